Background: an optimization exercise with open tools, aiming at small area and a short achievable clock period. Do not read the settings as production practice.
In this exercise RTL edits were held to simulation tests only and were not proved equivalent to the original.
Runs are listed by start time; runs that overlapped did not see each other's results, and the first one shown may already differ from the original design.
Some runs may be left out. An edit can pass the tests and still lose a function that they never use.
Power is estimated from default activity; no workload was simulated.

$ cat design/flow/run.sh
#!/bin/bash
# synth_recipe.tcl (not shown) runs the flow's synth.tcl, then flattens the netlist and writes it again
# the make line also repeats each setting of config.mk as NAME=value (left out here)
make -C /OpenROAD-flow-scripts/flow DESIGN_CONFIG=/design/flow/config.mk WORK_HOME=/design/flow/orfs CLKGATE_MAP_FILE= SYNTH_SCRIPT=/design/flow/synth_recipe.tcl finish
$ cat design/flow/config.mk
export PLATFORM = sky130hd
export DESIGN_NAME = vcvt_lane
export DESIGN_NICKNAME = vcvt_lane
export VERILOG_FILES = /design/flow/design.v
export SDC_FILE = /design/flow/constraint.sdc
export NUM_CORES = 4
export LEC_CHECK = 0
export CAP_MARGIN = 20
export CORE_MARGIN = 2
export CORE_UTILIZATION = 40
export SLEW_MARGIN = 20
$ cat design/flow/constraint.sdc
create_clock -name core_clock -period 28.0 [get_ports {clk}]
set_input_delay 5.6000 -clock core_clock [delete_from_list [all_inputs] [get_ports {clk}]]
set_output_delay 5.6000 -clock core_clock [all_outputs]
set_load 0.01 [all_outputs]
$ cat design/flow/design.v
module vcvt_elem (
    input  wire [4:0]  src_type,
    input  wire [4:0]  dst_type,
    input  wire [2:0]  mode,       
    input  wire        sat,
    input  wire [7:0]  scale,      
    input  wire [31:0] elem,       
    input  wire [15:0] rnd,        
    output reg  [31:0] res         
);
    localparam [4:0] T_I32 = 5'h00, T_N32 = 5'h01, T_F32 = 5'h02,
                     T_I16 = 5'h04, T_N16 = 5'h05, T_B16 = 5'h06, T_H16 = 5'h07,
                     T_I8  = 5'h08, T_N8  = 5'h09, T_E4M3 = 5'h0A, T_E5M2 = 5'h0B;
    localparam [2:0] M_RNE = 3'b000, M_RTZ = 3'b001, M_RUP = 3'b010,
                     M_RDN = 3'b011, M_RNA = 3'b100, M_RSR = 3'b110;
    wire src_float = (src_type == T_F32) || (src_type == T_B16) || (src_type == T_H16) ||
                     (src_type == T_E4M3) || (src_type == T_E5M2);
    wire dst_float = (dst_type == T_F32) || (dst_type == T_B16) || (dst_type == T_H16) ||
                     (dst_type == T_E4M3) || (dst_type == T_E5M2);
    wire signed [11:0] scale_x = {{4{scale[7]}}, scale};
    reg               s_sign;
    reg        [31:0] s_mant;
    reg signed [11:0] s_fexp;
    reg               s_nan, s_inf;
    always @* begin
        s_sign = 1'b0;
        s_mant = 32'd0;
        s_fexp = 12'sd0;
        s_nan  = 1'b0;
        s_inf  = 1'b0;
        case (src_type)
            T_F32: begin
                s_sign = elem[31];
                s_nan  = (elem[30:23] == 8'hFF) && (elem[22:0] != 0);
                s_inf  = (elem[30:23] == 8'hFF) && (elem[22:0] == 0);
                if (elem[30:23] == 0) begin
                    s_mant = {9'd0, elem[22:0]};
                    s_fexp = -12'sd149;
                end else begin
                    s_mant = {8'd0, 1'b1, elem[22:0]};
                    s_fexp = $signed({4'd0, elem[30:23]}) - 12'sd150;
                end
            end
            T_B16: begin
                s_sign = elem[15];
                s_nan  = (elem[14:7] == 8'hFF) && (elem[6:0] != 0);
                s_inf  = (elem[14:7] == 8'hFF) && (elem[6:0] == 0);
                if (elem[14:7] == 0) begin
                    s_mant = {25'd0, elem[6:0]};
                    s_fexp = -12'sd133;
                end else begin
                    s_mant = {24'd0, 1'b1, elem[6:0]};
                    s_fexp = $signed({4'd0, elem[14:7]}) - 12'sd134;
                end
            end
            T_H16: begin
                s_sign = elem[15];
                s_nan  = (elem[14:10] == 5'h1F) && (elem[9:0] != 0);
                s_inf  = (elem[14:10] == 5'h1F) && (elem[9:0] == 0);
                if (elem[14:10] == 0) begin
                    s_mant = {22'd0, elem[9:0]};
                    s_fexp = -12'sd24;
                end else begin
                    s_mant = {21'd0, 1'b1, elem[9:0]};
                    s_fexp = $signed({7'd0, elem[14:10]}) - 12'sd25;
                end
            end
            T_E4M3: begin
                s_sign = elem[7];
                s_nan  = (elem[6:0] == 7'h7F);
                if (elem[6:3] == 0) begin
                    s_mant = {29'd0, elem[2:0]};
                    s_fexp = -12'sd9;
                end else begin
                    s_mant = {28'd0, 1'b1, elem[2:0]};
                    s_fexp = $signed({8'd0, elem[6:3]}) - 12'sd10;
                end
            end
            T_E5M2: begin
                s_sign = elem[7];
                s_nan  = (elem[6:2] == 5'h1F) && (elem[1:0] != 0);
                s_inf  = (elem[6:2] == 5'h1F) && (elem[1:0] == 0);
                if (elem[6:2] == 0) begin
                    s_mant = {30'd0, elem[1:0]};
                    s_fexp = -12'sd16;
                end else begin
                    s_mant = {29'd0, 1'b1, elem[1:0]};
                    s_fexp = $signed({7'd0, elem[6:2]}) - 12'sd17;
                end
            end
            T_I32: begin
                s_sign = elem[31];
                s_mant = elem[31] ? (~elem + 32'd1) : elem;
            end
            T_I16: begin
                s_sign = elem[15];
                s_mant = elem[15] ? ({16'd0, ~elem[15:0]} + 32'd1) : {16'd0, elem[15:0]};
            end
            T_I8: begin
                s_sign = elem[7];
                s_mant = elem[7] ? ({24'd0, ~elem[7:0]} + 32'd1) : {24'd0, elem[7:0]};
            end
            T_N32: s_mant = elem;
            T_N16: s_mant = {16'd0, elem[15:0]};
            T_N8:  s_mant = {24'd0, elem[7:0]};
            default: ;
        endcase
    end
    reg signed [11:0] v_exp;
    always @* begin
        if (src_float && !dst_float)
            v_exp = s_fexp - scale_x;
        else if (!src_float && dst_float)
            v_exp = scale_x;
        else
            v_exp = s_fexp;
    end
    reg [5:0] msb;
    integer i;
    always @* begin
        msb = 6'd0;
        for (i = 0; i < 32; i = i + 1)
            if (s_mant[i]) msb = i[5:0];
    end
    reg        [4:0]  d_mbits;
    reg signed [11:0] d_qmin, d_qmax, d_bias;
    reg        [23:0] d_maxmant;
    always @* begin
        d_mbits = 5'd0; d_qmin = 12'sd0; d_qmax = 12'sd0; d_bias = 12'sd0; d_maxmant = 24'd0;
        case (dst_type)
            T_F32:  begin d_mbits = 5'd23; d_qmin = -12'sd149; d_qmax = 12'sd104; d_bias = 12'sd127; d_maxmant = 24'hFFFFFF; end
            T_B16:  begin d_mbits = 5'd7;  d_qmin = -12'sd133; d_qmax = 12'sd120; d_bias = 12'sd127; d_maxmant = 24'hFF;     end
            T_H16:  begin d_mbits = 5'd10; d_qmin = -12'sd24;  d_qmax = 12'sd5;   d_bias = 12'sd15;  d_maxmant = 24'h7FF;    end
            T_E4M3: begin d_mbits = 5'd3;  d_qmin = -12'sd9;   d_qmax = 12'sd5;   d_bias = 12'sd7;   d_maxmant = 24'hE;      end
            T_E5M2: begin d_mbits = 5'd2;  d_qmin = -12'sd16;  d_qmax = 12'sd13;  d_bias = 12'sd15;  d_maxmant = 24'h7;      end
            default: ;
        endcase
    end
    wire signed [11:0] top_exp = v_exp + $signed({6'd0, msb});
    wire signed [11:0] q_norm  = top_exp - $signed({7'd0, d_mbits});
    wire signed [11:0] qe      = !dst_float ? 12'sd0 : ((q_norm > d_qmin) ? q_norm : d_qmin);
    wire signed [11:0] sh      = qe - v_exp;    
    reg  [32:0] n;
    reg  [47:0] frac;
    reg         big;     
    reg  [79:0] wide;
    reg  [65:0] lsh;
    reg  [5:0]  rsa;
    reg  [5:0]  lsa;
    always @* begin
        n = 33'd0; frac = 48'd0; big = 1'b0;
        wide = 80'd0; lsh = 66'd0; rsa = 6'd0; lsa = 6'd0;
        if (sh >= 0) begin
            rsa  = (sh > 12'sd48) ? 6'd48 : sh[5:0];
            wide = {s_mant, 48'd0} >> rsa;
            n    = {1'b0, wide[79:48]};
            frac = wide[47:0];
        end else begin
            lsa = (sh < -12'sd34) ? 6'd34 : (~sh[5:0] + 6'd1);
            lsh = {34'd0, s_mant} << lsa;
            n   = lsh[32:0];
            big = |lsh[65:33];
        end
    end
    wire half   = frac[47];
    wire sticky = |frac[46:0];
    reg  inc;
    always @* begin
        case (mode)
            M_RNE:   inc = half && (sticky || n[0]);
            M_RTZ:   inc = 1'b0;
            M_RUP:   inc = !s_sign && (half || sticky);
            M_RDN:   inc = s_sign && (half || sticky);
            M_RNA:   inc = half;
            M_RSR:   inc = rnd < frac[47:32];
            default: inc = 1'b0;
        endcase
    end
    wire [32:0] n_r = n + {32'd0, inc};
    wire               carry = n_r[d_mbits + 5'd1];
    wire        [32:0] n_f   = carry ? (n_r >> 1) : n_r;
    wire signed [11:0] qe_f  = carry ? (qe + 12'sd1) : qe;
    wire               f_ovf = (n_f != 0) && ((qe_f > d_qmax) || ((qe_f == d_qmax) && (n_f > {9'd0, d_maxmant})));
    wire               f_nrm = n_f[d_mbits];
    wire signed [11:0] f_bexp = f_nrm ? (qe_f + $signed({7'd0, d_mbits}) + d_bias) : 12'sd0;
    reg  ovf_inf;
    always @* begin
        case (mode)
            M_RTZ:   ovf_inf = 1'b0;
            M_RUP:   ovf_inf = !s_sign;
            M_RDN:   ovf_inf = s_sign;
            default: ovf_inf = 1'b1;
        endcase
    end
    reg [31:0] f_res;
    always @* begin
        f_res = 32'd0;
        case (dst_type)
            T_F32: begin
                if (s_nan)                        f_res = 32'h7FC0_0000;
                else if (s_inf)                   f_res = {s_sign, 31'h7F80_0000};
                else if (f_ovf && ovf_inf && !sat) f_res = {s_sign, 31'h7F80_0000};
                else if (f_ovf)                   f_res = {s_sign, 31'h7F7F_FFFF};
                else                              f_res = {s_sign, f_bexp[7:0], n_f[22:0]};
            end
            T_B16: begin
                if (s_nan)                        f_res = 32'h7FC0;
                else if (s_inf)                   f_res = {16'd0, s_sign, 15'h7F80};
                else if (f_ovf && ovf_inf && !sat) f_res = {16'd0, s_sign, 15'h7F80};
                else if (f_ovf)                   f_res = {16'd0, s_sign, 15'h7F7F};
                else                              f_res = {16'd0, s_sign, f_bexp[7:0], n_f[6:0]};
            end
            T_H16: begin
                if (s_nan)                        f_res = 32'h7E00;
                else if (s_inf)                   f_res = {16'd0, s_sign, 15'h7C00};
                else if (f_ovf && ovf_inf && !sat) f_res = {16'd0, s_sign, 15'h7C00};
                else if (f_ovf)                   f_res = {16'd0, s_sign, 15'h7BFF};
                else                              f_res = {16'd0, s_sign, f_bexp[4:0], n_f[9:0]};
            end
            T_E4M3: begin
                if (s_nan)                         f_res = 32'h7F;
                else if ((s_inf || (f_ovf && ovf_inf)) && !sat) f_res = 32'h7F;
                else if (s_inf || f_ovf)           f_res = {24'd0, s_sign, 7'h7E};
                else                               f_res = {24'd0, s_sign, f_bexp[3:0], n_f[2:0]};
            end
            T_E5M2: begin
                if (s_nan)                        f_res = 32'h7E;
                else if (s_inf)                   f_res = {24'd0, s_sign, 7'h7C};
                else if (f_ovf && ovf_inf && !sat) f_res = {24'd0, s_sign, 7'h7C};
                else if (f_ovf)                   f_res = {24'd0, s_sign, 7'h7B};
                else                              f_res = {24'd0, s_sign, f_bexp[4:0], n_f[1:0]};
            end
            default: ;
        endcase
    end
    reg [32:0] i_hi, i_lomag;    
    reg [31:0] i_hicode, i_locode;
    always @* begin
        i_hi = 33'd0; i_lomag = 33'd0; i_hicode = 32'd0; i_locode = 32'd0;
        case (dst_type)
            T_I32: begin i_hi = 33'h0_7FFF_FFFF; i_lomag = 33'h0_8000_0000; i_hicode = 32'h7FFF_FFFF; i_locode = 32'h8000_0000; end
            T_N32: begin i_hi = 33'h0_FFFF_FFFF; i_lomag = 33'd0;           i_hicode = 32'hFFFF_FFFF; i_locode = 32'h0; end
            T_I16: begin i_hi = 33'h7FFF;        i_lomag = 33'h8000;        i_hicode = 32'h7FFF;      i_locode = 32'h8000; end
            T_N16: begin i_hi = 33'hFFFF;        i_lomag = 33'd0;           i_hicode = 32'hFFFF;      i_locode = 32'h0; end
            T_I8:  begin i_hi = 33'h7F;          i_lomag = 33'h80;          i_hicode = 32'h7F;        i_locode = 32'h80; end
            T_N8:  begin i_hi = 33'hFF;          i_lomag = 33'd0;           i_hicode = 32'hFF;        i_locode = 32'h0; end
            default: ;
        endcase
    end
    wire        i_neg   = s_sign && ((n_r != 0) || big);
    wire        i_ovf   = big || (i_neg ? (n_r > i_lomag) : (n_r > i_hi));
    wire [32:0] i_twos  = i_neg ? (~n_r + 33'd1) : n_r;
    wire [31:0] i_mask  = (dst_type == T_I16 || dst_type == T_N16) ? 32'h0000_FFFF :
                          (dst_type == T_I8  || dst_type == T_N8)  ? 32'h0000_00FF : 32'hFFFF_FFFF;
    reg [31:0] i_res;
    always @* begin
        if (s_nan)
            i_res = 32'd0;
        else if (s_inf)
            i_res = s_sign ? i_locode : i_hicode;
        else if (i_ovf && (src_float || sat))
            i_res = i_neg ? i_locode : i_hicode;
        else
            i_res = i_twos[31:0] & i_mask;
    end
    always @* res = dst_float ? f_res : i_res;
endmodule
module vcvt_lane (
    input  wire        clk,
    input  wire        rst,
    input  wire        in_valid,
    input  wire [4:0]  in_src_type,    
    input  wire [4:0]  in_dst_type,    
    input  wire [2:0]  in_mode,        
    input  wire        in_sat,         
    input  wire [7:0]  in_scale,       
    input  wire [31:0] in_lane,        
    input  wire [31:0] in_word,        
    output reg         out_valid,
    output reg  [31:0] out_lane,
    output reg         out_illegal     
);
    reg        r_valid;
    reg [4:0]  r_src, r_dst;
    reg [2:0]  r_mode;
    reg        r_sat;
    reg [7:0]  r_scale;
    reg [31:0] r_lane, r_word;
    always @(posedge clk) begin
        if (rst) r_valid <= 1'b0;
        else     r_valid <= in_valid;
        r_src   <= in_src_type;
        r_dst   <= in_dst_type;
        r_mode  <= in_mode;
        r_sat   <= in_sat;
        r_scale <= in_scale;
        r_lane  <= in_lane;
        r_word  <= in_word;
    end
    function [5:0] elem_bits(input [4:0] t);
        case (t)
            5'h00, 5'h01, 5'h02:               elem_bits = 6'd32;
            5'h04, 5'h05, 5'h06, 5'h07:        elem_bits = 6'd16;
            5'h08, 5'h09, 5'h0A, 5'h0B:        elem_bits = 6'd8;
            default:                           elem_bits = 6'd0;   
        endcase
    endfunction
    function is_float(input [4:0] t);
        is_float = (t == 5'h02) || (t == 5'h06) || (t == 5'h07) || (t == 5'h0A) || (t == 5'h0B);
    endfunction
    wire [5:0] sbits = elem_bits(r_src);
    wire [5:0] dbits = elem_bits(r_dst);
    wire legal = (sbits != 0) && (dbits != 0) &&
                 !(is_float(r_src) && (r_src == r_dst)) &&
                 (r_mode != 3'b101) && (r_mode != 3'b111) &&
                 ((r_mode != 3'b110) || (r_src == 5'h02));
    wire [31:0] src_elem [0:3];
    genvar k;
    generate
        for (k = 0; k < 4; k = k + 1) begin : g_slot
            assign src_elem[k] = (sbits == 6'd32) ? ((k == 0) ? r_lane : 32'd0) :
                                 (sbits == 6'd16) ? ((k < 2) ? {16'd0, r_lane[16*(k%2) +: 16]} : 32'd0) :
                                                    {24'd0, r_lane[8*k +: 8]};
        end
    endgenerate
    wire [31:0] res [0:3];
    generate
        for (k = 0; k < 4; k = k + 1) begin : g_conv
            vcvt_elem u_elem (
                .src_type (r_src),
                .dst_type (r_dst),
                .mode     (r_mode),
                .sat      (r_sat),
                .scale    (r_scale),
                .elem     (src_elem[k]),
                .rnd      (r_word[31:16]),
                .res      (res[k])
            );
        end
    endgenerate
    wire [2:0] n_src = (sbits == 6'd32) ? 3'd1 : (sbits == 6'd16) ? 3'd2 : 3'd4;
    reg [31:0] packed_lane;
    always @* begin
        packed_lane = 32'd0;
        if (dbits == 6'd32)
            packed_lane = res[0];
        else if (dbits == 6'd16) begin
            packed_lane[15:0] = res[0][15:0];
            if (n_src >= 3'd2) packed_lane[31:16] = res[1][15:0];
        end else begin
            packed_lane[7:0] = res[0][7:0];
            if (n_src >= 3'd2) packed_lane[15:8]  = res[1][7:0];
            if (n_src >= 3'd4) packed_lane[23:16] = res[2][7:0];
            if (n_src >= 3'd4) packed_lane[31:24] = res[3][7:0];
        end
    end
    always @(posedge clk) begin
        if (rst) out_valid <= 1'b0;
        else     out_valid <= r_valid;
        out_lane    <= legal ? packed_lane : 32'd0;
        out_illegal <= !legal;
    end
endmodule
==> impl_metrics.env, run 1 <==
export IMPL_outcome="complete, no violations"
export IMPL_arrival_ns=26.56
export IMPL_crit_fanout=27
export IMPL_setup_viol=0
export IMPL_dp_cells=10420
export IMPL_instances_no_fill=10460
export IMPL_insertion_delay_ns=0.49
export IMPL_use_met2=0.6678
export IMPL_drc=0
export IMPL_rows=137
export IMPL_tritoncts="done"
export IMPL_r2r_slack_ns=1.70
export IMPL_cts_root_buf="clkbuf_16"
export IMPL_vias=74820
export IMPL_p_seq_frac=0.033
export IMPL_seq_area_frac_synth=0.03968
export IMPL_grt_usage=0.4605
export IMPL_cts_setup_buffers=0
export IMPL_clk_pin_slew_ns=0.11
export IMPL_wl_um=344600
export IMPL_power_density_nw_per_um2=94.16
export IMPL_post_route_min_period_ns=26.30
export IMPL_io_pins=123
export IMPL_cpLargestDelayFamily="compound AO/OA/AOI/OAI gates"
export IMPL_syn_area_um2=56000
export IMPL_drt_pass1_iterations=8
export IMPL_reg2reg_depth=105
export IMPL_p_int_mw=1.793
export IMPL_maxSlewViolCount=0
export IMPL_portBuffers=106
export IMPL_finalHoldViolations=0
export IMPL_synthCells=8601
export IMPL_syn_to_final_growth_pct=7.929
export IMPL_r2r_end="out_lane[24]"
export IMPL_die_area_um2=143000
export IMPL_fin_crit_sh=0.9394
export IMPL_synth_flop_cell="dfxtp_1"
export IMPL_use_met1=0.5747
export IMPL_worst_setup_path_type="reg -> reg"
export IMPL_p_leak_nw=24.70
export IMPL_relSlewSlack=0.06397
export IMPL_whs_endpoint="out_valid"
export IMPL_end_kind="register"
export IMPL_placed_cell_area_um2=60090
export IMPL_start_kind="register"
export IMPL_hold_depth=1
export IMPL_cts_sinks=111
export IMPL_max_cap_violations=0
export IMPL_initial_core_util=0.4023
export IMPL_fin_util=0.4342
export IMPL_min_delay_start="r_valid"
export IMPL_die_h_um=378.2
export IMPL_hold_class="reg -> reg"
export IMPL_dp_hpwl_um=270700
export IMPL_antenna_found_initial=21
export IMPL_drive_above_1_share=0.06973
export IMPL_max_freq_mhz=38.02
export IMPL_worstMarginPinSlew_ns=1.404
export IMPL_yosys_warnings=2
export IMPL_numCtsBuffers=9
export IMPL_cp_num_buf_inv=5
export IMPL_drt_initial_drc_count=11620
export IMPL_setup_tns_ns=0
export IMPL_p_comb_frac=0.941
export IMPL_pwr_share_clk=0.026
export IMPL_grt_ovfl_total=0
export IMPL_ctsResizeCount=0
export IMPL_yosysUniqueCellTypes=131
export IMPL_gp_congestion=1.088
export IMPL_wl_per_cell_um=32.95
export IMPL_ys_async_sr_fraction=0
export IMPL_use_met3=0.1241
export IMPL_ctsHoldBuffers=0
export IMPL_final_nets=9265
export IMPL_ir_drop_mv=0.07599
export IMPL_p_sw_frac=0.6850
export IMPL_grt_max_degree=66
export IMPL_coreArea_um2=139200
export IMPL_cts_buffer_depth=2
export IMPL_required_ns=28.25
export IMPL_critPathMaxStageDelay_ns=0.94
export IMPL_syn_area_per_cell_um2=6.511
export IMPL_grt_pass1_wl_um=486300
export IMPL_synth_seq_cells=111
export IMPL_top_usage_layer="met2"
export IMPL_skew_ns=0.03736
export IMPL_grt_pass1_vias=68050
export IMPL_stdcell_area_um2=60440
export IMPL_die_x_um=378.2
export IMPL_p_switching_mw=3.898
export IMPL_h_tree_depth=3
export IMPL_slowest_stage="a211oi_1"
export IMPL_cpMostUsedCell="a21oi_1"
export IMPL_ant_nets=0
export IMPL_via_per_inst=7.154
export IMPL_synth_edff_count=0
export IMPL_rsz0062_at_grt="false"
==> power groups by stage <==
stage	Sequential (mW)	Clock (mW)	Combinational, mW
2_1_floorplan	0.174	0	3.31
3_3_place_gp	0.188	0	5.04
3_5_place_dp	0.188	0	5.04
4_1_cts	0.184	0.153	5.06
5_1_grt	0.186	0.158	5.57
6_report	0.186	0.150	5.35
==> how the worst max path moves through the flow <==
stage / end / slack, ns / start / cells past startpoint
2_1_floorplan: out_lane[18] / 7.40 / r_dst[3] / 101
3_3_place_gp: out_lane[19] / 3.12 / r_src[4] / 92
3_5_place_dp: out_lane[19] / 3.03 / r_src[4] / 92
4_1_cts: out_lane[7] / 2.85 / register / 102
5_1_grt: out_lane[24] / 0.93 / r_src[4] / 93
6_report: out_lane[24] / 1.70 / register / 105
==> area by class of cell <==
cell class | instances | area [um2]
multi-input combinational | 7643 | 50700
clock inverter | 6 | 55.05
timing repair buffer | 420 | 3431
clock buffer | 9 | 225.2
inverter | 373 | 1404
fill | 14910 | 78750
sequential | 111 | 2222
tap | 1876 | 2347
antenna | 21 | 52.55
==> Yosys cell counts (112+ instances only) <==
cell / number / share of area
a211oi_1: 163 / 0.022
a21o_1: 185 / 0.025
a21oi_1: 728 / 0.065
a31oi_1: 157 / 0.018
clkbuf_1: 357 / 0.024
ha_1: 575 / 0.13
inv_1: 360 / 0.024
nand2_1: 903 / 0.061
nand3_1: 326 / 0.029
nand4_1: 166 / 0.019
nor2_1: 830 / 0.056
nor3_1: 322 / 0.029
nor4_1: 112 / 0.013
o211ai_1: 120 / 0.016
o21ai_0: 640 / 0.057
xnor2_1: 251 / 0.039
==> cell families after synthesis <==
group	synth area share
mux	0.02560
compound gates	0.3740
simple gates	0.2980
flops	0.03968
xor+xnor	0.05813
fa+ha+maj	0.1442
other cells	0.00006696
buf+inv	0.06028
==> sequential cells by signal, indices dropped and copies added, names as in the netlist, named ones only <==
| signal | cells |
|---|---|
| out_illegal | 1 |
| out_lane | 32 |
| out_valid | 1 |
| r_dst | 5 |
| r_lane | 32 |
| r_mode | 3 |
| r_sat | 1 |
| r_scale | 8 |
| r_src | 5 |
| r_valid | 1 |
| r_word | 16 |
==> routing by layer <==
metal / part of all wire / vias to the layer above
met3: 0.12 / 1275
met1: 0.38 / 35370
met5: 0.00032 / -
met4: 0.093 / 16
li1: - / 32650
met2: 0.40 / 5513
==> metrics by stage <==
stage	power, mW	setup WS (ns)	hold WS [ns]
2_1_floorplan	3.479	7.403	0.4138
4_1_cts	5.394	2.849	0.4546
5_1_grt	5.918	0.9282	0.4744
3_5_place_dp	5.223	3.033	0.4376
3_3_place_gp	5.231	3.124	0.4169
6_report	5.691	1.696	0.4512
==> placed cells by master, fill, tap and decap left out, drive strengths merged, types with 70 or more instances in the layout <==
cell / Yosys / routed
xnor2: 253 / 253
nand3: 326 / 326
nor3: 331 / 331
xor2: 108 / 108
ha: 575 / 575
clkdlybuf4s50: 0 / 106
nor2b: 99 / 99
o21a: 103 / 103
a211oi: 165 / 165
nor2: 833 / 833
o22ai: 111 / 111
nand4: 168 / 168
a31oi: 159 / 159
o21ai: 681 / 681
or3: 85 / 85
nand2b: 108 / 108
o211ai: 121 / 121
and2: 70 / 70
o31ai: 84 / 84
inv: 364 / 367
nand2: 906 / 906
or2: 71 / 71
and3: 77 / 77
a21oi: 734 / 734
a21o: 185 / 185
mux2i: 78 / 78
nor4: 121 / 121
dfxtp: 111 / 111
buf: 118 / 314
==> run 2, diff against run 1 <==
==> design/flow/design.v (replaced) <==
module vcvt_elem #(
    parameter W  = 32,
    parameter F  = 16,
    parameter C1 = 1,       
    parameter C2 = 1        
) (
    input  wire          clk,
    input  wire [W-1:0]  elem,
    input  wire [10:0]   src1,     
    input  wire [10:0]   dst1,     
    input  wire [7:0]    scale1,
    input  wire [15:0]   rnd2,     
    input  wire [10:0]   dst3,
    input  wire [2:0]    mode3,
    input  wire          sat3,
    output reg  [W-1:0]  res
);
    localparam I32 = 0, N32 = 1, F32 = 2, I16 = 3, N16 = 4, B16 = 5, H16 = 6,
               I8 = 7, N8 = 8, E4 = 9, E5 = 10;
    localparam LZW = (W == 32) ? 6 : (W == 16) ? 5 : 4;    
    localparam RSW = (W + F > 31) ? 6 : (W + F > 15) ? 5 : 4;
    localparam [RSW-1:0] RSMAX = {RSW{1'b1}};
    wire [10:0] smask = (W == 32) ? 11'h7FF : (W == 16) ? 11'h7F8 : 11'h780;
    wire [10:0] s = src1 & smask;
    wire [10:0] d = dst1 & smask;
    wire sfl = s[F32] | s[B16] | s[H16] | s[E4] | s[E5];
    wire dfl = d[F32] | d[B16] | d[H16] | d[E4] | d[E5];
    wire sin = s[I32] | s[N32] | s[I16] | s[N16] | s[I8] | s[N8];
    wire din = d[I32] | d[N32] | d[I16] | d[N16] | d[I8] | d[N8];
    wire [31:0] e = elem;
    wire i_sign = (s[I32] & e[31]) | (s[I16] & e[15]) | (s[I8] & e[7]);
    wire [31:0] xi32 = ({32{s[I32] | s[N32]}} & e)
                     | ({32{s[I16]}} & {{16{e[15]}}, e[15:0]})
                     | ({32{s[N16]}} & {16'd0, e[15:0]})
                     | ({32{s[I8]}}  & {{24{e[7]}}, e[7:0]})
                     | ({32{s[N8]}}  & {24'd0, e[7:0]});
    wire [W-1:0] xi = xi32[W-1:0];
    wire [W-1:0] mag_i = i_sign ? (~xi + 1'b1) : xi;
    wire [7:0] ex_f32 = e[30:23], ex_b16 = e[14:7];
    wire [4:0] ex_h16 = e[14:10], ex_e5 = e[6:2];
    wire [3:0] ex_e4  = e[6:3];
    wire f_sign = (s[F32] & e[31]) | ((s[B16] | s[H16]) & e[15]) | ((s[E4] | s[E5]) & e[7]);
    wire [7:0] emx = ({8{s[F32]}} & {ex_f32[7:1], ex_f32[0] | ~|ex_f32})
                   | ({8{s[B16]}} & {ex_b16[7:1], ex_b16[0] | ~|ex_b16})
                   | ({8{s[H16]}} & {3'd0, ex_h16[4:1], ex_h16[0] | ~|ex_h16})
                   | ({8{s[E4]}}  & {4'd0, ex_e4[3:1], ex_e4[0] | ~|ex_e4})
                   | ({8{s[E5]}}  & {3'd0, ex_e5[4:1], ex_e5[0] | ~|ex_e5});
    wire [31:0] magf32 = ({32{s[F32]}} & {8'd0, |ex_f32, e[22:0]})
                       | ({32{s[B16]}} & {24'd0, |ex_b16, e[6:0]})
                       | ({32{s[H16]}} & {21'd0, |ex_h16, e[9:0]})
                       | ({32{s[E4]}}  & {28'd0, |ex_e4, e[2:0]})
                       | ({32{s[E5]}}  & {29'd0, |ex_e5, e[1:0]});
    wire [W-1:0] mag_f = magf32[W-1:0];
    wire nan1 = (s[F32] & (&ex_f32) & (|e[22:0]))
              | (s[B16] & (&ex_b16) & (|e[6:0]))
              | (s[H16] & (&ex_h16) & (|e[9:0]))
              | (s[E4]  & (&e[6:0]))
              | (s[E5]  & (&ex_e5) & (|e[1:0]));
    wire inf1 = (s[F32] & (&ex_f32) & ~|e[22:0])
              | (s[B16] & (&ex_b16) & ~|e[6:0])
              | (s[H16] & (&ex_h16) & ~|e[9:0])
              | (s[E5]  & (&ex_e5) & ~|e[1:0]);
    wire         sign1 = i_sign | f_sign;
    wire [W-1:0] mag1  = mag_i | mag_f;
    localparam [9:0] CS_F32 = W - 1 - 150, CS_B16 = W - 1 - 134, CS_H16 = W - 1 - 25,
                     CS_E4 = W - 1 - 10, CS_E5 = W - 1 - 17, CS_INT = W - 1;
    wire [9:0] csrc = ({10{s[F32]}} & CS_F32)
                    | ({10{s[B16]}} & CS_B16)
                    | ({10{s[H16]}} & CS_H16)
                    | ({10{s[E4]}}  & CS_E4)
                    | ({10{s[E5]}}  & CS_E5)
                    | ({10{sin}}    & CS_INT);
    wire [9:0] cdst = ({10{d[F32]}} & 10'd149)
                    | ({10{d[B16]}} & 10'd133)
                    | ({10{d[H16]}} & 10'd24)
                    | ({10{d[E4]}}  & 10'd9)
                    | ({10{d[E5]}}  & 10'd16);
    wire       sc_neg = sfl & din;
    wire       sc_pos = sin & dfl;
    wire [9:0] sc_x   = {{2{scale1[7]}}, scale1};
    wire [9:0] adj    = ({10{sc_pos}} & sc_x) | ({10{sc_neg}} & ~sc_x);
    wire [9:0] base1  = {2'd0, emx} + csrc + cdst + adj + {9'd0, sc_neg};
    localparam [LZW-1:0] LZ_ALL = W;
    reg [LZW-1:0] lz1;
    integer i;
    always @* begin
        lz1 = LZ_ALL;
        for (i = 0; i < W; i = i + 1)
            if (mag1[i]) lz1 = W - 1 - i;
    end
    wire zero1 = ~|mag1;
    localparam P1 = W + LZW + 10 + 5 + 11;
    wire [P1-1:0] p1_d = {mag1, lz1, base1, sign1, nan1, inf1, zero1, sfl, d};
    wire [P1-1:0] p1_q;
    vcvt_pipe #(.N(P1), .EN(C1)) u_p1 (.clk(clk), .d(p1_d), .q(p1_q));
    wire [W-1:0]   mag2;
    wire [LZW-1:0] lz2;
    wire [9:0]     base2;
    wire           sign2, nan2, inf2, zero2, sfl2;
    wire [10:0]    d2;
    assign {mag2, lz2, base2, sign2, nan2, inf2, zero2, sfl2, d2} = p1_q;
    wire dfl2 = d2[F32] | d2[B16] | d2[H16] | d2[E4] | d2[E5];
    wire [W-1:0] mnorm = mag2 << lz2;
    wire [9:0]   z2    = base2 - {{(10-LZW){1'b0}}, lz2};
    wire [4:0]   pd    = ({5{d2[F32]}} & 5'd23) | ({5{d2[B16]}} & 5'd7) | ({5{d2[H16]}} & 5'd10)
                       | ({5{d2[E4]}} & 5'd3) | ({5{d2[E5]}} & 5'd2);
    wire         z_neg = z2[9];
    wire         z_gt_p = !z_neg && (z2 > {5'd0, pd});
    wire [9:0]   k2    = (dfl2 && z_gt_p) ? {5'd0, pd} : z2;
    localparam [9:0] WM1 = W - 1, W10 = W, RSMAX10 = RSMAX;
    wire [9:0]   rsw   = WM1 - k2;                  
    wire         big2  = !dfl2 && !zero2 && !z_neg && (z2 >= W10);
    wire [RSW-1:0] rs  = rsw[9] ? {RSW{1'b0}} :
                         (rsw > RSMAX10) ? RSMAX : rsw[RSW-1:0];
    wire [W+F-1:0] xsh = {mnorm, {F{1'b0}}} >> rs;
    wire [W-1:0]   n2  = xsh[W+F-1:F];
    wire [F-1:0]   fr2 = xsh[F-1:0];
    reg  [W-1:0]   smask2;
    integer j;
    always @* begin
        for (j = 0; j < W; j = j + 1)
            smask2[j] = (j + 1 < rs);
    end
    wire st2   = |(mnorm & smask2);
    wire half2 = fr2[F-1];
    wire rsr2  = (F >= 16) ? (rnd2 < fr2[F-1 -: 16]) : 1'b0;
    wire normal2 = dfl2 && !zero2 && !z_neg && !(z2 < {5'd0, pd});
    localparam P2 = W + 10 + 9;
    wire [P2-1:0] p2_d = {n2, z2, sign2, nan2, inf2, big2, normal2, half2, st2, rsr2, sfl2};
    wire [P2-1:0] p2_q;
    vcvt_pipe #(.N(P2), .EN(C2)) u_p2 (.clk(clk), .d(p2_d), .q(p2_q));
    wire [W-1:0] n3;
    wire [9:0]   z3;
    wire         sign3, nan3, inf3, big3, normal3, half3, st3, rsr3, sfl3;
    assign {n3, z3, sign3, nan3, inf3, big3, normal3, half3, st3, rsr3, sfl3} = p2_q;
    wire [10:0] d3 = dst3 & smask;
    wire dfl3 = d3[F32] | d3[B16] | d3[H16] | d3[E4] | d3[E5];
    reg inc;
    always @* begin
        case (mode3)
            3'b000:  inc = half3 & (st3 | n3[0]);
            3'b010:  inc = !sign3 & (half3 | st3);
            3'b011:  inc = sign3 & (half3 | st3);
            3'b100:  inc = half3;
            3'b110:  inc = rsr3;
            default: inc = 1'b0;
        endcase
    end
    wire [4:0] pd3 = ({5{d3[F32]}} & 5'd23) | ({5{d3[B16]}} & 5'd7) | ({5{d3[H16]}} & 5'd10)
                   | ({5{d3[E4]}} & 5'd3) | ({5{d3[E5]}} & 5'd2);
    wire [9:0] eb  = normal3 ? (z3 - {5'd0, pd3} + 10'd1) : 10'd0;
    wire [31:0] nx = n3;
    wire [41:0] fw = ({42{d3[F32]}} & {9'd0, eb, nx[22:0]})
                   | ({42{d3[B16]}} & {25'd0, eb, nx[6:0]})
                   | ({42{d3[H16]}} & {22'd0, eb, nx[9:0]})
                   | ({42{d3[E4]}}  & {29'd0, eb, nx[2:0]})
                   | ({42{d3[E5]}}  & {30'd0, eb, nx[1:0]});
    wire [41:0] fwr = fw + {41'd0, inc};
    wire f_ovf = (d3[F32] & (fwr[41:23] >= 19'd255))
               | (d3[B16] & (fwr[41:7]  >= 35'd255))
               | (d3[H16] & (fwr[41:10] >= 32'd31))
               | (d3[E4]  & (fwr[41:0]  >= 42'h7F))
               | (d3[E5]  & (fwr[41:2]  >= 40'd31));
    reg ovf_inf;
    always @* begin
        case (mode3)
            3'b001:  ovf_inf = 1'b0;
            3'b010:  ovf_inf = !sign3;
            3'b011:  ovf_inf = sign3;
            default: ovf_inf = 1'b1;
        endcase
    end
    wire to_inf = inf3 | (f_ovf & ovf_inf & !sat3);
    wire to_max = !to_inf & f_ovf;
    reg [31:0] f_res;
    always @* begin
        f_res = 32'd0;
        if (d3[F32])
            f_res = nan3 ? 32'h7FC0_0000 : to_inf ? {sign3, 31'h7F80_0000} :
                    to_max ? {sign3, 31'h7F7F_FFFF} : {sign3, fwr[30:0]};
        if (d3[B16])
            f_res = nan3 ? 32'h7FC0 : to_inf ? {16'd0, sign3, 15'h7F80} :
                    to_max ? {16'd0, sign3, 15'h7F7F} : {16'd0, sign3, fwr[14:0]};
        if (d3[H16])
            f_res = nan3 ? 32'h7E00 : to_inf ? {16'd0, sign3, 15'h7C00} :
                    to_max ? {16'd0, sign3, 15'h7BFF} : {16'd0, sign3, fwr[14:0]};
        if (d3[E4])
            f_res = (nan3 | (to_inf & !sat3)) ? 32'h7F : (to_inf | to_max) ? {24'd0, sign3, 7'h7E} :
                    {24'd0, sign3, fwr[6:0]};
        if (d3[E5])
            f_res = nan3 ? 32'h7E : to_inf ? {24'd0, sign3, 7'h7C} :
                    to_max ? {24'd0, sign3, 7'h7B} : {24'd0, sign3, fwr[6:0]};
    end
    wire [W+1:0] tn = {2'b00, n3} ^ {(W+2){sign3}};
    wire [W+1:0] t  = tn + {{(W+1){1'b0}}, sign3 ^ inc};
    wire signed [W+1:0] ts = t;
    wire signed [33:0] tx = ts;
    wire i_ovf = big3
               | (d3[I32] & (tx[33:31] != {3{tx[33]}}))
               | (d3[N32] & (|tx[33:32]))
               | (d3[I16] & (tx[33:15] != {19{tx[33]}}))
               | (d3[N16] & (|tx[33:16]))
               | (d3[I8]  & (tx[33:7]  != {27{tx[33]}}))
               | (d3[N8]  & (|tx[33:8]));
    reg [31:0] hi, lo;
    always @* begin
        hi = 32'd0; lo = 32'd0;
        if (d3[I32]) begin hi = 32'h7FFF_FFFF; lo = 32'h8000_0000; end
        if (d3[N32]) begin hi = 32'hFFFF_FFFF; lo = 32'd0; end
        if (d3[I16]) begin hi = 32'h7FFF; lo = 32'h8000; end
        if (d3[N16]) begin hi = 32'hFFFF; lo = 32'd0; end
        if (d3[I8])  begin hi = 32'h7F; lo = 32'h80; end
        if (d3[N8])  begin hi = 32'hFF; lo = 32'd0; end
    end
    wire [31:0] tw = tx[31:0];
    wire [31:0] i_mask = (d3[I32] | d3[N32]) ? 32'hFFFF_FFFF :
                         (d3[I16] | d3[N16]) ? 32'h0000_FFFF : 32'h0000_00FF;
    wire clamp = inf3 | (i_ovf & (sfl3 | sat3));
    reg [31:0] i_res;
    always @* begin
        if (nan3)       i_res = 32'd0;
        else if (clamp) i_res = sign3 ? lo : hi;
        else            i_res = tw & i_mask;
    end
    always @* res = dfl3 ? f_res[W-1:0] : i_res[W-1:0];
endmodule
module vcvt_pipe #(parameter N = 1, parameter EN = 1) (
    input  wire         clk,
    input  wire [N-1:0] d,
    output wire [N-1:0] q
);
    generate
        if (EN) begin : g_r
            reg [N-1:0] r;
            always @(posedge clk) r <= d;
            assign q = r;
        end else begin : g_w
            assign q = d;
        end
    endgenerate
endmodule
module vcvt_lane (
    input  wire        clk,
    input  wire        rst,
    input  wire        in_valid,
    input  wire [4:0]  in_src_type,    
    input  wire [4:0]  in_dst_type,    
    input  wire [2:0]  in_mode,        
    input  wire        in_sat,         
    input  wire [7:0]  in_scale,       
    input  wire [31:0] in_lane,        
    input  wire [31:0] in_word,        
    output reg         out_valid,
    output reg  [31:0] out_lane,
    output reg         out_illegal     
);
    localparam C1 = 1, C2 = 1;
    reg        r_valid;
    reg [4:0]  r_src, r_dst;
    reg [2:0]  r_mode;
    reg        r_sat;
    reg [7:0]  r_scale;
    reg [31:0] r_lane;
    reg [15:0] r_rnd;
    always @(posedge clk) begin
        if (rst) r_valid <= 1'b0;
        else     r_valid <= in_valid;
        r_src   <= in_src_type;
        r_dst   <= in_dst_type;
        r_mode  <= in_mode;
        r_sat   <= in_sat;
        r_scale <= in_scale;
        r_lane  <= in_lane;
        r_rnd   <= in_word[31:16];
    end
    function [10:0] onehot(input [4:0] t);
        case (t)
            5'h00: onehot = 11'b000_0000_0001;
            5'h01: onehot = 11'b000_0000_0010;
            5'h02: onehot = 11'b000_0000_0100;
            5'h04: onehot = 11'b000_0000_1000;
            5'h05: onehot = 11'b000_0001_0000;
            5'h06: onehot = 11'b000_0010_0000;
            5'h07: onehot = 11'b000_0100_0000;
            5'h08: onehot = 11'b000_1000_0000;
            5'h09: onehot = 11'b001_0000_0000;
            5'h0A: onehot = 11'b010_0000_0000;
            5'h0B: onehot = 11'b100_0000_0000;
            default: onehot = 11'b000_0000_0000;
        endcase
    endfunction
    wire [10:0] s1 = onehot(r_src);
    wire [10:0] d1 = onehot(r_dst);
    wire s_fl = s1[2] | s1[5] | s1[6] | s1[9] | s1[10];
    wire s32  = |s1[2:0];
    wire s16  = |s1[6:3];
    wire d32  = |d1[2:0];
    wire d16  = |d1[6:3];
    wire d8   = |d1[10:7];
    wire legal1 = (|s1) && (|d1) && !(s_fl && (r_src == r_dst)) &&
                  (r_mode != 3'b101) && (r_mode != 3'b111) &&
                  ((r_mode != 3'b110) || s1[2]);
    wire slot1 = !s32 && (d16 || d8);
    wire slot23 = !s32 && !s16 && d8;
    localparam CN = 3 + 1 + 11 + 2 + 3;
    wire [CN-1:0] c1 = {r_mode, r_sat, d1, slot1, slot23, d32, d16, legal1};
    wire [CN-1:0] c2, c3;
    vcvt_pipe #(.N(CN), .EN(C1)) u_c2 (.clk(clk), .d(c1), .q(c2));
    vcvt_pipe #(.N(CN), .EN(C2)) u_c3 (.clk(clk), .d(c2), .q(c3));
    wire [15:0] rnd2;
    vcvt_pipe #(.N(16), .EN(C1)) u_rnd (.clk(clk), .d(r_rnd), .q(rnd2));
    wire        sat3, slot1_3, slot23_3, d32_3, d16_3, legal3;
    wire [2:0]  mode3;
    wire [10:0] dst3;
    assign {mode3, sat3, dst3, slot1_3, slot23_3, d32_3, d16_3, legal3} = c3;
    reg v2, v3;
    always @(posedge clk) begin
        if (rst) begin v2 <= 1'b0; v3 <= 1'b0; end
        else begin v2 <= r_valid; v3 <= v2; end
    end
    wire valid2 = C1 ? v2 : r_valid;
    wire valid3 = C2 ? v3 : valid2;
    wire [15:0] e1 = s16 ? r_lane[31:16] : {8'd0, r_lane[15:8]};
    wire [31:0] res0;
    wire [15:0] res1;
    wire [7:0]  res2, res3;
    vcvt_elem #(.W(32), .F(16), .C1(C1), .C2(C2)) u_e0 (
        .clk(clk), .elem(r_lane), .src1(s1), .dst1(d1), .scale1(r_scale),
        .rnd2(rnd2), .dst3(dst3), .mode3(mode3), .sat3(sat3), .res(res0));
    vcvt_elem #(.W(16), .F(1), .C1(C1), .C2(C2)) u_e1 (
        .clk(clk), .elem(e1), .src1(s1), .dst1(d1), .scale1(r_scale),
        .rnd2(16'd0), .dst3(dst3), .mode3(mode3), .sat3(sat3), .res(res1));
    vcvt_elem #(.W(8), .F(1), .C1(C1), .C2(C2)) u_e2 (
        .clk(clk), .elem(r_lane[23:16]), .src1(s1), .dst1(d1), .scale1(r_scale),
        .rnd2(16'd0), .dst3(dst3), .mode3(mode3), .sat3(sat3), .res(res2));
    vcvt_elem #(.W(8), .F(1), .C1(C1), .C2(C2)) u_e3 (
        .clk(clk), .elem(r_lane[31:24]), .src1(s1), .dst1(d1), .scale1(r_scale),
        .rnd2(16'd0), .dst3(dst3), .mode3(mode3), .sat3(sat3), .res(res3));
    wire [31:0] packed_lane =
        d32_3 ? res0 :
        d16_3 ? {slot1_3 ? res1 : 16'd0, res0[15:0]} :
                {slot23_3 ? res3 : 8'd0, slot23_3 ? res2 : 8'd0,
                 slot1_3 ? res1[7:0] : 8'd0, res0[7:0]};
    always @(posedge clk) begin
        if (rst) out_valid <= 1'b0;
        else     out_valid <= valid3;
        out_lane    <= legal3 ? packed_lane : 32'd0;
        out_illegal <= !legal3;
    end
endmodule
==> run 2 against run 1 <==
Largest cell class unchanged. Via count down 49%. Combinational power fell by 59%. Maximum frequency rose to 3.1 times the previous value. Clock power rose to 5.0 times the previous value. Largest power group unchanged. Critical path type unchanged. Setup slack better by 18 ns. Sequential share of layout area increased by 18 points. Register-to-register slack improved by 18 ns. Hold slack lost 0.14 ns. Sequential cell count grew 352. Cell count fell by 40%. Still clean. Sequential power rose to 4.8 times the previous value.
==> impl_metrics.env, run 2 <==
export IMPL_outcome="complete, no violations"
export IMPL_seqCellArea_um2=9275
export IMPL_grt_pass1_wl_um=208100
export IMPL_worst_setup_path_type="reg -> reg"
export IMPL_synth_top_area_frac=0.2407
export IMPL_hold_class="reg -> reg"
export IMPL_maxSlewViolCount=0
export IMPL_holdWs_ns=0.3151
export IMPL_critPathMaxStageDelay_ns=0.68
export IMPL_yosys_warnings=12
export IMPL_drc=0
export IMPL_synthTopCellsByArea="dfxtp_1 (24%), ha_1 (5.7%), a21oi_1 (4.9%)"
export IMPL_relSlewSlack=0.1916
export IMPL_most_common_layout_cells="nor2_1 (498), nand2_1 (469), dfxtp_1 (460)"
export IMPL_vias=38510
export IMPL_cts_setup_buffers=0
export IMPL_grt_ovfl_total=0
export IMPL_drt_pass1_iterations=6
export IMPL_io_pins=123
export IMPL_final_nets=5260
export IMPL_start_kind="register"
export IMPL_die_h_um=314.3
export IMPL_ctsHoldBuffers=0
export IMPL_die_x_um=314.3
export IMPL_ir_drop_mv=0.1258
export IMPL_max_freq_mhz=116.1
export IMPL_syn_area_per_cell_um2=7.709
export IMPL_arrival_ns=9.10
export IMPL_dp_hpwl_um=106000
export IMPL_synth_flop_cell="dfxtp_1"
export IMPL_setup_viol=0
export IMPL_grt_max_degree=83
export IMPL_largest_reg_flops=53
export IMPL_insertion_delay_ns=0.66
export IMPL_clk_pin_slew_ns=0.06
export IMPL_max_cap_violations=0
export IMPL_cts_buffer_depth=3
export IMPL_h_tree_depth=2
export IMPL_fill_cells=9612
export IMPL_ant_nets=0
export IMPL_synthCells=4996
export IMPL_multi_input_area_um2=27250
export IMPL_top_register="u_e0.u_p1.g_r.r"
export IMPL_synth_seq_cells=463
export IMPL_cts_sinks=463
export IMPL_initial_core_util=0.4047
export IMPL_synth_edff_count=0
export IMPL_layout_commonest_cell="nor2_1"
export IMPL_wl_per_cell_um=21.89
export IMPL_gp_congestion=0.9657
export IMPL_slowest_stage="xor2_1"
export IMPL_cpLargestDelayFamily="compound AO/OA/AOI/OAI gates"
export IMPL_yosys_top_cells_count="nor2_1 (499), nand2_1 (469), dfxtp_1 (463)"
export IMPL_coreArea_um2=95150
export IMPL_required_ns=28.48
export IMPL_worstMarginPinSlew_ns=1.182
export IMPL_tritoncts="done"
export IMPL_antenna_found_initial=4
export IMPL_end_kind="register"
export IMPL_rsz0062_at_grt="false"
export IMPL_cts_root_buf="clkbuf_16"
export IMPL_skew_ns=0.04669
export IMPL_grt_usage=0.2661
export IMPL_ctsResizeCount=0
export IMPL_grt_pass1_vias=34980
export IMPL_fin_crit_sh=0.3076
export IMPL_synth_top_area_cell="dfxtp_1"
export IMPL_crit_fanout=39
export IMPL_syn_area_um2=38510
export IMPL_power_mw=3.816
export IMPL_finalHoldViolations=0
export IMPL_portBuffers=106
export IMPL_die_area_um2=98780
export IMPL_wl_um=136900
export IMPL_yosysMostFrequentCell="nor2_1"
export IMPL_via_per_inst=6.158
export IMPL_setup_tns_ns=0
export IMPL_numCtsBuffers=53
export IMPL_drt_initial_drc_count=4367
export IMPL_p_leak_nw=16.85
export IMPL_ys_async_sr_fraction=0
export IMPL_cpMostUsedCell="buf_4"
export IMPL_seq_area_frac_synth=0.2407
export IMPL_power_density_nw_per_um2=89.78
export IMPL_syn_to_final_growth_pct=10.37
export IMPL_drive_above_1_share=0.07879
export IMPL_biggestRegsByFlops="u_e0.u_p1.g_r.r x53, u_e0.u_p2.g_r.r x51, u_e1.u_p1.g_r.r x36"
export IMPL_rows=113
export IMPL_yosysUniqueCellTypes=114
export IMPL_cp_num_buf_inv=6
export IMPL_post_route_min_period_ns=8.613
[run 2: cell types whose count changed after synthesis, sizes merged, moves of 123 or more]
| cell | before | now |
|---|---|---|
| a21o | 185 | 53 |
| a21oi | 734 | 379 |
| clkbuf | 358 | 215 |
| dfxtp | 111 | 463 |
| ha | 575 | 174 |
| inv | 364 | 241 |
| nand2 | 906 | 470 |
| nand3 | 326 | 123 |
| nand4 | 168 | 25 |
| nor2 | 833 | 499 |
| nor3 | 331 | 150 |
| o21ai | 681 | 337 |
| xnor2 | 253 | 123 |
[run 2: logic make-up after synthesis]
| family | Yosys count | synth area share |
|---|---|---|
| buf+inv | 528 | 0.05325 |
| simple gates | 1801 | 0.2300 |
| compound gates | 1512 | 0.2616 |
| xor+xnor | 207 | 0.04708 |
| flops | 463 | 0.2407 |
| fa+ha+maj | 228 | 0.08460 |
| mux | 257 | 0.08285 |
[run 2: cell type report]
type                            count  share of cell area
Multi-Input combinational cell   4005              0.6411
Sequential cell                   463              0.2182
Tap cell                         1265             0.03724
Timing Repair Buffer              171             0.03644
Clock buffer                       60             0.03300
Inverter                          249             0.02211
Clock inverter                     40             0.01180
Antenna cell                        1          0.00005887
[run 2: metrics by stage]
stage / cells / utilization / cell area [um2] / setup slack, ns
floorplan: 4996 / - / 38510 / 21.20
global placement: 6153 / 0.4264 / 40570 / 19.66
detailed placement: 6153 / 0.4264 / 40570 / 19.79
CTS: 6253 / 0.4464 / 42480 / 19.75
global route: 6253 / 0.4467 / 42500 / 18.99
finish: 6254 / 0.4467 / 42500 / 19.39
[run 2: routing by layer]
| layer | wire length, um | GRT usage |
|---|---|---|
| met5 | 36 | 0 |
| met4 | 6224 | 0.1116 |
| met3 | 11020 | 0.03524 |
| met2 | 57730 | 0.3994 |
| met1 | 61880 | 0.3814 |
[run 2: path summary, 6_finish.rpt]
path                       start            endpoint  slack [ns]  depth (start not counted)
max               u_c3.g_r.r[15]         out_lane[3]       19.39                         25
min          u_e3.u_p1.g_r.r[15]  u_e3.u_p2.g_r.r[8]        0.32                          0
max reg2reg       u_c3.g_r.r[15]         out_lane[3]       19.39                         25
min reg2reg  u_e3.u_p1.g_r.r[15]  u_e3.u_p2.g_r.r[8]        0.32                          0
[run 2: where the power goes]
group | internal, mW | total (mW) | leakage (nW) | switching [mW]
logic | 0.801 | 2.18 | 12.1 | 1.37
registers | 0.750 | 0.896 | 3.82 | 0.146
clock network | 0.435 | 0.745 | 0.911 | 0.310
==> run 3, diff against run 2 <==
--- a/design/flow/design.v
+++ b/design/flow/design.v
@@ -3,2 +3,3 @@
     parameter F  = 16,
+    parameter EW = 10,
     parameter C1 = 1,       
@@ -11,3 +12,4 @@
     input  wire [7:0]    scale1,
-    input  wire [15:0]   rnd2,     
+    input  wire [10:0]   dst2,
+    input  wire [15:0]   rnd3,     
     input  wire [10:0]   dst3,
@@ -15,3 +17,3 @@
     input  wire          sat3,
-    output reg  [W-1:0]  res
+    output wire [W-1:0]  res
 );
@@ -19,8 +21,9 @@
                I8 = 7, N8 = 8, E4 = 9, E5 = 10;
-    localparam LZW = (W == 32) ? 6 : (W == 16) ? 5 : 4;    
+    localparam LZW = (W == 32) ? 5 : (W == 16) ? 4 : 3;    
     localparam RSW = (W + F > 31) ? 6 : (W + F > 15) ? 5 : 4;
+    localparam AW  = W + 2;                                 
     localparam [RSW-1:0] RSMAX = {RSW{1'b1}};
-    wire [10:0] smask = (W == 32) ? 11'h7FF : (W == 16) ? 11'h7F8 : 11'h780;
-    wire [10:0] s = src1 & smask;
-    wire [10:0] d = dst1 & smask;
+    localparam [10:0] TMASK = (W == 32) ? 11'h7FF : (W == 16) ? 11'h7F8 : 11'h780;
+    wire [10:0] s = src1 & TMASK;
+    wire [10:0] d = dst1 & TMASK;
     wire sfl = s[F32] | s[B16] | s[H16] | s[E4] | s[E5];
@@ -64,55 +67,85 @@
     wire [W-1:0] mag1  = mag_i | mag_f;
-    localparam [9:0] CS_F32 = W - 1 - 150, CS_B16 = W - 1 - 134, CS_H16 = W - 1 - 25,
-                     CS_E4 = W - 1 - 10, CS_E5 = W - 1 - 17, CS_INT = W - 1;
-    wire [9:0] csrc = ({10{s[F32]}} & CS_F32)
-                    | ({10{s[B16]}} & CS_B16)
-                    | ({10{s[H16]}} & CS_H16)
-                    | ({10{s[E4]}}  & CS_E4)
-                    | ({10{s[E5]}}  & CS_E5)
-                    | ({10{sin}}    & CS_INT);
-    wire [9:0] cdst = ({10{d[F32]}} & 10'd149)
-                    | ({10{d[B16]}} & 10'd133)
-                    | ({10{d[H16]}} & 10'd24)
-                    | ({10{d[E4]}}  & 10'd9)
-                    | ({10{d[E5]}}  & 10'd16);
+    localparam [EW-1:0] CS_F32 = 150, CS_B16 = 134, CS_H16 = 25, CS_E4 = 10, CS_E5 = 17;
+    wire [EW-1:0] csrc = ({EW{s[F32]}} & CS_F32)
+                       | ({EW{s[B16]}} & CS_B16)
+                       | ({EW{s[H16]}} & CS_H16)
+                       | ({EW{s[E4]}}  & CS_E4)
+                       | ({EW{s[E5]}}  & CS_E5);
+    localparam [EW-1:0] CD_F32 = 149, CD_B16 = 133, CD_H16 = 24, CD_E4 = 9, CD_E5 = 16;
+    wire [EW-1:0] cdst = ({EW{d[F32]}} & CD_F32)
+                       | ({EW{d[B16]}} & CD_B16)
+                       | ({EW{d[H16]}} & CD_H16)
+                       | ({EW{d[E4]}}  & CD_E4)
+                       | ({EW{d[E5]}}  & CD_E5);
+    wire [7:0] scl = (EW >= 10 || scale1[7:5] == 3'b000 || scale1[7:5] == 3'b111) ? scale1 :
+                     {{3{scale1[7]}}, {5{~scale1[7]}}};
     wire       sc_neg = sfl & din;
     wire       sc_pos = sin & dfl;
-    wire [9:0] sc_x   = {{2{scale1[7]}}, scale1};
-    wire [9:0] adj    = ({10{sc_pos}} & sc_x) | ({10{sc_neg}} & ~sc_x);
-    wire [9:0] base1  = {2'd0, emx} + csrc + cdst + adj + {9'd0, sc_neg};
-    localparam [LZW-1:0] LZ_ALL = W;
+    wire [EW-1:0] sc_x = $signed(scl);
+    wire [EW-1:0] nadj = ({EW{sc_neg}} & sc_x) | ({EW{sc_pos}} & ~sc_x);
+    wire [EW-1:0] emxw = emx;
+    wire [EW-1:0] nb1  = csrc - cdst - emxw + nadj + {{(EW-1){1'b0}}, sc_pos};
+    reg [W-1:0]   zb;
+    reg [W*LZW-1:0] cb;
+    reg [W-1:0]   zn;
+    reg [W*LZW-1:0] cn;
     reg [LZW-1:0] lz1;
-    integer i;
+    integer lv, bk;
     always @* begin
-        lz1 = LZ_ALL;
-        for (i = 0; i < W; i = i + 1)
-            if (mag1[i]) lz1 = W - 1 - i;
+        zb = ~mag1;
+        cb = {(W*LZW){1'b0}};
+        zn = {W{1'b0}};
+        cn = {(W*LZW){1'b0}};
+        for (lv = 1; lv <= LZW; lv = lv + 1) begin
+            zn = {W{1'b0}};
+            cn = {(W*LZW){1'b0}};
+            for (bk = 0; bk < (W >> lv); bk = bk + 1) begin
+                zn[bk] = zb[2*bk] & zb[2*bk+1];
+                cn[bk*LZW +: LZW] = zb[2*bk+1] ? (cb[(2*bk)*LZW +: LZW] | ({{(LZW-1){1'b0}}, 1'b1} << (lv - 1)))
+                                               : cb[(2*bk+1)*LZW +: LZW];
+            end
+            zb = zn;
+            cb = cn;
+        end
+        lz1 = cb[LZW-1:0];
+    end
+    reg [W-1:0] mn1;
+    integer k;
+    always @* begin
+        mn1 = mag1;
+        for (k = LZW - 1; k >= 0; k = k - 1)
+            if (lz1[k]) mn1 = mn1 << (1 << k);
     end
-    wire zero1 = ~|mag1;
-    localparam P1 = W + LZW + 10 + 5 + 11;
-    wire [P1-1:0] p1_d = {mag1, lz1, base1, sign1, nan1, inf1, zero1, sfl, d};
+    wire zero1 = ~mn1[W-1];
+    localparam P1 = W + LZW + EW + 5;
+    wire [P1-1:0] p1_d = {mn1, lz1, nb1, sign1, nan1, inf1, zero1, sfl};
     wire [P1-1:0] p1_q;
     vcvt_pipe #(.N(P1), .EN(C1)) u_p1 (.clk(clk), .d(p1_d), .q(p1_q));
-    wire [W-1:0]   mag2;
+    wire [W-1:0]   mnorm;
     wire [LZW-1:0] lz2;
-    wire [9:0]     base2;
+    wire [EW-1:0]  nb2;
     wire           sign2, nan2, inf2, zero2, sfl2;
-    wire [10:0]    d2;
-    assign {mag2, lz2, base2, sign2, nan2, inf2, zero2, sfl2, d2} = p1_q;
+    assign {mnorm, lz2, nb2, sign2, nan2, inf2, zero2, sfl2} = p1_q;
+    wire [10:0] d2 = dst2 & TMASK;
     wire dfl2 = d2[F32] | d2[B16] | d2[H16] | d2[E4] | d2[E5];
-    wire [W-1:0] mnorm = mag2 << lz2;
-    wire [9:0]   z2    = base2 - {{(10-LZW){1'b0}}, lz2};
-    wire [4:0]   pd    = ({5{d2[F32]}} & 5'd23) | ({5{d2[B16]}} & 5'd7) | ({5{d2[H16]}} & 5'd10)
-                       | ({5{d2[E4]}} & 5'd3) | ({5{d2[E5]}} & 5'd2);
-    wire         z_neg = z2[9];
-    wire         z_gt_p = !z_neg && (z2 > {5'd0, pd});
-    wire [9:0]   k2    = (dfl2 && z_gt_p) ? {5'd0, pd} : z2;
-    localparam [9:0] WM1 = W - 1, W10 = W, RSMAX10 = RSMAX;
-    wire [9:0]   rsw   = WM1 - k2;                  
-    wire         big2  = !dfl2 && !zero2 && !z_neg && (z2 >= W10);
-    wire [RSW-1:0] rs  = rsw[9] ? {RSW{1'b0}} :
-                         (rsw > RSMAX10) ? RSMAX : rsw[RSW-1:0];
-    wire [W+F-1:0] xsh = {mnorm, {F{1'b0}}} >> rs;
-    wire [W-1:0]   n2  = xsh[W+F-1:F];
-    wire [F-1:0]   fr2 = xsh[F-1:0];
+    wire [EW-1:0] lzw   = lz2;
+    wire [EW-1:0] rsr   = nb2 + lzw;         
+    wire [4:0]    pd    = ({5{d2[F32]}} & 5'd23) | ({5{d2[B16]}} & 5'd7) | ({5{d2[H16]}} & 5'd10)
+                        | ({5{d2[E4]}} & 5'd3) | ({5{d2[E5]}} & 5'd2);
+    localparam [EW-1:0] RSMAXW = RSMAX;
+    wire [EW-1:0] rlo   = ({EW{d2[F32]}} & (W - 1 - 23)) | ({EW{d2[B16]}} & (W - 1 - 7))
+                        | ({EW{d2[H16]}} & (W - 1 - 10)) | ({EW{d2[E4]}} & (W - 1 - 3))
+                        | ({EW{d2[E5]}} & (W - 1 - 2));
+    wire          r_neg = rsr[EW-1];
+    localparam [EW-1:0] LO_F32 = W - 1 - 23, LO_B16 = W - 1 - 7, LO_H16 = W - 1 - 10,
+                        LO_E4 = W - 1 - 3, LO_E5 = W - 1 - 2;
+    wire          r_le  = r_neg | (d2[F32] & (rsr <= LO_F32)) | (d2[B16] & (rsr <= LO_B16))
+                        | (d2[H16] & (rsr <= LO_H16)) | (d2[E4] & (rsr <= LO_E4))
+                        | (d2[E5] & (rsr <= LO_E5)) | (!dfl2 & (rsr == {EW{1'b0}}));
+    wire          r_hi  = !r_neg && (rsr > RSMAXW);
+    wire [RSW-1:0] rs   = r_le ? rlo[RSW-1:0] : r_hi ? RSMAX : rsr[RSW-1:0];
+    wire          big2  = !dfl2 && !zero2 && r_neg;
+    wire [W+F-1:0] xsh  = {mnorm, {F{1'b0}}} >> rs;
+    wire [W-1:0]   n2   = xsh[W+F-1:F];
+    wire [F-1:0]   fr2  = xsh[F-1:0];
     reg  [W-1:0]   smask2;
@@ -125,13 +158,25 @@
     wire half2 = fr2[F-1];
-    wire rsr2  = (F >= 16) ? (rnd2 < fr2[F-1 -: 16]) : 1'b0;
-    wire normal2 = dfl2 && !zero2 && !z_neg && !(z2 < {5'd0, pd});
-    localparam P2 = W + 10 + 9;
-    wire [P2-1:0] p2_d = {n2, z2, sign2, nan2, inf2, big2, normal2, half2, st2, rsr2, sfl2};
+    wire normal2 = dfl2 && !zero2 && r_le;
+    localparam [EW-1:0] WW = W;
+    wire [EW-1:0] eb2 = normal2 ? (WW - {{(EW-5){1'b0}}, pd} - rsr) : {EW{1'b0}};
+    wire [31:0] nx  = n2;
+    wire [47:0] ebx = eb2;
+    wire [47:0] fw  = ({48{d2[F32]}} & {ebx[24:0], nx[22:0]})
+                    | ({48{d2[B16]}} & {ebx[40:0], nx[6:0]})
+                    | ({48{d2[H16]}} & {ebx[37:0], nx[9:0]})
+                    | ({48{d2[E4]}}  & {ebx[44:0], nx[2:0]})
+                    | ({48{d2[E5]}}  & {ebx[45:0], nx[1:0]})
+                    | ({48{!dfl2}}   & ({16'd0, nx} ^ {48{sign2}}));
+    wire [AW-1:0] fw2 = fw[AW-1:0];
+    localparam P2 = AW + F + 7;
+    wire [P2-1:0] p2_d = {fw2, fr2, n2[0], sign2, nan2, inf2, big2, st2, sfl2};
     wire [P2-1:0] p2_q;
     vcvt_pipe #(.N(P2), .EN(C2)) u_p2 (.clk(clk), .d(p2_d), .q(p2_q));
-    wire [W-1:0] n3;
-    wire [9:0]   z3;
-    wire         sign3, nan3, inf3, big3, normal3, half3, st3, rsr3, sfl3;
-    assign {n3, z3, sign3, nan3, inf3, big3, normal3, half3, st3, rsr3, sfl3} = p2_q;
-    wire [10:0] d3 = dst3 & smask;
+    wire [AW-1:0] fw3;
+    wire [F-1:0]  fr3;
+    wire          lsb3, sign3, nan3, inf3, big3, st3, sfl3;
+    assign {fw3, fr3, lsb3, sign3, nan3, inf3, big3, st3, sfl3} = p2_q;
+    wire half3 = fr3[F-1];
+    wire rsr3  = (F >= 16) ? (rnd3 < fr3[F-1 -: 16]) : 1'b0;
+    wire [10:0] d3 = dst3 & TMASK;
     wire dfl3 = d3[F32] | d3[B16] | d3[H16] | d3[E4] | d3[E5];
@@ -140,3 +185,3 @@
         case (mode3)
-            3'b000:  inc = half3 & (st3 | n3[0]);
+            3'b000:  inc = half3 & (st3 | lsb3);
             3'b010:  inc = !sign3 & (half3 | st3);
@@ -148,17 +193,20 @@
     end
-    wire [4:0] pd3 = ({5{d3[F32]}} & 5'd23) | ({5{d3[B16]}} & 5'd7) | ({5{d3[H16]}} & 5'd10)
-                   | ({5{d3[E4]}} & 5'd3) | ({5{d3[E5]}} & 5'd2);
-    wire [9:0] eb  = normal3 ? (z3 - {5'd0, pd3} + 10'd1) : 10'd0;
-    wire [31:0] nx = n3;
-    wire [41:0] fw = ({42{d3[F32]}} & {9'd0, eb, nx[22:0]})
-                   | ({42{d3[B16]}} & {25'd0, eb, nx[6:0]})
-                   | ({42{d3[H16]}} & {22'd0, eb, nx[9:0]})
-                   | ({42{d3[E4]}}  & {29'd0, eb, nx[2:0]})
-                   | ({42{d3[E5]}}  & {30'd0, eb, nx[1:0]});
-    wire [41:0] fwr = fw + {41'd0, inc};
-    wire f_ovf = (d3[F32] & (fwr[41:23] >= 19'd255))
-               | (d3[B16] & (fwr[41:7]  >= 35'd255))
-               | (d3[H16] & (fwr[41:10] >= 32'd31))
-               | (d3[E4]  & (fwr[41:0]  >= 42'h7F))
-               | (d3[E5]  & (fwr[41:2]  >= 40'd31));
+    wire [AW-1:0] sum0 = fw3;
+    reg  [AW-1:0] pa;
+    integer m, q;
+    always @* begin
+        pa = fw3;
+        for (m = 1; m < AW; m = m * 2)
+            for (q = 0; q < AW; q = q + 1)
+                if ((q / m) % 2 == 1) pa[q] = pa[q] & pa[(q / m) * m - 1];
+    end
+    wire [AW-1:0] sum1 = fw3 ^ {pa[AW-2:0], 1'b1};
+    wire          cin  = dfl3 ? inc : (sign3 ^ inc);
+    wire [AW-1:0] sum  = cin ? sum1 : sum0;
+    wire [47:0]   sx   = sum;
+    wire f_ovf = (d3[F32] & (sx[47:23] >= 25'd255))
+               | (d3[B16] & (sx[47:7]  >= 41'd255))
+               | (d3[H16] & (sx[47:10] >= 38'd31))
+               | (d3[E4]  & (sx[47:0]  >= 48'h7F))
+               | (d3[E5]  & (sx[47:2]  >= 46'd31));
     reg ovf_inf;
@@ -179,20 +227,18 @@
             f_res = nan3 ? 32'h7FC0_0000 : to_inf ? {sign3, 31'h7F80_0000} :
-                    to_max ? {sign3, 31'h7F7F_FFFF} : {sign3, fwr[30:0]};
+                    to_max ? {sign3, 31'h7F7F_FFFF} : {sign3, sx[30:0]};
         if (d3[B16])
             f_res = nan3 ? 32'h7FC0 : to_inf ? {16'd0, sign3, 15'h7F80} :
-                    to_max ? {16'd0, sign3, 15'h7F7F} : {16'd0, sign3, fwr[14:0]};
+                    to_max ? {16'd0, sign3, 15'h7F7F} : {16'd0, sign3, sx[14:0]};
         if (d3[H16])
             f_res = nan3 ? 32'h7E00 : to_inf ? {16'd0, sign3, 15'h7C00} :
-                    to_max ? {16'd0, sign3, 15'h7BFF} : {16'd0, sign3, fwr[14:0]};
+                    to_max ? {16'd0, sign3, 15'h7BFF} : {16'd0, sign3, sx[14:0]};
         if (d3[E4])
             f_res = (nan3 | (to_inf & !sat3)) ? 32'h7F : (to_inf | to_max) ? {24'd0, sign3, 7'h7E} :
-                    {24'd0, sign3, fwr[6:0]};
+                    {24'd0, sign3, sx[6:0]};
         if (d3[E5])
             f_res = nan3 ? 32'h7E : to_inf ? {24'd0, sign3, 7'h7C} :
-                    to_max ? {24'd0, sign3, 7'h7B} : {24'd0, sign3, fwr[6:0]};
+                    to_max ? {24'd0, sign3, 7'h7B} : {24'd0, sign3, sx[6:0]};
     end
-    wire [W+1:0] tn = {2'b00, n3} ^ {(W+2){sign3}};
-    wire [W+1:0] t  = tn + {{(W+1){1'b0}}, sign3 ^ inc};
-    wire signed [W+1:0] ts = t;
-    wire signed [33:0] tx = ts;
+    wire signed [AW-1:0] ts = sum;
+    wire signed [33:0]   tx = ts;
     wire i_ovf = big3
@@ -214,3 +260,2 @@
     end
-    wire [31:0] tw = tx[31:0];
     wire [31:0] i_mask = (d3[I32] | d3[N32]) ? 32'hFFFF_FFFF :
@@ -218,9 +263,5 @@
     wire clamp = inf3 | (i_ovf & (sfl3 | sat3));
-    reg [31:0] i_res;
-    always @* begin
-        if (nan3)       i_res = 32'd0;
-        else if (clamp) i_res = sign3 ? lo : hi;
-        else            i_res = tw & i_mask;
-    end
-    always @* res = dfl3 ? f_res[W-1:0] : i_res[W-1:0];
+    wire [31:0] i_res = nan3 ? 32'd0 : clamp ? (sign3 ? lo : hi) : (tx[31:0] & i_mask);
+    wire [31:0] r32 = dfl3 ? f_res : i_res;
+    assign res = r32[W-1:0];
 endmodule
@@ -309,4 +350,5 @@
     vcvt_pipe #(.N(CN), .EN(C2)) u_c3 (.clk(clk), .d(c2), .q(c3));
-    wire [15:0] rnd2;
-    vcvt_pipe #(.N(16), .EN(C1)) u_rnd (.clk(clk), .d(r_rnd), .q(rnd2));
+    wire [15:0] rnd2, rnd3;
+    vcvt_pipe #(.N(16), .EN(C1)) u_rnd2 (.clk(clk), .d(r_rnd), .q(rnd2));
+    vcvt_pipe #(.N(16), .EN(C2)) u_rnd3 (.clk(clk), .d(rnd2), .q(rnd3));
     wire        sat3, slot1_3, slot23_3, d32_3, d16_3, legal3;
@@ -315,2 +357,3 @@
     assign {mode3, sat3, dst3, slot1_3, slot23_3, d32_3, d16_3, legal3} = c3;
+    wire [10:0] dst2 = c2[CN-5:CN-15];
     reg v2, v3;
@@ -326,14 +369,14 @@
     wire [7:0]  res2, res3;
-    vcvt_elem #(.W(32), .F(16), .C1(C1), .C2(C2)) u_e0 (
+    vcvt_elem #(.W(32), .F(16), .EW(10), .C1(C1), .C2(C2)) u_e0 (
         .clk(clk), .elem(r_lane), .src1(s1), .dst1(d1), .scale1(r_scale),
-        .rnd2(rnd2), .dst3(dst3), .mode3(mode3), .sat3(sat3), .res(res0));
-    vcvt_elem #(.W(16), .F(1), .C1(C1), .C2(C2)) u_e1 (
+        .dst2(dst2), .rnd3(rnd3), .dst3(dst3), .mode3(mode3), .sat3(sat3), .res(res0));
+    vcvt_elem #(.W(16), .F(1), .EW(10), .C1(C1), .C2(C2)) u_e1 (
         .clk(clk), .elem(e1), .src1(s1), .dst1(d1), .scale1(r_scale),
-        .rnd2(16'd0), .dst3(dst3), .mode3(mode3), .sat3(sat3), .res(res1));
-    vcvt_elem #(.W(8), .F(1), .C1(C1), .C2(C2)) u_e2 (
+        .dst2(dst2), .rnd3(16'd0), .dst3(dst3), .mode3(mode3), .sat3(sat3), .res(res1));
+    vcvt_elem #(.W(8), .F(1), .EW(7), .C1(C1), .C2(C2)) u_e2 (
         .clk(clk), .elem(r_lane[23:16]), .src1(s1), .dst1(d1), .scale1(r_scale),
-        .rnd2(16'd0), .dst3(dst3), .mode3(mode3), .sat3(sat3), .res(res2));
-    vcvt_elem #(.W(8), .F(1), .C1(C1), .C2(C2)) u_e3 (
+        .dst2(dst2), .rnd3(16'd0), .dst3(dst3), .mode3(mode3), .sat3(sat3), .res(res2));
+    vcvt_elem #(.W(8), .F(1), .EW(7), .C1(C1), .C2(C2)) u_e3 (
         .clk(clk), .elem(r_lane[31:24]), .src1(s1), .dst1(d1), .scale1(r_scale),
-        .rnd2(16'd0), .dst3(dst3), .mode3(mode3), .sat3(sat3), .res(res3));
+        .dst2(dst2), .rnd3(16'd0), .dst3(dst3), .mode3(mode3), .sat3(sat3), .res(res3));
     wire [31:0] packed_lane =
--- a/design/flow/config.mk
+++ b/design/flow/config.mk
@@ -9,3 +9,3 @@
 export CORE_MARGIN = 2
-export CORE_UTILIZATION = 40
+export CORE_UTILIZATION = 60
 export SLEW_MARGIN = 20
==> run 3 against run 2 <==
Critical endpoint is now out_lane[23]. Die area fell by 40%. Global-route usage rose by 11 points. Still clean on timing, DRC and antenna. Highest routed layer is now met4. Critical path type is now reg -> out. Final area down 12%.
==> impl_metrics.env, run 3 <==
export IMPL_outcome="complete, no violations"
export IMPL_rows=87
export IMPL_instances_no_fill=5146
export IMPL_gp_congestion=1.036
export IMPL_p_switching_mw=1.772
export IMPL_synth_edff_count=0
export IMPL_synthTopCellsByArea="dfxtp_1 (26%), mux2i_1 (6.3%), nand2_1 (4.7%)"
export IMPL_synth_seq_cells=451
export IMPL_grt_ovfl_total=0
export IMPL_setup_ws_ns=20.93
export IMPL_max_cap_violations=0
export IMPL_preCtsSetupSlack_ns=21.22
export IMPL_setup_viol=0
export IMPL_dp_cells=5057
export IMPL_portBuffers=106
export IMPL_p_comb_frac=0.576
export IMPL_crit_fanout=1
export IMPL_yosys_warnings=12
export IMPL_fin_crit_sh=0.2524
export IMPL_grt_max_degree=48
export IMPL_grt_pass1_wl_um=179100
export IMPL_yosysUniqueCellTypes=106
export IMPL_skew_ns=0.03022
export IMPL_hold_class="reg -> reg"
export IMPL_p_sw_frac=0.4787
export IMPL_vias=34790
export IMPL_max_freq_mhz=141.5
export IMPL_die_h_um=242.6
export IMPL_biggestRegsByFlops="u_e0.u_p2.g_r.r x57, u_e0.u_p1.g_r.r x52, u_e1.u_p1.g_r.r x35"
export IMPL_cts_buffer_depth=3
export IMPL_synth_top_area_frac=0.2644
export IMPL_insertion_delay_ns=0.62
export IMPL_coreArea_um2=56280
export IMPL_final_nets=4610
export IMPL_antenna_found_initial=4
export IMPL_rsz0062_at_grt="false"
export IMPL_grt_pass1_vias=31360
export IMPL_setup_tns_ns=0
export IMPL_pwr_share_clk=0.188
export IMPL_p_leak_nw=15.00
export IMPL_fill_cells=4982
export IMPL_most_common_layout_cells="dfxtp_1 (451), nand2_1 (429), nor2_1 (404)"
export IMPL_holdWs_ns=0.3228
export IMPL_post_route_min_period_ns=7.068
export IMPL_layout_commonest_cell="dfxtp_1"
export IMPL_slowest_stage="clkdlybuf4s50_1"
export IMPL_grt_usage=0.3796
export IMPL_finalHoldViolations=0
export IMPL_syn_area_per_cell_um2=7.778
export IMPL_numCtsBuffers=48
export IMPL_ctsResizeCount=0
export IMPL_tritoncts="done"
export IMPL_yosys_top_cells_count="dfxtp_1 (451), nand2_1 (429), nor2_1 (404)"
export IMPL_drive_above_1_share=0.06948
export IMPL_maxSlewViolCount=0
export IMPL_worstMarginPinSlew_ns=1.160
export IMPL_io_pins=123
export IMPL_r2r_slack_ns=21.07
export IMPL_synth_flop_cell="dfxtp_1"
export IMPL_syn_to_final_growth_pct=9.868
export IMPL_placed_cell_area_um2=35720
export IMPL_h_tree_depth=2
export IMPL_wl_um=116100
export IMPL_cts_setup_buffers=0
export IMPL_via_per_inst=6.760
export IMPL_fin_util=0.6666
export IMPL_cts_sinks=451
export IMPL_largest_reg_flops=57
export IMPL_synth_top_area_cell="dfxtp_1"
export IMPL_required_ns=22.40
export IMPL_wl_per_cell_um=22.56
export IMPL_cts_root_buf="clkbuf_16"
export IMPL_ir_drop_mv=0.1177
export IMPL_critPathMaxStageDelay_ns=0.54
export IMPL_relSlewSlack=0.2264
export IMPL_seq_area_frac_synth=0.2644
export IMPL_power_mw=3.702
export IMPL_antenna_cells=0
export IMPL_p_int_mw=1.930
export IMPL_power_density_nw_per_um2=98.67
export IMPL_end_kind="output pin"
export IMPL_dp_hpwl_um=87840
export IMPL_initial_core_util=0.6067
export IMPL_cp_num_buf_inv=1
export IMPL_start_kind="register"
export IMPL_drc=0
export IMPL_ant_nets=0
export IMPL_top_register="u_e0.u_p2.g_r.r"
export IMPL_p_seq_frac=0.237
export IMPL_ctsHoldBuffers=0
export IMPL_synthCells=4390
export IMPL_drt_initial_drc_count=4397
export IMPL_ys_async_sr_fraction=0
export IMPL_die_area_um2=58830
export IMPL_arrival_ns=1.47
export IMPL_syn_area_um2=34150
export IMPL_drt_pass1_iterations=8
export IMPL_stdcell_area_um2=37510
export IMPL_path_cells="clkdlybuf4s50_1"
export IMPL_die_x_um=242.6
export IMPL_cpLargestDelayFamily="buffers and inverters"
export IMPL_worst_setup_path_type="reg -> out"
export IMPL_clk_pin_slew_ns=0.06
export IMPL_yosysMostFrequentCell="dfxtp_1"
run 3: changes by cell type in the layout (fill, tap and decap cells not counted), moves of 40 or more:
| cell | delta |
|---|---|
| a21oi_1 | -88 |
| ha_1 | -47 |
| inv_1 | -63 |
| mux2i_1 | +61 |
| mux4_2 | -41 |
| nand2_1 | -40 |
| nor2_1 | -94 |
| o21ai_0 | -50 |
run 3: final cells by class:
cell class / instances / area, um2 / area share
clock buffer: 60 / 1306 / 0.03482
clock inverter: 29 / 444.2 / 0.01184
inverter: 185 / 698.2 / 0.01861
multi-input combinational: 3487 / 23490 / 0.6262
sequential: 451 / 9029 / 0.2407
tap: 756 / 945.9 / 0.02521
timing repair buffer: 178 / 1602 / 0.04269
run 3: power groups by stage:
stage / Sequential (mW) / Combinational [mW] / Clock, mW
after floorplan: 0.823 / 1.55 / 0
after global placement: 0.880 / 2.03 / 0
after detailed placement: 0.882 / 2.05 / 0
after CTS: 0.869 / 2.06 / 0.704
after global routing: 0.885 / 2.29 / 0.730
final: 0.876 / 2.13 / 0.695
run 3: final timing paths:
| kind | endpoint | cells after the start | startpoint |
|---|---|---|---|
| max | out_lane[23] | 1 | out_lane[23] |
| min | u_c3.g_r.r[5] | 0 | u_c2.g_r.r[5] |
| max reg2reg | out_lane[29] | 22 | u_e0.u_p2.g_r.r[23] |
| min reg2reg | u_c3.g_r.r[5] | 0 | u_c2.g_r.r[5] |
run 3: kinds of logic (layout without fill, tap and decap cells):
kind of cell	Yosys count	in the layout	share of synthesized area
and+or+nand+nor	1468	1468	0.2044
buffers and inverters	452	452	0.05126
xor gates and xnor gates	199	199	0.05104
AOI/OAI and AO/OA	1389	1389	0.2786
adders and majority gates	170	170	0.07175
muxes	261	261	0.07853
DFF	451	451	0.2644
run 3: per-layer routing:
layer | wire length (um) | GRT usage | up-vias
li1 | - | - | 16170
met3 | 12590 | 0.06713 | 406
met4 | 6491 | 0.1919 | 0
met2 | 49230 | 0.5733 | 2179
met5 | 0 | 0 | -
met1 | 47760 | 0.5200 | 16030
==> run 4, diff against run 3 <==
--- a/design/flow/design.v
+++ b/design/flow/design.v
@@ -13,5 +13,8 @@
     input  wire [10:0]   dst2,
-    input  wire [15:0]   rnd3,     
+    input  wire          dfl2,     
+    input  wire [2:0]    mode2,
+    input  wire [15:0]   rnd2,     
     input  wire [10:0]   dst3,
-    input  wire [2:0]    mode3,
+    input  wire          dfl3,
+    input  wire          rsrm3,    
     input  wire          sat3,
@@ -129,3 +132,2 @@
     wire [10:0] d2 = dst2 & TMASK;
-    wire dfl2 = d2[F32] | d2[B16] | d2[H16] | d2[E4] | d2[E5];
     wire [EW-1:0] lzw   = lz2;
@@ -170,4 +172,32 @@
     wire [AW-1:0] fw2 = fw[AW-1:0];
-    localparam P2 = AW + F + 7;
-    wire [P2-1:0] p2_d = {fw2, fr2, n2[0], sign2, nan2, inf2, big2, st2, sfl2};
+    wire [F+15:0] frx  = {fr2, 16'd0};
+    wire [15:0]   fr16 = frx[F+15 -: 16];
+    reg [3:0] cgt2, ceq2;
+    integer g;
+    always @* begin
+        for (g = 0; g < 4; g = g + 1) begin
+            cgt2[g] = (F >= 16) && (fr16[4*g +: 4] > rnd2[4*g +: 4]);
+            ceq2[g] = (F >= 16) && (fr16[4*g +: 4] == rnd2[4*g +: 4]);
+        end
+    end
+    reg inc2, oinf2;
+    always @* begin
+        case (mode2)
+            3'b000:  inc2 = half2 & (st2 | n2[0]);
+            3'b010:  inc2 = !sign2 & (half2 | st2);
+            3'b011:  inc2 = sign2 & (half2 | st2);
+            3'b100:  inc2 = half2;
+            default: inc2 = 1'b0;
+        endcase
+        case (mode2)
+            3'b001:  oinf2 = 1'b0;
+            3'b010:  oinf2 = !sign2;
+            3'b011:  oinf2 = sign2;
+            default: oinf2 = 1'b1;
+        endcase
+    end
+    wire cin2 = dfl2 ? inc2 : (sign2 ^ inc2);
+    wire xs2  = !dfl2 & sign2;
+    localparam P2 = AW + 16;
+    wire [P2-1:0] p2_d = {fw2, cgt2, ceq2, cin2, xs2, sign2, nan2, inf2, big2, oinf2, sfl2};
     wire [P2-1:0] p2_q;
@@ -175,20 +205,7 @@
     wire [AW-1:0] fw3;
-    wire [F-1:0]  fr3;
-    wire          lsb3, sign3, nan3, inf3, big3, st3, sfl3;
-    assign {fw3, fr3, lsb3, sign3, nan3, inf3, big3, st3, sfl3} = p2_q;
-    wire half3 = fr3[F-1];
-    wire rsr3  = (F >= 16) ? (rnd3 < fr3[F-1 -: 16]) : 1'b0;
+    wire [3:0]    cgt3, ceq3;
+    wire          cin3, xs3, sign3, nan3, inf3, big3, ovf_inf, sfl3;
+    assign {fw3, cgt3, ceq3, cin3, xs3, sign3, nan3, inf3, big3, ovf_inf, sfl3} = p2_q;
+    wire rsr3  = cgt3[3] | (ceq3[3] & (cgt3[2] | (ceq3[2] & (cgt3[1] | (ceq3[1] & cgt3[0])))));
     wire [10:0] d3 = dst3 & TMASK;
-    wire dfl3 = d3[F32] | d3[B16] | d3[H16] | d3[E4] | d3[E5];
-    reg inc;
-    always @* begin
-        case (mode3)
-            3'b000:  inc = half3 & (st3 | lsb3);
-            3'b010:  inc = !sign3 & (half3 | st3);
-            3'b011:  inc = sign3 & (half3 | st3);
-            3'b100:  inc = half3;
-            3'b110:  inc = rsr3;
-            default: inc = 1'b0;
-        endcase
-    end
     wire [AW-1:0] sum0 = fw3;
@@ -202,5 +219,4 @@
     end
-    wire [AW-1:0] sum1 = fw3 ^ {pa[AW-2:0], 1'b1};
-    wire          cin  = dfl3 ? inc : (sign3 ^ inc);
-    wire [AW-1:0] sum  = cin ? sum1 : sum0;
+    wire          cin  = (F >= 16 && rsrm3) ? (rsr3 ^ xs3) : cin3;
+    wire [AW-1:0] sum  = fw3 ^ ({pa[AW-2:0], 1'b1} & {AW{cin}});
     wire [47:0]   sx   = sum;
@@ -211,11 +227,2 @@
                | (d3[E5]  & (sx[47:2]  >= 46'd31));
-    reg ovf_inf;
-    always @* begin
-        case (mode3)
-            3'b001:  ovf_inf = 1'b0;
-            3'b010:  ovf_inf = !sign3;
-            3'b011:  ovf_inf = sign3;
-            default: ovf_inf = 1'b1;
-        endcase
-    end
     wire to_inf = inf3 | (f_ovf & ovf_inf & !sat3);
@@ -345,4 +352,5 @@
     wire slot23 = !s32 && !s16 && d8;
-    localparam CN = 3 + 1 + 11 + 2 + 3;
-    wire [CN-1:0] c1 = {r_mode, r_sat, d1, slot1, slot23, d32, d16, legal1};
+    wire d_fl = d1[2] | d1[5] | d1[6] | d1[9] | d1[10];
+    localparam CN = 3 + 1 + 11 + 1 + 2 + 3;
+    wire [CN-1:0] c1 = {r_mode, r_sat, d1, d_fl, slot1, slot23, d32, d16, legal1};
     wire [CN-1:0] c2, c3;
@@ -350,10 +358,13 @@
     vcvt_pipe #(.N(CN), .EN(C2)) u_c3 (.clk(clk), .d(c2), .q(c3));
-    wire [15:0] rnd2, rnd3;
+    wire [15:0] rnd2;
     vcvt_pipe #(.N(16), .EN(C1)) u_rnd2 (.clk(clk), .d(r_rnd), .q(rnd2));
-    vcvt_pipe #(.N(16), .EN(C2)) u_rnd3 (.clk(clk), .d(rnd2), .q(rnd3));
-    wire        sat3, slot1_3, slot23_3, d32_3, d16_3, legal3;
+    wire        sat3, dfl3, slot1_3, slot23_3, d32_3, d16_3, legal3;
     wire [2:0]  mode3;
     wire [10:0] dst3;
-    assign {mode3, sat3, dst3, slot1_3, slot23_3, d32_3, d16_3, legal3} = c3;
-    wire [10:0] dst2 = c2[CN-5:CN-15];
+    assign {mode3, sat3, dst3, dfl3, slot1_3, slot23_3, d32_3, d16_3, legal3} = c3;
+    wire        sat2, dfl2, slot1_2, slot23_2, d32_2, d16_2, legal2;
+    wire [2:0]  mode2;
+    wire [10:0] dst2;
+    assign {mode2, sat2, dst2, dfl2, slot1_2, slot23_2, d32_2, d16_2, legal2} = c2;
+    wire rsrm3 = (mode3 == 3'b110);
     reg v2, v3;
@@ -371,12 +382,12 @@
         .clk(clk), .elem(r_lane), .src1(s1), .dst1(d1), .scale1(r_scale),
-        .dst2(dst2), .rnd3(rnd3), .dst3(dst3), .mode3(mode3), .sat3(sat3), .res(res0));
+        .dst2(dst2), .dfl2(dfl2), .mode2(mode2), .rnd2(rnd2), .dst3(dst3), .dfl3(dfl3), .rsrm3(rsrm3), .sat3(sat3), .res(res0));
     vcvt_elem #(.W(16), .F(1), .EW(10), .C1(C1), .C2(C2)) u_e1 (
         .clk(clk), .elem(e1), .src1(s1), .dst1(d1), .scale1(r_scale),
-        .dst2(dst2), .rnd3(16'd0), .dst3(dst3), .mode3(mode3), .sat3(sat3), .res(res1));
+        .dst2(dst2), .dfl2(dfl2), .mode2(mode2), .rnd2(16'd0), .dst3(dst3), .dfl3(dfl3), .rsrm3(rsrm3), .sat3(sat3), .res(res1));
     vcvt_elem #(.W(8), .F(1), .EW(7), .C1(C1), .C2(C2)) u_e2 (
         .clk(clk), .elem(r_lane[23:16]), .src1(s1), .dst1(d1), .scale1(r_scale),
-        .dst2(dst2), .rnd3(16'd0), .dst3(dst3), .mode3(mode3), .sat3(sat3), .res(res2));
+        .dst2(dst2), .dfl2(dfl2), .mode2(mode2), .rnd2(16'd0), .dst3(dst3), .dfl3(dfl3), .rsrm3(rsrm3), .sat3(sat3), .res(res2));
     vcvt_elem #(.W(8), .F(1), .EW(7), .C1(C1), .C2(C2)) u_e3 (
         .clk(clk), .elem(r_lane[31:24]), .src1(s1), .dst1(d1), .scale1(r_scale),
-        .dst2(dst2), .rnd3(16'd0), .dst3(dst3), .mode3(mode3), .sat3(sat3), .res(res3));
+        .dst2(dst2), .dfl2(dfl2), .mode2(mode2), .rnd2(16'd0), .dst3(dst3), .dfl3(dfl3), .rsrm3(rsrm3), .sat3(sat3), .res(res3));
     wire [31:0] packed_lane =
==> design/flow/flow/run.sh (new file) <==
#!/bin/bash
# The standard layout (standard.sh: standard synthesis, floorplan,
# placement, CTS, routing, finish), with one change: the buffers that
# buffer_ports puts on every input and output port are sky130_fd_sc_hd__buf_2
# instead of the cell the resizer picks by default (a clkdlybuf4s50_1 delay
# buffer). The full make output goes to standard.log in the work folder; each
# tool's own log is under orfs/logs/.
set -euo pipefail
export BUFFER_PORTS_ARGS="-buffer_cell sky130_fd_sc_hd__buf_2"
bash standard.sh finish > standard.log 2>&1
==> design/flow/standard.sh (new file) <==
#!/bin/bash
# synth_recipe.tcl (not shown) runs the flow's synth.tcl, then flattens the netlist and writes it again
# the make line also repeats each setting of config.mk as NAME=value (left out here)
make -C /OpenROAD-flow-scripts/flow DESIGN_CONFIG=/design/flow/config.mk WORK_HOME=/design/flow/orfs CLKGATE_MAP_FILE= SYNTH_SCRIPT=/design/flow/synth_recipe.tcl "${@:-finish}"
--- a/design/flow/config.mk
+++ b/design/flow/config.mk
@@ -7,2 +7,3 @@
 export LEC_CHECK = 0
+export ABC_AREA = 1
 export CAP_MARGIN = 20
@@ -10,2 +11,4 @@
 export CORE_UTILIZATION = 60
+export CTS_CLUSTER_DIAMETER = 100
+export CTS_CLUSTER_SIZE = 30
 export SLEW_MARGIN = 20
removed: design/flow/run.sh
==> run 4 against run 3 <==
Cell count grew 21%. Highest routed layer unchanged. Still clean on timing, DRC and antenna. Critical endpoint is now u_e0.u_p2.g_r.r[15]. First-iteration DRC count shrank 0.50%. Sequential power shrank 7.2%.
==> impl_metrics.env, run 4 <==
export IMPL_setup_ws_ns=21.36
export IMPL_largest_reg_flops=52
export IMPL_p_leak_nw=17.39
export IMPL_post_route_min_period_ns=6.642
export IMPL_antenna_cells=0
export IMPL_grt_ovfl_total=0
export IMPL_syn_area_um2=33330
export IMPL_end_kind="register"
export IMPL_coreArea_um2=54990
export IMPL_syn_area_per_cell_um2=6.062
export IMPL_yosysMostFrequentCell="nand2_1"
export IMPL_drive_above_1_share=0.04934
export IMPL_setup_viol=0
export IMPL_start_kind="register"
export IMPL_arrival_ns=7.17
export IMPL_cpMostUsedCell="nand2_1"
export IMPL_synth_top_area_frac=0.2553
export IMPL_max_freq_mhz=150.6
export IMPL_ir_drop_mv=0.1083
export IMPL_critPathMaxStageDelay_ns=0.77
export IMPL_seq_area_frac_synth=0.2553
export IMPL_grt_pass1_wl_um=173900
export IMPL_syn_to_final_growth_pct=5.282
export IMPL_cts_setup_buffers=0
export IMPL_grt_usage=0.3801
export IMPL_crit_fanout=22
export IMPL_grt_pass1_vias=32370
export IMPL_outcome="complete, no violations"
export IMPL_hold_class="reg -> reg"
export IMPL_cts_root_buf="clkbuf_16"
export IMPL_stdcell_area_um2=35090
export IMPL_cts_buffer_depth=3
export IMPL_yosys_top_cells_count="nand2_1 (1,476), nand3_1 (699), inv_1 (673)"
export IMPL_dp_hpwl_um=87200
export IMPL_ctsResizeCount=0
export IMPL_h_tree_depth=1
export IMPL_drc=0
export IMPL_die_h_um=239.7
export IMPL_wl_um=111500
export IMPL_yosys_warnings=12
export IMPL_maxSlewViolCount=0
export IMPL_max_cap_violations=0
export IMPL_finalHoldViolations=0
export IMPL_synthTopCellsByArea="dfxtp_1 (26%), nand2_1 (17%), nand3_1 (10%)"
export IMPL_gp_congestion=1.061
export IMPL_biggestRegsByFlops="u_e0.u_p1.g_r.r x52, u_e0.u_p2.g_r.r x48, u_e1.u_p1.g_r.r x35"
export IMPL_initial_core_util=0.6061
export IMPL_synth_flop_cell="dfxtp_1"
export IMPL_rsz0062_at_grt="false"
export IMPL_via_per_inst=5.855
export IMPL_drt_initial_drc_count=4375
export IMPL_required_ns=28.53
export IMPL_numCtsBuffers=24
export IMPL_yosysUniqueCellTypes=69
export IMPL_slowest_stage="nor2_1"
export IMPL_fill_cells=5552
export IMPL_antenna_found_initial=3
export IMPL_tritoncts="done"
export IMPL_synth_top_area_cell="dfxtp_1"
export IMPL_cp_num_buf_inv=5
export IMPL_vias=36540
export IMPL_die_x_um=239.7
export IMPL_top_register="u_e0.u_p1.g_r.r"
export IMPL_layout_commonest_cell="nand2_1"
export IMPL_clk_pin_slew_ns=0.11
export IMPL_cts_sinks=425
export IMPL_portBuffers=106
export IMPL_power_mw=3.602
export IMPL_rows=86
export IMPL_placed_cell_area_um2=34190
export IMPL_ant_nets=0
export IMPL_ctsHoldBuffers=0
export IMPL_worstMarginPinSlew_ns=1.009
export IMPL_worst_setup_path_type="reg -> reg"
export IMPL_wl_per_cell_um=17.87
export IMPL_most_common_layout_cells="nand2_1 (1,475), nand3_1 (699), inv_1 (673)"
export IMPL_synth_edff_count=0
export IMPL_skew_ns=0.04401
export IMPL_synth_seq_cells=425
export IMPL_cpLargestDelayFamily="simple AND/OR/NAND/NOR gates"
export IMPL_grt_max_degree=54
export IMPL_relSlewSlack=0.3257
export IMPL_drt_pass1_iterations=8
export IMPL_final_nets=5722
export IMPL_die_area_um2=57450
export IMPL_insertion_delay_ns=0.61
export IMPL_preCtsSetupSlack_ns=21.70
export IMPL_ys_async_sr_fraction=0
export IMPL_fin_crit_sh=0.2372
export IMPL_io_pins=123
export IMPL_power_density_nw_per_um2=102.7
export IMPL_setup_tns_ns=0
export IMPL_synthCells=5498
==> run 4: path summary, 6_finish.rpt <==
check | startpoint | to | slack [ns] | cells after the start
worst min register to register | r_sat | u_c2.g_r.r[17] | 0.33 | 0
worst max register to register | u_e0.u_p1.g_r.r[5] | u_e0.u_p2.g_r.r[15] | 21.36 | 27
worst max-delay path | u_e0.u_p1.g_r.r[5] | u_e0.u_p2.g_r.r[15] | 21.36 | 27
worst min-delay path | r_sat | u_c2.g_r.r[17] | 0.33 | 0
==> run 4: cell type report <==
type	instances	area [um2]	share of cell area
Clock buffer	27	633.1	0.01804
Clock inverter	14	261.5	0.007453
Inverter	704	2648	0.07546
Multi-Input combinational cell	4190	21380	0.6092
Sequential cell	425	8508	0.2425
Tap cell	748	935.9	0.02667
Timing Repair Buffer	132	725.7	0.02068
==> run 4: cells by family after synthesis <==
logic type / count (synthesis) / synth area share
AO/OA/AOI/OAI: 929 / 0.1568
XOR/XNOR: 108 / 0.02861
flip-flops: 425 / 0.2553
multiplexers: 4 / 0.001201
AND/OR/NAND/NOR: 2993 / 0.3861
adder cells (fa/ha/maj): 156 / 0.06825
buffers and inverters: 883 / 0.1037
==> run 4: stage by stage <==
step | utilization | hold slack [ns] | cells
detailed placement | 0.6218 | 0.3121 | 6199
floorplan | - | 0.3096 | 5498
global placement | 0.6218 | 0.3112 | 6199
finish | 0.6381 | 0.3348 | 6240
global route | 0.6381 | 0.3419 | 6240
CTS | 0.6381 | 0.3354 | 6240
==> run 4: power breakdown <==
group,leakage [nW],switching (mW),internal (mW)
registers,3.52,0.0911,0.722
clock network,0.428,0.236,0.189
logic,13.4,1.67,0.698
==> run 4: layer usage <==
| metal | vias up | share of wire | global-route usage |
|---|---|---|---|
| li1 | 18000 | - | - |
| met1 | 16220 | 0.43 | 0.5160 |
| met2 | 1920 | 0.41 | 0.5723 |
| met3 | 397 | 0.097 | 0.06292 |
| met4 | 0 | 0.065 | 0.2121 |
| met5 | - | 0 | 0 |
==> run 5, diff against run 4 <==
--- a/design/flow/design.v
+++ b/design/flow/design.v
@@ -13,8 +13,5 @@
     input  wire [10:0]   dst2,
-    input  wire          dfl2,     
-    input  wire [2:0]    mode2,
     input  wire [15:0]   rnd2,     
     input  wire [10:0]   dst3,
-    input  wire          dfl3,
-    input  wire          rsrm3,    
+    input  wire [2:0]    mode3,
     input  wire          sat3,
@@ -132,2 +129,3 @@
     wire [10:0] d2 = dst2 & TMASK;
+    wire dfl2 = d2[F32] | d2[B16] | d2[H16] | d2[E4] | d2[E5];
     wire [EW-1:0] lzw   = lz2;
@@ -182,22 +180,4 @@
     end
-    reg inc2, oinf2;
-    always @* begin
-        case (mode2)
-            3'b000:  inc2 = half2 & (st2 | n2[0]);
-            3'b010:  inc2 = !sign2 & (half2 | st2);
-            3'b011:  inc2 = sign2 & (half2 | st2);
-            3'b100:  inc2 = half2;
-            default: inc2 = 1'b0;
-        endcase
-        case (mode2)
-            3'b001:  oinf2 = 1'b0;
-            3'b010:  oinf2 = !sign2;
-            3'b011:  oinf2 = sign2;
-            default: oinf2 = 1'b1;
-        endcase
-    end
-    wire cin2 = dfl2 ? inc2 : (sign2 ^ inc2);
-    wire xs2  = !dfl2 & sign2;
     localparam P2 = AW + 16;
-    wire [P2-1:0] p2_d = {fw2, cgt2, ceq2, cin2, xs2, sign2, nan2, inf2, big2, oinf2, sfl2};
+    wire [P2-1:0] p2_d = {fw2, cgt2, ceq2, half2, n2[0], sign2, nan2, inf2, big2, st2, sfl2};
     wire [P2-1:0] p2_q;
@@ -206,6 +186,18 @@
     wire [3:0]    cgt3, ceq3;
-    wire          cin3, xs3, sign3, nan3, inf3, big3, ovf_inf, sfl3;
-    assign {fw3, cgt3, ceq3, cin3, xs3, sign3, nan3, inf3, big3, ovf_inf, sfl3} = p2_q;
+    wire          half3, lsb3, sign3, nan3, inf3, big3, st3, sfl3;
+    assign {fw3, cgt3, ceq3, half3, lsb3, sign3, nan3, inf3, big3, st3, sfl3} = p2_q;
     wire rsr3  = cgt3[3] | (ceq3[3] & (cgt3[2] | (ceq3[2] & (cgt3[1] | (ceq3[1] & cgt3[0])))));
     wire [10:0] d3 = dst3 & TMASK;
+    wire dfl3 = d3[F32] | d3[B16] | d3[H16] | d3[E4] | d3[E5];
+    reg inc;
+    always @* begin
+        case (mode3)
+            3'b000:  inc = half3 & (st3 | lsb3);
+            3'b010:  inc = !sign3 & (half3 | st3);
+            3'b011:  inc = sign3 & (half3 | st3);
+            3'b100:  inc = half3;
+            3'b110:  inc = rsr3;
+            default: inc = 1'b0;
+        endcase
+    end
     wire [AW-1:0] sum0 = fw3;
@@ -219,3 +211,3 @@
     end
-    wire          cin  = (F >= 16 && rsrm3) ? (rsr3 ^ xs3) : cin3;
+    wire          cin  = dfl3 ? inc : (sign3 ^ inc);
     wire [AW-1:0] sum  = fw3 ^ ({pa[AW-2:0], 1'b1} & {AW{cin}});
@@ -227,2 +219,11 @@
                | (d3[E5]  & (sx[47:2]  >= 46'd31));
+    reg ovf_inf;
+    always @* begin
+        case (mode3)
+            3'b001:  ovf_inf = 1'b0;
+            3'b010:  ovf_inf = !sign3;
+            3'b011:  ovf_inf = sign3;
+            default: ovf_inf = 1'b1;
+        endcase
+    end
     wire to_inf = inf3 | (f_ovf & ovf_inf & !sat3);
@@ -352,5 +353,4 @@
     wire slot23 = !s32 && !s16 && d8;
-    wire d_fl = d1[2] | d1[5] | d1[6] | d1[9] | d1[10];
-    localparam CN = 3 + 1 + 11 + 1 + 2 + 3;
-    wire [CN-1:0] c1 = {r_mode, r_sat, d1, d_fl, slot1, slot23, d32, d16, legal1};
+    localparam CN = 3 + 1 + 11 + 2 + 3;
+    wire [CN-1:0] c1 = {r_mode, r_sat, d1, slot1, slot23, d32, d16, legal1};
     wire [CN-1:0] c2, c3;
@@ -360,11 +360,7 @@
     vcvt_pipe #(.N(16), .EN(C1)) u_rnd2 (.clk(clk), .d(r_rnd), .q(rnd2));
-    wire        sat3, dfl3, slot1_3, slot23_3, d32_3, d16_3, legal3;
+    wire        sat3, slot1_3, slot23_3, d32_3, d16_3, legal3;
     wire [2:0]  mode3;
     wire [10:0] dst3;
-    assign {mode3, sat3, dst3, dfl3, slot1_3, slot23_3, d32_3, d16_3, legal3} = c3;
-    wire        sat2, dfl2, slot1_2, slot23_2, d32_2, d16_2, legal2;
-    wire [2:0]  mode2;
-    wire [10:0] dst2;
-    assign {mode2, sat2, dst2, dfl2, slot1_2, slot23_2, d32_2, d16_2, legal2} = c2;
-    wire rsrm3 = (mode3 == 3'b110);
+    assign {mode3, sat3, dst3, slot1_3, slot23_3, d32_3, d16_3, legal3} = c3;
+    wire [10:0] dst2 = c2[CN-5:CN-15];
     reg v2, v3;
@@ -382,12 +378,12 @@
         .clk(clk), .elem(r_lane), .src1(s1), .dst1(d1), .scale1(r_scale),
-        .dst2(dst2), .dfl2(dfl2), .mode2(mode2), .rnd2(rnd2), .dst3(dst3), .dfl3(dfl3), .rsrm3(rsrm3), .sat3(sat3), .res(res0));
+        .dst2(dst2), .rnd2(rnd2), .dst3(dst3), .mode3(mode3), .sat3(sat3), .res(res0));
     vcvt_elem #(.W(16), .F(1), .EW(10), .C1(C1), .C2(C2)) u_e1 (
         .clk(clk), .elem(e1), .src1(s1), .dst1(d1), .scale1(r_scale),
-        .dst2(dst2), .dfl2(dfl2), .mode2(mode2), .rnd2(16'd0), .dst3(dst3), .dfl3(dfl3), .rsrm3(rsrm3), .sat3(sat3), .res(res1));
+        .dst2(dst2), .rnd2(16'd0), .dst3(dst3), .mode3(mode3), .sat3(sat3), .res(res1));
     vcvt_elem #(.W(8), .F(1), .EW(7), .C1(C1), .C2(C2)) u_e2 (
         .clk(clk), .elem(r_lane[23:16]), .src1(s1), .dst1(d1), .scale1(r_scale),
-        .dst2(dst2), .dfl2(dfl2), .mode2(mode2), .rnd2(16'd0), .dst3(dst3), .dfl3(dfl3), .rsrm3(rsrm3), .sat3(sat3), .res(res2));
+        .dst2(dst2), .rnd2(16'd0), .dst3(dst3), .mode3(mode3), .sat3(sat3), .res(res2));
     vcvt_elem #(.W(8), .F(1), .EW(7), .C1(C1), .C2(C2)) u_e3 (
         .clk(clk), .elem(r_lane[31:24]), .src1(s1), .dst1(d1), .scale1(r_scale),
-        .dst2(dst2), .dfl2(dfl2), .mode2(mode2), .rnd2(16'd0), .dst3(dst3), .dfl3(dfl3), .rsrm3(rsrm3), .sat3(sat3), .res(res3));
+        .dst2(dst2), .rnd2(16'd0), .dst3(dst3), .mode3(mode3), .sat3(sat3), .res(res3));
     wire [31:0] packed_lane =
==> run 5 against run 4 <==
Still clean. Register-to-register slack got worse by 0.51 ns. Critical path depth rose by 2. Final area fell by 3.4%. Clock power fell by 8.2%. Die area fell by 3.2%. Routed wire length fell by 6.3%. Clock-buffer cell count fell by 3. Setup slack got worse by 0.51 ns. Largest cell class unchanged.
==> impl_metrics.env, run 5 <==
export IMPL_max_freq_mhz=139.8
export IMPL_wl_met1_um=45600
export IMPL_cts_sinks=427
export IMPL_arrival_ns=7.64
export IMPL_ys_async_sr_fraction=0
export IMPL_top_register="u_e0.u_p1.g_r.r"
export IMPL_maxSlewViolCount=0
export IMPL_via_per_inst=5.886
export IMPL_gp_congestion=1.037
export IMPL_coreArea_um2=52870
export IMPL_wl_per_cell_um=17.89
export IMPL_io_pins=123
export IMPL_dp_cells=5801
export IMPL_yosys_top_cells_count="nand2_1 (1,321), inv_1 (637), nand3_1 (518)"
export IMPL_antenna_found_initial=5
export IMPL_cts_root_buf="clkbuf_16"
export IMPL_numCtsBuffers=22
export IMPL_max_cap_violations=0
export IMPL_syn_area_um2=32260
export IMPL_syn_to_final_growth_pct=5.101
export IMPL_insertion_delay_ns=0.60
export IMPL_grt_usage=0.3614
export IMPL_slowest_stage="nand2_1"
export IMPL_worstMarginPinSlew_ns=1.246
export IMPL_crit_fanout=51
export IMPL_layout_commonest_cell="nand2_1"
export IMPL_ctsResizeCount=0
export IMPL_synth_edff_count=0
export IMPL_routed_wl_met2_um=43280
export IMPL_required_ns=28.48
export IMPL_synthTopCellsByArea="dfxtp_1 (27%), nand2_1 (15%), nand3_1 (8.0%)"
export IMPL_drive_above_1_share=0.05826
export IMPL_finalHoldViolations=0
export IMPL_ir_drop_mv=0.07153
export IMPL_synthCells=5135
export IMPL_relSlewSlack=0.1616
export IMPL_ant_nets=0
export IMPL_setup_tns_ns=0
export IMPL_fin_crit_sh=0.2555
export IMPL_holdWs_ns=0.3315
export IMPL_drt_pass1_iterations=7
export IMPL_seq_area_frac_synth=0.2650
export IMPL_drc=0
export IMPL_end_kind="register"
export IMPL_grt_pass1_wl_um=163100
export IMPL_die_x_um=235.9
export IMPL_vias=34360
export IMPL_yosys_warnings=12
export IMPL_tritoncts="done"
export IMPL_drt_initial_drc_count=4140
export IMPL_synth_seq_cells=427
export IMPL_p_leak_nw=16.39
export IMPL_portBuffers=106
export IMPL_most_common_layout_cells="nand2_1 (1,321), inv_1 (637), nand3_1 (518)"
export IMPL_instances_no_fill=5838
export IMPL_rsz0062_at_grt="false"
export IMPL_syn_area_per_cell_um2=6.282
export IMPL_grt_pass1_vias=30530
export IMPL_cpMostUsedCell="nand2_1"
export IMPL_h_tree_depth=1
export IMPL_setup_viol=0
export IMPL_start_kind="register"
export IMPL_yosysUniqueCellTypes=72
export IMPL_met3_length_um=10630
export IMPL_cts_setup_buffers=0
export IMPL_synth_top_area_cell="dfxtp_1"
export IMPL_outcome="complete, no violations"
export IMPL_synth_top_area_frac=0.2650
export IMPL_skew_ns=0.03685
export IMPL_fin_util=0.6413
export IMPL_die_h_um=235.9
export IMPL_largest_reg_flops=52
export IMPL_power_mw=3.141
export IMPL_initial_core_util=0.6102
export IMPL_rows=84
export IMPL_worst_setup_path_type="reg -> reg"
export IMPL_grt_ovfl_total=0
export IMPL_dp_hpwl_um=82170
export IMPL_ctsHoldBuffers=0
export IMPL_power_density_nw_per_um2=92.65
export IMPL_final_nets=5382
export IMPL_critPathMaxStageDelay_ns=0.60
export IMPL_synth_flop_cell="dfxtp_1"
export IMPL_wl_um=104400
export IMPL_post_route_min_period_ns=7.154
export IMPL_top_layer="met5"
export IMPL_grt_max_degree=67
export IMPL_biggestRegsByFlops="u_e0.u_p1.g_r.r x52, u_e0.u_p2.g_r.r x49, u_e1.u_p1.g_r.r x35"
export IMPL_clk_pin_slew_ns=0.11
export IMPL_die_area_um2=55630
export IMPL_hold_class="reg -> reg"
export IMPL_yosysMostFrequentCell="nand2_1"
export IMPL_cts_buffer_depth=3
[run 5: logic make-up after synthesis]
kind of cell               after synthesis  synth area share
adders and majority gates              156           0.07028
AOI/OAI and AO/OA                      994            0.1799
xor gates and xnor gates               134           0.03662
DFF                                    427            0.2650
buffers and inverters                  828            0.1020
muxes                                    5          0.001552
and+or+nand+nor                       2591            0.3447
[run 5: worst max-delay path, delay by kind of cell (launching register included)]
kind            cells  cell delay, ns
flops               1            0.52
simple gates       18            3.77
compound gates      4            0.93
fa+ha+maj           1            0.50
buf+inv             6            1.26
[run 5: layer usage]
layer,track usage,vias up
met5,0,-
met4,0.1463,8
met3,0.06659,332
li1,-,16930
met1,0.5048,15290
met2,0.5489,1799
[run 5: final timing paths]
| kind | slack, ns | to | from | cells past startpoint |
|---|---|---|---|---|
| worst min-delay path | 0.33 | u_c3.g_r.r[18] | u_c2.g_r.r[18] | 0 |
| worst min register to register | 0.33 | u_c3.g_r.r[18] | u_c2.g_r.r[18] | 0 |
| worst max register to register | 20.85 | out_lane[26] | u_c3.g_r.r[15] | 29 |
| worst max-delay path | 20.85 | out_lane[26] | u_c3.g_r.r[15] | 29 |
[run 5: report_power, final]
part	internal, mW	switching, mW
combinational	0.582	1.36
clock	0.170	0.220
sequential	0.727	0.0798
[run 5: per-stage QoR]
stage	cell area, um2	setup WS (ns)
6_report	33900	20.85
5_1_grt	33900	20.41
4_1_cts	33900	21.08
3_5_place_dp	33130	21.10
3_3_place_gp	33130	21.13
2_1_floorplan	32260	22.07
[run 5: cell type report]
class | count | area [um2]
antenna | 1 | 2.502
clock buffer | 24 | 579.3
clock inverter | 12 | 195.2
fill | 5121 | 18960
inverter | 673 | 2539
multi-input combinational | 3880 | 20440
sequential | 427 | 8548
tap | 688 | 860.8
timing repair buffer | 133 | 733.2
==> run 6, diff against run 5 <==
--- a/design/flow/design.v
+++ b/design/flow/design.v
@@ -13,5 +13,8 @@
     input  wire [10:0]   dst2,
+    input  wire          dfl2,     
+    input  wire [2:0]    mode2,
     input  wire [15:0]   rnd2,     
     input  wire [10:0]   dst3,
-    input  wire [2:0]    mode3,
+    input  wire          dfl3,
+    input  wire          rsrm3,    
     input  wire          sat3,
@@ -129,3 +132,2 @@
     wire [10:0] d2 = dst2 & TMASK;
-    wire dfl2 = d2[F32] | d2[B16] | d2[H16] | d2[E4] | d2[E5];
     wire [EW-1:0] lzw   = lz2;
@@ -180,4 +182,22 @@
     end
+    reg inc2, oinf2;
+    always @* begin
+        case (mode2)
+            3'b000:  inc2 = half2 & (st2 | n2[0]);
+            3'b010:  inc2 = !sign2 & (half2 | st2);
+            3'b011:  inc2 = sign2 & (half2 | st2);
+            3'b100:  inc2 = half2;
+            default: inc2 = 1'b0;
+        endcase
+        case (mode2)
+            3'b001:  oinf2 = 1'b0;
+            3'b010:  oinf2 = !sign2;
+            3'b011:  oinf2 = sign2;
+            default: oinf2 = 1'b1;
+        endcase
+    end
+    wire cin2 = dfl2 ? inc2 : (sign2 ^ inc2);
+    wire xs2  = !dfl2 & sign2;
     localparam P2 = AW + 16;
-    wire [P2-1:0] p2_d = {fw2, cgt2, ceq2, half2, n2[0], sign2, nan2, inf2, big2, st2, sfl2};
+    wire [P2-1:0] p2_d = {fw2, cgt2, ceq2, cin2, xs2, sign2, nan2, inf2, big2, oinf2, sfl2};
     wire [P2-1:0] p2_q;
@@ -186,18 +206,6 @@
     wire [3:0]    cgt3, ceq3;
-    wire          half3, lsb3, sign3, nan3, inf3, big3, st3, sfl3;
-    assign {fw3, cgt3, ceq3, half3, lsb3, sign3, nan3, inf3, big3, st3, sfl3} = p2_q;
+    wire          cin3, xs3, sign3, nan3, inf3, big3, ovf_inf, sfl3;
+    assign {fw3, cgt3, ceq3, cin3, xs3, sign3, nan3, inf3, big3, ovf_inf, sfl3} = p2_q;
     wire rsr3  = cgt3[3] | (ceq3[3] & (cgt3[2] | (ceq3[2] & (cgt3[1] | (ceq3[1] & cgt3[0])))));
     wire [10:0] d3 = dst3 & TMASK;
-    wire dfl3 = d3[F32] | d3[B16] | d3[H16] | d3[E4] | d3[E5];
-    reg inc;
-    always @* begin
-        case (mode3)
-            3'b000:  inc = half3 & (st3 | lsb3);
-            3'b010:  inc = !sign3 & (half3 | st3);
-            3'b011:  inc = sign3 & (half3 | st3);
-            3'b100:  inc = half3;
-            3'b110:  inc = rsr3;
-            default: inc = 1'b0;
-        endcase
-    end
     wire [AW-1:0] sum0 = fw3;
@@ -211,3 +219,3 @@
     end
-    wire          cin  = dfl3 ? inc : (sign3 ^ inc);
+    wire          cin  = (F >= 16 && rsrm3) ? (rsr3 ^ xs3) : cin3;
     wire [AW-1:0] sum  = fw3 ^ ({pa[AW-2:0], 1'b1} & {AW{cin}});
@@ -219,11 +227,2 @@
                | (d3[E5]  & (sx[47:2]  >= 46'd31));
-    reg ovf_inf;
-    always @* begin
-        case (mode3)
-            3'b001:  ovf_inf = 1'b0;
-            3'b010:  ovf_inf = !sign3;
-            3'b011:  ovf_inf = sign3;
-            default: ovf_inf = 1'b1;
-        endcase
-    end
     wire to_inf = inf3 | (f_ovf & ovf_inf & !sat3);
@@ -307,3 +306,4 @@
     reg        r_valid;
-    reg [4:0]  r_src, r_dst;
+    reg [10:0] s1, d1;             
+    reg        r_same;             
     reg [2:0]  r_mode;
@@ -316,4 +316,5 @@
         else     r_valid <= in_valid;
-        r_src   <= in_src_type;
-        r_dst   <= in_dst_type;
+        s1      <= onehot(in_src_type);
+        d1      <= onehot(in_dst_type);
+        r_same  <= (in_src_type == in_dst_type);
         r_mode  <= in_mode;
@@ -340,4 +341,2 @@
     endfunction
-    wire [10:0] s1 = onehot(r_src);
-    wire [10:0] d1 = onehot(r_dst);
     wire s_fl = s1[2] | s1[5] | s1[6] | s1[9] | s1[10];
@@ -348,3 +347,3 @@
     wire d8   = |d1[10:7];
-    wire legal1 = (|s1) && (|d1) && !(s_fl && (r_src == r_dst)) &&
+    wire legal1 = (|s1) && (|d1) && !(s_fl && r_same) &&
                   (r_mode != 3'b101) && (r_mode != 3'b111) &&
@@ -353,4 +352,5 @@
     wire slot23 = !s32 && !s16 && d8;
-    localparam CN = 3 + 1 + 11 + 2 + 3;
-    wire [CN-1:0] c1 = {r_mode, r_sat, d1, slot1, slot23, d32, d16, legal1};
+    wire d_fl = d1[2] | d1[5] | d1[6] | d1[9] | d1[10];
+    localparam CN = 3 + 1 + 11 + 1 + 2 + 3;
+    wire [CN-1:0] c1 = {r_mode, r_sat, d1, d_fl, slot1, slot23, d32, d16, legal1};
     wire [CN-1:0] c2, c3;
@@ -360,7 +360,11 @@
     vcvt_pipe #(.N(16), .EN(C1)) u_rnd2 (.clk(clk), .d(r_rnd), .q(rnd2));
-    wire        sat3, slot1_3, slot23_3, d32_3, d16_3, legal3;
+    wire        sat3, dfl3, slot1_3, slot23_3, d32_3, d16_3, legal3;
     wire [2:0]  mode3;
     wire [10:0] dst3;
-    assign {mode3, sat3, dst3, slot1_3, slot23_3, d32_3, d16_3, legal3} = c3;
-    wire [10:0] dst2 = c2[CN-5:CN-15];
+    assign {mode3, sat3, dst3, dfl3, slot1_3, slot23_3, d32_3, d16_3, legal3} = c3;
+    wire        sat2, dfl2, slot1_2, slot23_2, d32_2, d16_2, legal2;
+    wire [2:0]  mode2;
+    wire [10:0] dst2;
+    assign {mode2, sat2, dst2, dfl2, slot1_2, slot23_2, d32_2, d16_2, legal2} = c2;
+    wire rsrm3 = (mode3 == 3'b110);
     reg v2, v3;
@@ -378,12 +382,12 @@
         .clk(clk), .elem(r_lane), .src1(s1), .dst1(d1), .scale1(r_scale),
-        .dst2(dst2), .rnd2(rnd2), .dst3(dst3), .mode3(mode3), .sat3(sat3), .res(res0));
+        .dst2(dst2), .dfl2(dfl2), .mode2(mode2), .rnd2(rnd2), .dst3(dst3), .dfl3(dfl3), .rsrm3(rsrm3), .sat3(sat3), .res(res0));
     vcvt_elem #(.W(16), .F(1), .EW(10), .C1(C1), .C2(C2)) u_e1 (
         .clk(clk), .elem(e1), .src1(s1), .dst1(d1), .scale1(r_scale),
-        .dst2(dst2), .rnd2(16'd0), .dst3(dst3), .mode3(mode3), .sat3(sat3), .res(res1));
+        .dst2(dst2), .dfl2(dfl2), .mode2(mode2), .rnd2(16'd0), .dst3(dst3), .dfl3(dfl3), .rsrm3(rsrm3), .sat3(sat3), .res(res1));
     vcvt_elem #(.W(8), .F(1), .EW(7), .C1(C1), .C2(C2)) u_e2 (
         .clk(clk), .elem(r_lane[23:16]), .src1(s1), .dst1(d1), .scale1(r_scale),
-        .dst2(dst2), .rnd2(16'd0), .dst3(dst3), .mode3(mode3), .sat3(sat3), .res(res2));
+        .dst2(dst2), .dfl2(dfl2), .mode2(mode2), .rnd2(16'd0), .dst3(dst3), .dfl3(dfl3), .rsrm3(rsrm3), .sat3(sat3), .res(res2));
     vcvt_elem #(.W(8), .F(1), .EW(7), .C1(C1), .C2(C2)) u_e3 (
         .clk(clk), .elem(r_lane[31:24]), .src1(s1), .dst1(d1), .scale1(r_scale),
-        .dst2(dst2), .rnd2(16'd0), .dst3(dst3), .mode3(mode3), .sat3(sat3), .res(res3));
+        .dst2(dst2), .dfl2(dfl2), .mode2(mode2), .rnd2(16'd0), .dst3(dst3), .dfl3(dfl3), .rsrm3(rsrm3), .sat3(sat3), .res(res3));
     wire [31:0] packed_lane =
--- a/design/flow/config.mk
+++ b/design/flow/config.mk
@@ -10,3 +10,3 @@
 export CORE_MARGIN = 2
-export CORE_UTILIZATION = 60
+export CORE_UTILIZATION = 75
 export CTS_CLUSTER_DIAMETER = 100
==> run 6 against run 5 <==
Critical endpoint is now out_lane[31]. Maximum frequency increased by 7.9%. Via count increased by 11%. Sequential share of layout area decreased by 1.0 points. Clock-buffer cell count decreased by 4. Still clean on timing, DRC and antenna. Total power increased by 18%. Largest power group unchanged. Critical path type is now reg -> out. Area after synthesis increased by 3.3%. Setup slack improved by 0.52 ns. Hold slack improved by 0.0032 ns. Clock skew decreased by 0.0055 ns. Non-clock buffer count decreased by 9. Core utilization increased by 14 points.
==> impl_metrics.env, run 6 <==
export IMPL_wl_per_cell_um=18.06
export IMPL_use_met1=0.5951
export IMPL_grt_max_degree=49
export IMPL_seq_area_frac_synth=0.2500
export IMPL_post_route_min_period_ns=6.631
export IMPL_grt_usage=0.4580
export IMPL_biggestRegsByFlops="u_e0.u_p1.g_r.r x52, u_e0.u_p2.g_r.r x48, u_e1.u_p1.g_r.r x35"
export IMPL_rows=77
export IMPL_p_switching_mw=2.116
export IMPL_io_pins=123
export IMPL_most_common_layout_cells="nand2_1 (1,490), nand3_1 (721), inv_1 (684)"
export IMPL_p_comb_frac=0.696
export IMPL_min_delay_start="r_rnd[3]"
export IMPL_grt_pass1_vias=33760
export IMPL_ir_drop_mv=0.1683
export IMPL_synth_edff_count=0
export IMPL_p_seq_frac=0.215
export IMPL_drive_above_1_share=0.05049
export IMPL_grt_pass1_wl_um=172800
export IMPL_synth_seq_cells=416
export IMPL_ys_async_sr_fraction=0
export IMPL_crit_fanout=1
export IMPL_use_met3=0.09483
export IMPL_start_kind="register"
export IMPL_path_cells="buf_2"
export IMPL_portBuffers=106
export IMPL_critPathMaxStageDelay_ns=0.34
export IMPL_synth_top_area_cell="dfxtp_1"
export IMPL_p_sw_frac=0.5686
export IMPL_cts_root_buf="clkbuf_16"
export IMPL_insertion_delay_ns=0.57
export IMPL_yosysMostFrequentCell="nand2_1"
export IMPL_syn_to_final_growth_pct=3.380
export IMPL_p_int_mw=1.606
export IMPL_largest_reg_flops=52
export IMPL_max_freq_mhz=150.8
export IMPL_max_cap_violations=0
export IMPL_power_density_nw_per_um2=108.1
export IMPL_end_kind="output pin"
export IMPL_required_ns=22.40
export IMPL_via_per_inst=6.280
export IMPL_setup_tns_ns=0
export IMPL_maxSlewViolCount=0
export IMPL_dp_hpwl_um=84180
export IMPL_relSlewSlack=0.2115
export IMPL_synthCells=5496
export IMPL_arrival_ns=1.03
export IMPL_antenna_found_initial=4
export IMPL_setup_viol=0
export IMPL_p_leak_nw=17.46
export IMPL_syn_area_per_cell_um2=6.061
export IMPL_cp_num_buf_inv=1
export IMPL_ant_nets=0
export IMPL_finalHoldViolations=0
export IMPL_top_usage_layer="met2"
export IMPL_worst_setup_path_type="reg -> out"
export IMPL_rsz0062_at_grt="false"
export IMPL_grt_ovfl_total=0
export IMPL_vias=38070
export IMPL_power_mw=3.722
export IMPL_gp_congestion=1.140
export IMPL_die_h_um=214.8
export IMPL_drt_pass1_iterations=10
export IMPL_layout_commonest_cell="nand2_1"
export IMPL_pwr_share_clk=0.089
export IMPL_cts_buffer_depth=3
export IMPL_tritoncts="done"
export IMPL_die_x_um=214.8
export IMPL_final_nets=5707
export IMPL_r2r_slack_ns=21.81
export IMPL_yosysUniqueCellTypes=72
export IMPL_worstSetupStartpoint="out_lane[31]"
export IMPL_fin_crit_sh=0.2368
export IMPL_hold_depth=0
export IMPL_numCtsBuffers=19
export IMPL_drt_initial_drc_count=6516
export IMPL_cpLargestDelayFamily="flip-flops"
export IMPL_die_area_um2=46120
export IMPL_yosys_warnings=12
export IMPL_whs_endpoint="u_rnd2.g_r.r[3]"
export IMPL_rr_startpoint="u_e0.u_p1.g_r.r[5]"
export IMPL_synthTopCellsByArea="dfxtp_1 (25%), nand2_1 (17%), nand3_1 (11%)"
export IMPL_slowest_stage="dfxtp_1"
export IMPL_drc=0
export IMPL_outcome="complete, no violations"
export IMPL_ctsResizeCount=0
export IMPL_ctsHoldBuffers=0
export IMPL_top_register="u_e0.u_p1.g_r.r"
export IMPL_r2r_end="u_e0.u_p2.g_r.r[14]"
export IMPL_skew_ns=0.03135
export IMPL_synth_top_area_frac=0.2500
export IMPL_worstMarginPinSlew_ns=1.153
export IMPL_wl_um=109500
export IMPL_initial_core_util=0.7566
export IMPL_cts_setup_buffers=0
export IMPL_reg2reg_depth=27
export IMPL_hold_class="reg -> reg"
export IMPL_syn_area_um2=33310
export IMPL_use_met2=0.7082
export IMPL_clk_pin_slew_ns=0.12
export IMPL_coreArea_um2=44030
export IMPL_synth_flop_cell="dfxtp_1"
export IMPL_cts_sinks=416
export IMPL_yosys_top_cells_count="nand2_1 (1,491), nand3_1 (721), inv_1 (684)"
export IMPL_h_tree_depth=1
-- run 6: per-stage QoR --
step	area, um2	utilization	hold WS [ns]	instances	setup WS (ns)
6_report	34440	0.7822	0.3347	6062	21.37
5_1_grt	34430	0.7820	0.3403	6059	21.34
4_1_cts	34430	0.7819	0.3372	6058	21.38
3_5_place_dp	33870	0.7692	0.3121	6033	21.69
3_3_place_gp	33870	0.7692	0.3107	6033	21.69
2_1_floorplan	33310	-	0.3096	5496	21.95
-- run 6: kinds of logic (layout without fill, tap and decap cells) --
kind of cell,after synthesis,in the layout,share of synthesized area
AND/OR/NAND/NOR,3002,3002,0.3884
AO/OA/AOI/OAI,903,903,0.1541
buffers and inverters,898,868,0.1066
flip-flops,416,416,0.2500
adder cells (fa/ha/maj),156,156,0.06828
XOR/XNOR,118,118,0.03170
multiplexers,3,3,0.0009390
other,0,4,0
-- run 6: cell type report --
class | count | area [um2]
clock buffers | 20 | 489.2
clock inverters | 5 | 70.07
repair buffers | 124 | 665.6
multi-input cells | 4182 | 21440
flip-flops and latches | 416 | 8328
inverters | 719 | 2699
well taps | 592 | 740.7
fillers | 3535 | 9589
diodes | 4 | 10.01
-- run 6: worst max path at each step --
stage              endpoint  slack [ns]  depth (start not counted)
2_1_floorplan        r_same       21.95                          2
3_3_place_gp         r_same       21.69                          5
3_5_place_dp         r_same       21.69                          5
4_1_cts         out_lane[8]       21.38                          1
5_1_grt         out_lane[4]       21.34                          1
6_report       out_lane[31]       21.37                          1
-- run 6: layer usage --
layer  routed length, um  up-vias  part of all wire
met5                   0        -                 0
met4                7927        0             0.072
met3               15190      598              0.14
met2               45790     2865              0.42
met1               40550    16650              0.37
li1                    -    17950                 -
-- run 6: power by group through the flow --
stage                     clock network [mW]  logic [mW]  registers (mW)
final                                  0.331        2.59           0.801
after global routing                   0.352        2.84           0.809
after CTS                              0.330        2.47           0.794
after detailed placement                   0        2.45           0.808
after global placement                     0        2.38           0.802
after floorplan                            0        1.90           0.774
==> run 7, diff against run 6 <==
--- a/design/flow/design.v
+++ b/design/flow/design.v
@@ -20,2 +20,3 @@
     input  wire          sat3,
+    input  wire          clmp3,    
     output wire [W-1:0]  res
@@ -122,4 +123,4 @@
     wire zero1 = ~mn1[W-1];
-    localparam P1 = W + LZW + EW + 5;
-    wire [P1-1:0] p1_d = {mn1, lz1, nb1, sign1, nan1, inf1, zero1, sfl};
+    localparam P1 = W + LZW + EW + 4;
+    wire [P1-1:0] p1_d = {mn1, lz1, nb1, sign1, nan1, inf1, zero1};
     wire [P1-1:0] p1_q;
@@ -129,4 +130,4 @@
     wire [EW-1:0]  nb2;
-    wire           sign2, nan2, inf2, zero2, sfl2;
-    assign {mnorm, lz2, nb2, sign2, nan2, inf2, zero2, sfl2} = p1_q;
+    wire           sign2, nan2, inf2, zero2;
+    assign {mnorm, lz2, nb2, sign2, nan2, inf2, zero2} = p1_q;
     wire [10:0] d2 = dst2 & TMASK;
@@ -200,4 +201,4 @@
     wire xs2  = !dfl2 & sign2;
-    localparam P2 = AW + 16;
-    wire [P2-1:0] p2_d = {fw2, cgt2, ceq2, cin2, xs2, sign2, nan2, inf2, big2, oinf2, sfl2};
+    localparam P2 = AW + 15;
+    wire [P2-1:0] p2_d = {fw2, cgt2, ceq2, cin2, xs2, sign2, nan2, inf2, big2, oinf2};
     wire [P2-1:0] p2_q;
@@ -206,4 +207,4 @@
     wire [3:0]    cgt3, ceq3;
-    wire          cin3, xs3, sign3, nan3, inf3, big3, ovf_inf, sfl3;
-    assign {fw3, cgt3, ceq3, cin3, xs3, sign3, nan3, inf3, big3, ovf_inf, sfl3} = p2_q;
+    wire          cin3, xs3, sign3, nan3, inf3, big3, ovf_inf;
+    assign {fw3, cgt3, ceq3, cin3, xs3, sign3, nan3, inf3, big3, ovf_inf} = p2_q;
     wire rsr3  = cgt3[3] | (ceq3[3] & (cgt3[2] | (ceq3[2] & (cgt3[1] | (ceq3[1] & cgt3[0])))));
@@ -269,3 +270,3 @@
                          (d3[I16] | d3[N16]) ? 32'h0000_FFFF : 32'h0000_00FF;
-    wire clamp = inf3 | (i_ovf & (sfl3 | sat3));
+    wire clamp = inf3 | (i_ovf & clmp3);
     wire [31:0] i_res = nan3 ? 32'd0 : clamp ? (sign3 ? lo : hi) : (tx[31:0] & i_mask);
@@ -353,18 +354,22 @@
     wire d_fl = d1[2] | d1[5] | d1[6] | d1[9] | d1[10];
-    localparam CN = 3 + 1 + 11 + 1 + 2 + 3;
-    wire [CN-1:0] c1 = {r_mode, r_sat, d1, d_fl, slot1, slot23, d32, d16, legal1};
-    wire [CN-1:0] c2, c3;
-    vcvt_pipe #(.N(CN), .EN(C1)) u_c2 (.clk(clk), .d(c1), .q(c2));
-    vcvt_pipe #(.N(CN), .EN(C2)) u_c3 (.clk(clk), .d(c2), .q(c3));
+    wire clmp1 = s_fl | r_sat;
+    localparam CN2 = 3 + 1 + 1 + 11 + 1 + 2 + 1;
+    localparam CN  = 1 + 1 + 1 + 11 + 1 + 2 + 1;
+    wire [CN2-1:0] c1 = {r_mode, r_sat, clmp1, d1, d_fl, slot1, slot23, legal1};
+    wire [CN2-1:0] c2;
+    wire [CN-1:0]  c2x, c3;
+    vcvt_pipe #(.N(CN2), .EN(C1)) u_c2 (.clk(clk), .d(c1), .q(c2));
+    vcvt_pipe #(.N(CN), .EN(C2)) u_c3 (.clk(clk), .d(c2x), .q(c3));
     wire [15:0] rnd2;
     vcvt_pipe #(.N(16), .EN(C1)) u_rnd2 (.clk(clk), .d(r_rnd), .q(rnd2));
-    wire        sat3, dfl3, slot1_3, slot23_3, d32_3, d16_3, legal3;
-    wire [2:0]  mode3;
-    wire [10:0] dst3;
-    assign {mode3, sat3, dst3, dfl3, slot1_3, slot23_3, d32_3, d16_3, legal3} = c3;
-    wire        sat2, dfl2, slot1_2, slot23_2, d32_2, d16_2, legal2;
+    wire        sat2, clmp2, dfl2, slot1_2, slot23_2, legal2;
     wire [2:0]  mode2;
     wire [10:0] dst2;
-    assign {mode2, sat2, dst2, dfl2, slot1_2, slot23_2, d32_2, d16_2, legal2} = c2;
-    wire rsrm3 = (mode3 == 3'b110);
+    assign {mode2, sat2, clmp2, dst2, dfl2, slot1_2, slot23_2, legal2} = c2;
+    assign c2x = {mode2 == 3'b110, sat2, clmp2, dst2, dfl2, slot1_2, slot23_2, legal2};
+    wire        rsrm3, sat3, clmp3, dfl3, slot1_3, slot23_3, legal3;
+    wire [10:0] dst3;
+    assign {rsrm3, sat3, clmp3, dst3, dfl3, slot1_3, slot23_3, legal3} = c3;
+    wire d32_3 = |dst3[2:0];
+    wire d16_3 = |dst3[6:3];
     reg v2, v3;
@@ -382,12 +387,12 @@
         .clk(clk), .elem(r_lane), .src1(s1), .dst1(d1), .scale1(r_scale),
-        .dst2(dst2), .dfl2(dfl2), .mode2(mode2), .rnd2(rnd2), .dst3(dst3), .dfl3(dfl3), .rsrm3(rsrm3), .sat3(sat3), .res(res0));
+        .dst2(dst2), .dfl2(dfl2), .mode2(mode2), .rnd2(rnd2), .dst3(dst3), .dfl3(dfl3), .rsrm3(rsrm3), .sat3(sat3), .clmp3(clmp3), .res(res0));
     vcvt_elem #(.W(16), .F(1), .EW(10), .C1(C1), .C2(C2)) u_e1 (
         .clk(clk), .elem(e1), .src1(s1), .dst1(d1), .scale1(r_scale),
-        .dst2(dst2), .dfl2(dfl2), .mode2(mode2), .rnd2(16'd0), .dst3(dst3), .dfl3(dfl3), .rsrm3(rsrm3), .sat3(sat3), .res(res1));
+        .dst2(dst2), .dfl2(dfl2), .mode2(mode2), .rnd2(16'd0), .dst3(dst3), .dfl3(dfl3), .rsrm3(rsrm3), .sat3(sat3), .clmp3(clmp3), .res(res1));
     vcvt_elem #(.W(8), .F(1), .EW(7), .C1(C1), .C2(C2)) u_e2 (
         .clk(clk), .elem(r_lane[23:16]), .src1(s1), .dst1(d1), .scale1(r_scale),
-        .dst2(dst2), .dfl2(dfl2), .mode2(mode2), .rnd2(16'd0), .dst3(dst3), .dfl3(dfl3), .rsrm3(rsrm3), .sat3(sat3), .res(res2));
+        .dst2(dst2), .dfl2(dfl2), .mode2(mode2), .rnd2(16'd0), .dst3(dst3), .dfl3(dfl3), .rsrm3(rsrm3), .sat3(sat3), .clmp3(clmp3), .res(res2));
     vcvt_elem #(.W(8), .F(1), .EW(7), .C1(C1), .C2(C2)) u_e3 (
         .clk(clk), .elem(r_lane[31:24]), .src1(s1), .dst1(d1), .scale1(r_scale),
-        .dst2(dst2), .dfl2(dfl2), .mode2(mode2), .rnd2(16'd0), .dst3(dst3), .dfl3(dfl3), .rsrm3(rsrm3), .sat3(sat3), .res(res3));
+        .dst2(dst2), .dfl2(dfl2), .mode2(mode2), .rnd2(16'd0), .dst3(dst3), .dfl3(dfl3), .rsrm3(rsrm3), .sat3(sat3), .clmp3(clmp3), .res(res3));
     wire [31:0] packed_lane =
==> run 7 against run 6 <==
Still clean. Highest routed layer is now met5. Setup slack improved by 0.0046 ns. First-iteration DRC count decreased by 10%. Synthesized cell count decreased by 1.8%. Critical path depth unchanged. Maximum frequency about the same. Sequential power decreased by 1%. Global-route usage increased by 0.57 points. Register-to-register slack improved by 0.10 ns. Clock-buffer cell count decreased by 1. Critical endpoint is now out_lane[11]. Non-clock buffer count increased by 2. Largest power group unchanged.
==> impl_metrics.env, run 7 <==
export IMPL_post_route_min_period_ns=6.627
export IMPL_io_pins=123
export IMPL_ant_nets=0
export IMPL_seq_area_frac_synth=0.2466
export IMPL_worst_setup_path_type="reg -> out"
export IMPL_cpLargestDelayFamily="flip-flops"
export IMPL_placed_cell_area_um2=33550
export IMPL_slowest_stage="dfxtp_1"
export IMPL_fin_crit_sh=0.2367
export IMPL_syn_to_final_growth_pct=3.484
export IMPL_initial_core_util=0.7619
export IMPL_setup_tns_ns=0
export IMPL_rows=76
export IMPL_synth_top_area_cell="dfxtp_1"
export IMPL_synth_top_area_frac=0.2466
export IMPL_path_cells="buf_2"
export IMPL_maxSlewViolCount=0
export IMPL_ir_drop_mv=0.1100
export IMPL_outcome="complete, no violations"
export IMPL_final_nets=5613
export IMPL_routed_wl_met2_um=44580
export IMPL_wl_met1_um=40400
export IMPL_die_h_um=213.6
export IMPL_arrival_ns=1.03
export IMPL_clk_pin_slew_ns=0.12
export IMPL_hold_class="reg -> reg"
export IMPL_cts_buffer_depth=3
export IMPL_h_tree_depth=1
export IMPL_tritoncts="done"
export IMPL_coreArea_um2=43270
export IMPL_dp_hpwl_um=83290
export IMPL_max_freq_mhz=150.9
export IMPL_antenna_found_initial=2
export IMPL_critPathMaxStageDelay_ns=0.33
export IMPL_fill_cells=3442
export IMPL_multi_input_area_um2=21500
export IMPL_power_density_nw_per_um2=108.3
export IMPL_holdWs_ns=0.3329
export IMPL_synth_flop_cell="dfxtp_1"
export IMPL_seqCellArea_um2=8128
export IMPL_p_leak_nw=16.97
export IMPL_wl_um=109000
export IMPL_numCtsBuffers=18
export IMPL_top_layer="met5"
export IMPL_skew_ns=0.01585
export IMPL_finalHoldViolations=0
export IMPL_end_kind="output pin"
export IMPL_portBuffers=106
export IMPL_wl_per_cell_um=18.30
export IMPL_grt_max_degree=52
export IMPL_crit_fanout=1
export IMPL_rsz0062_at_grt="false"
export IMPL_setup_viol=0
export IMPL_syn_area_per_cell_um2=6.109
export IMPL_cts_root_buf="clkbuf_16"
export IMPL_stdcell_area_um2=34110
export IMPL_met3_length_um=16060
export IMPL_ctsHoldBuffers=0
export IMPL_drt_pass1_iterations=10
export IMPL_insertion_delay_ns=0.58
export IMPL_yosys_warnings=13
export IMPL_grt_ovfl_total=0
export IMPL_cp_num_buf_inv=1
export IMPL_instances_no_fill=5957
export IMPL_required_ns=22.40
export IMPL_yosysUniqueCellTypes=78
export IMPL_power_mw=3.696
export IMPL_vias=37870
export IMPL_synth_seq_cells=406
export IMPL_cts_setup_buffers=0
export IMPL_syn_area_um2=32960
export IMPL_synth_edff_count=0
export IMPL_grt_pass1_vias=32990
export IMPL_most_common_layout_cells="nand2_1 (1,421), nand3_1 (650), inv_1 (626)"
export IMPL_grt_usage=0.4637
export IMPL_relSlewSlack=0.1426
export IMPL_worstMarginPinSlew_ns=1.276
export IMPL_synthCells=5396
export IMPL_largest_reg_flops=51
export IMPL_cts_sinks=406
export IMPL_grt_pass1_wl_um=168500
export IMPL_die_area_um2=45640
export IMPL_yosys_top_cells_count="nand2_1 (1,421), nand3_1 (650), inv_1 (626)"
export IMPL_synthTopCellsByArea="dfxtp_1 (25%), nand2_1 (16%), nand3_1 (9.9%)"
export IMPL_via_per_inst=6.357
export IMPL_biggestRegsByFlops="u_e0.u_p1.g_r.r x51, u_e0.u_p2.g_r.r x47, u_e1.u_p1.g_r.r x34"
export IMPL_ctsResizeCount=0
export IMPL_drt_initial_drc_count=5865
export IMPL_top_register="u_e0.u_p1.g_r.r"
export IMPL_yosysMostFrequentCell="nand2_1"
export IMPL_max_cap_violations=0
export IMPL_gp_congestion=1.151
export IMPL_start_kind="register"
export IMPL_die_x_um=213.6
export IMPL_dp_cells=5933
export IMPL_ys_async_sr_fraction=0
export IMPL_layout_commonest_cell="nand2_1"
export IMPL_drive_above_1_share=0.05828
export IMPL_drc=0
==> run 7: stage by stage <==
stage / utilization / setup WS [ns]
6_report: 0.7884 / 21.37
3_3_place_gp: 0.7754 / 21.54
3_5_place_dp: 0.7754 / 21.48
4_1_cts: 0.7882 / 21.37
2_1_floorplan: - / 21.77
5_1_grt: 0.7884 / 21.34
==> run 7: layout make-up <==
cell class	count	area share
multi-input cells	4149	0.6304
clock inverters	4	0.002274
flip-flops and latches	406	0.2383
diodes	1	0.00007336
repair buffers	126	0.01995
well taps	585	0.02146
inverters	667	0.07365
clock buffers	19	0.01394
==> run 7: path summary, 6_finish.rpt <==
check             slack [ns]             endpoint  depth (start not counted)           startpoint
setup / recovery       21.37         out_lane[11]                          1         out_lane[11]
hold / removal          0.33      u_rnd2.g_r.r[1]                          0             r_rnd[1]
setup reg to reg       21.91  u_e0.u_p2.g_r.r[13]                         25  u_e0.u_p1.g_r.r[14]
hold reg to reg         0.33      u_rnd2.g_r.r[1]                          0             r_rnd[1]
==> run 7: logic make-up (layout without fill, tap and decap cells) <==
group	Yosys count	count (layout)	share of synthesized area
xor gates and xnor gates	111	111	0.02995
DFF	406	406	0.2466
muxes	5	5	0.001518
and+or+nand+nor	2917	2917	0.3842
buffers and inverters	841	816	0.1014
adders and majority gates	156	156	0.06901
AOI/OAI and AO/OA	960	960	0.1674
other	0	1	0
==> run 7: routing by layer <==
layer / vias up / global-route usage
met2: 2928 / 0.6992
met1: 16580 / 0.5899
li1: 17710 / -
met4: 4 / 0.2689
met3: 645 / 0.1381
met5: - / 0
==> run 7: report_power, final <==
part	leakage, nW	switching (mW)	internal [mW]	total [mW]
registers	3.36	0.0957	0.695	0.791
logic	13.3	1.81	0.758	2.57
clock network	0.271	0.197	0.137	0.334
==> run 8, diff against run 7 <==
--- a/design/flow/design.v
+++ b/design/flow/design.v
@@ -229,22 +229,14 @@
     wire to_inf = inf3 | (f_ovf & ovf_inf & !sat3);
-    wire to_max = !to_inf & f_ovf;
-    reg [31:0] f_res;
-    always @* begin
-        f_res = 32'd0;
-        if (d3[F32])
-            f_res = nan3 ? 32'h7FC0_0000 : to_inf ? {sign3, 31'h7F80_0000} :
-                    to_max ? {sign3, 31'h7F7F_FFFF} : {sign3, sx[30:0]};
-        if (d3[B16])
-            f_res = nan3 ? 32'h7FC0 : to_inf ? {16'd0, sign3, 15'h7F80} :
-                    to_max ? {16'd0, sign3, 15'h7F7F} : {16'd0, sign3, sx[14:0]};
-        if (d3[H16])
-            f_res = nan3 ? 32'h7E00 : to_inf ? {16'd0, sign3, 15'h7C00} :
-                    to_max ? {16'd0, sign3, 15'h7BFF} : {16'd0, sign3, sx[14:0]};
-        if (d3[E4])
-            f_res = (nan3 | (to_inf & !sat3)) ? 32'h7F : (to_inf | to_max) ? {24'd0, sign3, 7'h7E} :
-                    {24'd0, sign3, sx[6:0]};
-        if (d3[E5])
-            f_res = nan3 ? 32'h7E : to_inf ? {24'd0, sign3, 7'h7C} :
-                    to_max ? {24'd0, sign3, 7'h7B} : {24'd0, sign3, sx[6:0]};
-    end
+    wire f_nan = nan3 | (d3[E4] & to_inf & !sat3);
+    wire f_inf = !nan3 & to_inf & !d3[E4];
+    wire f_max = !nan3 & !f_nan & !f_inf & (f_ovf | to_inf);
+    wire [31:0] sbit = {d3[F32] & sign3, 15'd0, (d3[B16] | d3[H16]) & sign3, 7'd0,
+                        (d3[E4] | d3[E5]) & sign3, 7'd0};
+    wire [31:0] nanc = ({32{d3[F32]}} & 32'h7FC0_0000) | ({32{d3[B16]}} & 32'h7FC0)
+                     | ({32{d3[H16]}} & 32'h7E00) | ({32{d3[E4]}} & 32'h7F) | ({32{d3[E5]}} & 32'h7E);
+    wire [31:0] infc = ({32{d3[F32]}} & 32'h7F80_0000) | ({32{d3[B16]}} & 32'h7F80)
+                     | ({32{d3[H16]}} & 32'h7C00) | ({32{d3[E5]}} & 32'h7C);
+    wire [31:0] maxc = ({32{d3[F32]}} & 32'h7F7F_FFFF) | ({32{d3[B16]}} & 32'h7F7F)
+                     | ({32{d3[H16]}} & 32'h7BFF) | ({32{d3[E4]}} & 32'h7E) | ({32{d3[E5]}} & 32'h7B);
+    wire [31:0] f_res = f_nan ? nanc : (sbit | (f_inf ? infc : f_max ? maxc : sx[30:0]));
     wire signed [AW-1:0] ts = sum;
@@ -258,12 +250,7 @@
                | (d3[N8]  & (|tx[33:8]));
-    reg [31:0] hi, lo;
-    always @* begin
-        hi = 32'd0; lo = 32'd0;
-        if (d3[I32]) begin hi = 32'h7FFF_FFFF; lo = 32'h8000_0000; end
-        if (d3[N32]) begin hi = 32'hFFFF_FFFF; lo = 32'd0; end
-        if (d3[I16]) begin hi = 32'h7FFF; lo = 32'h8000; end
-        if (d3[N16]) begin hi = 32'hFFFF; lo = 32'd0; end
-        if (d3[I8])  begin hi = 32'h7F; lo = 32'h80; end
-        if (d3[N8])  begin hi = 32'hFF; lo = 32'd0; end
-    end
+    wire [31:0] hi = ({32{d3[I32]}} & 32'h7FFF_FFFF) | ({32{d3[N32]}} & 32'hFFFF_FFFF)
+                   | ({32{d3[I16]}} & 32'h7FFF) | ({32{d3[N16]}} & 32'hFFFF)
+                   | ({32{d3[I8]}} & 32'h7F) | ({32{d3[N8]}} & 32'hFF);
+    wire [31:0] lo = ({32{d3[I32]}} & 32'h8000_0000) | ({32{d3[I16]}} & 32'h8000)
+                   | ({32{d3[I8]}} & 32'h80);
     wire [31:0] i_mask = (d3[I32] | d3[N32]) ? 32'hFFFF_FFFF :
--- a/design/flow/config.mk
+++ b/design/flow/config.mk
@@ -10,3 +10,3 @@
 export CORE_MARGIN = 2
-export CORE_UTILIZATION = 75
+export CORE_UTILIZATION = 70
 export CTS_CLUSTER_DIAMETER = 100
==> run 8 against run 7 <==
Non-clock buffer count is 6 higher. Clock skew up 0.015 ns. Setup slack improved by 0.00090 ns. Core utilization decreased by 4.9 points. Clock power about the same. Sequential cell count stayed put.
==> impl_metrics.env, run 8 <==
export IMPL_drt_initial_drc_count=5083
export IMPL_crit_fanout=1
export IMPL_p_switching_mw=1.824
export IMPL_ant_nets=0
export IMPL_yosysUniqueCellTypes=79
export IMPL_synth_flop_cell="dfxtp_1"
export IMPL_skew_ns=0.03100
export IMPL_rows=78
export IMPL_synth_top_area_cell="dfxtp_1"
export IMPL_post_route_min_period_ns=6.626
export IMPL_tritoncts="done"
export IMPL_cpLargestDelayFamily="flip-flops"
export IMPL_ir_drop_mv=0.08174
export IMPL_power_mw=3.316
export IMPL_min_delay_start="u_c2.g_r.r[11]"
export IMPL_grt_pass1_vias=32340
export IMPL_grt_ovfl_total=0
export IMPL_most_common_layout_cells="nand2_1 (1,457), inv_1 (624), nand3_1 (577)"
export IMPL_maxSlewViolCount=0
export IMPL_p_int_mw=1.492
export IMPL_cts_buffer_depth=3
export IMPL_worstSetupStartpoint="out_lane[25]"
export IMPL_syn_area_per_cell_um2=6.126
export IMPL_drc=0
export IMPL_worstMarginPinSlew_ns=1.073
export IMPL_path_cells="buf_2"
export IMPL_clk_pin_slew_ns=0.10
export IMPL_final_nets=5517
export IMPL_syn_area_um2=32400
export IMPL_drive_above_1_share=0.05699
export IMPL_fin_crit_sh=0.2366
export IMPL_h_tree_depth=1
export IMPL_yosys_warnings=13
export IMPL_wl_um=107100
export IMPL_grt_pass1_wl_um=166300
export IMPL_rr_startpoint="s1[7]"
export IMPL_power_density_nw_per_um2=98.42
export IMPL_slowest_stage="dfxtp_1"
export IMPL_finalHoldViolations=0
export IMPL_yosys_top_cells_count="nand2_1 (1,457), inv_1 (624), nand3_1 (577)"
export IMPL_outcome="complete, no violations"
export IMPL_io_pins=123
export IMPL_antenna_found_initial=5
export IMPL_biggestRegsByFlops="u_e0.u_p1.g_r.r x51, u_e0.u_p2.g_r.r x47, u_e1.u_p1.g_r.r x34"
export IMPL_grt_max_degree=49
export IMPL_max_freq_mhz=150.9
export IMPL_p_leak_nw=16.73
export IMPL_via_per_inst=6.205
export IMPL_synth_edff_count=0
export IMPL_top_register="u_e0.u_p1.g_r.r"
export IMPL_ctsHoldBuffers=0
export IMPL_die_h_um=219.2
export IMPL_worst_setup_path_type="reg -> out"
export IMPL_end_kind="output pin"
export IMPL_max_cap_violations=0
export IMPL_dp_hpwl_um=83250
export IMPL_coreArea_um2=45580
export IMPL_fill_cells=3895
export IMPL_p_seq_frac=0.237
export IMPL_dp_cells=5851
export IMPL_yosysMostFrequentCell="nand2_1"
export IMPL_cp_num_buf_inv=1
export IMPL_syn_to_final_growth_pct=3.958
export IMPL_synth_top_area_frac=0.2508
export IMPL_synthCells=5290
export IMPL_setup_tns_ns=0
export IMPL_synth_seq_cells=406
export IMPL_start_kind="register"
export IMPL_grt_usage=0.4324
export IMPL_p_sw_frac=0.5501
export IMPL_layout_commonest_cell="nand2_1"
export IMPL_arrival_ns=1.03
export IMPL_portBuffers=106
export IMPL_setup_viol=0
export IMPL_hold_class="reg -> reg"
export IMPL_die_area_um2=48030
export IMPL_critPathMaxStageDelay_ns=0.35
export IMPL_required_ns=22.40
export IMPL_ctsResizeCount=0
export IMPL_numCtsBuffers=19
export IMPL_initial_core_util=0.7110
export IMPL_gp_congestion=1.048
export IMPL_cts_root_buf="clkbuf_16"
export IMPL_rsz0062_at_grt="false"
export IMPL_p_comb_frac=0.663
export IMPL_instances_no_fill=5883
export IMPL_seq_area_frac_synth=0.2508
export IMPL_wl_per_cell_um=18.20
export IMPL_cts_sinks=406
export IMPL_vias=36510
export IMPL_insertion_delay_ns=0.57
export IMPL_largest_reg_flops=51
export IMPL_drt_pass1_iterations=7
export IMPL_relSlewSlack=0.2782
export IMPL_ys_async_sr_fraction=0
export IMPL_pwr_share_clk=0.100
export IMPL_die_x_um=219.2
export IMPL_holdWs_ns=0.3282
export IMPL_cts_setup_buffers=0
export IMPL_synthTopCellsByArea="dfxtp_1 (25%), nand2_1 (17%), nand3_1 (8.9%)"
## run 8: cell count changes after synthesis, moves of 12 or more
cell     delta
nor2_1     -47
nand2_1    +36
o21ai_1    -14
nor3_1     -12
nand3_1    -73
o21ai_0    +30
nand4_1    -26
## run 8: stage by stage
stage	setup WS, ns	instance area (um2)	utilization
6_report	21.37	33690	0.7391
3_5_place_dp	21.62	33090	0.7261
5_1_grt	21.33	33680	0.7391
3_3_place_gp	21.70	33090	0.7261
4_1_cts	21.37	33680	0.7391
2_1_floorplan	21.95	32400	-
## run 8: layer usage
layer	vias up	wire length, um	GRT usage
li1	17350	-	-
met1	16250	41640	0.5609
met2	2435	45410	0.6733
met3	473	12690	0.07900
met4	6	7291	0.2538
met5	-	39	0
## run 8: cell families after synthesis
kind of cell               Yosys count  synth area share
DFF                                406            0.2508
muxes                               10          0.003128
buffers and inverters              841            0.1020
and+or+nand+nor                   2768            0.3653
xor gates and xnor gates           123           0.03417
AOI/OAI and AO/OA                  986            0.1743
adders and majority gates          156           0.07020
## run 8: cell type report
class,count,area (um2),share of cell area
timing repair buffer,132,725.7,0.02154
clock inverter,9,86.33,0.002563
antenna,1,2.502,0.00007428
multi-input combinational,4043,20970,0.6225
sequential,406,8128,0.2413
tap,600,750.7,0.02228
clock buffer,22,506.7,0.01504
inverter,670,2517,0.07473
## run 8: worst register-to-register path: cells and delay by family, from the launching register on
kind                     cells  cell delay, ns
AND/OR/NAND/NOR             21            3.90
buffers and inverters        3            0.82
flip-flops                   1            0.44
XOR/XNOR                     1            0.31
adder cells (fa/ha/maj)      1            0.19
AO/OA/AOI/OAI                1            0.17
## run 8: final timing paths
| check | endpoint | slack, ns | cells after the start |
|---|---|---|---|
| min | u_c3.g_r.r[11] | 0.33 | 0 |
| max reg2reg | u_e0.u_p1.g_r.r[50] | 21.99 | 27 |
| min reg2reg | u_c3.g_r.r[11] | 0.33 | 0 |
| max | out_lane[25] | 21.37 | 1 |
## run 8: power groups by stage
stage	clock network, mW	registers [mW]	logic [mW]
2_1_floorplan	0	0.762	1.62
3_3_place_gp	0	0.789	2.03
3_5_place_dp	0	0.795	2.09
4_1_cts	0.335	0.781	2.11
5_1_grt	0.352	0.797	2.43
6_report	0.332	0.786	2.20
==> run 9, diff against run 8 <==
--- a/design/flow/design.v
+++ b/design/flow/design.v
@@ -27,3 +27,3 @@
     localparam RSW = (W + F > 31) ? 6 : (W + F > 15) ? 5 : 4;
-    localparam AW  = W + 2;                                 
+    localparam AW  = (W == 32) ? W + 1 : W + 2;             
     localparam [RSW-1:0] RSMAX = {RSW{1'b1}};
@@ -122,5 +122,4 @@
     end
-    wire zero1 = ~mn1[W-1];
-    localparam P1 = W + LZW + EW + 4;
-    wire [P1-1:0] p1_d = {mn1, lz1, nb1, sign1, nan1, inf1, zero1};
+    localparam P1 = W + LZW + EW + 3;
+    wire [P1-1:0] p1_d = {mn1, lz1, nb1, sign1, nan1, inf1};
     wire [P1-1:0] p1_q;
@@ -130,4 +129,5 @@
     wire [EW-1:0]  nb2;
-    wire           sign2, nan2, inf2, zero2;
-    assign {mnorm, lz2, nb2, sign2, nan2, inf2, zero2} = p1_q;
+    wire           sign2, nan2, inf2;
+    assign {mnorm, lz2, nb2, sign2, nan2, inf2} = p1_q;
+    wire           zero2 = ~mnorm[W-1];    
     wire [10:0] d2 = dst2 & TMASK;
--- a/design/flow/config.mk
+++ b/design/flow/config.mk
@@ -10,5 +10,5 @@
 export CORE_MARGIN = 2
-export CORE_UTILIZATION = 70
+export CORE_UTILIZATION = 75
 export CTS_CLUSTER_DIAMETER = 100
-export CTS_CLUSTER_SIZE = 30
+export CTS_CLUSTER_SIZE = 25
 export SLEW_MARGIN = 20
==> run 9 against run 8 <==
Clock power barely moved. Combinational power fell by 5%. Clock-buffer cell count fell by 1. Via count fell by 0.68%. Setup slack got worse by 0.018 ns. Cell count fell by 2.0%. Sequential share of layout area rose by 0.14 points. Still clean. Die area fell by 7.8%.
==> impl_metrics.env, run 9 <==
export IMPL_p_sw_frac=0.5437
export IMPL_cts_setup_buffers=0
export IMPL_hold_depth=0
export IMPL_pwr_share_clk=0.105
export IMPL_antenna_found_initial=4
export IMPL_post_route_min_period_ns=6.644
export IMPL_cpLargestDelayFamily="flip-flops"
export IMPL_cts_buffer_depth=3
export IMPL_drt_pass1_iterations=19
export IMPL_rsz0062_at_grt="false"
export IMPL_synth_seq_cells=402
export IMPL_p_seq_frac=0.243
export IMPL_max_cap_violations=0
export IMPL_synthCells=5248
export IMPL_grt_usage=0.4621
export IMPL_holdWs_ns=0.3190
export IMPL_slowest_stage="dfxtp_1"
export IMPL_worst_setup_path_type="reg -> out"
export IMPL_ctsResizeCount=0
export IMPL_cts_sinks=402
export IMPL_largest_reg_flops=50
export IMPL_path_cells="buf_2"
export IMPL_top_layer="met5"
export IMPL_yosys_warnings=12
export IMPL_tritoncts="done"
export IMPL_multi_input_area_um2=20650
export IMPL_portBuffers=106
export IMPL_rows=75
export IMPL_yosysMostFrequentCell="nand2_1"
export IMPL_setup_viol=0
export IMPL_required_ns=22.40
export IMPL_final_nets=5468
export IMPL_insertion_delay_ns=0.58
export IMPL_yosysUniqueCellTypes=65
export IMPL_met3_length_um=13720
export IMPL_synth_edff_count=0
export IMPL_synth_top_area_frac=0.2519
export IMPL_grt_ovfl_total=0
export IMPL_initial_core_util=0.7601
export IMPL_critical_path_depth=1
export IMPL_hold_class="reg -> reg"
export IMPL_seq_area_frac_synth=0.2519
export IMPL_syn_area_um2=31950
export IMPL_end_kind="output pin"
export IMPL_wl_um=104600
export IMPL_synth_top_area_cell="dfxtp_1"
export IMPL_ir_drop_mv=0.08823
export IMPL_grt_pass1_vias=32440
export IMPL_critPathMaxStageDelay_ns=0.31
export IMPL_most_common_layout_cells="nand2_1 (1,409), inv_1 (632), nand3_1 (575)"
export IMPL_wl_met1_um=39290
export IMPL_layout_commonest_cell="nand2_1"
export IMPL_p_leak_nw=16.43
export IMPL_cts_root_buf="clkbuf_16"
export IMPL_io_pins=123
export IMPL_fin_crit_sh=0.2373
export IMPL_maxSlewViolCount=0
export IMPL_synth_flop_cell="dfxtp_1"
export IMPL_fill_cells=3339
export IMPL_h_tree_depth=1
export IMPL_p_switching_mw=1.734
export IMPL_coreArea_um2=42040
export IMPL_grt_pass1_wl_um=165300
export IMPL_ctsHoldBuffers=0
export IMPL_setup_tns_ns=0
export IMPL_seqCellArea_um2=8048
export IMPL_yosys_top_cells_count="nand2_1 (1,409), inv_1 (632), nand3_1 (575)"
export IMPL_outcome="complete, no violations"
export IMPL_p_int_mw=1.455
export IMPL_max_freq_mhz=150.5
export IMPL_routed_wl_met2_um=43700
export IMPL_worstMarginPinSlew_ns=1.100
export IMPL_finalHoldViolations=0
export IMPL_dp_hpwl_um=80580
export IMPL_die_h_um=210.4
export IMPL_p_comb_frac=0.652
export IMPL_grt_max_degree=61
export IMPL_die_x_um=210.4
export IMPL_clk_pin_slew_ns=0.10
export IMPL_dp_cells=5742
export IMPL_crit_fanout=1
export IMPL_arrival_ns=1.04
export IMPL_skew_ns=0.02307
export IMPL_numCtsBuffers=20
export IMPL_biggestRegsByFlops="u_e0.u_p1.g_r.r x50, u_e0.u_p2.g_r.r x47, u_e1.u_p1.g_r.r x33"
export IMPL_syn_area_per_cell_um2=6.089
export IMPL_instances_no_fill=5768
export IMPL_drc=0
export IMPL_gp_congestion=1.164
export IMPL_power_mw=3.189
export IMPL_synthTopCellsByArea="dfxtp_1 (25%), nand2_1 (17%), nand3_1 (9.0%)"
export IMPL_wl_per_cell_um=18.13
export IMPL_start_kind="register"
export IMPL_ys_async_sr_fraction=0
export IMPL_vias=36260
export IMPL_reg2reg_depth=24
export IMPL_top_register="u_e0.u_p1.g_r.r"
export IMPL_power_density_nw_per_um2=96.18
export IMPL_via_per_inst=6.286
export IMPL_cp_num_buf_inv=1
export IMPL_ant_nets=0
export IMPL_relSlewSlack=0.2639
export IMPL_r2r_slack_ns=21.89
export IMPL_drive_above_1_share=0.04954
export IMPL_die_area_um2=44270
export IMPL_drt_initial_drc_count=5568
export IMPL_syn_to_final_growth_pct=3.775
run 9: power by group through the flow:
stage	clock network, mW	registers [mW]	logic, mW
floorplan	0	0.748	1.54
global placement	0	0.778	1.92
detailed placement	0	0.784	1.97
CTS	0.335	0.770	1.99
global route	0.354	0.786	2.30
finish	0.334	0.776	2.08
run 9: layer usage:
| layer | GRT usage | vias up |
|---|---|---|
| met1 | 0.5890 | 15820 |
| met5 | 0 | - |
| met4 | 0.2827 | 4 |
| li1 | - | 17220 |
| met3 | 0.1052 | 577 |
| met2 | 0.7139 | 2642 |
run 9: cells by family after synthesis:
family / share of synthesized area
and+or+nand+nor: 0.3576
muxes: 0.0006265
DFF: 0.2519
buffers and inverters: 0.1021
AOI/OAI and AO/OA: 0.1837
xor gates and xnor gates: 0.03371
adders and majority gates: 0.07040
run 9: cell type report:
| cell class | instances | share of cell area |
|---|---|---|
| diodes | 1 | 0.00007546 |
| clock buffers | 21 | 0.01585 |
| clock inverters | 4 | 0.001660 |
| inverters | 668 | 0.07561 |
| multi-input cells | 4005 | 0.6228 |
| flip-flops and latches | 402 | 0.2427 |
| well taps | 539 | 0.02034 |
| repair buffers | 128 | 0.02098 |
run 9: path summary, 6_finish.rpt:
| kind | startpoint | end |
|---|---|---|
| worst min-delay path | u_c2.g_r.r[7] | u_c3.g_r.r[7] |
| worst max register to register | u_e0.u_p1.g_r.r[3] | u_e0.u_p2.g_r.r[11] |
| worst max-delay path | out_lane[12] | out_lane[12] |
| worst min register to register | u_c2.g_r.r[7] | u_c3.g_r.r[7] |
run 9: through the flow:
stage / util / worst slack, ns / instance area, um2
6_report: 0.7888 / 21.36 / 33160
4_1_cts: 0.7887 / 21.36 / 33160
3_5_place_dp: 0.7749 / 21.64 / 32580
5_1_grt: 0.7887 / 21.30 / 33160
3_3_place_gp: 0.7749 / 21.77 / 32580
2_1_floorplan: - / 21.95 / 31950
==> run 10, diff against run 9 <==
--- a/design/flow/config.mk
+++ b/design/flow/config.mk
@@ -10,3 +10,3 @@
 export CORE_MARGIN = 2
-export CORE_UTILIZATION = 75
+export CORE_UTILIZATION = 70
 export CTS_CLUSTER_DIAMETER = 100
==> run 10 against run 9 <==
Clock-buffer cell count increased by 1. Via count shrank 0.33%. Hold slack better by 0.0073 ns. Sequential power shrank 0.6%. Combinational power about the same. Synthesized cell count is the same. Routed wire length grew 1.5%. Non-clock buffer count grew 2. Final area up 0.34%. Clock power increased by 2%. Cell count is 1.1% higher.
==> impl_metrics.env, run 10 <==
export IMPL_outcome="complete, no violations"
export IMPL_use_met3=0.07741
export IMPL_crit_fanout=1
export IMPL_final_nets=5471
export IMPL_insertion_delay_ns=0.59
export IMPL_die_area_um2=47370
export IMPL_portBuffers=106
export IMPL_io_pins=123
export IMPL_layout_commonest_cell="nand2_1"
export IMPL_synthTopCellsByArea="dfxtp_1 (25%), nand2_1 (17%), nand3_1 (9.0%)"
export IMPL_seq_area_frac_synth=0.2519
export IMPL_cts_root_buf="clkbuf_16"
export IMPL_worst_setup_path_type="reg -> out"
export IMPL_yosysMostFrequentCell="nand2_1"
export IMPL_die_h_um=217.7
export IMPL_grt_ovfl_total=0
export IMPL_biggestRegsByFlops="u_e0.u_p1.g_r.r x50, u_e0.u_p2.g_r.r x47, u_e1.u_p1.g_r.r x33"
export IMPL_synth_edff_count=0
export IMPL_synthCells=5248
export IMPL_die_x_um=217.7
export IMPL_instances_no_fill=5833
export IMPL_gp_congestion=1.055
export IMPL_wl_um=106200
export IMPL_arrival_ns=1.09
export IMPL_antenna_found_initial=5
export IMPL_grt_pass1_vias=32250
export IMPL_most_common_layout_cells="nand2_1 (1,409), inv_1 (632), nand3_1 (574)"
export IMPL_grt_max_degree=61
export IMPL_synth_flop_cell="dfxtp_1"
export IMPL_cpLargestDelayFamily="flip-flops"
export IMPL_setup_tns_ns=0
export IMPL_start_kind="register"
export IMPL_dp_cells=5805
export IMPL_numCtsBuffers=21
export IMPL_path_cells="buf_2"
export IMPL_slowest_stage="dfxtp_1"
export IMPL_fill_cells=3900
export IMPL_fin_crit_sh=0.2389
export IMPL_rows=78
export IMPL_drt_pass1_iterations=10
export IMPL_preCtsSetupSlack_ns=21.74
export IMPL_top_register="u_e0.u_p1.g_r.r"
export IMPL_ir_drop_mv=0.08560
export IMPL_syn_to_final_growth_pct=4.131
export IMPL_max_freq_mhz=149.5
export IMPL_vias=36140
export IMPL_drc=0
export IMPL_tritoncts="done"
export IMPL_cts_sinks=402
export IMPL_cp_num_buf_inv=1
export IMPL_yosys_warnings=12
export IMPL_stdcell_area_um2=33270
export IMPL_post_route_min_period_ns=6.688
export IMPL_use_met1=0.5584
export IMPL_dp_hpwl_um=82590
export IMPL_required_ns=22.40
export IMPL_rsz0062_at_grt="false"
export IMPL_h_tree_depth=1
export IMPL_synth_top_area_frac=0.2519
export IMPL_largest_reg_flops=50
export IMPL_hold_class="reg -> reg"
export IMPL_critPathMaxStageDelay_ns=0.37
export IMPL_skew_ns=0.02643
export IMPL_via_per_inst=6.195
export IMPL_initial_core_util=0.7072
export IMPL_setup_viol=0
export IMPL_syn_area_per_cell_um2=6.089
export IMPL_cts_setup_buffers=0
export IMPL_multi_input_area_um2=20660
export IMPL_coreArea_um2=45190
export IMPL_worstMarginPinSlew_ns=1.138
export IMPL_clk_pin_slew_ns=0.10
export IMPL_synth_seq_cells=402
export IMPL_drt_initial_drc_count=5045
export IMPL_max_cap_violations=0
export IMPL_p_leak_nw=16.45
export IMPL_power_density_nw_per_um2=96.42
export IMPL_maxSlewViolCount=0
export IMPL_setup_ws_ns=21.31
export IMPL_ys_async_sr_fraction=0
export IMPL_placed_cell_area_um2=32670
export IMPL_grt_pass1_wl_um=166600
export IMPL_end_kind="output pin"
export IMPL_ant_nets=0
export IMPL_cts_buffer_depth=3
export IMPL_yosys_top_cells_count="nand2_1 (1,409), inv_1 (632), nand3_1 (575)"
export IMPL_yosysUniqueCellTypes=65
export IMPL_ctsResizeCount=0
export IMPL_finalHoldViolations=0
export IMPL_top_usage_layer="met2"
export IMPL_drive_above_1_share=0.05046
export IMPL_use_met2=0.6865
export IMPL_wl_per_cell_um=18.20
export IMPL_grt_usage=0.4352
export IMPL_syn_area_um2=31950
export IMPL_ctsHoldBuffers=0
export IMPL_relSlewSlack=0.2388
export IMPL_seqCellArea_um2=8048
export IMPL_synth_top_area_cell="dfxtp_1"
## run 10: changes by cell type in the layout (fill, tap and decap cells not counted), sizes merged
| cell | previous run | this run |
|---|---|---|
| clkinv | 15 | 16 |
| clkbuf | 21 | 22 |
| inv | 656 | 657 |
| buf | 128 | 130 |
| bufinv | 1 | 0 |
## run 10: layer usage
| metal | vias to the layer above | wire [um] |
|---|---|---|
| li1 | 17240 | - |
| met1 | 15960 | 41110 |
| met2 | 2421 | 45710 |
| met3 | 510 | 12310 |
| met4 | 2 | 7040 |
| met5 | - | 12 |
## run 10: cell type report
type	instances	share of cell area
diodes	1	0.00007520
clock buffers	22	0.01621
clock inverters	5	0.001767
inverters	668	0.07536
multi-input cells	4005	0.6208
flip-flops and latches	402	0.2419
well taps	600	0.02256
repair buffers	130	0.02136
## run 10: per-stage QoR
step	util	power [mW]	hold WS, ns
3_3_place_gp	0.7230	2.720	0.3105
2_1_floorplan	-	2.286	0.3096
6_report	0.7364	3.208	0.3263
5_1_grt	0.7363	3.458	0.3393
3_5_place_dp	0.7231	2.773	0.3121
4_1_cts	0.7363	3.117	0.3298
## run 10: logic make-up (layout without fill, tap and decap cells)
group,count (synthesis),after routing,synth area share
other,0,1,0
XOR/XNOR,123,123,0.03371
AND/OR/NAND/NOR,2687,2687,0.3576
adder cells (fa/ha/maj),154,154,0.07040
buffers and inverters,841,825,0.1021
AO/OA/AOI/OAI,1039,1039,0.1837
flip-flops,402,402,0.2519
multiplexers,2,2,0.0006265
## run 10: report_power, final
part | internal, mW | switching [mW]
clock | 0.142 | 0.200
combinational | 0.626 | 1.47
sequential | 0.684 | 0.0865
total | 1.45 | 1.76
## run 10: worst reg2reg max path: cells and delay by family (launching register included)
kind            cells  cell delay, ns
simple gates       11            2.09
buf+inv             2            1.23
flops               1            0.33
fa+ha+maj           3            1.02
xor+xnor            1            0.47
compound gates      7            1.00
## run 10: worst paths after layout
check | to | from | slack, ns | cells after the start
setup / recovery | out_lane[11] | out_lane[11] | 21.31 | 1
hold / removal | u_c3.g_r.r[15] | u_c2.g_r.r[15] | 0.33 | 0
setup reg to reg | u_e0.u_p2.g_r.r[14] | u_e0.u_p1.g_r.r[3] | 21.74 | 24
hold reg to reg | u_c3.g_r.r[15] | u_c2.g_r.r[15] | 0.33 | 0
==> run 11, diff against run 10 <==
--- a/design/flow/config.mk
+++ b/design/flow/config.mk
@@ -10,3 +10,3 @@
 export CORE_MARGIN = 2
-export CORE_UTILIZATION = 70
+export CORE_UTILIZATION = 80
 export CTS_CLUSTER_DIAMETER = 100
==> run 11 against run 10 <==
Area after synthesis did not move. Clock-buffer cell count is the same. Maximum frequency is 0.25% higher. Critical path depth unchanged. Core utilization is 10 points higher. Non-clock buffer count shrank 2. Sequential power is 0.8% higher. Global-route usage up 7.6 points.
==> impl_metrics.env, run 11 <==
export IMPL_p_switching_mw=1.773
export IMPL_grt_pass1_wl_um=171500
export IMPL_outcome="complete, no violations"
export IMPL_wl_per_cell_um=18.72
export IMPL_start_kind="register"
export IMPL_preCtsSetupSlack_ns=21.60
export IMPL_maxSlewViolCount=0
export IMPL_h_tree_depth=1
export IMPL_cts_sinks=402
export IMPL_synth_flop_cell="dfxtp_1"
export IMPL_hold_class="reg -> reg"
export IMPL_setup_ws_ns=21.33
export IMPL_synth_top_area_frac=0.2519
export IMPL_skew_ns=0.02629
export IMPL_drc=0
export IMPL_ctsResizeCount=0
export IMPL_numCtsBuffers=20
export IMPL_most_common_layout_cells="nand2_1 (1,409), inv_1 (632), nand3_1 (575)"
export IMPL_relSlewSlack=0.2154
export IMPL_ctsHoldBuffers=0
export IMPL_drt_pass1_iterations=17
export IMPL_synth_edff_count=0
export IMPL_grt_max_degree=61
export IMPL_setup_viol=0
export IMPL_yosys_warnings=12
export IMPL_insertion_delay_ns=0.59
export IMPL_rows=73
export IMPL_gp_congestion=1.220
export IMPL_portBuffers=106
export IMPL_stdcell_area_um2=33160
export IMPL_cts_buffer_depth=3
export IMPL_vias=37560
export IMPL_die_h_um=203.9
export IMPL_synthCells=5248
export IMPL_synth_top_area_cell="dfxtp_1"
export IMPL_p_sw_frac=0.5478
export IMPL_die_x_um=203.9
export IMPL_grt_ovfl_total=0
export IMPL_synth_seq_cells=402
export IMPL_clk_pin_slew_ns=0.11
export IMPL_via_per_inst=6.526
export IMPL_grt_pass1_vias=34080
export IMPL_syn_area_um2=31950
export IMPL_power_density_nw_per_um2=97.58
export IMPL_worstMarginPinSlew_ns=1.173
export IMPL_drt_initial_drc_count=6902
export IMPL_crit_fanout=1
export IMPL_syn_to_final_growth_pct=3.786
export IMPL_antenna_found_initial=10
export IMPL_fin_crit_sh=0.2383
export IMPL_p_int_mw=1.463
export IMPL_cpLargestDelayFamily="flip-flops"
export IMPL_yosysMostFrequentCell="nand2_1"
export IMPL_rsz0062_at_grt="false"
export IMPL_holdWs_ns=0.3151
export IMPL_final_nets=5468
export IMPL_ant_nets=0
export IMPL_p_leak_nw=16.44
export IMPL_tritoncts="done"
export IMPL_cts_root_buf="clkbuf_16"
export IMPL_wl_um=107700
export IMPL_syn_area_per_cell_um2=6.089
export IMPL_cp_num_buf_inv=1
export IMPL_biggestRegsByFlops="u_e0.u_p1.g_r.r x50, u_e0.u_p2.g_r.r x47, u_e1.u_p1.g_r.r x33"
export IMPL_path_cells="buf_2"
export IMPL_slowest_stage="dfxtp_1"
export IMPL_setup_tns_ns=0
export IMPL_placed_cell_area_um2=32550
export IMPL_cts_setup_buffers=0
export IMPL_post_route_min_period_ns=6.671
export IMPL_seq_area_frac_synth=0.2519
export IMPL_yosysUniqueCellTypes=65
export IMPL_synthTopCellsByArea="dfxtp_1 (25%), nand2_1 (17%), nand3_1 (9.0%)"
export IMPL_drive_above_1_share=0.04954
export IMPL_p_seq_frac=0.240
export IMPL_initial_core_util=0.8080
export IMPL_top_register="u_e0.u_p1.g_r.r"
export IMPL_required_ns=22.40
export IMPL_die_area_um2=41560
export IMPL_end_kind="output pin"
export IMPL_p_comb_frac=0.655
export IMPL_power_mw=3.236
export IMPL_max_cap_violations=0
export IMPL_io_pins=123
export IMPL_ir_drop_mv=0.1090
export IMPL_largest_reg_flops=50
export IMPL_max_freq_mhz=149.9
export IMPL_grt_usage=0.5109
export IMPL_coreArea_um2=39550
export IMPL_yosys_top_cells_count="nand2_1 (1,409), inv_1 (632), nand3_1 (575)"
export IMPL_worst_setup_path_type="reg -> out"
export IMPL_ys_async_sr_fraction=0
export IMPL_critPathMaxStageDelay_ns=0.35
export IMPL_dp_hpwl_um=79100
export IMPL_finalHoldViolations=0
export IMPL_pwr_share_clk=0.105
export IMPL_layout_commonest_cell="nand2_1"
export IMPL_arrival_ns=1.07
## run 11: cell types whose count changed in the layout (fill, tap and decap cells not counted), sizes merged
cell	before	now
buf	130	128
clkinv	16	14
diode	1	3
bufinv	0	1
inv	657	656
## run 11: cell families (layout without fill, tap and decap cells)
logic type,Yosys count,in the layout,share of synthesized area
simple gates,2687,2687,0.3576
compound gates,1039,1039,0.1837
buf+inv,841,821,0.1021
flops,402,402,0.2519
fa+ha+maj,154,154,0.07040
xor+xnor,123,123,0.03371
mux,2,2,0.0006265
other cells,0,3,0
## run 11: final cells by class
cell class                      instances  area [um2]
Antenna cell                            3       7.507
Clock buffer                           22       539.3
Clock inverter                          3       50.05
Fill cell                            2792        6385
Inverter                              668        2507
Multi-Input combinational cell       4005       20650
Sequential cell                       402        8048
Tap cell                              525       656.9
Timing Repair Buffer                  128       703.2
## run 11: per-stage QoR
step / util / instances
after floorplan: - / 5248
after global placement: 0.8231 / 5727
after detailed placement: 0.8231 / 5727
after CTS: 0.8380 / 5752
after global routing: 0.8384 / 5753
final: 0.8386 / 5756
## run 11: power groups by stage
stage,logic (mW),registers [mW],clock network [mW]
3_3_place_gp,1.91,0.775,0
4_1_cts,2.00,0.769,0.335
6_report,2.12,0.777,0.340
3_5_place_dp,1.98,0.782,0
5_1_grt,2.33,0.785,0.357
2_1_floorplan,1.54,0.748,0
## run 11: routing by layer
metal,GRT usage,wire length [um],up-vias
met5,0,55,-
met4,0.3243,8638,8
met3,0.1763,17490,852
met2,0.7646,43930,3258
met1,0.6277,37620,16220
li1,-,-,17230
## run 11: worst paths after layout
path	end	cells after the start	startpoint	slack, ns
max	out_lane[12]	1	out_lane[12]	21.33
min	u_c3.g_r.r[16]	0	u_c2.g_r.r[16]	0.32
max reg2reg	u_e0.u_p2.g_r.r[14]	25	u_e0.u_p1.g_r.r[3]	22.06
min reg2reg	u_c3.g_r.r[16]	0	u_c2.g_r.r[16]	0.32

## what the ideal ports hide
Ports are ideal in the flow. The routed layouts listed here were re-timed in OpenROAD.
Step 1, drivers: a clkbuf_16 drives clk and a buf_2 each remaining input, both assumed.
Step 2, shift: input delay + t, output delay - t, t = (earliest + latest rising clock arrival at the registers) / 2. This alone moves slack from input paths to output paths.
a / b / c = ideal / step 1 / step 2; a / b = the first two.
| run | t (ns) | setup WS [ns] | worst hold slack (ns) | clock arrival spread, ns |
|---|---|---|---|---|
| run 1 | 0.528 | 1.696 / 1.696 / 1.696 | 0.451 / 0.451 / 0.451 | 0.038 / 0.037 |
| run 2 | 0.707 | 19.387 / 19.387 / 19.387 | 0.315 / 0.315 / 0.315 | 0.051 / 0.051 |
| run 3 | 0.674 | 20.932 / 20.866 / 21.071 | 0.323 / 0.323 / 0.323 | 0.031 / 0.031 |
| run 4 | 0.651 | 21.358 / 21.301 / 21.358 | 0.335 / 0.335 / 0.335 | 0.055 / 0.055 |
| run 5 | 0.643 | 20.846 / 20.846 / 20.846 | 0.331 / 0.331 / 0.331 | 0.039 / 0.039 |
| run 6 | 0.619 | 21.369 / 21.307 / 21.623 | 0.335 / 0.335 / 0.335 | 0.034 / 0.034 |
| run 7 | 0.635 | 21.373 / 21.308 / 21.409 | 0.333 / 0.333 / 0.333 | 0.017 / 0.016 |
| run 8 | 0.619 | 21.374 / 21.310 / 21.584 | 0.328 / 0.328 / 0.328 | 0.032 / 0.031 |
| run 9 | 0.629 | 21.356 / 21.293 / 21.577 | 0.319 / 0.319 / 0.319 | 0.023 / 0.023 |
| run 10 | 0.637 | 21.312 / 21.253 / 21.637 | 0.326 / 0.326 / 0.326 | 0.026 / 0.026 |
| run 11 | 0.632 | 21.329 / 21.267 / 21.433 | 0.315 / 0.315 / 0.315 | 0.028 / 0.028 |
After both steps setup and hold are still met in every run listed.
